This is an optimization exercise on Yosys and OpenROAD, whose aim is small area, a short achievable clock period and few clock cycles per item, not a production implementation.
RTL that was checked went through simulation tests only; none was proved equivalent to the original.
Runs are listed by start time; runs that overlapped did not see each other's results, and the first one shown may already differ from the original design.
Some runs may be left out. An edit can pass the tests and still lose a function that they never use.
Function not checked in runs 1 and 3 to 6: the RTL went through the layout flow alone.

**flow/config.mk**
```make
export PLATFORM = sky130hd
export DESIGN_NAME = k24_xu
export DESIGN_NICKNAME = k24_xu
export VERILOG_FILES = /design/flow/design.v
export SDC_FILE = /design/flow/constraint.sdc
export NUM_CORES = 4
export LEC_CHECK = 0
export CAP_MARGIN = 20
export CORE_MARGIN = 2
export CORE_UTILIZATION = 40
export SLEW_MARGIN = 20
```
**flow/constraint.sdc**
```tcl
create_clock -name core_clock -period 16.0 [get_ports {clk}]
set_input_delay 3.2000 -clock core_clock [delete_from_list [all_inputs] [get_ports {clk}]]
set_output_delay 3.2000 -clock core_clock [all_outputs]
set_load 0.01 [all_outputs]
```
**flow/design.v**
```verilog
module k24_xu (
    input             clk,
    input             rst,           
    input             in_valid,
    output            in_ready,
    input      [23:0] in_instr,      
    input      [23:0] in_wa,         
    input      [23:0] in_wb,         
    input      [23:0] in_wd,         
    input             in_ovt,        
    output reg        out_valid,
    output reg        out_we,        
    output reg [3:0]  out_rd,        
    output reg [23:0] out_wdata,
    output     [3:0]  out_flags,     
    output reg        out_exc,
    output reg [15:0] out_ecause     
);
    localparam OP_NOP  = 8'h00, OP_ADD  = 8'h01, OP_ADC  = 8'h02, OP_SUB  = 8'h03,
               OP_SBC  = 8'h04, OP_AND  = 8'h05, OP_OR   = 8'h06, OP_XOR  = 8'h07,
               OP_SHL  = 8'h08, OP_SHR  = 8'h09, OP_SAR  = 8'h0A, OP_ROR  = 8'h0B,
               OP_MIN  = 8'h0C, OP_MAX  = 8'h0D, OP_ADDS = 8'h0E, OP_SUBS = 8'h0F,
               OP_ADDI = 8'h10, OP_ANDI = 8'h11, OP_ORI  = 8'h12, OP_XORI = 8'h13,
               OP_SHLI = 8'h14, OP_SHRI = 8'h15, OP_SARI = 8'h16, OP_CMPI = 8'h17,
               OP_CMP  = 8'h18, OP_TST  = 8'h19, OP_LDK  = 8'h1A, OP_LDH  = 8'h1B,
               OP_NEG  = 8'h1D, OP_ABS  = 8'h1E, OP_CLZ  = 8'h1F,
               OP_MUL  = 8'h30, OP_MULU = 8'h31, OP_MULF = 8'h32, OP_MAC  = 8'h33,
               OP_MACF = 8'h34, OP_MSU  = 8'h35, OP_MFH  = 8'h36, OP_MFL  = 8'h37,
               OP_MFR  = 8'h38, OP_MTA  = 8'h39, OP_DIV  = 8'h3A, OP_DIVU = 8'h3B;
    localparam CAUSE_RESERVED = 8'd1, CAUSE_DIVZERO = 8'd6, CAUSE_ACCOVF = 8'd7;
    reg  [3:0]  flags;               
    reg  [47:0] acc;                 
    wire        fN = flags[3], fZ = flags[2], fC = flags[1], fV = flags[0];
    assign out_flags = flags;
    reg         div_busy;
    reg  [4:0]  div_count;
    reg  [23:0] div_rem;
    reg  [23:0] div_quo;
    reg  [23:0] div_den;
    reg         div_signed;
    reg         div_neg;             
    reg         div_aneg;            
    reg         div_zero;            
    reg  [3:0]  div_rd;
    assign in_ready = !div_busy;
    wire accept = in_valid && in_ready;
    wire [7:0]  op    = in_instr[23:16];
    wire [3:0]  f_d   = in_instr[15:12];
    wire [3:0]  f_a   = in_instr[11:8];
    wire [3:0]  f_b   = in_instr[7:4];
    wire [3:0]  f_lo  = in_instr[3:0];
    wire [7:0]  imm8  = in_instr[7:0];
    wire [11:0] imm12 = in_instr[11:0];
    wire [23:0] imm8_s  = {{16{imm8[7]}}, imm8};
    wire [23:0] imm8_z  = {16'd0, imm8};
    wire [23:0] imm12_s = {{12{imm12[11]}}, imm12};
    reg legal;
    always @(*) begin
        case (op)
            OP_NOP:                                   legal = (in_instr[15:0] == 16'd0);
            OP_ADD, OP_ADC, OP_SUB, OP_SBC, OP_AND, OP_OR, OP_XOR,
            OP_SHL, OP_SHR, OP_SAR, OP_ROR, OP_MIN, OP_MAX, OP_ADDS,
            OP_SUBS, OP_DIV, OP_DIVU:                 legal = (f_lo == 4'd0);
            OP_ADDI, OP_ANDI, OP_ORI, OP_XORI,
            OP_LDK, OP_LDH:                           legal = 1'b1;
            OP_SHLI, OP_SHRI, OP_SARI:                legal = (imm8[7:5] == 3'd0);
            OP_CMPI:                                  legal = (f_d == 4'd0);
            OP_CMP, OP_TST,
            OP_MUL, OP_MULU, OP_MULF, OP_MAC,
            OP_MACF, OP_MSU, OP_MTA:                  legal = (f_d == 4'd0) && (f_lo == 4'd0);
            OP_NEG, OP_ABS, OP_CLZ:                   legal = (f_b == 4'd0) && (f_lo == 4'd0);
            OP_MFH, OP_MFL, OP_MFR:                   legal = (f_a == 4'd0) && (f_b == 4'd0) && (f_lo == 4'd0);
            default:                                  legal = 1'b0;
        endcase
    end
    wire is_div = (op == OP_DIV) || (op == OP_DIVU);
    wire [23:0] a = in_wa;
    reg  [23:0] b;
    always @(*) begin
        case (op)
            OP_ADDI, OP_CMPI:         b = imm8_s;
            OP_ANDI, OP_ORI, OP_XORI: b = imm8_z;
            OP_SHLI, OP_SHRI, OP_SARI: b = {19'd0, imm8[4:0]};
            default:                  b = in_wb;
        endcase
    end
    wire [24:0] sum_add = {1'b0, a} + {1'b0, b};
    wire [24:0] sum_adc = {1'b0, a} + {1'b0, b} + {24'd0, fC};
    wire [24:0] sum_sub = {1'b0, a} + {1'b0, ~b} + 25'd1;
    wire [24:0] sum_sbc = {1'b0, a} + {1'b0, ~b} + {24'd0, fC};
    wire [24:0] sum_neg = {1'b0, 24'd0} + {1'b0, ~a} + 25'd1;
    wire v_add = (a[23] == b[23]) && (sum_add[23] != a[23]);
    wire v_adc = (a[23] == b[23]) && (sum_adc[23] != a[23]);
    wire v_sub = (a[23] != b[23]) && (sum_sub[23] != a[23]);
    wire v_sbc = (a[23] != b[23]) && (sum_sbc[23] != a[23]);
    wire [23:0] sat_add = v_add ? (a[23] ? 24'h800000 : 24'h7FFFFF) : sum_add[23:0];
    wire [23:0] sat_sub = v_sub ? (a[23] ? 24'h800000 : 24'h7FFFFF) : sum_sub[23:0];
    wire [5:0]  shamt = b[5:0];
    wire [47:0] shl_full = {24'd0, a} << shamt;           
    wire [47:0] shr_full = {a, 24'd0} >> shamt;           
    wire [47:0] sar_full = $signed({a, 24'd0}) >>> shamt;
    reg  [23:0] shl_r, shr_r, sar_r;
    reg         shl_c, shr_c, sar_c;
    always @(*) begin
        shl_r = shl_full[23:0];
        shr_r = shr_full[47:24];
        sar_r = sar_full[47:24];
        if (shamt == 6'd0) begin
            shl_c = fC; shr_c = fC; sar_c = fC;
        end else if (shamt <= 6'd24) begin
            shl_c = a[5'd24 - shamt[4:0]];
            shr_c = a[shamt[4:0] - 5'd1];
            sar_c = a[shamt[4:0] - 5'd1];
        end else begin
            shl_c = 1'b0;
            shr_c = 1'b0;
            sar_c = a[23];
        end
    end
    wire [5:0]  rot = shamt % 6'd24;
    wire [47:0] ror_full = {a, a} >> rot;
    wire [23:0] ror_r = ror_full[23:0];
    wire        ror_c = (shamt == 6'd0) ? fC : ror_r[23];
    wire [23:0] and_r = a & b;
    wire        a_lt_b = $signed(a) < $signed(b);
    wire [23:0] min_r  = a_lt_b ? a : b;
    wire [23:0] max_r  = a_lt_b ? b : a;
    wire [23:0] abs_r = a[23] ? ((a == 24'h800000) ? 24'h7FFFFF : sum_neg[23:0]) : a;
    wire        abs_v = (a == 24'h800000);
    reg  [4:0]  clz_r;
    integer     i;
    always @(*) begin
        clz_r = 5'd24;
        for (i = 0; i < 24; i = i + 1)
            if (a[i]) clz_r = 5'd23 - i[4:0];
    end
    wire signed [47:0] prod_s = $signed(a) * $signed(b);
    wire        [47:0] prod_u = a * b;
    reg  signed [49:0] acc_term;
    always @(*) begin
        case (op)
            OP_MACF: acc_term = {{1{prod_s[47]}}, prod_s, 1'b0};
            OP_MSU:  acc_term = -{{2{prod_s[47]}}, prod_s};
            default: acc_term = {{2{prod_s[47]}}, prod_s};
        endcase
    end
    wire [49:0] acc_sum = {{2{acc[47]}}, acc} + acc_term;
    wire        acc_ovf = (acc_sum[49:47] != 3'b000) && (acc_sum[49:47] != 3'b111);
    wire [48:0] mfr_sum = {acc[47], acc} + 49'd8388608;    
    wire        mfr_sat = (mfr_sum[48:47] == 2'b01);
    wire [23:0] mfr_r   = mfr_sat ? 24'h7FFFFF : mfr_sum[47:24];
    reg         r_we;
    reg  [23:0] r_data;
    reg  [3:0]  r_flags;
    reg  [47:0] r_acc;
    reg         r_exc;
    reg  [15:0] r_ecause;
    always @(*) begin
        r_we     = 1'b0;
        r_data   = 24'd0;
        r_flags  = flags;
        r_acc    = acc;
        r_exc    = 1'b0;
        r_ecause = 16'd0;
        if (!legal) begin
            r_exc    = 1'b1;
            r_ecause = {op, CAUSE_RESERVED};
        end else begin
            case (op)
                OP_ADD, OP_ADDI: begin
                    r_we = 1'b1; r_data = sum_add[23:0];
                    r_flags = {sum_add[23], sum_add[23:0] == 24'd0, sum_add[24], v_add};
                end
                OP_ADC: begin
                    r_we = 1'b1; r_data = sum_adc[23:0];
                    r_flags = {sum_adc[23], sum_adc[23:0] == 24'd0, sum_adc[24], v_adc};
                end
                OP_SUB: begin
                    r_we = 1'b1; r_data = sum_sub[23:0];
                    r_flags = {sum_sub[23], sum_sub[23:0] == 24'd0, sum_sub[24], v_sub};
                end
                OP_CMP, OP_CMPI: begin
                    r_flags = {sum_sub[23], sum_sub[23:0] == 24'd0, sum_sub[24], v_sub};
                end
                OP_SBC: begin
                    r_we = 1'b1; r_data = sum_sbc[23:0];
                    r_flags = {sum_sbc[23], sum_sbc[23:0] == 24'd0, sum_sbc[24], v_sbc};
                end
                OP_AND, OP_ANDI: begin
                    r_we = 1'b1; r_data = and_r;
                    r_flags = {r_data[23], r_data == 24'd0, fC, fV};
                end
                OP_TST: begin
                    r_flags = {and_r[23], and_r == 24'd0, fC, fV};
                end
                OP_OR, OP_ORI: begin
                    r_we = 1'b1; r_data = a | b;
                    r_flags = {r_data[23], r_data == 24'd0, fC, fV};
                end
                OP_XOR, OP_XORI: begin
                    r_we = 1'b1; r_data = a ^ b;
                    r_flags = {r_data[23], r_data == 24'd0, fC, fV};
                end
                OP_SHL, OP_SHLI: begin
                    r_we = 1'b1; r_data = shl_r;
                    r_flags = {shl_r[23], shl_r == 24'd0, shl_c, 1'b0};
                end
                OP_SHR, OP_SHRI: begin
                    r_we = 1'b1; r_data = shr_r;
                    r_flags = {shr_r[23], shr_r == 24'd0, shr_c, 1'b0};
                end
                OP_SAR, OP_SARI: begin
                    r_we = 1'b1; r_data = sar_r;
                    r_flags = {sar_r[23], sar_r == 24'd0, sar_c, 1'b0};
                end
                OP_ROR: begin
                    r_we = 1'b1; r_data = ror_r;
                    r_flags = {ror_r[23], ror_r == 24'd0, ror_c, 1'b0};
                end
                OP_MIN: begin
                    r_we = 1'b1; r_data = min_r;
                    r_flags = {min_r[23], min_r == 24'd0, fC, fV};
                end
                OP_MAX: begin
                    r_we = 1'b1; r_data = max_r;
                    r_flags = {max_r[23], max_r == 24'd0, fC, fV};
                end
                OP_ADDS: begin
                    r_we = 1'b1; r_data = sat_add;
                    r_flags = {sat_add[23], sat_add == 24'd0, sum_add[24], v_add};
                end
                OP_SUBS: begin
                    r_we = 1'b1; r_data = sat_sub;
                    r_flags = {sat_sub[23], sat_sub == 24'd0, sum_sub[24], v_sub};
                end
                OP_LDK: begin
                    r_we = 1'b1; r_data = imm12_s;
                end
                OP_LDH: begin
                    r_we = 1'b1; r_data = {imm12, in_wd[11:0]};
                end
                OP_NEG: begin
                    r_we = 1'b1; r_data = sum_neg[23:0];
                    r_flags = {sum_neg[23], sum_neg[23:0] == 24'd0, sum_neg[24], a == 24'h800000};
                end
                OP_ABS: begin
                    r_we = 1'b1; r_data = abs_r;
                    r_flags = {abs_r[23], abs_r == 24'd0, fC, abs_v};
                end
                OP_CLZ: begin
                    r_we = 1'b1; r_data = {19'd0, clz_r};
                    r_flags = {fN, clz_r == 5'd0, fC, fV};
                end
                OP_MUL:  r_acc = prod_s;
                OP_MULU: r_acc = prod_u;
                OP_MULF: r_acc = {prod_s[46:0], 1'b0};
                OP_MAC, OP_MACF, OP_MSU: begin
                    r_acc = acc_sum[47:0];
                    if (in_ovt && acc_ovf) begin
                        r_exc    = 1'b1;
                        r_ecause = {8'd0, CAUSE_ACCOVF};
                    end
                end
                OP_MFH: begin
                    r_we = 1'b1; r_data = acc[47:24];
                end
                OP_MFL: begin
                    r_we = 1'b1; r_data = acc[23:0];
                end
                OP_MFR: begin
                    r_we = 1'b1; r_data = mfr_r;
                    r_flags = {fN, fZ, fC, mfr_sat};
                end
                OP_MTA:  r_acc = {a, b};
                default: ;                               
            endcase
        end
    end
    wire        dv_signed = (op == OP_DIV);
    wire [23:0] dv_amag   = (dv_signed && a[23]) ? (~a + 24'd1) : a;
    wire [23:0] dv_bmag   = (dv_signed && b[23]) ? (~b + 24'd1) : b;
    wire [24:0] div_shift = {div_rem, div_quo[23]};
    wire [24:0] div_diff  = div_shift - {1'b0, div_den};
    wire        div_fits  = !div_diff[24];
    wire [23:0] div_rem_n = div_fits ? div_diff[23:0] : div_shift[23:0];
    wire [23:0] div_quo_n = {div_quo[22:0], div_fits};
    reg  [23:0] div_result;
    always @(*) begin
        if (div_zero)
            div_result = (div_signed && div_aneg) ? 24'h800000 : 24'h7FFFFF;
        else if (!div_signed)
            div_result = div_quo_n;
        else if (div_neg)
            div_result = ~div_quo_n + 24'd1;
        else if (div_quo_n[23])
            div_result = 24'h7FFFFF;                    
        else
            div_result = div_quo_n;
    end
    always @(posedge clk) begin
        if (rst) begin
            flags      <= 4'd0;
            acc        <= 48'd0;
            div_busy   <= 1'b0;
            div_count  <= 5'd0;
            out_valid  <= 1'b0;
            out_we     <= 1'b0;
            out_rd     <= 4'd0;
            out_wdata  <= 24'd0;
            out_exc    <= 1'b0;
            out_ecause <= 16'd0;
        end else begin
            out_valid <= 1'b0;
            if (div_busy) begin
                div_rem   <= div_rem_n;
                div_quo   <= div_quo_n;
                div_count <= div_count - 5'd1;
                if (div_count == 5'd1) begin
                    div_busy   <= 1'b0;
                    out_valid  <= 1'b1;
                    out_we     <= 1'b1;
                    out_rd     <= div_rd;
                    out_wdata  <= div_result;
                    out_exc    <= div_zero;
                    out_ecause <= div_zero ? {8'd0, CAUSE_DIVZERO} : 16'd0;
                end
            end else if (accept) begin
                if (legal && is_div) begin
                    div_busy   <= 1'b1;
                    div_count  <= 5'd24;
                    div_rem    <= 24'd0;
                    div_quo    <= dv_amag;
                    div_den    <= dv_bmag;
                    div_signed <= dv_signed;
                    div_neg    <= dv_signed && (a[23] != b[23]);
                    div_aneg   <= dv_signed && a[23];
                    div_zero   <= (b == 24'd0);
                    div_rd     <= f_d;
                end else begin
                    out_valid  <= 1'b1;
                    out_we     <= r_we;
                    out_rd     <= f_d;
                    out_wdata  <= r_data;
                    out_exc    <= r_exc;
                    out_ecause <= r_ecause;
                    flags      <= r_flags;
                    acc        <= r_acc;
                end
            end
        end
    end
endmodule
```
**flow/run.sh**
```bash
#!/bin/bash
# synth_recipe.tcl (not shown) runs the flow's synth.tcl, then flattens the netlist and writes it again
# the make line also repeats each setting of config.mk as NAME=value (left out here)
make -C /OpenROAD-flow-scripts/flow DESIGN_CONFIG=/design/flow/config.mk WORK_HOME=/design/flow/orfs CLKGATE_MAP_FILE= SYNTH_SCRIPT=/design/flow/synth_recipe.tcl finish
```
==> flow_summary.ini, run 1 <==
[outcome]
status = no timing/DRC/antenna violations

[route]
num_vias = 65333
wire_per_inst_um = 34.60
drt_first_iter_violations = 8046
wl_um = 350600
first_pass_iters = 7
viasPerCell = 6.447
drc = 0
antenna_left = 0

[synthesis]
yosysMostFrequentCell = inv_1
synth.area.top_cells = fa_1 27%, ha_1 8.6%, inv_1 6.2%, nand2_1 4.9%, nor2_1 4.7%
ys_seq_area_share_pct = 7.254
synth_cell_types = 125
ys_async_sr_fraction_pct = 0
synth_area_per_cell_um2 = 7.860
synth_cells = 7690
synth_area_mm2 = 0.06044
synth_edf_count = 80
yosysWarnings = 1
ys.flop_type = dfxtp_1
synthTopCellsByCount = 992 x inv_1, 811 x fa_1, 786 x nand2_1
ys_ff_latch = 179
synth_area_leader_cell = fa_1
yosys.area.top_type_share_pct = 26.86

[min_path]
min_path_type = reg -> reg

[global_routing]
antenna_found_initial = 24
grt.total_usage_pct = 45.31
grt_max_degree = 69
grt_pass1_wl_um = 490500
grt_pass1_vias = 63631
gr-total-overflow = 0

[worst_setup_path]
crit_slowest_cell = fa_1
endpoint_kind = flop
critical_path.max_fanout = 12
crit_required_ns = 16.46
arrival_ns = 16.03
crit_top_cell = fa_1
worstSetupPathType = in -> reg
start_kind = input port
critPathMaxStageDelay_ns = 0.59
crit_family = adder cells
path_buf_inv = 8

[cells_and_area]
seqCellArea_mm2 = 0.004385
fin_nets = 9415
final_cells = 10134
multi_input_area_mm2 = 0.05041
n_fill_cell = 15263
drive_gt1_share_pct = 12.28
area_growth_pct = 13.89

[floorplanning]
ios = 152
core-area_mm2 = 0.1500
row_count = 142
die_h_um = 392.7
die_width_um = 392.7
start_util_pct = 40.31
dieArea_mm2 = 0.1542

[timing]
hold_ws_ns = 0.5021
hold_viol = 0
worstMarginPinSlew_ns = 1.403
setup-violations-final = 0
slew_violations = 0
fin_crit_sh_pct = 97.32
slew_headroom_pct = 6.496
finalSetupTns_ns = 0
fmax_mhz = 64.22
finalCriticalPeriod_ns = 15.57
finalClockSkew_ns = 0.05562

[clocking]
clock_sinks = 179
cts_buffers = 17
root_buffer = clkbuf_16
cts_hold_buffers = 0
clk_pin_slew_ns = 0.09
htree_levels = 4
cts_tree = built
clk_latency_ns = 0.60
clock_path_buffers = 2

[place]
port_buffers = 134
globalplace.congestion = 1.111
place_inst = 10084
dpl.hpwl_um = 286300

[flow_run]
maxCapViolations = 0
## layer usage
| layer | vias to the layer above | global-route usage (%) | share of wire, % |
|---|---|---|---|
| met5 | - | 0 | 0.026 |
| met4 | 14 | 31.11 | 8.6 |
| met3 | 1108 | 13.51 | 11 |
| met2 | 4362 | 65.67 | 41 |
| met1 | 32580 | 57.72 | 39 |
| li1 | 27269 | - | - |
## cells in the final DEF, fill, tap and decap left out, drive strengths merged, types with 121 or more instances in the layout
| cell type | n |
|---|---|
| a21oi | 435 |
| buf | 741 |
| clkdlybuf4s50 | 121 |
| fa | 811 |
| ha | 414 |
| inv | 1017 |
| nand2 | 790 |
| nand3 | 201 |
| nor2 | 751 |
| nor3 | 166 |
| o21ai | 418 |
| xnor2 | 245 |
## through the flow
step	utilization (%)	area, µm²	setup slack (ns)
2_1_floorplan	-	60460	0.4036
3_3_place_gp	45.40	68080	-0.1555
3_5_place_dp	45.42	68110	-0.1114
4_1_cts	45.81	68700	0.4098
5_1_grt	45.88	68800	-0.06010
6_report	45.91	68840	0.4289
## worst paths after layout
kind                                    from       endpoint  slack [ns]  depth (start not counted)
worst min-delay path            out_wdata[6]   out_wdata[6]        0.50                          2
worst max register to register   div_quo[23]  out_wdata[22]        7.61                         26
worst max-delay path            in_instr[23]        out_exc        0.43                         43
worst min register to register  out_wdata[6]   out_wdata[6]        0.50                          2
## kinds of logic after synthesis
logic type	after synthesis	share of synthesized area (%)
xor+xnor	346	5.140
flops	179	7.254
buf+inv	1520	9.668
compound gates	1879	20.89
fa+ha+maj	1225	35.43
simple gates	2400	18.25
other cells	1	0.006204
mux	140	3.360
## layout make-up
cell class	count	share of cell area, %
clock inverter	12	0.1981
sequential	179	6.371
timing repair buffer	863	10.17
tap	2016	3.664
antenna	15	0.05453
multi-input combinational	5995	73.23
inverter	1034	5.655
clock buffer	20	0.6652
## registers in the layout, indices dropped and copies added (netlist names)
signal	cells
out_ecause	10
out_wdata	24
out_exc	1
div_zero	1
div_busy	1
out_rd	4
div_quo	24
div_neg	1
div_den	24
div_aneg	1
div_count	5
out_we	1
div_rd	4
out_valid	1
div_rem	24
flags	4
acc	48
div_signed	1
## worst register-to-register path, delay by kind of cell, from the launching register on
| kind | cells | cell delay (ns) |
|---|---|---|
| AO/OA/AOI/OAI | 13 | 3.59 |
| adder cells (fa/ha/maj) | 3 | 0.92 |
| buffers and inverters | 3 | 0.90 |
| flip-flops | 1 | 0.40 |
| AND/OR/NAND/NOR | 7 | 2.39 |
## timing repair
action                     CTS  global route
setup endpoints to repair    0             3
resized for setup            0            11
setup buffers                0             1
Power of run 1 is left out: the tool's default activity adds up to more than one toggle a clock period on the data nets, which glitch-free logic cannot reach.
==> inputs of run 2 (changes only) <==
==> flow/design.v (replaced) <==
module k24_xu (
    input             clk,
    input             rst,           
    input             in_valid,
    output            in_ready,
    input      [23:0] in_instr,      
    input      [23:0] in_wa,         
    input      [23:0] in_wb,         
    input      [23:0] in_wd,         
    input             in_ovt,        
    output reg        out_valid,
    output reg        out_we,        
    output reg [3:0]  out_rd,        
    output reg [23:0] out_wdata,
    output     [3:0]  out_flags,     
    output reg        out_exc,
    output     [15:0] out_ecause     
);
    localparam OP_NOP  = 8'h00, OP_ADD  = 8'h01, OP_ADC  = 8'h02, OP_SUB  = 8'h03,
               OP_SBC  = 8'h04, OP_AND  = 8'h05, OP_OR   = 8'h06, OP_XOR  = 8'h07,
               OP_SHL  = 8'h08, OP_SHR  = 8'h09, OP_SAR  = 8'h0A, OP_ROR  = 8'h0B,
               OP_MIN  = 8'h0C, OP_MAX  = 8'h0D, OP_ADDS = 8'h0E, OP_SUBS = 8'h0F,
               OP_ADDI = 8'h10, OP_ANDI = 8'h11, OP_ORI  = 8'h12, OP_XORI = 8'h13,
               OP_SHLI = 8'h14, OP_SHRI = 8'h15, OP_SARI = 8'h16, OP_CMPI = 8'h17,
               OP_CMP  = 8'h18, OP_TST  = 8'h19, OP_LDK  = 8'h1A, OP_LDH  = 8'h1B,
               OP_NEG  = 8'h1D, OP_ABS  = 8'h1E, OP_CLZ  = 8'h1F,
               OP_MUL  = 8'h30, OP_MULU = 8'h31, OP_MULF = 8'h32, OP_MAC  = 8'h33,
               OP_MACF = 8'h34, OP_MSU  = 8'h35, OP_MFH  = 8'h36, OP_MFL  = 8'h37,
               OP_MFR  = 8'h38, OP_MTA  = 8'h39, OP_DIV  = 8'h3A, OP_DIVU = 8'h3B;
    localparam DIV_K = 3;                
    localparam DIV_N = 24 / DIV_K;       
    reg  [3:0]  flags;                   
    reg  [47:0] acc;                     
    wire        fN = flags[3], fZ = flags[2], fC = flags[1], fV = flags[0];
    assign out_flags = flags;
    reg  [7:0]  e_det;
    reg         e_c0, e_c1;
    assign out_ecause = {e_det, 5'd0, e_c1, e_c1, e_c0};
    reg         rdy;
    assign in_ready = rdy;
    wire accept = in_valid && rdy && !rst;
    wire [7:0]  i_op   = in_instr[23:16];
    wire [3:0]  i_d    = in_instr[15:12];
    wire [3:0]  i_a    = in_instr[11:8];
    wire [3:0]  i_b    = in_instr[7:4];
    wire [3:0]  i_lo   = in_instr[3:0];
    wire [7:0]  i_imm8 = in_instr[7:0];
    wire [11:0] i_imm12 = in_instr[11:0];
    reg i_legal;
    always @(*) begin
        case (i_op)
            OP_NOP:                                   i_legal = (in_instr[15:0] == 16'd0);
            OP_ADD, OP_ADC, OP_SUB, OP_SBC, OP_AND, OP_OR, OP_XOR,
            OP_SHL, OP_SHR, OP_SAR, OP_ROR, OP_MIN, OP_MAX, OP_ADDS,
            OP_SUBS, OP_DIV, OP_DIVU:                 i_legal = (i_lo == 4'd0);
            OP_ADDI, OP_ANDI, OP_ORI, OP_XORI,
            OP_LDK, OP_LDH:                           i_legal = 1'b1;
            OP_SHLI, OP_SHRI, OP_SARI:                i_legal = (i_imm8[7:5] == 3'd0);
            OP_CMPI:                                  i_legal = (i_d == 4'd0);
            OP_CMP, OP_TST,
            OP_MUL, OP_MULU, OP_MULF, OP_MAC,
            OP_MACF, OP_MSU, OP_MTA:                  i_legal = (i_d == 4'd0) && (i_lo == 4'd0);
            OP_NEG, OP_ABS, OP_CLZ:                   i_legal = (i_b == 4'd0) && (i_lo == 4'd0);
            OP_MFH, OP_MFL, OP_MFR:                   i_legal = (i_a == 4'd0) && (i_b == 4'd0) && (i_lo == 4'd0);
            default:                                  i_legal = 1'b0;
        endcase
    end
    reg [23:0] i_b_val;
    always @(*) begin
        case (i_op)
            OP_ADDI, OP_CMPI:           i_b_val = {{16{i_imm8[7]}}, i_imm8};
            OP_ANDI, OP_ORI, OP_XORI:   i_b_val = {16'd0, i_imm8};
            OP_SHLI, OP_SHRI, OP_SARI:  i_b_val = {19'd0, i_imm8[4:0]};
            OP_LDK:                     i_b_val = {{12{i_imm12[11]}}, i_imm12};
            OP_LDH:                     i_b_val = {i_imm12, in_wd[11:0]};
            default:                    i_b_val = in_wb;
        endcase
    end
    wire i_div  = i_legal && ((i_op == OP_DIV) || (i_op == OP_DIVU));
    wire i_sdiv = (i_op == OP_DIV);
    reg         v0;
    reg         lg0;
    reg  [7:0]  op0;
    reg  [3:0]  d0;
    reg  [23:0] a0, b0;
    reg         ovt0;
    wire [23:0] a = a0;
    wire [23:0] b = b0;
    wire [7:0]  op = op0;
    wire op_neg   = (op == OP_NEG) || (op == OP_ABS);
    wire op_inv   = (op == OP_SUB) || (op == OP_SBC) || (op == OP_CMP) || (op == OP_CMPI) ||
                    (op == OP_SUBS) || (op == OP_MIN) || (op == OP_MAX) || op_neg;
    wire op_cinc  = (op == OP_ADC) || (op == OP_SBC);
    wire op_cin1  = (op == OP_SUB) || (op == OP_CMP) || (op == OP_CMPI) ||
                    (op == OP_SUBS) || (op == OP_MIN) || (op == OP_MAX) || op_neg;
    wire [23:0] ad_x  = op_neg ? 24'd0 : a;
    wire [23:0] ad_y0 = op_neg ? a : b;
    wire [23:0] ad_y  = op_inv ? ~ad_y0 : ad_y0;
    wire        ad_ci = op_cinc ? fC : op_cin1;
    wire [24:0] ad_s  = {1'b0, ad_x} + {1'b0, ad_y} + {24'd0, ad_ci};
    wire [23:0] sum   = ad_s[23:0];
    wire        ad_c  = ad_s[24];
    wire        ad_v  = (ad_x[23] == ad_y[23]) && (sum[23] != ad_x[23]);
    wire [23:0] sat_r = ad_v ? (a[23] ? 24'h800000 : 24'h7FFFFF) : sum;
    wire        a_lt_b = sum[23] ^ ad_v;
    wire [23:0] min_r = a_lt_b ? a : b;
    wire [23:0] max_r = a_lt_b ? b : a;
    wire [23:0] abs_r = a[23] ? (sum[23] ? 24'h7FFFFF : sum) : a;
    wire        abs_v = a[23] & sum[23];
    wire [5:0]  n   = b[5:0];
    wire        n0  = (n == 6'd0);
    wire        nle24 = (n <= 6'd24);
    wire op_shl = (op == OP_SHL) || (op == OP_SHLI);
    wire op_shr = (op == OP_SHR) || (op == OP_SHRI);
    wire op_sar = (op == OP_SAR) || (op == OP_SARI);
    wire op_ror = (op == OP_ROR);
    reg  [23:0] sh_hi, sh_lo;
    reg  [4:0]  sh_m;
    always @(*) begin
        if (op_shl) begin
            sh_hi = nle24 ? a : 24'd0;
            sh_lo = 24'd0;
            sh_m  = 5'd24 - n[4:0];
        end else if (op_ror) begin
            sh_hi = a;
            sh_lo = a;
            sh_m  = (n >= 6'd48) ? n[4:0] - 5'd16 : (n >= 6'd24) ? n[4:0] - 5'd24 : n[4:0];
        end else begin
            sh_hi = op_sar ? {24{a[23]}} : 24'd0;
            sh_lo = (op_sar || nle24) ? a : 24'd0;
            sh_m  = nle24 ? n[4:0] : 5'd24;
        end
    end
    wire [48:0] sh_x = {sh_hi, sh_lo, 1'b0};
    wire [48:0] sh_y = sh_x >> sh_m;
    wire [23:0] sh_r = sh_y[24:1];
    wire        sh_c = n0 ? fC : op_shl ? sh_y[25] : op_ror ? sh_r[23] : sh_y[0];
    reg  [4:0]  clz_r;
    integer     i;
    always @(*) begin
        clz_r = 5'd24;
        for (i = 0; i < 24; i = i + 1)
            if (a[i]) clz_r = 5'd23 - i[4:0];
    end
    wire op_mulu = (op == OP_MULU);
    wire op_dbl  = (op == OP_MULF) || (op == OP_MACF);
    wire op_msu  = (op == OP_MSU);
    wire op_macc = (op == OP_MAC) || (op == OP_MACF) || op_msu;
    wire signed [24:0] ma  = {a[23] & ~op_mulu, a};
    wire signed [24:0] mbb = {b[23] & ~op_mulu, b};
    wire signed [25:0] mb  = op_dbl ? {mbb, 1'b0} : {mbb[24], mbb};
    wire [49:0] acc_x  = op_macc ? ({{2{acc[47]}}, acc} ^ {50{op_msu}}) : 50'd0;
    wire signed [49:0] mac_s = $signed(acc_x) + ma * mb;
    wire [49:0] mac_r  = mac_s ^ {50{op_msu}};
    wire        acc_ovf = (mac_r[49:47] != 3'b000) && (mac_r[49:47] != 3'b111);
    wire [25:0] mfr_t   = {acc[47], acc[47:23]} + 26'd1;
    wire        mfr_sat = (mfr_t[25:24] == 2'b01);
    wire [23:0] mfr_r   = mfr_sat ? 24'h7FFFFF : mfr_t[24:1];
    reg         r_we;
    reg  [23:0] r_data;
    reg         r_nz;        
    reg         r_zonly;     
    reg         r_setc;
    reg         r_c;
    reg         r_setv;
    reg         r_v;
    reg         r_acc_we;
    reg  [47:0] r_acc;
    reg         r_ovf;
    always @(*) begin
        r_we     = 1'b0;
        r_data   = sum;
        r_nz     = 1'b0;
        r_zonly  = 1'b0;
        r_setc   = 1'b0;
        r_c      = ad_c;
        r_setv   = 1'b0;
        r_v      = ad_v;
        r_acc_we = 1'b0;
        r_acc    = mac_r[47:0];
        r_ovf    = 1'b0;
        case (op)
            OP_ADD, OP_ADDI, OP_ADC, OP_SUB, OP_SBC, OP_NEG: begin
                r_we = 1'b1; r_nz = 1'b1; r_setc = 1'b1; r_setv = 1'b1;
            end
            OP_CMP, OP_CMPI: begin
                r_nz = 1'b1; r_setc = 1'b1; r_setv = 1'b1;
            end
            OP_ADDS, OP_SUBS: begin
                r_we = 1'b1; r_data = sat_r; r_nz = 1'b1; r_setc = 1'b1; r_setv = 1'b1;
            end
            OP_AND, OP_ANDI: begin
                r_we = 1'b1; r_data = a & b; r_nz = 1'b1;
            end
            OP_TST: begin
                r_data = a & b; r_nz = 1'b1;
            end
            OP_OR, OP_ORI: begin
                r_we = 1'b1; r_data = a | b; r_nz = 1'b1;
            end
            OP_XOR, OP_XORI: begin
                r_we = 1'b1; r_data = a ^ b; r_nz = 1'b1;
            end
            OP_SHL, OP_SHLI, OP_SHR, OP_SHRI, OP_SAR, OP_SARI, OP_ROR: begin
                r_we = 1'b1; r_data = sh_r; r_nz = 1'b1;
                r_setc = 1'b1; r_c = sh_c; r_setv = 1'b1; r_v = 1'b0;
            end
            OP_MIN: begin
                r_we = 1'b1; r_data = min_r; r_nz = 1'b1;
            end
            OP_MAX: begin
                r_we = 1'b1; r_data = max_r; r_nz = 1'b1;
            end
            OP_LDK, OP_LDH: begin
                r_we = 1'b1; r_data = b;
            end
            OP_ABS: begin
                r_we = 1'b1; r_data = abs_r; r_nz = 1'b1; r_setv = 1'b1; r_v = abs_v;
            end
            OP_CLZ: begin
                r_we = 1'b1; r_data = {19'd0, clz_r}; r_zonly = 1'b1;
            end
            OP_MUL, OP_MULU, OP_MULF: r_acc_we = 1'b1;
            OP_MAC, OP_MACF, OP_MSU: begin
                r_acc_we = 1'b1; r_ovf = ovt0 && acc_ovf;
            end
            OP_MFH: begin
                r_we = 1'b1; r_data = acc[47:24];
            end
            OP_MFL: begin
                r_we = 1'b1; r_data = acc[23:0];
            end
            OP_MFR: begin
                r_we = 1'b1; r_data = mfr_r; r_setv = 1'b1; r_v = mfr_sat;
            end
            OP_MTA: begin
                r_acc_we = 1'b1; r_acc = {a, b};
            end
            default: ;
        endcase
    end
    wire r_zero = (r_data == 24'd0);
    wire [3:0] r_flags = {r_nz ? r_data[23] : fN,
                          (r_nz || r_zonly) ? r_zero : fZ,
                          r_setc ? r_c : fC,
                          r_setv ? r_v : fV};
    wire [23:0] i_amag = (i_sdiv && in_wa[23]) ? (~in_wa + 24'd1) : in_wa;
    wire [23:0] i_bmag = (i_sdiv && in_wb[23]) ? (~in_wb + 24'd1) : in_wb;
    reg         dv_busy;
    reg         dv_fin;
    reg  [3:0]  dv_cnt;
    reg  [23:0] dv_rem, dv_quo, dv_den;
    reg         dv_signed, dv_neg, dv_aneg, dv_zero;
    reg  [3:0]  dv_rd;
    reg  [23:0] it_rem, it_quo;
    reg  [24:0] it_sh, it_diff;
    integer     k;
    always @(*) begin
        it_rem = dv_rem;
        it_quo = dv_quo;
        for (k = 0; k < DIV_K; k = k + 1) begin
            it_sh   = {it_rem, it_quo[23]};
            it_diff = it_sh - {1'b0, dv_den};
            it_rem  = it_diff[24] ? it_sh[23:0] : it_diff[23:0];
            it_quo  = {it_quo[22:0], ~it_diff[24]};
        end
    end
    reg  [23:0] dv_result;
    always @(*) begin
        if (dv_zero)
            dv_result = dv_aneg ? 24'h800000 : 24'h7FFFFF;
        else if (dv_neg)
            dv_result = ~dv_quo + 24'd1;
        else if (dv_signed && dv_quo[23])
            dv_result = 24'h7FFFFF;                     
        else
            dv_result = dv_quo;
    end
    always @(posedge clk) begin
        op0  <= i_op;
        d0   <= i_d;
        lg0  <= i_legal;
        a0   <= in_wa;
        b0   <= i_b_val;
        ovt0 <= in_ovt;
        if (accept && i_div) begin
            dv_rem    <= 24'd0;
            dv_quo    <= i_amag;
            dv_den    <= i_bmag;
            dv_signed <= i_sdiv;
            dv_neg    <= i_sdiv && (in_wa[23] != in_wb[23]);
            dv_aneg   <= i_sdiv && in_wa[23];
            dv_zero   <= (in_wb == 24'd0);
            dv_rd     <= i_d;
        end else if (dv_busy) begin
            dv_rem    <= it_rem;
            dv_quo    <= it_quo;
        end
        if (rst) begin
            flags     <= 4'd0;
            acc       <= 48'd0;
            rdy       <= 1'b1;
            v0        <= 1'b0;
            dv_busy   <= 1'b0;
            dv_fin    <= 1'b0;
            dv_cnt    <= 4'd0;
            out_valid <= 1'b0;
        end else begin
            v0        <= accept && !i_div;
            out_valid <= 1'b0;
            dv_fin    <= 1'b0;
            if (accept && i_div) begin
                rdy     <= 1'b0;
                dv_busy <= 1'b1;
                dv_cnt  <= DIV_N[3:0];
            end else if (dv_busy) begin
                dv_cnt <= dv_cnt - 4'd1;
                if (dv_cnt == 4'd1) begin
                    dv_busy <= 1'b0;
                    dv_fin  <= 1'b1;
                    rdy     <= 1'b1;
                end
            end
            if (dv_fin) begin
                out_valid <= 1'b1;
                out_we    <= 1'b1;
                out_rd    <= dv_rd;
                out_wdata <= dv_result;
                out_exc   <= dv_zero;
                e_det     <= 8'd0;
                e_c0      <= 1'b0;
                e_c1      <= 1'b1;                
            end else if (v0) begin
                out_valid <= 1'b1;
                out_rd    <= d0;
                out_wdata <= r_data;
                if (!lg0) begin
                    out_we  <= 1'b0;
                    out_exc <= 1'b1;
                    e_det   <= op0;
                    e_c0    <= 1'b1;              
                    e_c1    <= 1'b0;
                end else begin
                    out_we  <= r_we;
                    out_exc <= r_ovf;
                    e_det   <= 8'd0;
                    e_c0    <= 1'b1;              
                    e_c1    <= 1'b1;
                    flags   <= r_flags;
                    if (r_acc_we) acc <= r_acc;
                end
            end
        end
    end
endmodule
==> run 2 against run 1 <==
  * Count of clock-buffer cells in the layout increased by 21
  * Critical path depth increased by 1
  * Final area down 21%
  * Largest cell class unchanged
  * Still clean on timing, DRC and antenna
  * Area after synthesis down 17%
  * Critical endpoint is now dv_rem[1]
  * Critical path type is now reg -> reg
  * Flip-flop and latch count rose by 64
  * First-iteration DRC count is 37% lower
==> flow_summary.ini, run 2 <==
[clocking]
clock_path_buffers = 3
cts_buffers = 30
clk_pin_slew_ns = 0.06
htree_levels = 1
cts_resized = 0
cts_hold_buffers = 0
clock_sinks = 243
cts_setup_buffers = 0
clk_latency_ns = 0.62
cts_tree = built
root_buffer = clkbuf_16

[timing]
slew_headroom_pct = 23.71
hold_viol = 0
slew_violations = 0
hold_ws_ns = 0.4964
setup-violations-final = 0
fmax_mhz = 80.04
rsz0062_at_grt = no
fin_crit_sh_pct = 78.08
finalCriticalPeriod_ns = 12.49
worstMarginPinSlew_ns = 1.140
finalClockSkew_ns = 0.01329
finalSetupTns_ns = 0

[flow_run]
maxCapViolations = 0

[worst_setup_path]
crit_required_ns = 16.53
path_buf_inv = 5
critical_path.max_fanout = 33
start_kind = flop
endpoint_kind = flop
crit_family = compound AO/OA/AOI/OAI gates
r2r_start = dv_quo[23]
worstSetupPathType = reg -> reg
arrival_ns = 13.02
crit_start = dv_quo[23]
crit_slowest_cell = o41ai_2
critPathMaxStageDelay_ns = 0.59

[synthesis]
ys_async_sr_fraction_pct = 0
ys_ff_latch = 243
ys_seq_area_share_pct = 11.57
synth_area_leader_cell = fa_1
synth_edf_count = 96
yosysWarnings = 1
synth_cell_types = 108
ys.flop_type = dfxtp_1
synth_area_mm2 = 0.05034
synth.area.top_cells = fa_1 29%, ha_1 7.9%, inv_1 7.1%, dfxtp_1 5.8%, edfxtp_1 5.7%
yosysMostFrequentCell = inv_1
synth_area_per_cell_um2 = 8.294
yosys.area.top_type_share_pct = 29.47
synthTopCellsByCount = 950 x inv_1, 741 x fa_1, 671 x nand2_1
synth_cells = 6069

[floorplanning]
die_h_um = 358.7
die_width_um = 358.7
ios = 152
dieArea_mm2 = 0.1287
row_count = 130
core-area_mm2 = 0.1252
start_util_pct = 40.19

[global_routing]
grtUsageMet1_pct = 38.74
grtUsageMet3_pct = 6.015
gr-total-overflow = 0
grt_pass1_wl_um = 284500
grt_pass1_vias = 44194
grt.total_usage_pct = 29.40
antenna_found_initial = 12
grt.busiest_layer = met2
grt_use_met2_pct = 45.63
grt_max_degree = 93

[place]
place_inst = 7610
globalplace.congestion = 1.039
port_buffers = 134
dpl.hpwl_um = 143900

[route]
wl_um = 189600
num_vias = 44785
drc = 0
first_pass_iters = 10
wire_per_inst_um = 24.71
viasPerCell = 5.837
drt_first_iter_violations = 5098
antenna_left = 0

[min_path]
worstHoldStart = flags[2]
min_path_type = reg -> reg

[cells_and_area]
drive_gt1_share_pct = 5.601
area_growth_pct = 8.105
post-route-util_pct = 43.45
final_common_cell = inv_1
final_cells = 7672
final_cell_mix = 950 x inv_1, 741 x fa_1, 666 x nand2_1
n_fill_cell = 12556
fin_nets = 7152
largest_register = acc
largest_reg_flops = 48

[outcome]
status = no timing/DRC/antenna violations
run 2: cell types whose count changed after synthesis, sizes merged, moves of 57 or more:
| cell | delta |
|---|---|
| o21ai | -226 |
| nor2 | -212 |
| and2 | +157 |
| nand3 | -124 |
| nand2 | -118 |
| a21oi | -115 |
| ha | -96 |
| clkbuf | -88 |
| nor3 | -80 |
| fa | -70 |
| xnor2 | -65 |
| inv | -64 |
| nand4 | -57 |
run 2: worst reg2reg max path, delay by kind of cell (launching register included):
kind,cells,cell delay [ns]
XOR/XNOR,1,0.14
flip-flops,1,0.43
AND/OR/NAND/NOR,6,1.01
buffers and inverters,5,1.33
adder cells (fa/ha/maj),4,1.32
multiplexers,3,1.34
AO/OA/AOI/OAI,25,6.83
run 2: layer usage:
layer / part of all wire, % / wire, µm
met5: 0.073 / 139
met4: 6.5 / 12270
met3: 9.5 / 18080
met2: 44 / 82920
met1: 40 / 76180
run 2: final timing paths:
path / cells after the start / to / slack [ns]
min reg2reg: 2 / flags[2] / 0.50
max reg2reg: 44 / dv_rem[1] / 3.51
min: 2 / flags[2] / 0.50
max: 44 / dv_rem[1] / 3.51
run 2: through the flow:
step / cell area [µm²] / worst slack [ns]
2_1_floorplan: 50350 / 5.868
3_3_place_gp: 53360 / 3.779
3_5_place_dp: 53370 / 3.690
4_1_cts: 54390 / 3.617
5_1_grt: 54410 / 2.680
6_report: 54420 / 3.507
run 2: logic make-up after synthesis:
family,after synthesis,synth area share [%]
other cells,1,0.007450
compound gates,1175,15.84
buf+inv,1321,10.11
flops,243,11.57
mux,137,3.112
simple gates,1823,16.59
xor+xnor,310,5.394
fa+ha+maj,1059,37.37
run 2: area by class of cell:
cell class | count | area (µm²) | area share [%]
clock buffers | 41 | 895.9 | 1.646
clock inverters | 15 | 126.4 | 0.2322
multi-input cells | 4509 | 39660 | 72.88
repair buffers | 252 | 2230 | 4.097
well taps | 1650 | 2064 | 3.794
inverters | 957 | 3592 | 6.601
diodes | 5 | 12.51 | 0.02299
flip-flops and latches | 243 | 5839 | 10.73
Testbench counts for the RTL of run 2, summed over its fixed seeds: cycles 44,656, instrs 32,000.
Power of run 2 is left out for the same reason.
==> inputs of run 3 (changes only) <==
==> flow/design.v (replaced) <==
module k24_xu (
    input             clk,
    input             rst,           
    input             in_valid,
    output            in_ready,
    input      [23:0] in_instr,      
    input      [23:0] in_wa,         
    input      [23:0] in_wb,         
    input      [23:0] in_wd,         
    input             in_ovt,        
    output reg        out_valid,
    output reg        out_we,        
    output reg [3:0]  out_rd,        
    output reg [23:0] out_wdata,
    output     [3:0]  out_flags,     
    output reg        out_exc,
    output     [15:0] out_ecause     
);
    localparam OP_NOP  = 8'h00, OP_ADD  = 8'h01, OP_ADC  = 8'h02, OP_SUB  = 8'h03,
               OP_SBC  = 8'h04, OP_AND  = 8'h05, OP_OR   = 8'h06, OP_XOR  = 8'h07,
               OP_SHL  = 8'h08, OP_SHR  = 8'h09, OP_SAR  = 8'h0A, OP_ROR  = 8'h0B,
               OP_MIN  = 8'h0C, OP_MAX  = 8'h0D, OP_ADDS = 8'h0E, OP_SUBS = 8'h0F,
               OP_ADDI = 8'h10, OP_ANDI = 8'h11, OP_ORI  = 8'h12, OP_XORI = 8'h13,
               OP_SHLI = 8'h14, OP_SHRI = 8'h15, OP_SARI = 8'h16, OP_CMPI = 8'h17,
               OP_CMP  = 8'h18, OP_TST  = 8'h19, OP_LDK  = 8'h1A, OP_LDH  = 8'h1B,
               OP_NEG  = 8'h1D, OP_ABS  = 8'h1E, OP_CLZ  = 8'h1F,
               OP_MUL  = 8'h30, OP_MULU = 8'h31, OP_MULF = 8'h32, OP_MAC  = 8'h33,
               OP_MACF = 8'h34, OP_MSU  = 8'h35, OP_MFH  = 8'h36, OP_MFL  = 8'h37,
               OP_MFR  = 8'h38, OP_MTA  = 8'h39, OP_DIV  = 8'h3A, OP_DIVU = 8'h3B;
    reg  [3:0]  flags;                   
    reg  [47:0] acc;                     
    wire        fN = flags[3], fZ = flags[2], fC = flags[1], fV = flags[0];
    assign out_flags = flags;
    reg  [7:0]  e_det;
    reg         e_c0, e_c1;
    assign out_ecause = {e_det, 5'd0, e_c1, e_c1, e_c0};
    reg         rdy;
    assign in_ready = rdy;
    wire accept = in_valid && rdy && !rst;
    wire [7:0]  i_op    = in_instr[23:16];
    wire [3:0]  i_d     = in_instr[15:12];
    wire [3:0]  i_a     = in_instr[11:8];
    wire [3:0]  i_b     = in_instr[7:4];
    wire [3:0]  i_lo    = in_instr[3:0];
    wire [7:0]  i_imm8  = in_instr[7:0];
    wire [11:0] i_imm12 = in_instr[11:0];
    reg i_legal;
    always @(*) begin
        case (i_op)
            OP_NOP:                                   i_legal = (in_instr[15:0] == 16'd0);
            OP_ADD, OP_ADC, OP_SUB, OP_SBC, OP_AND, OP_OR, OP_XOR,
            OP_SHL, OP_SHR, OP_SAR, OP_ROR, OP_MIN, OP_MAX, OP_ADDS,
            OP_SUBS, OP_DIV, OP_DIVU:                 i_legal = (i_lo == 4'd0);
            OP_ADDI, OP_ANDI, OP_ORI, OP_XORI,
            OP_LDK, OP_LDH:                           i_legal = 1'b1;
            OP_SHLI, OP_SHRI, OP_SARI:                i_legal = (i_imm8[7:5] == 3'd0);
            OP_CMPI:                                  i_legal = (i_d == 4'd0);
            OP_CMP, OP_TST,
            OP_MUL, OP_MULU, OP_MULF, OP_MAC,
            OP_MACF, OP_MSU, OP_MTA:                  i_legal = (i_d == 4'd0) && (i_lo == 4'd0);
            OP_NEG, OP_ABS, OP_CLZ:                   i_legal = (i_b == 4'd0) && (i_lo == 4'd0);
            OP_MFH, OP_MFL, OP_MFR:                   i_legal = (i_a == 4'd0) && (i_b == 4'd0) && (i_lo == 4'd0);
            default:                                  i_legal = 1'b0;
        endcase
    end
    reg [23:0] i_b_val;
    always @(*) begin
        case (i_op)
            OP_ADDI, OP_CMPI:           i_b_val = {{16{i_imm8[7]}}, i_imm8};
            OP_ANDI, OP_ORI, OP_XORI:   i_b_val = {16'd0, i_imm8};
            OP_SHLI, OP_SHRI, OP_SARI:  i_b_val = {19'd0, i_imm8[4:0]};
            OP_LDK:                     i_b_val = {{12{i_imm12[11]}}, i_imm12};
            OP_LDH:                     i_b_val = {i_imm12, in_wd[11:0]};
            default:                    i_b_val = in_wb;
        endcase
    end
    wire i_div = i_legal && ((i_op == OP_DIV) || (i_op == OP_DIVU));
    wire i_xz   = (i_op == OP_NEG) || (i_op == OP_ABS);
    wire i_sub  = (i_op == OP_SUB) || (i_op == OP_CMP) || (i_op == OP_CMPI) ||
                  (i_op == OP_SUBS) || (i_op == OP_MIN) || (i_op == OP_MAX);
    wire i_cinc = (i_op == OP_ADC) || (i_op == OP_SBC);
    wire i_yinv = i_sub || i_xz || (i_op == OP_SBC);
    wire i_cin1 = i_sub || i_xz;
    wire i_mulu = (i_op == OP_MULU);
    wire i_dbl  = (i_op == OP_MULF) || (i_op == OP_MACF);
    wire i_mta  = (i_op == OP_MTA);
    reg         v0;
    reg         lg0;
    reg  [7:0]  op0;
    reg  [3:0]  d0;
    reg  [23:0] a0, b0;
    reg         ovt0;
    reg         xz0, yinv0, cinc0, cin10, mulu0, dbl0, mta0;
    reg         v1;
    reg         ill1;                    
    reg         we1;
    reg  [3:0]  rd1;
    reg  [23:0] data1;                   
    reg         inc1;                    
    reg         nz1, zo1, sc1, c1, sv1, vv1;
    reg         mfr1, mfh1, mfl1;
    reg         mac1, msu1, mta1, accwe1, ovt1, dz1;
    reg  [49:0] cs1, cc1;                
    wire [23:0] a  = a0;
    wire [23:0] b  = b0;
    wire [7:0]  op = op0;
    wire        fC1 = (v1 && sc1) ? c1 : fC;
    wire [23:0] ad_x  = xz0 ? 24'd0 : a;
    wire [23:0] ad_y0 = xz0 ? a : b;
    wire [23:0] ad_y  = yinv0 ? ~ad_y0 : ad_y0;
    wire        ad_ci = cinc0 ? fC1 : cin10;
    wire [25:0] ad_t  = {1'b0, ad_x, 1'b1} + {1'b0, ad_y, ad_ci};
    wire [23:0] sum   = ad_t[24:1];
    wire        ad_c  = ad_t[25];
    wire        ad_v  = (ad_x[23] == ad_y[23]) && (sum[23] != ad_x[23]);
    wire [23:0] sat_r  = ad_v ? (a[23] ? 24'h800000 : 24'h7FFFFF) : sum;
    wire        a_lt_b = sum[23] ^ ad_v;
    wire [23:0] min_r  = a_lt_b ? a : b;
    wire [23:0] max_r  = a_lt_b ? b : a;
    wire [23:0] abs_r  = a[23] ? (sum[23] ? 24'h7FFFFF : sum) : a;
    wire        abs_v  = a[23] & sum[23];
    wire [5:0]  n     = b[5:0];
    wire        n0    = (n == 6'd0);
    wire        nle24 = (n <= 6'd24);
    wire op_shl = (op == OP_SHL) || (op == OP_SHLI);
    wire op_sar = (op == OP_SAR) || (op == OP_SARI);
    wire op_ror = (op == OP_ROR);
    reg  [23:0] sh_hi, sh_lo;
    reg  [4:0]  sh_m;
    always @(*) begin
        if (op_shl) begin
            sh_hi = nle24 ? a : 24'd0;
            sh_lo = 24'd0;
            sh_m  = 5'd24 - n[4:0];
        end else if (op_ror) begin
            sh_hi = a;
            sh_lo = a;
            sh_m  = (n >= 6'd48) ? n[4:0] - 5'd16 : (n >= 6'd24) ? n[4:0] - 5'd24 : n[4:0];
        end else begin
            sh_hi = op_sar ? {24{a[23]}} : 24'd0;
            sh_lo = (op_sar || nle24) ? a : 24'd0;
            sh_m  = nle24 ? n[4:0] : 5'd24;
        end
    end
    wire [48:0] sh_x = {sh_hi, sh_lo, 1'b0};
    wire [48:0] sh_y = sh_x >> sh_m;
    wire [23:0] sh_r = sh_y[24:1];
    wire        sh_c = op_shl ? sh_y[25] : op_ror ? sh_r[23] : sh_y[0];
    reg  [4:0]  clz_r;
    integer     i;
    always @(*) begin
        clz_r = 5'd24;
        for (i = 0; i < 24; i = i + 1)
            if (a[i]) clz_r = 5'd23 - i[4:0];
    end
    wire [24:0] ma  = {a[23] & ~mulu0, a};
    wire [24:0] mbb = {b[23] & ~mulu0, b};
    wire [25:0] mb  = mta0 ? 26'h1000000 : dbl0 ? {mbb, 1'b0} : {mbb[24], mbb};
    wire [49:0] mt_s, mt_c;
    k24_xu_mtree mtree (.A(ma), .B(mb), .S(mt_s), .C(mt_c));
    reg         r_we;
    reg  [23:0] r_data;
    reg         r_nz, r_zo, r_sc, r_c, r_sv, r_v;
    reg         r_mfr, r_mfh, r_mfl, r_mac, r_msu, r_accwe;
    always @(*) begin
        r_we  = 1'b0;
        r_data = sum;
        r_nz  = 1'b0;
        r_zo  = 1'b0;
        r_sc  = 1'b0;
        r_c   = ad_c;
        r_sv  = 1'b0;
        r_v   = ad_v;
        r_mfr = 1'b0;
        r_mfh = 1'b0;
        r_mfl = 1'b0;
        r_mac = 1'b0;
        r_msu = 1'b0;
        r_accwe = 1'b0;
        case (op)
            OP_ADD, OP_ADDI, OP_ADC, OP_SUB, OP_SBC, OP_NEG: begin
                r_we = 1'b1; r_nz = 1'b1; r_sc = 1'b1; r_sv = 1'b1;
            end
            OP_CMP, OP_CMPI: begin
                r_nz = 1'b1; r_sc = 1'b1; r_sv = 1'b1;
            end
            OP_ADDS, OP_SUBS: begin
                r_we = 1'b1; r_data = sat_r; r_nz = 1'b1; r_sc = 1'b1; r_sv = 1'b1;
            end
            OP_AND, OP_ANDI: begin
                r_we = 1'b1; r_data = a & b; r_nz = 1'b1;
            end
            OP_TST: begin
                r_data = a & b; r_nz = 1'b1;
            end
            OP_OR, OP_ORI: begin
                r_we = 1'b1; r_data = a | b; r_nz = 1'b1;
            end
            OP_XOR, OP_XORI: begin
                r_we = 1'b1; r_data = a ^ b; r_nz = 1'b1;
            end
            OP_SHL, OP_SHLI, OP_SHR, OP_SHRI, OP_SAR, OP_SARI, OP_ROR: begin
                r_we = 1'b1; r_data = sh_r; r_nz = 1'b1;
                r_sc = !n0; r_c = sh_c; r_sv = 1'b1; r_v = 1'b0;
            end
            OP_MIN: begin
                r_we = 1'b1; r_data = min_r; r_nz = 1'b1;
            end
            OP_MAX: begin
                r_we = 1'b1; r_data = max_r; r_nz = 1'b1;
            end
            OP_LDK, OP_LDH: begin
                r_we = 1'b1; r_data = b;
            end
            OP_ABS: begin
                r_we = 1'b1; r_data = abs_r; r_nz = 1'b1; r_sv = 1'b1; r_v = abs_v;
            end
            OP_CLZ: begin
                r_we = 1'b1; r_data = {19'd0, clz_r}; r_zo = 1'b1;
            end
            OP_MUL, OP_MULU, OP_MULF: r_accwe = 1'b1;
            OP_MAC, OP_MACF: begin
                r_accwe = 1'b1; r_mac = 1'b1;
            end
            OP_MSU: begin
                r_accwe = 1'b1; r_mac = 1'b1; r_msu = 1'b1;
            end
            OP_MFH: begin
                r_we = 1'b1; r_mfh = 1'b1;
            end
            OP_MFL: begin
                r_we = 1'b1; r_mfl = 1'b1;
            end
            OP_MFR: begin
                r_we = 1'b1; r_mfr = 1'b1;
            end
            OP_MTA: begin
                r_accwe = 1'b1; r_data = b;
            end
            default: ;
        endcase
    end
    wire        s1_div  = v0 && lg0 && ((op == OP_DIV) || (op == OP_DIVU));
    wire        ds_sgn  = (op == OP_DIV);
    wire        ds_an   = ds_sgn && a[23];
    wire        ds_bn   = ds_sgn && b[23];
    wire [23:0] ds_amag = ds_an ? (~a + 24'd1) : a;
    wire [23:0] ds_bmag = ds_bn ? (~b + 24'd1) : b;
    wire [23:0] ds_ac   = ds_an ? ~a : a;        
    wire [23:0] ds_bc   = ds_bn ? ~b : b;
    wire        ds_zero = (b == 24'd0);
    reg  [4:0]  za, zb;
    always @(*) begin
        za = 5'd24;
        zb = 5'd24;
        for (i = 0; i < 24; i = i + 1) begin
            if (ds_ac[i]) za = 5'd23 - i[4:0];
            if (ds_bc[i]) zb = 5'd23 - i[4:0];
        end
    end
    wire [5:0]  ds_m  = {1'b0, zb} - {1'b0, za} + 6'd1;
    wire [4:0]  ds_s  = (ds_m[5] || ds_zero) ? 5'd1 : (ds_m[4:0] | 5'd1);
    wire [26:0] ds_d  = {3'd0, ds_bmag} << ds_s;
    reg         dv_busy;
    reg  [3:0]  dv_cnt;
    reg  [23:0] dv_rem, dv_q;
    reg  [26:0] dv_d;
    reg         dv_sgn, dv_neg, dv_an, dv_zero;
    reg  [3:0]  dv_rd;
    wire [27:0] it_t1  = {4'd0, dv_rem} - {1'b0, dv_d};
    wire        it_g1  = !it_t1[27];
    wire [23:0] it_r1  = it_g1 ? it_t1[23:0] : dv_rem;
    wire [27:0] it_t2  = {4'd0, it_r1} - {2'b0, dv_d[26:1]};
    wire        it_g2  = !it_t2[27];
    wire [23:0] it_r2  = it_g2 ? it_t2[23:0] : it_r1;
    wire [23:0] it_q   = {dv_q[21:0], it_g1, it_g2};
    wire        dv_last = dv_busy && (dv_cnt == 4'd1);
    reg  [23:0] dv_data;
    always @(*) begin
        if (dv_zero)
            dv_data = dv_an ? 24'h800000 : 24'h7FFFFF;
        else if (dv_neg)
            dv_data = ~it_q;                             
        else if (dv_sgn && it_q[23])
            dv_data = 24'h7FFFFF;                        
        else
            dv_data = it_q;
    end
    wire [49:0] acc_e  = {{2{acc[47]}}, acc};
    wire [49:0] acc_x  = mac1 ? (acc_e ^ {50{msu1}}) : mta1 ? {26'd0, data1} : 50'd0;
    wire [49:0] m_s    = acc_x ^ cs1 ^ cc1;
    wire [49:0] m_c    = (acc_x & cs1) | (acc_x & cc1) | (cs1 & cc1);
    wire [49:0] m_t    = m_s + {m_c[48:0], 1'b0};
    wire [49:0] m_r    = m_t ^ {50{msu1}};
    wire        acc_ovf = (m_r[49:47] != 3'b000) && (m_r[49:47] != 3'b111);
    wire [25:0] mfr_t   = {acc[47], acc[47:23]} + 26'd1;
    wire        mfr_sat = (mfr_t[25:24] == 2'b01);
    wire [23:0] mfr_r   = mfr_sat ? 24'h7FFFFF : mfr_t[24:1];
    wire [23:0] d2      = data1 + {23'd0, inc1};
    wire [23:0] wdata2  = mfh1 ? acc[47:24] : mfl1 ? acc[23:0] : mfr1 ? mfr_r : d2;
    wire        z2      = (data1 == 24'd0);
    wire [3:0]  flags2  = {nz1 ? data1[23] : fN,
                           (nz1 || zo1) ? z2 : fZ,
                           sc1 ? c1 : fC,
                           sv1 ? vv1 : mfr1 ? mfr_sat : fV};
    always @(posedge clk) begin
        op0   <= i_op;
        d0    <= i_d;
        lg0   <= i_legal;
        a0    <= in_wa;
        b0    <= i_b_val;
        ovt0  <= in_ovt;
        xz0   <= i_xz;
        yinv0 <= i_yinv;
        cinc0 <= i_cinc;
        cin10 <= i_cin1;
        mulu0 <= i_mulu;
        dbl0  <= i_dbl;
        mta0  <= i_mta;
        cs1    <= mt_s;
        cc1    <= mt_c;
        rd1    <= dv_busy ? dv_rd : d0;
        data1  <= dv_busy ? dv_data : lg0 ? r_data : {16'd0, op0};
        inc1   <= dv_busy && dv_neg && !dv_zero;
        ill1   <= !dv_busy && !lg0;
        we1    <= dv_busy || (lg0 && r_we);
        nz1    <= !dv_busy && lg0 && r_nz;
        zo1    <= !dv_busy && lg0 && r_zo;
        sc1    <= !dv_busy && lg0 && r_sc;
        c1     <= r_c;
        sv1    <= !dv_busy && lg0 && r_sv;
        vv1    <= r_v;
        mfr1   <= !dv_busy && lg0 && r_mfr;
        mfh1   <= !dv_busy && lg0 && r_mfh;
        mfl1   <= !dv_busy && lg0 && r_mfl;
        mac1   <= r_mac;
        msu1   <= r_msu;
        mta1   <= mta0;
        accwe1 <= !dv_busy && lg0 && r_accwe;
        ovt1   <= !dv_busy && lg0 && r_mac && ovt0;
        dz1    <= dv_busy && dv_zero;
        if (s1_div) begin
            dv_rem  <= ds_amag;
            dv_q    <= 24'd0;
            dv_d    <= ds_d;
            dv_cnt  <= ds_s[4:1] + 4'd1;
            dv_sgn  <= ds_sgn;
            dv_neg  <= ds_an ^ ds_bn;
            dv_an   <= ds_an;
            dv_zero <= ds_zero;
            dv_rd   <= d0;
        end else if (dv_busy) begin
            dv_rem  <= it_r2;
            dv_q    <= it_q;
            dv_d    <= {2'b0, dv_d[26:2]};
            dv_cnt  <= dv_cnt - 4'd1;
        end
        if (rst) begin
            flags     <= 4'd0;
            acc       <= 48'd0;
            rdy       <= 1'b1;
            v0        <= 1'b0;
            v1        <= 1'b0;
            dv_busy   <= 1'b0;
            out_valid <= 1'b0;
        end else begin
            v0 <= accept;
            v1 <= dv_last || (v0 && !s1_div);
            if (accept && i_div)
                rdy <= 1'b0;
            else if ((s1_div && ds_s[4:1] == 4'd0) || (dv_busy && dv_cnt == 4'd2))
                rdy <= 1'b1;
            if (s1_div)
                dv_busy <= 1'b1;
            else if (dv_last)
                dv_busy <= 1'b0;
            out_valid <= v1;
            if (v1) begin
                out_we    <= we1;
                out_rd    <= rd1;
                out_wdata <= wdata2;
                out_exc   <= ill1 || dz1 || (ovt1 && acc_ovf);
                e_det     <= ill1 ? data1[7:0] : 8'd0;
                e_c0      <= !dz1;
                e_c1      <= !ill1;
                flags     <= flags2;
                if (accwe1) acc <= m_r[47:0];
            end
        end
    end
endmodule
module k24_xu_mtree (
    input  [24:0] A,
    input  [25:0] B,
    output [49:0] S,
    output [49:0] C
);
    wire one0 = B[0] ^ 1'b0;
    wire two0 = (B[1] & ~B[0] & ~1'b0) | (~B[1] & B[0] & 1'b0);
    wire neg0 = B[1];
    wire p0_0 = (one0 & A[0]) ^ neg0;
    wire p0_1 = ((one0 & A[1]) | (two0 & A[0])) ^ neg0;
    wire p0_2 = ((one0 & A[2]) | (two0 & A[1])) ^ neg0;
    wire p0_3 = ((one0 & A[3]) | (two0 & A[2])) ^ neg0;
    wire p0_4 = ((one0 & A[4]) | (two0 & A[3])) ^ neg0;
    wire p0_5 = ((one0 & A[5]) | (two0 & A[4])) ^ neg0;
    wire p0_6 = ((one0 & A[6]) | (two0 & A[5])) ^ neg0;
    wire p0_7 = ((one0 & A[7]) | (two0 & A[6])) ^ neg0;
    wire p0_8 = ((one0 & A[8]) | (two0 & A[7])) ^ neg0;
    wire p0_9 = ((one0 & A[9]) | (two0 & A[8])) ^ neg0;
    wire p0_10 = ((one0 & A[10]) | (two0 & A[9])) ^ neg0;
    wire p0_11 = ((one0 & A[11]) | (two0 & A[10])) ^ neg0;
    wire p0_12 = ((one0 & A[12]) | (two0 & A[11])) ^ neg0;
    wire p0_13 = ((one0 & A[13]) | (two0 & A[12])) ^ neg0;
    wire p0_14 = ((one0 & A[14]) | (two0 & A[13])) ^ neg0;
    wire p0_15 = ((one0 & A[15]) | (two0 & A[14])) ^ neg0;
    wire p0_16 = ((one0 & A[16]) | (two0 & A[15])) ^ neg0;
    wire p0_17 = ((one0 & A[17]) | (two0 & A[16])) ^ neg0;
    wire p0_18 = ((one0 & A[18]) | (two0 & A[17])) ^ neg0;
    wire p0_19 = ((one0 & A[19]) | (two0 & A[18])) ^ neg0;
    wire p0_20 = ((one0 & A[20]) | (two0 & A[19])) ^ neg0;
    wire p0_21 = ((one0 & A[21]) | (two0 & A[20])) ^ neg0;
    wire p0_22 = ((one0 & A[22]) | (two0 & A[21])) ^ neg0;
    wire p0_23 = ((one0 & A[23]) | (two0 & A[22])) ^ neg0;
    wire p0_24 = ((one0 & A[24]) | (two0 & A[23])) ^ neg0;
    wire p0_25 = ~(((one0 & A[24]) | (two0 & A[24])) ^ neg0);
    wire one1 = B[2] ^ B[1];
    wire two1 = (B[3] & ~B[2] & ~B[1]) | (~B[3] & B[2] & B[1]);
    wire neg1 = B[3];
    wire p1_0 = (one1 & A[0]) ^ neg1;
    wire p1_1 = ((one1 & A[1]) | (two1 & A[0])) ^ neg1;
    wire p1_2 = ((one1 & A[2]) | (two1 & A[1])) ^ neg1;
    wire p1_3 = ((one1 & A[3]) | (two1 & A[2])) ^ neg1;
    wire p1_4 = ((one1 & A[4]) | (two1 & A[3])) ^ neg1;
    wire p1_5 = ((one1 & A[5]) | (two1 & A[4])) ^ neg1;
    wire p1_6 = ((one1 & A[6]) | (two1 & A[5])) ^ neg1;
    wire p1_7 = ((one1 & A[7]) | (two1 & A[6])) ^ neg1;
    wire p1_8 = ((one1 & A[8]) | (two1 & A[7])) ^ neg1;
    wire p1_9 = ((one1 & A[9]) | (two1 & A[8])) ^ neg1;
    wire p1_10 = ((one1 & A[10]) | (two1 & A[9])) ^ neg1;
    wire p1_11 = ((one1 & A[11]) | (two1 & A[10])) ^ neg1;
    wire p1_12 = ((one1 & A[12]) | (two1 & A[11])) ^ neg1;
    wire p1_13 = ((one1 & A[13]) | (two1 & A[12])) ^ neg1;
    wire p1_14 = ((one1 & A[14]) | (two1 & A[13])) ^ neg1;
    wire p1_15 = ((one1 & A[15]) | (two1 & A[14])) ^ neg1;
    wire p1_16 = ((one1 & A[16]) | (two1 & A[15])) ^ neg1;
    wire p1_17 = ((one1 & A[17]) | (two1 & A[16])) ^ neg1;
    wire p1_18 = ((one1 & A[18]) | (two1 & A[17])) ^ neg1;
    wire p1_19 = ((one1 & A[19]) | (two1 & A[18])) ^ neg1;
    wire p1_20 = ((one1 & A[20]) | (two1 & A[19])) ^ neg1;
    wire p1_21 = ((one1 & A[21]) | (two1 & A[20])) ^ neg1;
    wire p1_22 = ((one1 & A[22]) | (two1 & A[21])) ^ neg1;
    wire p1_23 = ((one1 & A[23]) | (two1 & A[22])) ^ neg1;
    wire p1_24 = ((one1 & A[24]) | (two1 & A[23])) ^ neg1;
    wire p1_25 = ~(((one1 & A[24]) | (two1 & A[24])) ^ neg1);
    wire one2 = B[4] ^ B[3];
    wire two2 = (B[5] & ~B[4] & ~B[3]) | (~B[5] & B[4] & B[3]);
    wire neg2 = B[5];
    wire p2_0 = (one2 & A[0]) ^ neg2;
    wire p2_1 = ((one2 & A[1]) | (two2 & A[0])) ^ neg2;
    wire p2_2 = ((one2 & A[2]) | (two2 & A[1])) ^ neg2;
    wire p2_3 = ((one2 & A[3]) | (two2 & A[2])) ^ neg2;
    wire p2_4 = ((one2 & A[4]) | (two2 & A[3])) ^ neg2;
    wire p2_5 = ((one2 & A[5]) | (two2 & A[4])) ^ neg2;
    wire p2_6 = ((one2 & A[6]) | (two2 & A[5])) ^ neg2;
    wire p2_7 = ((one2 & A[7]) | (two2 & A[6])) ^ neg2;
    wire p2_8 = ((one2 & A[8]) | (two2 & A[7])) ^ neg2;
    wire p2_9 = ((one2 & A[9]) | (two2 & A[8])) ^ neg2;
    wire p2_10 = ((one2 & A[10]) | (two2 & A[9])) ^ neg2;
    wire p2_11 = ((one2 & A[11]) | (two2 & A[10])) ^ neg2;
    wire p2_12 = ((one2 & A[12]) | (two2 & A[11])) ^ neg2;
    wire p2_13 = ((one2 & A[13]) | (two2 & A[12])) ^ neg2;
    wire p2_14 = ((one2 & A[14]) | (two2 & A[13])) ^ neg2;
    wire p2_15 = ((one2 & A[15]) | (two2 & A[14])) ^ neg2;
    wire p2_16 = ((one2 & A[16]) | (two2 & A[15])) ^ neg2;
    wire p2_17 = ((one2 & A[17]) | (two2 & A[16])) ^ neg2;
    wire p2_18 = ((one2 & A[18]) | (two2 & A[17])) ^ neg2;
    wire p2_19 = ((one2 & A[19]) | (two2 & A[18])) ^ neg2;
    wire p2_20 = ((one2 & A[20]) | (two2 & A[19])) ^ neg2;
    wire p2_21 = ((one2 & A[21]) | (two2 & A[20])) ^ neg2;
    wire p2_22 = ((one2 & A[22]) | (two2 & A[21])) ^ neg2;
    wire p2_23 = ((one2 & A[23]) | (two2 & A[22])) ^ neg2;
    wire p2_24 = ((one2 & A[24]) | (two2 & A[23])) ^ neg2;
    wire p2_25 = ~(((one2 & A[24]) | (two2 & A[24])) ^ neg2);
    wire one3 = B[6] ^ B[5];
    wire two3 = (B[7] & ~B[6] & ~B[5]) | (~B[7] & B[6] & B[5]);
    wire neg3 = B[7];
    wire p3_0 = (one3 & A[0]) ^ neg3;
    wire p3_1 = ((one3 & A[1]) | (two3 & A[0])) ^ neg3;
    wire p3_2 = ((one3 & A[2]) | (two3 & A[1])) ^ neg3;
    wire p3_3 = ((one3 & A[3]) | (two3 & A[2])) ^ neg3;
    wire p3_4 = ((one3 & A[4]) | (two3 & A[3])) ^ neg3;
    wire p3_5 = ((one3 & A[5]) | (two3 & A[4])) ^ neg3;
    wire p3_6 = ((one3 & A[6]) | (two3 & A[5])) ^ neg3;
    wire p3_7 = ((one3 & A[7]) | (two3 & A[6])) ^ neg3;
    wire p3_8 = ((one3 & A[8]) | (two3 & A[7])) ^ neg3;
    wire p3_9 = ((one3 & A[9]) | (two3 & A[8])) ^ neg3;
    wire p3_10 = ((one3 & A[10]) | (two3 & A[9])) ^ neg3;
    wire p3_11 = ((one3 & A[11]) | (two3 & A[10])) ^ neg3;
    wire p3_12 = ((one3 & A[12]) | (two3 & A[11])) ^ neg3;
    wire p3_13 = ((one3 & A[13]) | (two3 & A[12])) ^ neg3;
    wire p3_14 = ((one3 & A[14]) | (two3 & A[13])) ^ neg3;
    wire p3_15 = ((one3 & A[15]) | (two3 & A[14])) ^ neg3;
    wire p3_16 = ((one3 & A[16]) | (two3 & A[15])) ^ neg3;
    wire p3_17 = ((one3 & A[17]) | (two3 & A[16])) ^ neg3;
    wire p3_18 = ((one3 & A[18]) | (two3 & A[17])) ^ neg3;
    wire p3_19 = ((one3 & A[19]) | (two3 & A[18])) ^ neg3;
    wire p3_20 = ((one3 & A[20]) | (two3 & A[19])) ^ neg3;
    wire p3_21 = ((one3 & A[21]) | (two3 & A[20])) ^ neg3;
    wire p3_22 = ((one3 & A[22]) | (two3 & A[21])) ^ neg3;
    wire p3_23 = ((one3 & A[23]) | (two3 & A[22])) ^ neg3;
    wire p3_24 = ((one3 & A[24]) | (two3 & A[23])) ^ neg3;
    wire p3_25 = ~(((one3 & A[24]) | (two3 & A[24])) ^ neg3);
    wire one4 = B[8] ^ B[7];
    wire two4 = (B[9] & ~B[8] & ~B[7]) | (~B[9] & B[8] & B[7]);
    wire neg4 = B[9];
    wire p4_0 = (one4 & A[0]) ^ neg4;
    wire p4_1 = ((one4 & A[1]) | (two4 & A[0])) ^ neg4;
    wire p4_2 = ((one4 & A[2]) | (two4 & A[1])) ^ neg4;
    wire p4_3 = ((one4 & A[3]) | (two4 & A[2])) ^ neg4;
    wire p4_4 = ((one4 & A[4]) | (two4 & A[3])) ^ neg4;
    wire p4_5 = ((one4 & A[5]) | (two4 & A[4])) ^ neg4;
    wire p4_6 = ((one4 & A[6]) | (two4 & A[5])) ^ neg4;
    wire p4_7 = ((one4 & A[7]) | (two4 & A[6])) ^ neg4;
    wire p4_8 = ((one4 & A[8]) | (two4 & A[7])) ^ neg4;
    wire p4_9 = ((one4 & A[9]) | (two4 & A[8])) ^ neg4;
    wire p4_10 = ((one4 & A[10]) | (two4 & A[9])) ^ neg4;
    wire p4_11 = ((one4 & A[11]) | (two4 & A[10])) ^ neg4;
    wire p4_12 = ((one4 & A[12]) | (two4 & A[11])) ^ neg4;
    wire p4_13 = ((one4 & A[13]) | (two4 & A[12])) ^ neg4;
    wire p4_14 = ((one4 & A[14]) | (two4 & A[13])) ^ neg4;
    wire p4_15 = ((one4 & A[15]) | (two4 & A[14])) ^ neg4;
    wire p4_16 = ((one4 & A[16]) | (two4 & A[15])) ^ neg4;
    wire p4_17 = ((one4 & A[17]) | (two4 & A[16])) ^ neg4;
    wire p4_18 = ((one4 & A[18]) | (two4 & A[17])) ^ neg4;
    wire p4_19 = ((one4 & A[19]) | (two4 & A[18])) ^ neg4;
    wire p4_20 = ((one4 & A[20]) | (two4 & A[19])) ^ neg4;
    wire p4_21 = ((one4 & A[21]) | (two4 & A[20])) ^ neg4;
    wire p4_22 = ((one4 & A[22]) | (two4 & A[21])) ^ neg4;
    wire p4_23 = ((one4 & A[23]) | (two4 & A[22])) ^ neg4;
    wire p4_24 = ((one4 & A[24]) | (two4 & A[23])) ^ neg4;
    wire p4_25 = ~(((one4 & A[24]) | (two4 & A[24])) ^ neg4);
    wire one5 = B[10] ^ B[9];
    wire two5 = (B[11] & ~B[10] & ~B[9]) | (~B[11] & B[10] & B[9]);
    wire neg5 = B[11];
    wire p5_0 = (one5 & A[0]) ^ neg5;
    wire p5_1 = ((one5 & A[1]) | (two5 & A[0])) ^ neg5;
    wire p5_2 = ((one5 & A[2]) | (two5 & A[1])) ^ neg5;
    wire p5_3 = ((one5 & A[3]) | (two5 & A[2])) ^ neg5;
    wire p5_4 = ((one5 & A[4]) | (two5 & A[3])) ^ neg5;
    wire p5_5 = ((one5 & A[5]) | (two5 & A[4])) ^ neg5;
    wire p5_6 = ((one5 & A[6]) | (two5 & A[5])) ^ neg5;
    wire p5_7 = ((one5 & A[7]) | (two5 & A[6])) ^ neg5;
    wire p5_8 = ((one5 & A[8]) | (two5 & A[7])) ^ neg5;
    wire p5_9 = ((one5 & A[9]) | (two5 & A[8])) ^ neg5;
    wire p5_10 = ((one5 & A[10]) | (two5 & A[9])) ^ neg5;
    wire p5_11 = ((one5 & A[11]) | (two5 & A[10])) ^ neg5;
    wire p5_12 = ((one5 & A[12]) | (two5 & A[11])) ^ neg5;
    wire p5_13 = ((one5 & A[13]) | (two5 & A[12])) ^ neg5;
    wire p5_14 = ((one5 & A[14]) | (two5 & A[13])) ^ neg5;
    wire p5_15 = ((one5 & A[15]) | (two5 & A[14])) ^ neg5;
    wire p5_16 = ((one5 & A[16]) | (two5 & A[15])) ^ neg5;
    wire p5_17 = ((one5 & A[17]) | (two5 & A[16])) ^ neg5;
    wire p5_18 = ((one5 & A[18]) | (two5 & A[17])) ^ neg5;
    wire p5_19 = ((one5 & A[19]) | (two5 & A[18])) ^ neg5;
    wire p5_20 = ((one5 & A[20]) | (two5 & A[19])) ^ neg5;
    wire p5_21 = ((one5 & A[21]) | (two5 & A[20])) ^ neg5;
    wire p5_22 = ((one5 & A[22]) | (two5 & A[21])) ^ neg5;
    wire p5_23 = ((one5 & A[23]) | (two5 & A[22])) ^ neg5;
    wire p5_24 = ((one5 & A[24]) | (two5 & A[23])) ^ neg5;
    wire p5_25 = ~(((one5 & A[24]) | (two5 & A[24])) ^ neg5);
    wire one6 = B[12] ^ B[11];
    wire two6 = (B[13] & ~B[12] & ~B[11]) | (~B[13] & B[12] & B[11]);
    wire neg6 = B[13];
    wire p6_0 = (one6 & A[0]) ^ neg6;
    wire p6_1 = ((one6 & A[1]) | (two6 & A[0])) ^ neg6;
    wire p6_2 = ((one6 & A[2]) | (two6 & A[1])) ^ neg6;
    wire p6_3 = ((one6 & A[3]) | (two6 & A[2])) ^ neg6;
    wire p6_4 = ((one6 & A[4]) | (two6 & A[3])) ^ neg6;
    wire p6_5 = ((one6 & A[5]) | (two6 & A[4])) ^ neg6;
    wire p6_6 = ((one6 & A[6]) | (two6 & A[5])) ^ neg6;
    wire p6_7 = ((one6 & A[7]) | (two6 & A[6])) ^ neg6;
    wire p6_8 = ((one6 & A[8]) | (two6 & A[7])) ^ neg6;
    wire p6_9 = ((one6 & A[9]) | (two6 & A[8])) ^ neg6;
    wire p6_10 = ((one6 & A[10]) | (two6 & A[9])) ^ neg6;
    wire p6_11 = ((one6 & A[11]) | (two6 & A[10])) ^ neg6;
    wire p6_12 = ((one6 & A[12]) | (two6 & A[11])) ^ neg6;
    wire p6_13 = ((one6 & A[13]) | (two6 & A[12])) ^ neg6;
    wire p6_14 = ((one6 & A[14]) | (two6 & A[13])) ^ neg6;
    wire p6_15 = ((one6 & A[15]) | (two6 & A[14])) ^ neg6;
    wire p6_16 = ((one6 & A[16]) | (two6 & A[15])) ^ neg6;
    wire p6_17 = ((one6 & A[17]) | (two6 & A[16])) ^ neg6;
    wire p6_18 = ((one6 & A[18]) | (two6 & A[17])) ^ neg6;
    wire p6_19 = ((one6 & A[19]) | (two6 & A[18])) ^ neg6;
    wire p6_20 = ((one6 & A[20]) | (two6 & A[19])) ^ neg6;
    wire p6_21 = ((one6 & A[21]) | (two6 & A[20])) ^ neg6;
    wire p6_22 = ((one6 & A[22]) | (two6 & A[21])) ^ neg6;
    wire p6_23 = ((one6 & A[23]) | (two6 & A[22])) ^ neg6;
    wire p6_24 = ((one6 & A[24]) | (two6 & A[23])) ^ neg6;
    wire p6_25 = ~(((one6 & A[24]) | (two6 & A[24])) ^ neg6);
    wire one7 = B[14] ^ B[13];
    wire two7 = (B[15] & ~B[14] & ~B[13]) | (~B[15] & B[14] & B[13]);
    wire neg7 = B[15];
    wire p7_0 = (one7 & A[0]) ^ neg7;
    wire p7_1 = ((one7 & A[1]) | (two7 & A[0])) ^ neg7;
    wire p7_2 = ((one7 & A[2]) | (two7 & A[1])) ^ neg7;
    wire p7_3 = ((one7 & A[3]) | (two7 & A[2])) ^ neg7;
    wire p7_4 = ((one7 & A[4]) | (two7 & A[3])) ^ neg7;
    wire p7_5 = ((one7 & A[5]) | (two7 & A[4])) ^ neg7;
    wire p7_6 = ((one7 & A[6]) | (two7 & A[5])) ^ neg7;
    wire p7_7 = ((one7 & A[7]) | (two7 & A[6])) ^ neg7;
    wire p7_8 = ((one7 & A[8]) | (two7 & A[7])) ^ neg7;
    wire p7_9 = ((one7 & A[9]) | (two7 & A[8])) ^ neg7;
    wire p7_10 = ((one7 & A[10]) | (two7 & A[9])) ^ neg7;
    wire p7_11 = ((one7 & A[11]) | (two7 & A[10])) ^ neg7;
    wire p7_12 = ((one7 & A[12]) | (two7 & A[11])) ^ neg7;
    wire p7_13 = ((one7 & A[13]) | (two7 & A[12])) ^ neg7;
    wire p7_14 = ((one7 & A[14]) | (two7 & A[13])) ^ neg7;
    wire p7_15 = ((one7 & A[15]) | (two7 & A[14])) ^ neg7;
    wire p7_16 = ((one7 & A[16]) | (two7 & A[15])) ^ neg7;
    wire p7_17 = ((one7 & A[17]) | (two7 & A[16])) ^ neg7;
    wire p7_18 = ((one7 & A[18]) | (two7 & A[17])) ^ neg7;
    wire p7_19 = ((one7 & A[19]) | (two7 & A[18])) ^ neg7;
    wire p7_20 = ((one7 & A[20]) | (two7 & A[19])) ^ neg7;
    wire p7_21 = ((one7 & A[21]) | (two7 & A[20])) ^ neg7;
    wire p7_22 = ((one7 & A[22]) | (two7 & A[21])) ^ neg7;
    wire p7_23 = ((one7 & A[23]) | (two7 & A[22])) ^ neg7;
    wire p7_24 = ((one7 & A[24]) | (two7 & A[23])) ^ neg7;
    wire p7_25 = ~(((one7 & A[24]) | (two7 & A[24])) ^ neg7);
    wire one8 = B[16] ^ B[15];
    wire two8 = (B[17] & ~B[16] & ~B[15]) | (~B[17] & B[16] & B[15]);
    wire neg8 = B[17];
    wire p8_0 = (one8 & A[0]) ^ neg8;
    wire p8_1 = ((one8 & A[1]) | (two8 & A[0])) ^ neg8;
    wire p8_2 = ((one8 & A[2]) | (two8 & A[1])) ^ neg8;
    wire p8_3 = ((one8 & A[3]) | (two8 & A[2])) ^ neg8;
    wire p8_4 = ((one8 & A[4]) | (two8 & A[3])) ^ neg8;
    wire p8_5 = ((one8 & A[5]) | (two8 & A[4])) ^ neg8;
    wire p8_6 = ((one8 & A[6]) | (two8 & A[5])) ^ neg8;
    wire p8_7 = ((one8 & A[7]) | (two8 & A[6])) ^ neg8;
    wire p8_8 = ((one8 & A[8]) | (two8 & A[7])) ^ neg8;
    wire p8_9 = ((one8 & A[9]) | (two8 & A[8])) ^ neg8;
    wire p8_10 = ((one8 & A[10]) | (two8 & A[9])) ^ neg8;
    wire p8_11 = ((one8 & A[11]) | (two8 & A[10])) ^ neg8;
    wire p8_12 = ((one8 & A[12]) | (two8 & A[11])) ^ neg8;
    wire p8_13 = ((one8 & A[13]) | (two8 & A[12])) ^ neg8;
    wire p8_14 = ((one8 & A[14]) | (two8 & A[13])) ^ neg8;
    wire p8_15 = ((one8 & A[15]) | (two8 & A[14])) ^ neg8;
    wire p8_16 = ((one8 & A[16]) | (two8 & A[15])) ^ neg8;
    wire p8_17 = ((one8 & A[17]) | (two8 & A[16])) ^ neg8;
    wire p8_18 = ((one8 & A[18]) | (two8 & A[17])) ^ neg8;
    wire p8_19 = ((one8 & A[19]) | (two8 & A[18])) ^ neg8;
    wire p8_20 = ((one8 & A[20]) | (two8 & A[19])) ^ neg8;
    wire p8_21 = ((one8 & A[21]) | (two8 & A[20])) ^ neg8;
    wire p8_22 = ((one8 & A[22]) | (two8 & A[21])) ^ neg8;
    wire p8_23 = ((one8 & A[23]) | (two8 & A[22])) ^ neg8;
    wire p8_24 = ((one8 & A[24]) | (two8 & A[23])) ^ neg8;
    wire p8_25 = ~(((one8 & A[24]) | (two8 & A[24])) ^ neg8);
    wire one9 = B[18] ^ B[17];
    wire two9 = (B[19] & ~B[18] & ~B[17]) | (~B[19] & B[18] & B[17]);
    wire neg9 = B[19];
    wire p9_0 = (one9 & A[0]) ^ neg9;
    wire p9_1 = ((one9 & A[1]) | (two9 & A[0])) ^ neg9;
    wire p9_2 = ((one9 & A[2]) | (two9 & A[1])) ^ neg9;
    wire p9_3 = ((one9 & A[3]) | (two9 & A[2])) ^ neg9;
    wire p9_4 = ((one9 & A[4]) | (two9 & A[3])) ^ neg9;
    wire p9_5 = ((one9 & A[5]) | (two9 & A[4])) ^ neg9;
    wire p9_6 = ((one9 & A[6]) | (two9 & A[5])) ^ neg9;
    wire p9_7 = ((one9 & A[7]) | (two9 & A[6])) ^ neg9;
    wire p9_8 = ((one9 & A[8]) | (two9 & A[7])) ^ neg9;
    wire p9_9 = ((one9 & A[9]) | (two9 & A[8])) ^ neg9;
    wire p9_10 = ((one9 & A[10]) | (two9 & A[9])) ^ neg9;
    wire p9_11 = ((one9 & A[11]) | (two9 & A[10])) ^ neg9;
    wire p9_12 = ((one9 & A[12]) | (two9 & A[11])) ^ neg9;
    wire p9_13 = ((one9 & A[13]) | (two9 & A[12])) ^ neg9;
    wire p9_14 = ((one9 & A[14]) | (two9 & A[13])) ^ neg9;
    wire p9_15 = ((one9 & A[15]) | (two9 & A[14])) ^ neg9;
    wire p9_16 = ((one9 & A[16]) | (two9 & A[15])) ^ neg9;
    wire p9_17 = ((one9 & A[17]) | (two9 & A[16])) ^ neg9;
    wire p9_18 = ((one9 & A[18]) | (two9 & A[17])) ^ neg9;
    wire p9_19 = ((one9 & A[19]) | (two9 & A[18])) ^ neg9;
    wire p9_20 = ((one9 & A[20]) | (two9 & A[19])) ^ neg9;
    wire p9_21 = ((one9 & A[21]) | (two9 & A[20])) ^ neg9;
    wire p9_22 = ((one9 & A[22]) | (two9 & A[21])) ^ neg9;
    wire p9_23 = ((one9 & A[23]) | (two9 & A[22])) ^ neg9;
    wire p9_24 = ((one9 & A[24]) | (two9 & A[23])) ^ neg9;
    wire p9_25 = ~(((one9 & A[24]) | (two9 & A[24])) ^ neg9);
    wire one10 = B[20] ^ B[19];
    wire two10 = (B[21] & ~B[20] & ~B[19]) | (~B[21] & B[20] & B[19]);
    wire neg10 = B[21];
    wire p10_0 = (one10 & A[0]) ^ neg10;
    wire p10_1 = ((one10 & A[1]) | (two10 & A[0])) ^ neg10;
    wire p10_2 = ((one10 & A[2]) | (two10 & A[1])) ^ neg10;
    wire p10_3 = ((one10 & A[3]) | (two10 & A[2])) ^ neg10;
    wire p10_4 = ((one10 & A[4]) | (two10 & A[3])) ^ neg10;
    wire p10_5 = ((one10 & A[5]) | (two10 & A[4])) ^ neg10;
    wire p10_6 = ((one10 & A[6]) | (two10 & A[5])) ^ neg10;
    wire p10_7 = ((one10 & A[7]) | (two10 & A[6])) ^ neg10;
    wire p10_8 = ((one10 & A[8]) | (two10 & A[7])) ^ neg10;
    wire p10_9 = ((one10 & A[9]) | (two10 & A[8])) ^ neg10;
    wire p10_10 = ((one10 & A[10]) | (two10 & A[9])) ^ neg10;
    wire p10_11 = ((one10 & A[11]) | (two10 & A[10])) ^ neg10;
    wire p10_12 = ((one10 & A[12]) | (two10 & A[11])) ^ neg10;
    wire p10_13 = ((one10 & A[13]) | (two10 & A[12])) ^ neg10;
    wire p10_14 = ((one10 & A[14]) | (two10 & A[13])) ^ neg10;
    wire p10_15 = ((one10 & A[15]) | (two10 & A[14])) ^ neg10;
    wire p10_16 = ((one10 & A[16]) | (two10 & A[15])) ^ neg10;
    wire p10_17 = ((one10 & A[17]) | (two10 & A[16])) ^ neg10;
    wire p10_18 = ((one10 & A[18]) | (two10 & A[17])) ^ neg10;
    wire p10_19 = ((one10 & A[19]) | (two10 & A[18])) ^ neg10;
    wire p10_20 = ((one10 & A[20]) | (two10 & A[19])) ^ neg10;
    wire p10_21 = ((one10 & A[21]) | (two10 & A[20])) ^ neg10;
    wire p10_22 = ((one10 & A[22]) | (two10 & A[21])) ^ neg10;
    wire p10_23 = ((one10 & A[23]) | (two10 & A[22])) ^ neg10;
    wire p10_24 = ((one10 & A[24]) | (two10 & A[23])) ^ neg10;
    wire p10_25 = ~(((one10 & A[24]) | (two10 & A[24])) ^ neg10);
    wire one11 = B[22] ^ B[21];
    wire two11 = (B[23] & ~B[22] & ~B[21]) | (~B[23] & B[22] & B[21]);
    wire neg11 = B[23];
    wire p11_0 = (one11 & A[0]) ^ neg11;
    wire p11_1 = ((one11 & A[1]) | (two11 & A[0])) ^ neg11;
    wire p11_2 = ((one11 & A[2]) | (two11 & A[1])) ^ neg11;
    wire p11_3 = ((one11 & A[3]) | (two11 & A[2])) ^ neg11;
    wire p11_4 = ((one11 & A[4]) | (two11 & A[3])) ^ neg11;
    wire p11_5 = ((one11 & A[5]) | (two11 & A[4])) ^ neg11;
    wire p11_6 = ((one11 & A[6]) | (two11 & A[5])) ^ neg11;
    wire p11_7 = ((one11 & A[7]) | (two11 & A[6])) ^ neg11;
    wire p11_8 = ((one11 & A[8]) | (two11 & A[7])) ^ neg11;
    wire p11_9 = ((one11 & A[9]) | (two11 & A[8])) ^ neg11;
    wire p11_10 = ((one11 & A[10]) | (two11 & A[9])) ^ neg11;
    wire p11_11 = ((one11 & A[11]) | (two11 & A[10])) ^ neg11;
    wire p11_12 = ((one11 & A[12]) | (two11 & A[11])) ^ neg11;
    wire p11_13 = ((one11 & A[13]) | (two11 & A[12])) ^ neg11;
    wire p11_14 = ((one11 & A[14]) | (two11 & A[13])) ^ neg11;
    wire p11_15 = ((one11 & A[15]) | (two11 & A[14])) ^ neg11;
    wire p11_16 = ((one11 & A[16]) | (two11 & A[15])) ^ neg11;
    wire p11_17 = ((one11 & A[17]) | (two11 & A[16])) ^ neg11;
    wire p11_18 = ((one11 & A[18]) | (two11 & A[17])) ^ neg11;
    wire p11_19 = ((one11 & A[19]) | (two11 & A[18])) ^ neg11;
    wire p11_20 = ((one11 & A[20]) | (two11 & A[19])) ^ neg11;
    wire p11_21 = ((one11 & A[21]) | (two11 & A[20])) ^ neg11;
    wire p11_22 = ((one11 & A[22]) | (two11 & A[21])) ^ neg11;
    wire p11_23 = ((one11 & A[23]) | (two11 & A[22])) ^ neg11;
    wire p11_24 = ((one11 & A[24]) | (two11 & A[23])) ^ neg11;
    wire p11_25 = ~(((one11 & A[24]) | (two11 & A[24])) ^ neg11);
    wire one12 = B[24] ^ B[23];
    wire two12 = (B[25] & ~B[24] & ~B[23]) | (~B[25] & B[24] & B[23]);
    wire neg12 = B[25];
    wire p12_0 = (one12 & A[0]) ^ neg12;
    wire p12_1 = ((one12 & A[1]) | (two12 & A[0])) ^ neg12;
    wire p12_2 = ((one12 & A[2]) | (two12 & A[1])) ^ neg12;
    wire p12_3 = ((one12 & A[3]) | (two12 & A[2])) ^ neg12;
    wire p12_4 = ((one12 & A[4]) | (two12 & A[3])) ^ neg12;
    wire p12_5 = ((one12 & A[5]) | (two12 & A[4])) ^ neg12;
    wire p12_6 = ((one12 & A[6]) | (two12 & A[5])) ^ neg12;
    wire p12_7 = ((one12 & A[7]) | (two12 & A[6])) ^ neg12;
    wire p12_8 = ((one12 & A[8]) | (two12 & A[7])) ^ neg12;
    wire p12_9 = ((one12 & A[9]) | (two12 & A[8])) ^ neg12;
    wire p12_10 = ((one12 & A[10]) | (two12 & A[9])) ^ neg12;
    wire p12_11 = ((one12 & A[11]) | (two12 & A[10])) ^ neg12;
    wire p12_12 = ((one12 & A[12]) | (two12 & A[11])) ^ neg12;
    wire p12_13 = ((one12 & A[13]) | (two12 & A[12])) ^ neg12;
    wire p12_14 = ((one12 & A[14]) | (two12 & A[13])) ^ neg12;
    wire p12_15 = ((one12 & A[15]) | (two12 & A[14])) ^ neg12;
    wire p12_16 = ((one12 & A[16]) | (two12 & A[15])) ^ neg12;
    wire p12_17 = ((one12 & A[17]) | (two12 & A[16])) ^ neg12;
    wire p12_18 = ((one12 & A[18]) | (two12 & A[17])) ^ neg12;
    wire p12_19 = ((one12 & A[19]) | (two12 & A[18])) ^ neg12;
    wire p12_20 = ((one12 & A[20]) | (two12 & A[19])) ^ neg12;
    wire p12_21 = ((one12 & A[21]) | (two12 & A[20])) ^ neg12;
    wire p12_22 = ((one12 & A[22]) | (two12 & A[21])) ^ neg12;
    wire p12_23 = ((one12 & A[23]) | (two12 & A[22])) ^ neg12;
    wire p12_24 = ((one12 & A[24]) | (two12 & A[23])) ^ neg12;
    wire p12_25 = ~(((one12 & A[24]) | (two12 & A[24])) ^ neg12);
    wire s1 = p0_24 ^ p1_22;
    wire c2 = p0_24 & p1_22;
    wire s3 = p0_25 ^ p1_23 ^ p2_21;
    wire c4 = (p0_25 & p1_23) | (p2_21 & (p0_25 ^ p1_23));
    wire s5 = p1_24 ^ p2_22;
    wire c6 = p1_24 & p2_22;
    wire s7 = p0_16 ^ p1_14;
    wire c8 = p0_16 & p1_14;
    wire s9 = p0_17 ^ p1_15;
    wire c10 = p0_17 & p1_15;
    wire s11 = p0_18 ^ p1_16 ^ p2_14;
    wire c12 = (p0_18 & p1_16) | (p2_14 & (p0_18 ^ p1_16));
    wire s13 = p3_12 ^ p4_10;
    wire c14 = p3_12 & p4_10;
    wire s15 = p0_19 ^ p1_17 ^ p2_15;
    wire c16 = (p0_19 & p1_17) | (p2_15 & (p0_19 ^ p1_17));
    wire s17 = p3_13 ^ p4_11;
    wire c18 = p3_13 & p4_11;
    wire s19 = p0_20 ^ p1_18 ^ p2_16;
    wire c20 = (p0_20 & p1_18) | (p2_16 & (p0_20 ^ p1_18));
    wire s21 = p3_14 ^ p4_12 ^ p5_10;
    wire c22 = (p3_14 & p4_12) | (p5_10 & (p3_14 ^ p4_12));
    wire s23 = p6_8 ^ p7_6;
    wire c24 = p6_8 & p7_6;
    wire s25 = p0_21 ^ p1_19 ^ p2_17;
    wire c26 = (p0_21 & p1_19) | (p2_17 & (p0_21 ^ p1_19));
    wire s27 = p3_15 ^ p4_13 ^ p5_11;
    wire c28 = (p3_15 & p4_13) | (p5_11 & (p3_15 ^ p4_13));
    wire s29 = p6_9 ^ p7_7;
    wire c30 = p6_9 & p7_7;
    wire s31 = p0_22 ^ p1_20 ^ p2_18;
    wire c32 = (p0_22 & p1_20) | (p2_18 & (p0_22 ^ p1_20));
    wire s33 = p3_16 ^ p4_14 ^ p5_12;
    wire c34 = (p3_16 & p4_14) | (p5_12 & (p3_16 ^ p4_14));
    wire s35 = p6_10 ^ p7_8 ^ p8_6;
    wire c36 = (p6_10 & p7_8) | (p8_6 & (p6_10 ^ p7_8));
    wire s37 = p9_4 ^ p10_2;
    wire c38 = p9_4 & p10_2;
    wire s39 = p0_23 ^ p1_21 ^ p2_19;
    wire c40 = (p0_23 & p1_21) | (p2_19 & (p0_23 ^ p1_21));
    wire s41 = p3_17 ^ p4_15 ^ p5_13;
    wire c42 = (p3_17 & p4_15) | (p5_13 & (p3_17 ^ p4_15));
    wire s43 = p6_11 ^ p7_9 ^ p8_7;
    wire c44 = (p6_11 & p7_9) | (p8_7 & (p6_11 ^ p7_9));
    wire s45 = p9_5 ^ p10_3;
    wire c46 = p9_5 & p10_3;
    wire s47 = s1 ^ p2_20 ^ p3_18;
    wire c48 = (s1 & p2_20) | (p3_18 & (s1 ^ p2_20));
    wire s49 = p4_16 ^ p5_14 ^ p6_12;
    wire c50 = (p4_16 & p5_14) | (p6_12 & (p4_16 ^ p5_14));
    wire s51 = p7_10 ^ p8_8 ^ p9_6;
    wire c52 = (p7_10 & p8_8) | (p9_6 & (p7_10 ^ p8_8));
    wire s53 = p10_4 ^ p11_2 ^ p12_0;
    wire c54 = (p10_4 & p11_2) | (p12_0 & (p10_4 ^ p11_2));
    wire s55 = c2 ^ s3 ^ p3_19;
    wire c56 = (c2 & s3) | (p3_19 & (c2 ^ s3));
    wire s57 = p4_17 ^ p5_15 ^ p6_13;
    wire c58 = (p4_17 & p5_15) | (p6_13 & (p4_17 ^ p5_15));
    wire s59 = p7_11 ^ p8_9 ^ p9_7;
    wire c60 = (p7_11 & p8_9) | (p9_7 & (p7_11 ^ p8_9));
    wire s61 = p10_5 ^ p11_3 ^ p12_1;
    wire c62 = (p10_5 & p11_3) | (p12_1 & (p10_5 ^ p11_3));
    wire s63 = c4 ^ s5 ^ p3_20;
    wire c64 = (c4 & s5) | (p3_20 & (c4 ^ s5));
    wire s65 = p4_18 ^ p5_16 ^ p6_14;
    wire c66 = (p4_18 & p5_16) | (p6_14 & (p4_18 ^ p5_16));
    wire s67 = p7_12 ^ p8_10 ^ p9_8;
    wire c68 = (p7_12 & p8_10) | (p9_8 & (p7_12 ^ p8_10));
    wire s69 = p10_6 ^ p11_4 ^ p12_2;
    wire c70 = (p10_6 & p11_4) | (p12_2 & (p10_6 ^ p11_4));
    wire s71 = c6 ^ p1_25 ^ p2_23;
    wire c72 = (c6 & p1_25) | (p2_23 & (c6 ^ p1_25));
    wire s73 = p3_21 ^ p4_19 ^ p5_17;
    wire c74 = (p3_21 & p4_19) | (p5_17 & (p3_21 ^ p4_19));
    wire s75 = p6_15 ^ p7_13 ^ p8_11;
    wire c76 = (p6_15 & p7_13) | (p8_11 & (p6_15 ^ p7_13));
    wire s77 = p9_9 ^ p10_7 ^ p11_5;
    wire c78 = (p9_9 & p10_7) | (p11_5 & (p9_9 ^ p10_7));
    wire s79 = p2_24 ^ p3_22 ^ p4_20;
    wire c80 = (p2_24 & p3_22) | (p4_20 & (p2_24 ^ p3_22));
    wire s81 = p5_18 ^ p6_16 ^ p7_14;
    wire c82 = (p5_18 & p6_16) | (p7_14 & (p5_18 ^ p6_16));
    wire s83 = p8_12 ^ p9_10 ^ p10_8;
    wire c84 = (p8_12 & p9_10) | (p10_8 & (p8_12 ^ p9_10));
    wire s85 = p11_6 ^ p12_4;
    wire c86 = p11_6 & p12_4;
    wire s87 = p2_25 ^ p3_23 ^ p4_21;
    wire c88 = (p2_25 & p3_23) | (p4_21 & (p2_25 ^ p3_23));
    wire s89 = p5_19 ^ p6_17 ^ p7_15;
    wire c90 = (p5_19 & p6_17) | (p7_15 & (p5_19 ^ p6_17));
    wire s91 = p8_13 ^ p9_11 ^ p10_9;
    wire c92 = (p8_13 & p9_11) | (p10_9 & (p8_13 ^ p9_11));
    wire s93 = p3_24 ^ p4_22 ^ p5_20;
    wire c94 = (p3_24 & p4_22) | (p5_20 & (p3_24 ^ p4_22));
    wire s95 = p6_18 ^ p7_16 ^ p8_14;
    wire c96 = (p6_18 & p7_16) | (p8_14 & (p6_18 ^ p7_16));
    wire s97 = p9_12 ^ p10_10;
    wire c98 = p9_12 & p10_10;
    wire s99 = p3_25 ^ p4_23 ^ p5_21;
    wire c100 = (p3_25 & p4_23) | (p5_21 & (p3_25 ^ p4_23));
    wire s101 = p6_19 ^ p7_17 ^ p8_15;
    wire c102 = (p6_19 & p7_17) | (p8_15 & (p6_19 ^ p7_17));
    wire s103 = p4_24 ^ p5_22 ^ p6_20;
    wire c104 = (p4_24 & p5_22) | (p6_20 & (p4_24 ^ p5_22));
    wire s105 = p7_18 ^ p8_16;
    wire c106 = p7_18 & p8_16;
    wire s107 = p4_25 ^ p5_23 ^ p6_21;
    wire c108 = (p4_25 & p5_23) | (p6_21 & (p4_25 ^ p5_23));
    wire s109 = p5_24 ^ p6_22;
    wire c110 = p5_24 & p6_22;
    wire s111 = p0_10 ^ p1_8;
    wire c112 = p0_10 & p1_8;
    wire s113 = p0_11 ^ p1_9;
    wire c114 = p0_11 & p1_9;
    wire s115 = p0_12 ^ p1_10 ^ p2_8;
    wire c116 = (p0_12 & p1_10) | (p2_8 & (p0_12 ^ p1_10));
    wire s117 = p3_6 ^ p4_4;
    wire c118 = p3_6 & p4_4;
    wire s119 = p0_13 ^ p1_11 ^ p2_9;
    wire c120 = (p0_13 & p1_11) | (p2_9 & (p0_13 ^ p1_11));
    wire s121 = p3_7 ^ p4_5;
    wire c122 = p3_7 & p4_5;
    wire s123 = p0_14 ^ p1_12 ^ p2_10;
    wire c124 = (p0_14 & p1_12) | (p2_10 & (p0_14 ^ p1_12));
    wire s125 = p3_8 ^ p4_6 ^ p5_4;
    wire c126 = (p3_8 & p4_6) | (p5_4 & (p3_8 ^ p4_6));
    wire s127 = p6_2 ^ p7_0;
    wire c128 = p6_2 & p7_0;
    wire s129 = p0_15 ^ p1_13 ^ p2_11;
    wire c130 = (p0_15 & p1_13) | (p2_11 & (p0_15 ^ p1_13));
    wire s131 = p3_9 ^ p4_7 ^ p5_5;
    wire c132 = (p3_9 & p4_7) | (p5_5 & (p3_9 ^ p4_7));
    wire s133 = p6_3 ^ p7_1;
    wire c134 = p6_3 & p7_1;
    wire s135 = s7 ^ p2_12 ^ p3_10;
    wire c136 = (s7 & p2_12) | (p3_10 & (s7 ^ p2_12));
    wire s137 = p4_8 ^ p5_6 ^ p6_4;
    wire c138 = (p4_8 & p5_6) | (p6_4 & (p4_8 ^ p5_6));
    wire s139 = p7_2 ^ p8_0 ^ neg8;
    wire c140 = (p7_2 & p8_0) | (neg8 & (p7_2 ^ p8_0));
    wire s141 = c8 ^ s9 ^ p2_13;
    wire c142 = (c8 & s9) | (p2_13 & (c8 ^ s9));
    wire s143 = p3_11 ^ p4_9 ^ p5_7;
    wire c144 = (p3_11 & p4_9) | (p5_7 & (p3_11 ^ p4_9));
    wire s145 = p6_5 ^ p7_3 ^ p8_1;
    wire c146 = (p6_5 & p7_3) | (p8_1 & (p6_5 ^ p7_3));
    wire s147 = c10 ^ s11 ^ s13;
    wire c148 = (c10 & s11) | (s13 & (c10 ^ s11));
    wire s149 = p5_8 ^ p6_6 ^ p7_4;
    wire c150 = (p5_8 & p6_6) | (p7_4 & (p5_8 ^ p6_6));
    wire s151 = p8_2 ^ p9_0 ^ neg9;
    wire c152 = (p8_2 & p9_0) | (neg9 & (p8_2 ^ p9_0));
    wire s153 = c12 ^ c14 ^ s15;
    wire c154 = (c12 & c14) | (s15 & (c12 ^ c14));
    wire s155 = s17 ^ p5_9 ^ p6_7;
    wire c156 = (s17 & p5_9) | (p6_7 & (s17 ^ p5_9));
    wire s157 = p7_5 ^ p8_3 ^ p9_1;
    wire c158 = (p7_5 & p8_3) | (p9_1 & (p7_5 ^ p8_3));
    wire s159 = c16 ^ c18 ^ s19;
    wire c160 = (c16 & c18) | (s19 & (c16 ^ c18));
    wire s161 = s21 ^ s23 ^ p8_4;
    wire c162 = (s21 & s23) | (p8_4 & (s21 ^ s23));
    wire s163 = p9_2 ^ p10_0 ^ neg10;
    wire c164 = (p9_2 & p10_0) | (neg10 & (p9_2 ^ p10_0));
    wire s165 = c20 ^ c22 ^ c24;
    wire c166 = (c20 & c22) | (c24 & (c20 ^ c22));
    wire s167 = s25 ^ s27 ^ s29;
    wire c168 = (s25 & s27) | (s29 & (s25 ^ s27));
    wire s169 = p8_5 ^ p9_3 ^ p10_1;
    wire c170 = (p8_5 & p9_3) | (p10_1 & (p8_5 ^ p9_3));
    wire s171 = c26 ^ c28 ^ c30;
    wire c172 = (c26 & c28) | (c30 & (c26 ^ c28));
    wire s173 = s31 ^ s33 ^ s35;
    wire c174 = (s31 & s33) | (s35 & (s31 ^ s33));
    wire s175 = s37 ^ p11_0 ^ neg11;
    wire c176 = (s37 & p11_0) | (neg11 & (s37 ^ p11_0));
    wire s177 = c32 ^ c34 ^ c36;
    wire c178 = (c32 & c34) | (c36 & (c32 ^ c34));
    wire s179 = c38 ^ s39 ^ s41;
    wire c180 = (c38 & s39) | (s41 & (c38 ^ s39));
    wire s181 = s43 ^ s45 ^ p11_1;
    wire c182 = (s43 & s45) | (p11_1 & (s43 ^ s45));
    wire s183 = c40 ^ c42 ^ c44;
    wire c184 = (c40 & c42) | (c44 & (c40 ^ c42));
    wire s185 = c46 ^ s47 ^ s49;
    wire c186 = (c46 & s47) | (s49 & (c46 ^ s47));
    wire s187 = s51 ^ s53 ^ neg12;
    wire c188 = (s51 & s53) | (neg12 & (s51 ^ s53));
    wire s189 = c48 ^ c50 ^ c52;
    wire c190 = (c48 & c50) | (c52 & (c48 ^ c50));
    wire s191 = c54 ^ s55 ^ s57;
    wire c192 = (c54 & s55) | (s57 & (c54 ^ s55));
    wire s193 = s59 ^ s61 ^ 1'b1;
    wire c194 = (s59 & s61) | (1'b1 & (s59 ^ s61));
    wire s195 = c56 ^ c58 ^ c60;
    wire c196 = (c56 & c58) | (c60 & (c56 ^ c58));
    wire s197 = c62 ^ s63 ^ s65;
    wire c198 = (c62 & s63) | (s65 & (c62 ^ s63));
    wire s199 = s67 ^ s69 ^ 1'b1;
    wire c200 = (s67 & s69) | (1'b1 & (s67 ^ s69));
    wire s201 = c64 ^ c66 ^ c68;
    wire c202 = (c64 & c66) | (c68 & (c64 ^ c66));
    wire s203 = c70 ^ s71 ^ s73;
    wire c204 = (c70 & s71) | (s73 & (c70 ^ s71));
    wire s205 = s75 ^ s77 ^ p12_3;
    wire c206 = (s75 & s77) | (p12_3 & (s75 ^ s77));
    wire s207 = c72 ^ c74 ^ c76;
    wire c208 = (c72 & c74) | (c76 & (c72 ^ c74));
    wire s209 = c78 ^ s79 ^ s81;
    wire c210 = (c78 & s79) | (s81 & (c78 ^ s79));
    wire s211 = s83 ^ s85 ^ 1'b1;
    wire c212 = (s83 & s85) | (1'b1 & (s83 ^ s85));
    wire s213 = c80 ^ c82 ^ c84;
    wire c214 = (c80 & c82) | (c84 & (c80 ^ c82));
    wire s215 = c86 ^ s87 ^ s89;
    wire c216 = (c86 & s87) | (s89 & (c86 ^ s87));
    wire s217 = s91 ^ p11_7 ^ p12_5;
    wire c218 = (s91 & p11_7) | (p12_5 & (s91 ^ p11_7));
    wire s219 = c88 ^ c90 ^ c92;
    wire c220 = (c88 & c90) | (c92 & (c88 ^ c90));
    wire s221 = s93 ^ s95 ^ s97;
    wire c222 = (s93 & s95) | (s97 & (s93 ^ s95));
    wire s223 = p11_8 ^ p12_6 ^ 1'b1;
    wire c224 = (p11_8 & p12_6) | (1'b1 & (p11_8 ^ p12_6));
    wire s225 = c94 ^ c96 ^ c98;
    wire c226 = (c94 & c96) | (c98 & (c94 ^ c96));
    wire s227 = s99 ^ s101 ^ p9_13;
    wire c228 = (s99 & s101) | (p9_13 & (s99 ^ s101));
    wire s229 = p10_11 ^ p11_9 ^ p12_7;
    wire c230 = (p10_11 & p11_9) | (p12_7 & (p10_11 ^ p11_9));
    wire s231 = c100 ^ c102 ^ s103;
    wire c232 = (c100 & c102) | (s103 & (c100 ^ c102));
    wire s233 = s105 ^ p9_14 ^ p10_12;
    wire c234 = (s105 & p9_14) | (p10_12 & (s105 ^ p9_14));
    wire s235 = p11_10 ^ p12_8 ^ 1'b1;
    wire c236 = (p11_10 & p12_8) | (1'b1 & (p11_10 ^ p12_8));
    wire s237 = c104 ^ c106 ^ s107;
    wire c238 = (c104 & c106) | (s107 & (c104 ^ c106));
    wire s239 = p7_19 ^ p8_17 ^ p9_15;
    wire c240 = (p7_19 & p8_17) | (p9_15 & (p7_19 ^ p8_17));
    wire s241 = p10_13 ^ p11_11 ^ p12_9;
    wire c242 = (p10_13 & p11_11) | (p12_9 & (p10_13 ^ p11_11));
    wire s243 = c108 ^ s109 ^ p7_20;
    wire c244 = (c108 & s109) | (p7_20 & (c108 ^ s109));
    wire s245 = p8_18 ^ p9_16 ^ p10_14;
    wire c246 = (p8_18 & p9_16) | (p10_14 & (p8_18 ^ p9_16));
    wire s247 = p11_12 ^ p12_10 ^ 1'b1;
    wire c248 = (p11_12 & p12_10) | (1'b1 & (p11_12 ^ p12_10));
    wire s249 = c110 ^ p5_25 ^ p6_23;
    wire c250 = (c110 & p5_25) | (p6_23 & (c110 ^ p5_25));
    wire s251 = p7_21 ^ p8_19 ^ p9_17;
    wire c252 = (p7_21 & p8_19) | (p9_17 & (p7_21 ^ p8_19));
    wire s253 = p10_15 ^ p11_13 ^ p12_11;
    wire c254 = (p10_15 & p11_13) | (p12_11 & (p10_15 ^ p11_13));
    wire s255 = p6_24 ^ p7_22 ^ p8_20;
    wire c256 = (p6_24 & p7_22) | (p8_20 & (p6_24 ^ p7_22));
    wire s257 = p9_18 ^ p10_16 ^ p11_14;
    wire c258 = (p9_18 & p10_16) | (p11_14 & (p9_18 ^ p10_16));
    wire s259 = p12_12 ^ 1'b1;
    wire c260 = p12_12 & 1'b1;
    wire s261 = p6_25 ^ p7_23 ^ p8_21;
    wire c262 = (p6_25 & p7_23) | (p8_21 & (p6_25 ^ p7_23));
    wire s263 = p9_19 ^ p10_17 ^ p11_15;
    wire c264 = (p9_19 & p10_17) | (p11_15 & (p9_19 ^ p10_17));
    wire s265 = p7_24 ^ p8_22 ^ p9_20;
    wire c266 = (p7_24 & p8_22) | (p9_20 & (p7_24 ^ p8_22));
    wire s267 = p10_18 ^ p11_16;
    wire c268 = p10_18 & p11_16;
    wire s269 = p7_25 ^ p8_23 ^ p9_21;
    wire c270 = (p7_25 & p8_23) | (p9_21 & (p7_25 ^ p8_23));
    wire s271 = p8_24 ^ p9_22;
    wire c272 = p8_24 & p9_22;
    wire s273 = p0_6 ^ p1_4;
    wire c274 = p0_6 & p1_4;
    wire s275 = p0_7 ^ p1_5;
    wire c276 = p0_7 & p1_5;
    wire s277 = p0_8 ^ p1_6 ^ p2_4;
    wire c278 = (p0_8 & p1_6) | (p2_4 & (p0_8 ^ p1_6));
    wire s279 = p3_2 ^ p4_0;
    wire c280 = p3_2 & p4_0;
    wire s281 = p0_9 ^ p1_7 ^ p2_5;
    wire c282 = (p0_9 & p1_7) | (p2_5 & (p0_9 ^ p1_7));
    wire s283 = p3_3 ^ p4_1;
    wire c284 = p3_3 & p4_1;
    wire s285 = s111 ^ p2_6 ^ p3_4;
    wire c286 = (s111 & p2_6) | (p3_4 & (s111 ^ p2_6));
    wire s287 = p4_2 ^ p5_0 ^ neg5;
    wire c288 = (p4_2 & p5_0) | (neg5 & (p4_2 ^ p5_0));
    wire s289 = c112 ^ s113 ^ p2_7;
    wire c290 = (c112 & s113) | (p2_7 & (c112 ^ s113));
    wire s291 = p3_5 ^ p4_3 ^ p5_1;
    wire c292 = (p3_5 & p4_3) | (p5_1 & (p3_5 ^ p4_3));
    wire s293 = c114 ^ s115 ^ s117;
    wire c294 = (c114 & s115) | (s117 & (c114 ^ s115));
    wire s295 = p5_2 ^ p6_0 ^ neg6;
    wire c296 = (p5_2 & p6_0) | (neg6 & (p5_2 ^ p6_0));
    wire s297 = c116 ^ c118 ^ s119;
    wire c298 = (c116 & c118) | (s119 & (c116 ^ c118));
    wire s299 = s121 ^ p5_3 ^ p6_1;
    wire c300 = (s121 & p5_3) | (p6_1 & (s121 ^ p5_3));
    wire s301 = c120 ^ c122 ^ s123;
    wire c302 = (c120 & c122) | (s123 & (c120 ^ c122));
    wire s303 = s125 ^ s127 ^ neg7;
    wire c304 = (s125 & s127) | (neg7 & (s125 ^ s127));
    wire s305 = c124 ^ c126 ^ c128;
    wire c306 = (c124 & c126) | (c128 & (c124 ^ c126));
    wire s307 = s129 ^ s131 ^ s133;
    wire c308 = (s129 & s131) | (s133 & (s129 ^ s131));
    wire s309 = c130 ^ c132 ^ c134;
    wire c310 = (c130 & c132) | (c134 & (c130 ^ c132));
    wire s311 = s135 ^ s137 ^ s139;
    wire c312 = (s135 & s137) | (s139 & (s135 ^ s137));
    wire s313 = c136 ^ c138 ^ c140;
    wire c314 = (c136 & c138) | (c140 & (c136 ^ c138));
    wire s315 = s141 ^ s143 ^ s145;
    wire c316 = (s141 & s143) | (s145 & (s141 ^ s143));
    wire s317 = c142 ^ c144 ^ c146;
    wire c318 = (c142 & c144) | (c146 & (c142 ^ c144));
    wire s319 = s147 ^ s149 ^ s151;
    wire c320 = (s147 & s149) | (s151 & (s147 ^ s149));
    wire s321 = c148 ^ c150 ^ c152;
    wire c322 = (c148 & c150) | (c152 & (c148 ^ c150));
    wire s323 = s153 ^ s155 ^ s157;
    wire c324 = (s153 & s155) | (s157 & (s153 ^ s155));
    wire s325 = c154 ^ c156 ^ c158;
    wire c326 = (c154 & c156) | (c158 & (c154 ^ c156));
    wire s327 = s159 ^ s161 ^ s163;
    wire c328 = (s159 & s161) | (s163 & (s159 ^ s161));
    wire s329 = c160 ^ c162 ^ c164;
    wire c330 = (c160 & c162) | (c164 & (c160 ^ c162));
    wire s331 = s165 ^ s167 ^ s169;
    wire c332 = (s165 & s167) | (s169 & (s165 ^ s167));
    wire s333 = c166 ^ c168 ^ c170;
    wire c334 = (c166 & c168) | (c170 & (c166 ^ c168));
    wire s335 = s171 ^ s173 ^ s175;
    wire c336 = (s171 & s173) | (s175 & (s171 ^ s173));
    wire s337 = c172 ^ c174 ^ c176;
    wire c338 = (c172 & c174) | (c176 & (c172 ^ c174));
    wire s339 = s177 ^ s179 ^ s181;
    wire c340 = (s177 & s179) | (s181 & (s177 ^ s179));
    wire s341 = c178 ^ c180 ^ c182;
    wire c342 = (c178 & c180) | (c182 & (c178 ^ c180));
    wire s343 = s183 ^ s185 ^ s187;
    wire c344 = (s183 & s185) | (s187 & (s183 ^ s185));
    wire s345 = c184 ^ c186 ^ c188;
    wire c346 = (c184 & c186) | (c188 & (c184 ^ c186));
    wire s347 = s189 ^ s191 ^ s193;
    wire c348 = (s189 & s191) | (s193 & (s189 ^ s191));
    wire s349 = c190 ^ c192 ^ c194;
    wire c350 = (c190 & c192) | (c194 & (c190 ^ c192));
    wire s351 = s195 ^ s197 ^ s199;
    wire c352 = (s195 & s197) | (s199 & (s195 ^ s197));
    wire s353 = c196 ^ c198 ^ c200;
    wire c354 = (c196 & c198) | (c200 & (c196 ^ c198));
    wire s355 = s201 ^ s203 ^ s205;
    wire c356 = (s201 & s203) | (s205 & (s201 ^ s203));
    wire s357 = c202 ^ c204 ^ c206;
    wire c358 = (c202 & c204) | (c206 & (c202 ^ c204));
    wire s359 = s207 ^ s209 ^ s211;
    wire c360 = (s207 & s209) | (s211 & (s207 ^ s209));
    wire s361 = c208 ^ c210 ^ c212;
    wire c362 = (c208 & c210) | (c212 & (c208 ^ c210));
    wire s363 = s213 ^ s215 ^ s217;
    wire c364 = (s213 & s215) | (s217 & (s213 ^ s215));
    wire s365 = c214 ^ c216 ^ c218;
    wire c366 = (c214 & c216) | (c218 & (c214 ^ c216));
    wire s367 = s219 ^ s221 ^ s223;
    wire c368 = (s219 & s221) | (s223 & (s219 ^ s221));
    wire s369 = c220 ^ c222 ^ c224;
    wire c370 = (c220 & c222) | (c224 & (c220 ^ c222));
    wire s371 = s225 ^ s227 ^ s229;
    wire c372 = (s225 & s227) | (s229 & (s225 ^ s227));
    wire s373 = c226 ^ c228 ^ c230;
    wire c374 = (c226 & c228) | (c230 & (c226 ^ c228));
    wire s375 = s231 ^ s233 ^ s235;
    wire c376 = (s231 & s233) | (s235 & (s231 ^ s233));
    wire s377 = c232 ^ c234 ^ c236;
    wire c378 = (c232 & c234) | (c236 & (c232 ^ c234));
    wire s379 = s237 ^ s239 ^ s241;
    wire c380 = (s237 & s239) | (s241 & (s237 ^ s239));
    wire s381 = c238 ^ c240 ^ c242;
    wire c382 = (c238 & c240) | (c242 & (c238 ^ c240));
    wire s383 = s243 ^ s245 ^ s247;
    wire c384 = (s243 & s245) | (s247 & (s243 ^ s245));
    wire s385 = c244 ^ c246 ^ c248;
    wire c386 = (c244 & c246) | (c248 & (c244 ^ c246));
    wire s387 = s249 ^ s251 ^ s253;
    wire c388 = (s249 & s251) | (s253 & (s249 ^ s251));
    wire s389 = c250 ^ c252 ^ c254;
    wire c390 = (c250 & c252) | (c254 & (c250 ^ c252));
    wire s391 = s255 ^ s257 ^ s259;
    wire c392 = (s255 & s257) | (s259 & (s255 ^ s257));
    wire s393 = c256 ^ c258 ^ c260;
    wire c394 = (c256 & c258) | (c260 & (c256 ^ c258));
    wire s395 = s261 ^ s263 ^ p12_13;
    wire c396 = (s261 & s263) | (p12_13 & (s261 ^ s263));
    wire s397 = c262 ^ c264 ^ s265;
    wire c398 = (c262 & c264) | (s265 & (c262 ^ c264));
    wire s399 = s267 ^ p12_14 ^ 1'b1;
    wire c400 = (s267 & p12_14) | (1'b1 & (s267 ^ p12_14));
    wire s401 = c266 ^ c268 ^ s269;
    wire c402 = (c266 & c268) | (s269 & (c266 ^ c268));
    wire s403 = p10_19 ^ p11_17 ^ p12_15;
    wire c404 = (p10_19 & p11_17) | (p12_15 & (p10_19 ^ p11_17));
    wire s405 = c270 ^ s271 ^ p10_20;
    wire c406 = (c270 & s271) | (p10_20 & (c270 ^ s271));
    wire s407 = p11_18 ^ p12_16 ^ 1'b1;
    wire c408 = (p11_18 & p12_16) | (1'b1 & (p11_18 ^ p12_16));
    wire s409 = c272 ^ p8_25 ^ p9_23;
    wire c410 = (c272 & p8_25) | (p9_23 & (c272 ^ p8_25));
    wire s411 = p10_21 ^ p11_19 ^ p12_17;
    wire c412 = (p10_21 & p11_19) | (p12_17 & (p10_21 ^ p11_19));
    wire s413 = p9_24 ^ p10_22 ^ p11_20;
    wire c414 = (p9_24 & p10_22) | (p11_20 & (p9_24 ^ p10_22));
    wire s415 = p12_18 ^ 1'b1;
    wire c416 = p12_18 & 1'b1;
    wire s417 = p9_25 ^ p10_23 ^ p11_21;
    wire c418 = (p9_25 & p10_23) | (p11_21 & (p9_25 ^ p10_23));
    wire s419 = p10_24 ^ p11_22;
    wire c420 = p10_24 & p11_22;
    wire s421 = p0_4 ^ p1_2;
    wire c422 = p0_4 & p1_2;
    wire s423 = p0_5 ^ p1_3;
    wire c424 = p0_5 & p1_3;
    wire s425 = s273 ^ p2_2 ^ p3_0;
    wire c426 = (s273 & p2_2) | (p3_0 & (s273 ^ p2_2));
    wire s427 = c274 ^ s275 ^ p2_3;
    wire c428 = (c274 & s275) | (p2_3 & (c274 ^ s275));
    wire s429 = c276 ^ s277 ^ s279;
    wire c430 = (c276 & s277) | (s279 & (c276 ^ s277));
    wire s431 = c278 ^ c280 ^ s281;
    wire c432 = (c278 & c280) | (s281 & (c278 ^ c280));
    wire s433 = c282 ^ c284 ^ s285;
    wire c434 = (c282 & c284) | (s285 & (c282 ^ c284));
    wire s435 = c286 ^ c288 ^ s289;
    wire c436 = (c286 & c288) | (s289 & (c286 ^ c288));
    wire s437 = c290 ^ c292 ^ s293;
    wire c438 = (c290 & c292) | (s293 & (c290 ^ c292));
    wire s439 = c294 ^ c296 ^ s297;
    wire c440 = (c294 & c296) | (s297 & (c294 ^ c296));
    wire s441 = c298 ^ c300 ^ s301;
    wire c442 = (c298 & c300) | (s301 & (c298 ^ c300));
    wire s443 = c302 ^ c304 ^ s305;
    wire c444 = (c302 & c304) | (s305 & (c302 ^ c304));
    wire s445 = c306 ^ c308 ^ s309;
    wire c446 = (c306 & c308) | (s309 & (c306 ^ c308));
    wire s447 = c310 ^ c312 ^ s313;
    wire c448 = (c310 & c312) | (s313 & (c310 ^ c312));
    wire s449 = c314 ^ c316 ^ s317;
    wire c450 = (c314 & c316) | (s317 & (c314 ^ c316));
    wire s451 = c318 ^ c320 ^ s321;
    wire c452 = (c318 & c320) | (s321 & (c318 ^ c320));
    wire s453 = c322 ^ c324 ^ s325;
    wire c454 = (c322 & c324) | (s325 & (c322 ^ c324));
    wire s455 = c326 ^ c328 ^ s329;
    wire c456 = (c326 & c328) | (s329 & (c326 ^ c328));
    wire s457 = c330 ^ c332 ^ s333;
    wire c458 = (c330 & c332) | (s333 & (c330 ^ c332));
    wire s459 = c334 ^ c336 ^ s337;
    wire c460 = (c334 & c336) | (s337 & (c334 ^ c336));
    wire s461 = c338 ^ c340 ^ s341;
    wire c462 = (c338 & c340) | (s341 & (c338 ^ c340));
    wire s463 = c342 ^ c344 ^ s345;
    wire c464 = (c342 & c344) | (s345 & (c342 ^ c344));
    wire s465 = c346 ^ c348 ^ s349;
    wire c466 = (c346 & c348) | (s349 & (c346 ^ c348));
    wire s467 = c350 ^ c352 ^ s353;
    wire c468 = (c350 & c352) | (s353 & (c350 ^ c352));
    wire s469 = c354 ^ c356 ^ s357;
    wire c470 = (c354 & c356) | (s357 & (c354 ^ c356));
    wire s471 = c358 ^ c360 ^ s361;
    wire c472 = (c358 & c360) | (s361 & (c358 ^ c360));
    wire s473 = c362 ^ c364 ^ s365;
    wire c474 = (c362 & c364) | (s365 & (c362 ^ c364));
    wire s475 = c366 ^ c368 ^ s369;
    wire c476 = (c366 & c368) | (s369 & (c366 ^ c368));
    wire s477 = c370 ^ c372 ^ s373;
    wire c478 = (c370 & c372) | (s373 & (c370 ^ c372));
    wire s479 = c374 ^ c376 ^ s377;
    wire c480 = (c374 & c376) | (s377 & (c374 ^ c376));
    wire s481 = c378 ^ c380 ^ s381;
    wire c482 = (c378 & c380) | (s381 & (c378 ^ c380));
    wire s483 = c382 ^ c384 ^ s385;
    wire c484 = (c382 & c384) | (s385 & (c382 ^ c384));
    wire s485 = c386 ^ c388 ^ s389;
    wire c486 = (c386 & c388) | (s389 & (c386 ^ c388));
    wire s487 = c390 ^ c392 ^ s393;
    wire c488 = (c390 & c392) | (s393 & (c390 ^ c392));
    wire s489 = c394 ^ c396 ^ s397;
    wire c490 = (c394 & c396) | (s397 & (c394 ^ c396));
    wire s491 = c398 ^ c400 ^ s401;
    wire c492 = (c398 & c400) | (s401 & (c398 ^ c400));
    wire s493 = c402 ^ c404 ^ s405;
    wire c494 = (c402 & c404) | (s405 & (c402 ^ c404));
    wire s495 = c406 ^ c408 ^ s409;
    wire c496 = (c406 & c408) | (s409 & (c406 ^ c408));
    wire s497 = c410 ^ c412 ^ s413;
    wire c498 = (c410 & c412) | (s413 & (c410 ^ c412));
    wire s499 = c414 ^ c416 ^ s417;
    wire c500 = (c414 & c416) | (s417 & (c414 ^ c416));
    wire s501 = c418 ^ s419 ^ p12_20;
    wire c502 = (c418 & s419) | (p12_20 & (c418 ^ s419));
    wire s503 = c420 ^ p10_25 ^ p11_23;
    wire c504 = (c420 & p10_25) | (p11_23 & (c420 ^ p10_25));
    wire s505 = p11_24 ^ p12_22;
    wire c506 = p11_24 & p12_22;
    wire s507 = p0_2 ^ p1_0;
    wire c508 = p0_2 & p1_0;
    wire s509 = p0_3 ^ p1_1;
    wire c510 = p0_3 & p1_1;
    wire s511 = s421 ^ p2_0 ^ neg2;
    wire c512 = (s421 & p2_0) | (neg2 & (s421 ^ p2_0));
    wire s513 = c422 ^ s423 ^ p2_1;
    wire c514 = (c422 & s423) | (p2_1 & (c422 ^ s423));
    wire s515 = c424 ^ s425 ^ neg3;
    wire c516 = (c424 & s425) | (neg3 & (c424 ^ s425));
    wire s517 = c426 ^ s427 ^ p3_1;
    wire c518 = (c426 & s427) | (p3_1 & (c426 ^ s427));
    wire s519 = c428 ^ s429 ^ neg4;
    wire c520 = (c428 & s429) | (neg4 & (c428 ^ s429));
    wire s521 = c430 ^ s431 ^ s283;
    wire c522 = (c430 & s431) | (s283 & (c430 ^ s431));
    wire s523 = c432 ^ s433 ^ s287;
    wire c524 = (c432 & s433) | (s287 & (c432 ^ s433));
    wire s525 = c434 ^ s435 ^ s291;
    wire c526 = (c434 & s435) | (s291 & (c434 ^ s435));
    wire s527 = c436 ^ s437 ^ s295;
    wire c528 = (c436 & s437) | (s295 & (c436 ^ s437));
    wire s529 = c438 ^ s439 ^ s299;
    wire c530 = (c438 & s439) | (s299 & (c438 ^ s439));
    wire s531 = c440 ^ s441 ^ s303;
    wire c532 = (c440 & s441) | (s303 & (c440 ^ s441));
    wire s533 = c442 ^ s443 ^ s307;
    wire c534 = (c442 & s443) | (s307 & (c442 ^ s443));
    wire s535 = c444 ^ s445 ^ s311;
    wire c536 = (c444 & s445) | (s311 & (c444 ^ s445));
    wire s537 = c446 ^ s447 ^ s315;
    wire c538 = (c446 & s447) | (s315 & (c446 ^ s447));
    wire s539 = c448 ^ s449 ^ s319;
    wire c540 = (c448 & s449) | (s319 & (c448 ^ s449));
    wire s541 = c450 ^ s451 ^ s323;
    wire c542 = (c450 & s451) | (s323 & (c450 ^ s451));
    wire s543 = c452 ^ s453 ^ s327;
    wire c544 = (c452 & s453) | (s327 & (c452 ^ s453));
    wire s545 = c454 ^ s455 ^ s331;
    wire c546 = (c454 & s455) | (s331 & (c454 ^ s455));
    wire s547 = c456 ^ s457 ^ s335;
    wire c548 = (c456 & s457) | (s335 & (c456 ^ s457));
    wire s549 = c458 ^ s459 ^ s339;
    wire c550 = (c458 & s459) | (s339 & (c458 ^ s459));
    wire s551 = c460 ^ s461 ^ s343;
    wire c552 = (c460 & s461) | (s343 & (c460 ^ s461));
    wire s553 = c462 ^ s463 ^ s347;
    wire c554 = (c462 & s463) | (s347 & (c462 ^ s463));
    wire s555 = c464 ^ s465 ^ s351;
    wire c556 = (c464 & s465) | (s351 & (c464 ^ s465));
    wire s557 = c466 ^ s467 ^ s355;
    wire c558 = (c466 & s467) | (s355 & (c466 ^ s467));
    wire s559 = c468 ^ s469 ^ s359;
    wire c560 = (c468 & s469) | (s359 & (c468 ^ s469));
    wire s561 = c470 ^ s471 ^ s363;
    wire c562 = (c470 & s471) | (s363 & (c470 ^ s471));
    wire s563 = c472 ^ s473 ^ s367;
    wire c564 = (c472 & s473) | (s367 & (c472 ^ s473));
    wire s565 = c474 ^ s475 ^ s371;
    wire c566 = (c474 & s475) | (s371 & (c474 ^ s475));
    wire s567 = c476 ^ s477 ^ s375;
    wire c568 = (c476 & s477) | (s375 & (c476 ^ s477));
    wire s569 = c478 ^ s479 ^ s379;
    wire c570 = (c478 & s479) | (s379 & (c478 ^ s479));
    wire s571 = c480 ^ s481 ^ s383;
    wire c572 = (c480 & s481) | (s383 & (c480 ^ s481));
    wire s573 = c482 ^ s483 ^ s387;
    wire c574 = (c482 & s483) | (s387 & (c482 ^ s483));
    wire s575 = c484 ^ s485 ^ s391;
    wire c576 = (c484 & s485) | (s391 & (c484 ^ s485));
    wire s577 = c486 ^ s487 ^ s395;
    wire c578 = (c486 & s487) | (s395 & (c486 ^ s487));
    wire s579 = c488 ^ s489 ^ s399;
    wire c580 = (c488 & s489) | (s399 & (c488 ^ s489));
    wire s581 = c490 ^ s491 ^ s403;
    wire c582 = (c490 & s491) | (s403 & (c490 ^ s491));
    wire s583 = c492 ^ s493 ^ s407;
    wire c584 = (c492 & s493) | (s407 & (c492 ^ s493));
    wire s585 = c494 ^ s495 ^ s411;
    wire c586 = (c494 & s495) | (s411 & (c494 ^ s495));
    wire s587 = c496 ^ s497 ^ s415;
    wire c588 = (c496 & s497) | (s415 & (c496 ^ s497));
    wire s589 = c498 ^ s499 ^ p12_19;
    wire c590 = (c498 & s499) | (p12_19 & (c498 ^ s499));
    wire s591 = c500 ^ s501 ^ 1'b1;
    wire c592 = (c500 & s501) | (1'b1 & (c500 ^ s501));
    wire s593 = c502 ^ s503 ^ p12_21;
    wire c594 = (c502 & s503) | (p12_21 & (c502 ^ s503));
    wire s595 = c504 ^ s505 ^ 1'b1;
    wire c596 = (c504 & s505) | (1'b1 & (c504 ^ s505));
    wire s597 = c506 ^ p11_25 ^ p12_23;
    wire c598 = (c506 & p11_25) | (p12_23 & (c506 ^ p11_25));
    wire s599 = p12_24 ^ 1'b1;
    wire c600 = p12_24 & 1'b1;
    assign S = {c600, c598, c596, c594, c592, c590, c588, c586, c584, c582, c580, c578, c576, c574, c572, c570, c568, c566, c564, c562, c560, c558, c556, c554, c552, c550, c548, c546, c544, c542, c540, c538, c536, c534, c532, c530, c528, c526, c524, c522, c520, c518, c516, c514, c512, c510, c508, s507, p0_1, p0_0};
    assign C = {p12_25, s599, s597, s595, s593, s591, s589, s587, s585, s583, s581, s579, s577, s575, s573, s571, s569, s567, s565, s563, s561, s559, s557, s555, s553, s551, s549, s547, s545, s543, s541, s539, s537, s535, s533, s531, s529, s527, s525, s523, s521, s519, s517, s515, s513, s511, s509, neg1, 1'b0, neg0};
endmodule
--- a/flow/config.mk
+++ b/flow/config.mk
@@ -7,2 +7,3 @@
 export LEC_CHECK = 0
+export ABC_AREA = 1
 export CAP_MARGIN = 20
==> run 3 against run 2 <==
  * Still clean on timing, DRC and antenna
  * Non-clock buffer count increased by 13
  * Register-to-register slack improved by 5.2 ns
  * Global-route usage increased by 1.2 points
  * Final area decreased by 7.2%
  * Utilization increased by 0.67 points
  * Sequential share of layout area increased by 7.0 points
  * Synthesized cell count increased by 6.6%
==> flow_summary.ini, run 3 <==
[outcome]
status = no timing/DRC/antenna violations

[synthesis]
synth_edf_count = 103
synthTopCellsByCount = 1,045 x nand2_1, 896 x inv_1, 513 x xor2_1
ys_seq_area_share_pct = 19.36
ys_async_sr_fraction_pct = 0
synth_compound_area_share_pct = 21.42
synth_area_leader_cell = fa_1
synth_area_mm2 = 0.04628
yosysMostFrequentCell = nand2_1
synth.area.top_cells = fa_1 13%, dfxtp_1 13%, xor2_1 9.7%, nand2_1 8.5%, inv_1 7.3%
muxShareOfSynthArea_pct = 0.3244
synth_area_per_cell_um2 = 7.157
synth_comb_area_leader = compound AO/OA/AOI/OAI gates
yosys.area_share.adder_pct = 19.35
yosysWarnings = 1
synth_xor_area_share_pct = 11.32
ys.flop_type = dfxtp_1
synth_cell_types = 70
synth_cells = 6467
yosys.area.top_type_share_pct = 13.02
ys_ff_latch = 396
synth-simple-area-share_pct = 16.79

[clocking]
clock_sinks = 396
cts_resized = 0
cts_tree = built
clk_pin_slew_ns = 0.06
root_buffer = clkbuf_16
htree_levels = 2
cts_buffers = 47
clock_path_buffers = 3
cts_setup_buffers = 0
clk_latency_ns = 0.68
cts_hold_buffers = 0

[route]
drt_first_iter_violations = 5289
drc = 0
num_vias = 45717
wire_per_inst_um = 23.41
antenna_left = 0
wl_um = 185200
viasPerCell = 5.779
first_pass_iters = 7

[floorplanning]
row_count = 124
die_h_um = 344.2
ios = 152
core-area_mm2 = 0.1145
die_width_um = 344.2
dieArea_mm2 = 0.1184
start_util_pct = 40.42

[place]
port_buffers = 134
globalplace.congestion = 0.9864
dpl.hpwl_um = 137600

[timing]
finalClockSkew_ns = 0.09278
fin_crit_sh_pct = 45.43
fmax_mhz = 137.6
worstMarginPinSlew_ns = 1.130
setup-violations-final = 0
finalSetupTns_ns = 0
hold_ws_ns = 0.4016
slew_violations = 0
rsz0062_at_grt = no
slew_headroom_pct = 24.56
hold_viol = 0
finalCriticalPeriod_ns = 7.269

[global_routing]
grt_max_degree = 86
grt.total_usage_pct = 30.63
grt_pass1_vias = 43061
gr-total-overflow = 0
grt_pass1_wl_um = 273700
antenna_found_initial = 11

[flow_run]
maxCapViolations = 0

[cells_and_area]
seqCellArea_mm2 = 0.008964
n_fill_cell = 11741
largest_register = cs1
drive_gt1_share_pct = 4.909
final_cell_mix = 1,042 x nand2_1, 894 x inv_1, 512 x xor2_1
fin_nets = 6994
multi_input_area_mm2 = 0.03215
post-route-util_pct = 44.12
final_common_cell = nand2_1
largest_reg_flops = 50
reg_top3 = cs1 (50), cc1 (49), acc (48)
area_growth_pct = 9.154

[worst_setup_path]
crit_required_ns = 16.39
endpoint_kind = flop
start_kind = flop
worstSetupPathType = reg -> reg
crit_top_cell = nand2_1
arrival_ns = 7.66
critical_path.max_fanout = 34
crit_slowest_cell = inv_1
critPathMaxStageDelay_ns = 0.74

[min_path]
min_path_type = reg -> reg
## run 3: changes by cell type after synthesis, moves of 59 or more
cell,delta
a21o_1,-65
nor2_1,-112
dfxtp_1,+146
o22ai_1,+367
nand3_1,+116
nand2_1,+374
mux2i_1,-59
ha_1,-84
fa_1,-440
and2_1,-190
xor2_1,+383
o21ai_0,+347
xnor2_1,-95
a211oi_1,-101
## run 3: cell families (layout without fill, tap and decap cells)
group	Yosys count	in the layout
buf+inv	1361	1286
compound gates	1688	1688
mux	15	15
other cells	1	8
fa+ha+maj	535	535
simple gates	1873	1873
xor+xnor	598	598
flops	396	396
## run 3: path summary, 6_finish.rpt
path | start | to | slack [ns] | cells past startpoint
worst min-delay path | rd1[3] | out_rd[3] | 0.40 | 0
worst max-delay path | op0[1] | dv_d[21] | 8.73 | 43
worst max register to register | op0[1] | dv_d[21] | 8.73 | 43
worst min register to register | rd1[3] | out_rd[3] | 0.40 | 0
## run 3: per-layer routing
layer | part of all wire, % | wire length, µm | vias to the layer above | global-route usage (%)
li1 | - | - | 21252 | -
met2 | 40 | 74460 | 2371 | 43.80
met3 | 11 | 19770 | 429 | 6.768
met1 | 44 | 81980 | 21655 | 43.90
met5 | 0.032 | 59 | - | 0
met4 | 4.8 | 8943 | 10 | 13.50
## run 3: layout make-up
cell class                 instances  area share (%)
timing repair buffer             265           4.602
inverter                         935           6.950
clock inverter                    24          0.6563
clock buffer                      62           2.645
multi-input combinational       4714           63.65
tap                             1512           3.745
sequential                       396           17.74
antenna                            3         0.01486
## run 3: stage by stage
stage / cells / instance area, µm² / setup WS [ns]
6_report: 7911 / 50520 / 8.731
2_1_floorplan: 6471 / 46300 / 10.46
3_5_place_dp: 7822 / 48840 / 8.921
5_1_grt: 7908 / 50510 / 8.104
4_1_cts: 7908 / 50510 / 8.890
3_3_place_gp: 7822 / 48830 / 8.887
## run 3: critical path, delay by kind of cell, from the launching register on
kind	cells	cell delay [ns]
mux	1	0.22
xor+xnor	1	0.14
simple gates	30	3.02
fa+ha+maj	2	0.70
flops	1	0.55
buf+inv	4	1.47
compound gates	5	0.86
Power of run 3 is not shown: the default activity estimate is doubtful for this run.
==> inputs of run 4 (changes only) <==
--- a/flow/design.v
+++ b/flow/design.v
@@ -77,3 +77,3 @@
     wire i_div = i_legal && ((i_op == OP_DIV) || (i_op == OP_DIVU));
-    wire i_xz   = (i_op == OP_NEG) || (i_op == OP_ABS);
+    wire i_xz   = (i_op == OP_NEG) || (i_op == OP_ABS) || i_dvop;
     wire i_sub  = (i_op == OP_SUB) || (i_op == OP_CMP) || (i_op == OP_CMPI) ||
@@ -81,3 +81,3 @@
     wire i_cinc = (i_op == OP_ADC) || (i_op == OP_SBC);
-    wire i_yinv = i_sub || i_xz || (i_op == OP_SBC);
+    wire i_yinv = i_sub || (i_op == OP_SBC);
     wire i_cin1 = i_sub || i_xz;
@@ -86,2 +86,22 @@
     wire i_mta  = (i_op == OP_MTA);
+    wire i_mul  = (i_op == OP_MUL) || (i_op == OP_MULU) || (i_op == OP_MULF) ||
+                  (i_op == OP_MAC) || (i_op == OP_MACF) || (i_op == OP_MSU);
+    wire i_dvop = (i_op == OP_DIV) || (i_op == OP_DIVU);
+    wire i_msu  = (i_op == OP_MSU);
+    wire        i_bext = in_wb[23] & ~i_mulu;
+    wire [25:0] i_mb   = !accept ? 26'd0 :
+                         i_mta   ? 26'h1000000 :
+                         !i_mul  ? 26'd0 :
+                         i_dbl   ? {i_bext, in_wb, 1'b0} : {i_bext, i_bext, in_wb};
+    wire [26:0] i_mbx  = {i_mb, 1'b0};
+    reg  [12:0] i_one, i_two, i_neg;
+    integer     j;
+    always @(*) begin
+        for (j = 0; j < 13; j = j + 1) begin
+            i_one[j] = i_mbx[2*j+1] ^ i_mbx[2*j];
+            i_two[j] = (i_mbx[2*j+2] & ~i_mbx[2*j+1] & ~i_mbx[2*j]) |
+                       (~i_mbx[2*j+2] & i_mbx[2*j+1] & i_mbx[2*j]);
+            i_neg[j] = i_mbx[2*j+2] ^ i_msu;            
+        end
+    end
     reg         v0;
@@ -90,5 +110,7 @@
     reg  [3:0]  d0;
-    reg  [23:0] a0, b0;
+    reg  [23:0] a0;
     reg         ovt0;
-    reg         xz0, yinv0, cinc0, cin10, mulu0, dbl0, mta0;
+    reg         xz0, xk0, cinc0, cin10, mulu0;
+    reg  [23:0] by0;                     
+    reg  [12:0] one0, two0, neg0;
     reg         v1;
@@ -98,18 +120,17 @@
     reg  [23:0] data1;                   
-    reg         inc1;                    
     reg         nz1, zo1, sc1, c1, sv1, vv1;
     reg         mfr1, mfh1, mfl1;
-    reg         mac1, msu1, mta1, accwe1, ovt1, dz1;
+    reg         mac1, accwe1, ovt1;
+    reg         dq1, dneg1, dsat1, dz1, dan1;    
     reg  [49:0] cs1, cc1;                
     wire [23:0] a  = a0;
-    wire [23:0] b  = b0;
+    wire [23:0] b  = by0;                
     wire [7:0]  op = op0;
     wire        fC1 = (v1 && sc1) ? c1 : fC;
-    wire [23:0] ad_x  = xz0 ? 24'd0 : a;
-    wire [23:0] ad_y0 = xz0 ? a : b;
-    wire [23:0] ad_y  = yinv0 ? ~ad_y0 : ad_y0;
+    wire [23:0] ad_x  = a & {24{xk0}};
+    wire [23:0] ad_y  = xz0 ? ~a : by0;
     wire        ad_ci = cinc0 ? fC1 : cin10;
-    wire [25:0] ad_t  = {1'b0, ad_x, 1'b1} + {1'b0, ad_y, ad_ci};
-    wire [23:0] sum   = ad_t[24:1];
-    wire        ad_c  = ad_t[25];
+    wire [24:0] ad_t  = {1'b0, ad_x} + {1'b0, ad_y} + {24'd0, ad_ci};
+    wire [23:0] sum   = ad_t[23:0];
+    wire        ad_c  = ad_t[24];
     wire        ad_v  = (ad_x[23] == ad_y[23]) && (sum[23] != ad_x[23]);
@@ -117,4 +138,4 @@
     wire        a_lt_b = sum[23] ^ ad_v;
-    wire [23:0] min_r  = a_lt_b ? a : b;
-    wire [23:0] max_r  = a_lt_b ? b : a;
+    wire [23:0] min_r  = a_lt_b ? a : ~by0;
+    wire [23:0] max_r  = a_lt_b ? ~by0 : a;
     wire [23:0] abs_r  = a[23] ? (sum[23] ? 24'h7FFFFF : sum) : a;
@@ -156,6 +177,4 @@
     wire [24:0] ma  = {a[23] & ~mulu0, a};
-    wire [24:0] mbb = {b[23] & ~mulu0, b};
-    wire [25:0] mb  = mta0 ? 26'h1000000 : dbl0 ? {mbb, 1'b0} : {mbb[24], mbb};
     wire [49:0] mt_s, mt_c;
-    k24_xu_mtree mtree (.A(ma), .B(mb), .S(mt_s), .C(mt_c));
+    k24_xu_mtree mtree (.A(ma), .ONE(one0), .TWO(two0), .NEG(neg0), .S(mt_s), .C(mt_c));
     reg         r_we;
@@ -220,3 +239,5 @@
             end
-            OP_MUL, OP_MULU, OP_MULF: r_accwe = 1'b1;
+            OP_MUL, OP_MULU, OP_MULF: begin
+                r_accwe = 1'b1; r_data = 24'd0;
+            end
             OP_MAC, OP_MACF: begin
@@ -246,4 +267,3 @@
     wire        ds_bn   = ds_sgn && b[23];
-    wire [23:0] ds_amag = ds_an ? (~a + 24'd1) : a;
-    wire [23:0] ds_bmag = ds_bn ? (~b + 24'd1) : b;
+    wire [23:0] ds_amag = ds_an ? sum : a;
     wire [23:0] ds_ac   = ds_an ? ~a : a;        
@@ -262,3 +282,4 @@
     wire [4:0]  ds_s  = (ds_m[5] || ds_zero) ? 5'd1 : (ds_m[4:0] | 5'd1);
-    wire [26:0] ds_d  = {3'd0, ds_bmag} << ds_s;
+    wire [27:0] ds_d  = {{4{ds_bn}}, b} << ds_s;
+    wire [27:0] ds_e  = ds_bn ? ds_d : ~ds_d;
     reg         dv_busy;
@@ -266,9 +287,10 @@
     reg  [23:0] dv_rem, dv_q;
-    reg  [26:0] dv_d;
+    reg  [27:0] dv_e;
+    reg         dv_ci;
     reg         dv_sgn, dv_neg, dv_an, dv_zero;
     reg  [3:0]  dv_rd;
-    wire [27:0] it_t1  = {4'd0, dv_rem} - {1'b0, dv_d};
+    wire [27:0] it_t1  = {4'd0, dv_rem} + dv_e + {27'd0, dv_ci};
     wire        it_g1  = !it_t1[27];
     wire [23:0] it_r1  = it_g1 ? it_t1[23:0] : dv_rem;
-    wire [27:0] it_t2  = {4'd0, it_r1} - {2'b0, dv_d[26:1]};
+    wire [27:0] it_t2  = {4'd0, it_r1} + {dv_e[27], dv_e[27:1]} + {27'd0, dv_ci};
     wire        it_g2  = !it_t2[27];
@@ -277,19 +299,10 @@
     wire        dv_last = dv_busy && (dv_cnt == 4'd1);
-    reg  [23:0] dv_data;
-    always @(*) begin
-        if (dv_zero)
-            dv_data = dv_an ? 24'h800000 : 24'h7FFFFF;
-        else if (dv_neg)
-            dv_data = ~it_q;                             
-        else if (dv_sgn && it_q[23])
-            dv_data = 24'h7FFFFF;                        
-        else
-            dv_data = it_q;
-    end
     wire [49:0] acc_e  = {{2{acc[47]}}, acc};
-    wire [49:0] acc_x  = mac1 ? (acc_e ^ {50{msu1}}) : mta1 ? {26'd0, data1} : 50'd0;
+    wire [49:0] acc_x  = mac1 ? acc_e : {26'd0, data1 ^ {24{dneg1}}};
     wire [49:0] m_s    = acc_x ^ cs1 ^ cc1;
     wire [49:0] m_c    = (acc_x & cs1) | (acc_x & cc1) | (cs1 & cc1);
-    wire [49:0] m_t    = m_s + {m_c[48:0], 1'b0};
-    wire [49:0] m_r    = m_t ^ {50{msu1}};
+    wire [49:0] m_t;
+    wire        m_co;
+    k24_xu_add #(50) acc_add (.a(m_s), .b({m_c[48:0], 1'b0}), .ci(dneg1), .s(m_t), .co(m_co));
+    wire [49:0] m_r    = m_t;
     wire        acc_ovf = (m_r[49:47] != 3'b000) && (m_r[49:47] != 3'b111);
@@ -298,4 +311,5 @@
     wire [23:0] mfr_r   = mfr_sat ? 24'h7FFFFF : mfr_t[24:1];
-    wire [23:0] d2      = data1 + {23'd0, inc1};
-    wire [23:0] wdata2  = mfh1 ? acc[47:24] : mfl1 ? acc[23:0] : mfr1 ? mfr_r : d2;
+    wire        dsat2   = dz1 || (dsat1 && data1[23]);
+    wire [23:0] wdata2  = mfh1 ? acc[47:24] : mfl1 ? acc[23:0] : mfr1 ? mfr_r :
+                          dsat2 ? (dan1 ? 24'h800000 : 24'h7FFFFF) : m_t[23:0];
     wire        z2      = (data1 == 24'd0);
@@ -310,6 +324,6 @@
         a0    <= in_wa;
-        b0    <= i_b_val;
+        by0   <= i_yinv ? ~i_b_val : i_b_val;
         ovt0  <= in_ovt;
         xz0   <= i_xz;
-        yinv0 <= i_yinv;
+        xk0   <= !i_xz;
         cinc0 <= i_cinc;
@@ -317,4 +331,5 @@
         mulu0 <= i_mulu;
-        dbl0  <= i_dbl;
-        mta0  <= i_mta;
+        one0  <= i_one;
+        two0  <= i_two;
+        neg0  <= i_neg;
         cs1    <= mt_s;
@@ -322,4 +337,8 @@
         rd1    <= dv_busy ? dv_rd : d0;
-        data1  <= dv_busy ? dv_data : lg0 ? r_data : {16'd0, op0};
-        inc1   <= dv_busy && dv_neg && !dv_zero;
+        data1  <= dv_busy ? it_q : lg0 ? r_data : {16'd0, op0};
+        dq1    <= dv_busy;
+        dneg1  <= dv_busy && dv_neg;
+        dsat1  <= dv_busy && dv_sgn && !dv_neg;
+        dz1    <= dv_busy && dv_zero;
+        dan1   <= dv_zero && dv_an;
         ill1   <= !dv_busy && !lg0;
@@ -335,8 +354,5 @@
         mfl1   <= !dv_busy && lg0 && r_mfl;
-        mac1   <= r_mac;
-        msu1   <= r_msu;
-        mta1   <= mta0;
+        mac1   <= !dv_busy && r_mac;
         accwe1 <= !dv_busy && lg0 && r_accwe;
         ovt1   <= !dv_busy && lg0 && r_mac && ovt0;
-        dz1    <= dv_busy && dv_zero;
         if (s1_div) begin
@@ -344,4 +360,12 @@
             dv_q    <= 24'd0;
-            dv_d    <= ds_d;
+            dv_e    <= ds_e;
+            dv_ci   <= !ds_bn;
             dv_cnt  <= ds_s[4:1] + 4'd1;
+        end else begin
+            dv_rem  <= it_r2;
+            dv_q    <= it_q;
+            dv_e    <= {{2{dv_e[27]}}, dv_e[27:2]};
+            dv_cnt  <= dv_cnt - 4'd1;
+        end
+        if (s1_div) begin
             dv_sgn  <= ds_sgn;
@@ -351,8 +375,10 @@
             dv_rd   <= d0;
-        end else if (dv_busy) begin
-            dv_rem  <= it_r2;
-            dv_q    <= it_q;
-            dv_d    <= {2'b0, dv_d[26:2]};
-            dv_cnt  <= dv_cnt - 4'd1;
         end
+        out_we    <= we1;
+        out_rd    <= rd1;
+        out_wdata <= wdata2;
+        out_exc   <= ill1 || dz1 || (ovt1 && acc_ovf);
+        e_det     <= ill1 ? data1[7:0] : 8'd0;
+        e_c0      <= !dz1;
+        e_c1      <= !ill1;
         if (rst) begin
@@ -378,10 +404,3 @@
             if (v1) begin
-                out_we    <= we1;
-                out_rd    <= rd1;
-                out_wdata <= wdata2;
-                out_exc   <= ill1 || dz1 || (ovt1 && acc_ovf);
-                e_det     <= ill1 ? data1[7:0] : 8'd0;
-                e_c0      <= !dz1;
-                e_c1      <= !ill1;
-                flags     <= flags2;
+                flags <= flags2;
                 if (accwe1) acc <= m_r[47:0];
@@ -391,5 +410,37 @@
 endmodule
+module k24_xu_add #(parameter W = 50) (
+    input  [W-1:0] a,
+    input  [W-1:0] b,
+    input          ci,
+    output [W-1:0] s,
+    output         co
+);
+    reg [W-1:0] g, p, gg, pp, ng, np;
+    integer l, i;
+    always @(*) begin
+        g = a & b;
+        p = a ^ b;
+        gg = g;
+        pp = p;
+        gg[0] = g[0] | (p[0] & ci);
+        for (l = 0; l < 7; l = l + 1) begin
+            ng = gg;
+            np = pp;
+            for (i = 0; i < W; i = i + 1)
+                if (((i >> l) & 1) == 1) begin
+                    ng[i] = gg[i] | (pp[i] & gg[((i >> l) << l) - 1]);
+                    np[i] = pp[i] & pp[((i >> l) << l) - 1];
+                end
+            gg = ng;
+            pp = np;
+        end
+    end
+    assign s  = p ^ {gg[W-2:0], ci};
+    assign co = gg[W-1];
+endmodule
 module k24_xu_mtree (
     input  [24:0] A,
-    input  [25:0] B,
+    input  [12:0] ONE,
+    input  [12:0] TWO,
+    input  [12:0] NEG,
     output [49:0] S,
@@ -397,5 +448,5 @@
 );
-    wire one0 = B[0] ^ 1'b0;
-    wire two0 = (B[1] & ~B[0] & ~1'b0) | (~B[1] & B[0] & 1'b0);
-    wire neg0 = B[1];
+    wire one0 = ONE[0];
+    wire two0 = TWO[0];
+    wire neg0 = NEG[0];
     wire p0_0 = (one0 & A[0]) ^ neg0;
@@ -426,5 +477,5 @@
     wire p0_25 = ~(((one0 & A[24]) | (two0 & A[24])) ^ neg0);
-    wire one1 = B[2] ^ B[1];
-    wire two1 = (B[3] & ~B[2] & ~B[1]) | (~B[3] & B[2] & B[1]);
-    wire neg1 = B[3];
+    wire one1 = ONE[1];
+    wire two1 = TWO[1];
+    wire neg1 = NEG[1];
     wire p1_0 = (one1 & A[0]) ^ neg1;
@@ -455,5 +506,5 @@
     wire p1_25 = ~(((one1 & A[24]) | (two1 & A[24])) ^ neg1);
-    wire one2 = B[4] ^ B[3];
-    wire two2 = (B[5] & ~B[4] & ~B[3]) | (~B[5] & B[4] & B[3]);
-    wire neg2 = B[5];
+    wire one2 = ONE[2];
+    wire two2 = TWO[2];
+    wire neg2 = NEG[2];
     wire p2_0 = (one2 & A[0]) ^ neg2;
@@ -484,5 +535,5 @@
     wire p2_25 = ~(((one2 & A[24]) | (two2 & A[24])) ^ neg2);
-    wire one3 = B[6] ^ B[5];
-    wire two3 = (B[7] & ~B[6] & ~B[5]) | (~B[7] & B[6] & B[5]);
-    wire neg3 = B[7];
+    wire one3 = ONE[3];
+    wire two3 = TWO[3];
+    wire neg3 = NEG[3];
     wire p3_0 = (one3 & A[0]) ^ neg3;
@@ -513,5 +564,5 @@
     wire p3_25 = ~(((one3 & A[24]) | (two3 & A[24])) ^ neg3);
-    wire one4 = B[8] ^ B[7];
-    wire two4 = (B[9] & ~B[8] & ~B[7]) | (~B[9] & B[8] & B[7]);
-    wire neg4 = B[9];
+    wire one4 = ONE[4];
+    wire two4 = TWO[4];
+    wire neg4 = NEG[4];
     wire p4_0 = (one4 & A[0]) ^ neg4;
@@ -542,5 +593,5 @@
     wire p4_25 = ~(((one4 & A[24]) | (two4 & A[24])) ^ neg4);
-    wire one5 = B[10] ^ B[9];
-    wire two5 = (B[11] & ~B[10] & ~B[9]) | (~B[11] & B[10] & B[9]);
-    wire neg5 = B[11];
+    wire one5 = ONE[5];
+    wire two5 = TWO[5];
+    wire neg5 = NEG[5];
     wire p5_0 = (one5 & A[0]) ^ neg5;
@@ -571,5 +622,5 @@
     wire p5_25 = ~(((one5 & A[24]) | (two5 & A[24])) ^ neg5);
-    wire one6 = B[12] ^ B[11];
-    wire two6 = (B[13] & ~B[12] & ~B[11]) | (~B[13] & B[12] & B[11]);
-    wire neg6 = B[13];
+    wire one6 = ONE[6];
+    wire two6 = TWO[6];
+    wire neg6 = NEG[6];
     wire p6_0 = (one6 & A[0]) ^ neg6;
@@ -600,5 +651,5 @@
     wire p6_25 = ~(((one6 & A[24]) | (two6 & A[24])) ^ neg6);
-    wire one7 = B[14] ^ B[13];
-    wire two7 = (B[15] & ~B[14] & ~B[13]) | (~B[15] & B[14] & B[13]);
-    wire neg7 = B[15];
+    wire one7 = ONE[7];
+    wire two7 = TWO[7];
+    wire neg7 = NEG[7];
     wire p7_0 = (one7 & A[0]) ^ neg7;
@@ -629,5 +680,5 @@
     wire p7_25 = ~(((one7 & A[24]) | (two7 & A[24])) ^ neg7);
-    wire one8 = B[16] ^ B[15];
-    wire two8 = (B[17] & ~B[16] & ~B[15]) | (~B[17] & B[16] & B[15]);
-    wire neg8 = B[17];
+    wire one8 = ONE[8];
+    wire two8 = TWO[8];
+    wire neg8 = NEG[8];
     wire p8_0 = (one8 & A[0]) ^ neg8;
@@ -658,5 +709,5 @@
     wire p8_25 = ~(((one8 & A[24]) | (two8 & A[24])) ^ neg8);
-    wire one9 = B[18] ^ B[17];
-    wire two9 = (B[19] & ~B[18] & ~B[17]) | (~B[19] & B[18] & B[17]);
-    wire neg9 = B[19];
+    wire one9 = ONE[9];
+    wire two9 = TWO[9];
+    wire neg9 = NEG[9];
     wire p9_0 = (one9 & A[0]) ^ neg9;
@@ -687,5 +738,5 @@
     wire p9_25 = ~(((one9 & A[24]) | (two9 & A[24])) ^ neg9);
-    wire one10 = B[20] ^ B[19];
-    wire two10 = (B[21] & ~B[20] & ~B[19]) | (~B[21] & B[20] & B[19]);
-    wire neg10 = B[21];
+    wire one10 = ONE[10];
+    wire two10 = TWO[10];
+    wire neg10 = NEG[10];
     wire p10_0 = (one10 & A[0]) ^ neg10;
@@ -716,5 +767,5 @@
     wire p10_25 = ~(((one10 & A[24]) | (two10 & A[24])) ^ neg10);
-    wire one11 = B[22] ^ B[21];
-    wire two11 = (B[23] & ~B[22] & ~B[21]) | (~B[23] & B[22] & B[21]);
-    wire neg11 = B[23];
+    wire one11 = ONE[11];
+    wire two11 = TWO[11];
+    wire neg11 = NEG[11];
     wire p11_0 = (one11 & A[0]) ^ neg11;
@@ -745,5 +796,5 @@
     wire p11_25 = ~(((one11 & A[24]) | (two11 & A[24])) ^ neg11);
-    wire one12 = B[24] ^ B[23];
-    wire two12 = (B[25] & ~B[24] & ~B[23]) | (~B[25] & B[24] & B[23]);
-    wire neg12 = B[25];
+    wire one12 = ONE[12];
+    wire two12 = TWO[12];
+    wire neg12 = NEG[12];
     wire p12_0 = (one12 & A[0]) ^ neg12;
==> run 4 against run 3 <==
  * Still clean
  * Non-clock buffer count down 21
  * Flip-flop and latch count grew 39
  * Routed wire length decreased by 8.0%
  * Highest routed layer unchanged
==> flow_summary.ini, run 4 <==
[outcome]
status = no timing/DRC/antenna violations

[cells_and_area]
drive_gt1_share_pct = 4.591
largest_register = cs1
n_fill_cell = 10886
largest_reg_flops = 50
multi_input_area_mm2 = 0.02983
final_common_cell = nand2_1
fin_nets = 6516
seqCellArea_mm2 = 0.008810
area_growth_pct = 9.408
reg_top3 = cs1 (50), cc1 (49), acc (48)
final_cell_mix = 1,037 x nand2_1, 834 x inv_1, 500 x xor2_1

[synthesis]
yosysWarnings = 2
synth_area_leader_cell = dfxtp_1
synth.area.top_cells = dfxtp_1 20%, fa_1 14%, xor2_1 10%, nand2_1 9.0%, inv_1 7.2%
synth-simple-area-share_pct = 15.74
yosysMostFrequentCell = nand2_1
synth_xor_area_share_pct = 11.42
synth_area_per_cell_um2 = 7.275
synth_comb_area_leader = adder cells
synth_cell_types = 70
yosys.area_share.adder_pct = 20.63
synth_cells = 5980
ys_seq_area_share_pct = 20.25
synth_compound_area_share_pct = 19.74
ys_async_sr_fraction_pct = 0
synthTopCellsByCount = 1,038 x nand2_1, 839 x inv_1, 500 x xor2_1
yosys.area.top_type_share_pct = 19.56
ys_ff_latch = 435
synth_edf_count = 10
muxShareOfSynthArea_pct = 0.9347
ys.flop_type = dfxtp_1
synth_area_mm2 = 0.04350

[floorplanning]
die_h_um = 333.8
row_count = 120
core-area_mm2 = 0.1075
ios = 152
dieArea_mm2 = 0.1114
start_util_pct = 40.47
die_width_um = 333.8

[route]
drc = 0
antenna_left = 0
wl_met2_um = 66770
wire_per_inst_um = 23.23
viasPerCell = 5.723
wl_um = 170300
route.met3.wl_um = 21490
routedLengthMet1_um = 73700
routed.top_layer = met5
num_vias = 41956
drt_first_iter_violations = 4910
first_pass_iters = 6

[clocking]
clock_path_buffers = 3
clk_latency_ns = 0.66
cts_buffers = 51
cts_resized = 0
htree_levels = 2
clock_sinks = 435
root_buffer = clkbuf_16
cts_hold_buffers = 0
cts_tree = built
clk_pin_slew_ns = 0.06
cts_setup_buffers = 0

[timing]
fin_crit_sh_pct = 46.15
hold_viol = 0
slew_violations = 0
finalClockSkew_ns = 0.05316
rsz0062_at_grt = no
worstMarginPinSlew_ns = 1.094
fmax_mhz = 135.4
slew_headroom_pct = 27.03
setup-violations-final = 0
finalCriticalPeriod_ns = 7.384
finalSetupTns_ns = 0

[global_routing]
grt_pass1_vias = 39615
grt.total_usage_pct = 29.65
grt_pass1_wl_um = 251000
grt_max_degree = 84
antenna_found_initial = 10
gr-total-overflow = 0

[place]
port_buffers = 134
dpl.hpwl_um = 124600
globalplace.congestion = 1.030

[worst_setup_path]
critPathMaxStageDelay_ns = 0.74
crit_top_cell = nand2_1
crit_required_ns = 16.36
critical_path.max_fanout = 50
crit_slowest_cell = clkinv_1
arrival_ns = 7.74
start_kind = flop
endpoint_kind = flop
worstSetupPathType = reg -> reg

[min_path]
min_path_type = reg -> reg

[flow_run]
maxCapViolations = 0
-- run 4: cell types whose count changed after synthesis, sizes merged, moves of 13 or more --
cell,delta
a21oi,-69
xnor2,-18
nor3,-52
inv,-58
edfxtp,-93
clkbuf,-31
dfxtp,+132
o22ai,-52
mux2i,+20
nor2,-167
xor2,-13
o221ai,-36
-- run 4: cell type report --
type	instances	share of cell area [%]
multi-input combinational	4276	62.68
clock buffer	64	2.915
clock inverter	29	0.7229
tap	1403	3.688
antenna	4	0.02103
sequential	435	18.51
inverter	876	6.908
timing repair buffer	244	4.553
-- run 4: through the flow --
| stage | util [%] | std cells | setup WS, ns | hold slack [ns] | area (µm²) |
|---|---|---|---|---|---|
| floorplan | - | 5985 | 10.78 | 0.3096 | 43520 |
| global placement | 42.65 | 7233 | 8.900 | 0.3103 | 45850 |
| detailed placement | 42.65 | 7233 | 8.898 | 0.3128 | 45850 |
| CTS | 44.26 | 7326 | 8.831 | 0.3268 | 47580 |
| global route | 44.27 | 7327 | 8.067 | 0.3312 | 47590 |
| finish | 44.27 | 7331 | 8.616 | 0.3273 | 47600 |
-- run 4: routing by layer --
| layer | vias to the layer above | track usage (%) |
|---|---|---|
| met5 | - | 0 |
| met1 | 19619 | 41.74 |
| met2 | 2448 | 41.83 |
| met4 | 10 | 12.25 |
| li1 | 19391 | - |
| met3 | 488 | 8.930 |
-- run 4: logic make-up (layout without fill, tap and decap cells) --
logic type      count (synthesis)  in the layout
buf+inv                      1274           1213
fa+ha+maj                     532            532
mux                            40             40
other cells                     1             10
simple gates                 1649           1649
compound gates               1482           1482
flops                         435            435
xor+xnor                      567            567
-- run 4: critical path: cells and delay by family (launching register included) --
kind                     cells  cell delay (ns)
AO/OA/AOI/OAI                9             2.01
XOR/XNOR                     2             0.25
adder cells (fa/ha/maj)      3             0.95
buffers and inverters        6             1.60
flip-flops                   1             0.53
multiplexers                 1             0.20
AND/OR/NAND/NOR             12             1.46
-- run 4: final timing paths --
path	slack [ns]	start	depth (start not counted)	endpoint
worst max-delay path	8.62	op0[0]	33	dv_e[27]
worst min-delay path	0.33	rd1[0]	0	out_rd[0]
worst max register to register	8.62	op0[0]	33	dv_e[27]
worst min register to register	0.33	rd1[0]	0	out_rd[0]
Power of run 4 is not shown: the default activity estimate is doubtful for this run.
==> inputs of run 5 (changes only) <==
--- a/flow/config.mk
+++ b/flow/config.mk
@@ -10,3 +10,4 @@
 export CORE_MARGIN = 2
-export CORE_UTILIZATION = 40
+export CORE_UTILIZATION = 60
+export PLACE_DENSITY = 0.75
 export SLEW_MARGIN = 20
==> run 5 against run 4 <==
  * Non-clock buffer count is 26 lower
  * Synthesized cell count stayed put
  * Fmax is 1.2% higher
  * Setup slack better by 0.088 ns
  * Count of clock-buffer cells in the layout is 6 lower
  * Highest routed layer unchanged
  * First-iteration DRC count is 25% higher
==> flow_summary.ini, run 5 <==
[outcome]
status = no timing/DRC/antenna violations

[min_path]
worstHoldStart = rd1[3]
min_path_type = reg -> reg

[worst_setup_path]
crit_family = compound AO/OA/AOI/OAI gates
crit_slowest_cell = o21ai_0
r2r_end = dv_e[27]
path_buf_inv = 6
crit_start = op0[2]
crit_top_cell = nand2_1
critPathMaxStageDelay_ns = 0.74
r2r_start = op0[2]
reg2reg_depth = 33
endpoint_kind = flop
cp_num_cells = 33
critical_path.max_fanout = 50
crit_required_ns = 16.35
crit_path_end = dv_e[27]
arrival_ns = 7.64
reg2reg_slack_ns = 8.70
worstSetupPathType = reg -> reg
start_kind = flop

[global_routing]
grt_max_degree = 84
grt.total_usage_pct = 42.73
grt_use_met2_pct = 59.21
antenna_found_initial = 10
grt_pass1_vias = 39637
grtUsageMet3_pct = 15.89
gr-total-overflow = 0
grt.busiest_layer = met1
grt_pass1_wl_um = 241700
grtUsageMet1_pct = 59.27

[timing]
fin_crit_sh_pct = 45.60
finalClockSkew_ns = 0.04407
fmax_mhz = 137.1
slew_headroom_pct = 19.58
rsz0062_at_grt = no
hold_viol = 0
slew_violations = 0
hold_ws_ns = 0.3262
finalSetupTns_ns = 0
finalCriticalPeriod_ns = 7.296
worstMarginPinSlew_ns = 1.196
setup-violations-final = 0
setup_ws_ns = 8.704

[cells_and_area]
reg_top3 = cs1 (50), cc1 (49), acc (48)
largest_register = cs1
area_growth_pct = 7.435
final_cell_mix = 1,037 x nand2_1, 834 x inv_1, 500 x xor2_1
drive_gt1_share_pct = 4.107
fin_nets = 6486
largest_reg_flops = 50
final_common_cell = nand2_1
finalInstanceArea_mm2 = 0.04674

[clocking]
htree_levels = 2
cts_hold_buffers = 0
clock_sinks = 435
root_buffer = clkbuf_16
cts_setup_buffers = 0
cts_resized = 0
cts_tree = built
clk_latency_ns = 0.65
clk_pin_slew_ns = 0.06
cts_buffers = 47
clock_path_buffers = 3

[floorplanning]
ios = 152
dieArea_mm2 = 0.07468
start_util_pct = 60.75
core-area_mm2 = 0.07161
die_h_um = 273.3
die_width_um = 273.3
row_count = 98

[synthesis]
ys_async_sr_fraction_pct = 0
ys_ff_latch = 435
ys_seq_area_share_pct = 20.25
synthTopCellsByCount = 1,038 x nand2_1, 839 x inv_1, 500 x xor2_1
synth_area_mm2 = 0.04350
synth_cells = 5980
ys.flop_type = dfxtp_1
synth_area_leader_cell = dfxtp_1
synth_area_per_cell_um2 = 7.275
yosys.area.top_type_share_pct = 19.56
synth_cell_types = 70
yosysMostFrequentCell = nand2_1
synth_edf_count = 10
yosysWarnings = 2
synth.area.top_cells = dfxtp_1 20%, fa_1 14%, xor2_1 10%, nand2_1 9.0%, inv_1 7.2%

[route]
antenna_left = 0
wire_per_inst_um = 23.68
first_pass_iters = 10
num_vias = 42594
wl_um = 162100
viasPerCell = 6.221
drc = 0
drt_first_iter_violations = 6120

[place]
dpl.hpwl_um = 118500
pre_cts_ws_ns = 8.979
placed_cell_area_mm2 = 0.04509
globalplace.congestion = 1.051
port_buffers = 134

[flow_run]
maxCapViolations = 0
-- run 5: worst min-delay path by stage --
stage                      to  slack, ns  cells after the start
global route        out_rd[3]       0.33                      0
detailed placement  out_rd[1]       0.31                      0
CTS                 out_rd[1]       0.33                      0
finish              out_rd[3]       0.33                      0
global placement    out_rd[3]       0.31                      0
floorplan           out_rd[0]       0.31                      0
-- run 5: final cells by class --
type | count | area (µm²)
multi-input combinational | 4276 | 29830
antenna | 4 | 10.01
clock inverter | 30 | 362.8
inverter | 876 | 3288
fill | 6436 | 24870
clock buffer | 58 | 1277
sequential | 435 | 8810
tap | 950 | 1189
timing repair buffer | 218 | 1972
-- run 5: cells by family (layout without fill, tap and decap cells) --
kind of cell               Yosys count  count (layout)  synth area share (%)
DFF                                435             435                 20.25
and+or+nand+nor                   1649            1649                 15.74
other                                1              10              0.008620
xor gates and xnor gates           567             567                 11.42
AOI/OAI and AO/OA                 1482            1482                 19.74
adders and majority gates          532             532                 20.63
buffers and inverters             1274            1182                 11.29
muxes                               40              40                0.9347
-- run 5: metrics by stage --
step           std cells  util (%)
2_1_floorplan       5985         -
3_3_place_gp        6755     62.96
6_report            6847     65.27
4_1_cts             6843     65.26
5_1_grt             6843     65.26
3_5_place_dp        6755     62.96
-- run 5: routing by layer --
metal | wire length [µm] | share of wire, % | vias up
li1 | - | - | 19331
met4 | 8279 | 5.1 | 12
met2 | 62940 | 39 | 2931
met1 | 66440 | 41 | 19713
met5 | 124 | 0.076 | -
met3 | 24320 | 15 | 607
Power of run 5 is not shown: the default activity estimate is doubtful for this run.
==> inputs of run 6 (changes only) <==
--- a/flow/config.mk
+++ b/flow/config.mk
@@ -8,3 +8,3 @@
 export ABC_AREA = 1
-export CAP_MARGIN = 20
+export CAP_MARGIN = 60
 export CORE_MARGIN = 2
@@ -12,2 +12,2 @@
 export PLACE_DENSITY = 0.75
-export SLEW_MARGIN = 20
+export SLEW_MARGIN = 80
==> run 6 against run 5 <==
  * Still clean
  * Synthesized cell count unchanged
  * Routed wire length grew 2.8%
  * Final area grew 8.7%
  * Count of clock-buffer cells in the layout up 6
  * First-iteration DRC count down 0.21%
  * Critical path depth up 19
  * Critical path type unchanged
==> flow_summary.ini, run 6 <==
[global_routing]
grt_pass1_wl_um = 248200
gr-total-overflow = 0
grt.total_usage_pct = 43.77
grt_pass1_vias = 41288
grt_max_degree = 52
antenna_found_initial = 12

[worst_setup_path]
crit_required_ns = 16.51
r2r_end = dv_e[18]
crit_top_cell = nand2_1
critical_path.max_fanout = 26
worstSetupPathType = reg -> reg
critPathMaxStageDelay_ns = 0.47
crit_slowest_cell = dfxtp_2
endpoint_kind = flop
reg2reg_slack_ns = 9.66
arrival_ns = 6.85
reg2reg_depth = 52
r2r_start = op0[3]
start_kind = flop

[synthesis]
synth_edf_count = 10
synth_cells = 5980
yosys.area.top_type_share_pct = 19.56
yosysMostFrequentCell = nand2_1
yosysWarnings = 2
ys_ff_latch = 435
ys_async_sr_fraction_pct = 0
ys.flop_type = dfxtp_1
synthTopCellsByCount = 1,038 x nand2_1, 839 x inv_1, 500 x xor2_1
synth_area_mm2 = 0.04350
synth_area_per_cell_um2 = 7.275
synth_cell_types = 70
synth_area_leader_cell = dfxtp_1
ys_seq_area_share_pct = 20.25
synth.area.top_cells = dfxtp_1 20%, fa_1 14%, xor2_1 10%, nand2_1 9.0%, inv_1 7.2%

[clocking]
cts_hold_buffers = 0
clk_latency_ns = 0.66
clk_pin_slew_ns = 0.06
htree_levels = 2
clock_path_buffers = 3
clock_sinks = 435
cts_resized = 0
root_buffer = clkbuf_16
cts_tree = built
cts_buffers = 48
cts_setup_buffers = 0

[floorplanning]
dieArea_mm2 = 0.07468
die_h_um = 273.3
start_util_pct = 60.75
row_count = 98
core-area_mm2 = 0.07161
ios = 152
die_width_um = 273.3

[flow_run]
maxCapViolations = 0

[route]
antenna_left = 0
viasPerCell = 6.258
first_pass_iters = 9
wire_per_inst_um = 23.90
drt_first_iter_violations = 6107
wl_um = 166700
num_vias = 43653
drc = 0

[timing]
fmax_mhz = 157.7
slew_violations = 0
rsz0062_at_grt = no
fin_crit_sh_pct = 39.63
setup-violations-final = 0
finalClockSkew_ns = 0.04716
finalSetupTns_ns = 0
finalCriticalPeriod_ns = 6.340
hold_viol = 0

[cells_and_area]
drive_gt1_share_pct = 11.76
largest_reg_flops = 50
fin_nets = 6614
largest_register = cs1
final_common_cell = nand2_1
area_growth_pct = 16.78
reg_top3 = cs1 (50), cc1 (49), acc (48)
n_fill_cell = 5797
final_cell_mix = 1,021 x nand2_1, 778 x inv_1, 468 x xor2_1

[outcome]
status = no timing/DRC/antenna violations

[place]
globalplace.congestion = 1.051
dpl.hpwl_um = 123500
port_buffers = 134

[min_path]
min_to = out_rd[0]
min_path_type = reg -> reg
hold_depth = 0
worstHoldStart = rd1[0]
==> run 6: changes by cell type in the layout (fill, tap and decap cells not counted), sizes merged, moves of 3 or more <==
cell and delta:
clkdlybuf4s50 +6, clkdlybuf4s15 +3, bufinv -3, buf +106, clkbuf +13, clkdlybuf4s25 +4
==> run 6: per-layer routing <==
metal,share of wire (%),vias up,GRT usage (%)
met5,0.15,-,1.926
met4,5.4,16,18.36
met3,15,670,17.37
met2,39,3090,61.61
met1,40,20265,59.21
li1,-,19612,-
==> run 6: kinds of logic after synthesis <==
family | after synthesis | synth area share, %
and+or+nand+nor | 1649 | 15.74
AOI/OAI and AO/OA | 1482 | 19.74
buffers and inverters | 1274 | 11.29
xor gates and xnor gates | 567 | 11.42
adders and majority gates | 532 | 20.63
DFF | 435 | 20.25
muxes | 40 | 0.9347
other | 1 | 0.008620
==> run 6: area by class of cell <==
cell class / count / area, µm² / share of cell area [%]
clock inverter: 25 / 297.8 / 0.5861
tap: 950 / 1189 / 2.340
clock buffer: 64 / 1365 / 2.687
antenna: 4 / 10.01 / 0.01970
timing repair buffer: 345 / 3777 / 7.435
inverter: 876 / 3556 / 6.999
multi-input combinational: 4276 / 31640 / 62.28
sequential: 435 / 8971 / 17.66
==> run 6: worst max path at each step <==
stage	from	end	slack [ns]
detailed placement	in_instr[22]	by0[9]	9.69
global route	op0[0]	dv_e[18]	9.15
global placement	op0[2]	dv_e[22]	8.95
finish	op0[3]	dv_e[18]	9.66
floorplan	in_instr[23]	by0[2]	10.78
CTS	op0[0]	dv_e[9]	9.82
==> run 6: critical path, delay by kind of cell (launching register included) <==
family | cells | cell delay (ns)
xor+xnor | 3 | 0.44
fa+ha+maj | 2 | 0.71
simple gates | 33 | 2.50
compound gates | 5 | 0.58
buf+inv | 8 | 1.26
flops | 1 | 0.47
mux | 1 | 0.14
==> run 6: per-stage QoR <==
stage	instance area, µm²	utilization, %	setup slack [ns]	std cells	hold slack [ns]
global route	50800	70.94	9.152	6971	0.3321
finish	50810	70.95	9.660	6975	0.3261
global placement	45090	62.96	8.950	6755	0.3124
CTS	49930	69.73	9.816	6955	0.3263
floorplan	43520	-	10.78	5985	0.3096
detailed placement	48270	67.40	9.687	6866	0.3121
Power of run 6 is not shown: the default activity estimate is doubtful for this run.
==> inputs of run 7 (changes only) <==
--- a/flow/design.v
+++ b/flow/design.v
@@ -46,2 +46,3 @@
     wire [11:0] i_imm12 = in_instr[11:0];
+    integer j;
     reg i_legal;
@@ -77,2 +78,17 @@
     wire i_div = i_legal && ((i_op == OP_DIV) || (i_op == OP_DIVU));
+    reg  [4:0]  i_clza, i_cloa, i_clzb, i_clob;
+    always @(*) begin
+        i_clza = 5'd24;
+        i_cloa = 5'd24;
+        i_clzb = 5'd24;
+        i_clob = 5'd24;
+        for (j = 0; j < 24; j = j + 1) begin
+            if (in_wa[j])  i_clza = 5'd23 - j[4:0];
+            if (!in_wa[j]) i_cloa = 5'd23 - j[4:0];
+            if (in_wb[j])  i_clzb = 5'd23 - j[4:0];
+            if (!in_wb[j]) i_clob = 5'd23 - j[4:0];
+        end
+    end
+    wire [4:0]  i_za = (in_wa[23] && !in_instr[16]) ? i_cloa : i_clza;
+    wire [4:0]  i_zb = (in_wb[23] && !in_instr[16]) ? i_clob : i_clzb;
     wire i_xz   = (i_op == OP_NEG) || (i_op == OP_ABS) || i_dvop;
@@ -97,3 +113,2 @@
     reg  [12:0] i_one, i_two, i_neg;
-    integer     j;
     always @(*) begin
@@ -115,2 +130,3 @@
     reg  [12:0] one0, two0, neg0;
+    reg  [4:0]  za0, zb0;
     reg         v1;
@@ -268,18 +284,7 @@
     wire [23:0] ds_amag = ds_an ? sum : a;
-    wire [23:0] ds_ac   = ds_an ? ~a : a;        
-    wire [23:0] ds_bc   = ds_bn ? ~b : b;
-    wire        ds_zero = (b == 24'd0);
-    reg  [4:0]  za, zb;
-    always @(*) begin
-        za = 5'd24;
-        zb = 5'd24;
-        for (i = 0; i < 24; i = i + 1) begin
-            if (ds_ac[i]) za = 5'd23 - i[4:0];
-            if (ds_bc[i]) zb = 5'd23 - i[4:0];
-        end
-    end
-    wire [5:0]  ds_m  = {1'b0, zb} - {1'b0, za} + 6'd1;
-    wire [4:0]  ds_s  = (ds_m[5] || ds_zero) ? 5'd1 : (ds_m[4:0] | 5'd1);
-    wire [27:0] ds_d  = {{4{ds_bn}}, b} << ds_s;
-    wire [27:0] ds_e  = ds_bn ? ds_d : ~ds_d;
+    wire        ds_zero = (zb0 == 5'd24) && !b[23];
+    wire [5:0]  ds_m    = {1'b0, zb0} - {1'b0, za0} + {5'd0, ds_an};
+    wire [4:0]  ds_s    = (ds_m[5] || ds_zero) ? 5'd1 : (ds_m[4:0] | 5'd1);
+    wire [27:0] ds_d    = {{4{ds_bn}}, b} << ds_s;
+    wire [27:0] ds_e    = ds_bn ? ds_d : ~ds_d;
     reg         dv_busy;
@@ -334,2 +339,4 @@
         neg0  <= i_neg;
+        za0   <= i_za;
+        zb0   <= i_zb;
         cs1    <= mt_s;
==> run 7 against run 6 <==
  * Die area is 4.7% higher
  * Flip-flop and latch count increased by 10
  * Area after synthesis rose by 4.7%
  * Sequential share of layout area shrank 0.33 points
  * Final area grew 4.4%
  * Fmax is 13% higher
  * Non-clock buffer count fell by 1
  * Still clean on timing, DRC and antenna
  * Critical path depth down 21
  * Count of clock-buffer cells in the layout fell by 5
  * Global-route usage grew 1.5 points
  * Register-to-register slack gained 0.71 ns
==> flow_summary.ini, run 7 <==
[outcome]
status = no timing/DRC/antenna violations

[timing]
finalClockSkew_ns = 0.06238
rsz0062_at_grt = no
hold_ws_ns = 0.3222
finalCriticalPeriod_ns = 5.631
fmax_mhz = 177.6
slew_violations = 0
fin_crit_sh_pct = 35.20
setup-violations-final = 0
finalSetupTns_ns = 0
hold_viol = 0

[synthesis]
ys_seq_area_share_pct = 19.77
yosysMostFrequentCell = nand2_1
synth_cells = 6491
ys_ff_latch = 445
synth_area_leader_cell = dfxtp_1
synth.area.top_cells = dfxtp_1 19%, fa_1 14%, nand2_1 11%, xor2_1 8.7%, inv_1 7.6%
synth_cell_types = 69
synth_area_mm2 = 0.04556
yosysWarnings = 2
synth_edf_count = 10
ys.flop_type = dfxtp_1
yosys.area.top_type_share_pct = 19.11
ys_async_sr_fraction_pct = 0
synthTopCellsByCount = 1,393 x nand2_1, 928 x inv_1, 451 x xor2_1
synth_area_per_cell_um2 = 7.020

[floorplanning]
ios = 152
dieArea_mm2 = 0.07816
die_h_um = 279.6
die_width_um = 279.6
core-area_mm2 = 0.07557
row_count = 101
start_util_pct = 60.30

[cells_and_area]
area_growth_pct = 16.40
drive_gt1_share_pct = 12.33
final_common_cell = nand2_1
seqCellArea_mm2 = 0.009190
final_cell_mix = 1,371 x nand2_1, 862 x inv_1, 410 x xor2_1
fin_nets = 7129
largest_register = cs1
largest_reg_flops = 50
n_fill_cell = 6211
multi_input_area_mm2 = 0.03345
reg_top3 = cs1 (50), cc1 (49), acc (48)

[global_routing]
antenna_found_initial = 4
grt.total_usage_pct = 45.30
grt_max_degree = 49
gr-total-overflow = 0
grt_pass1_vias = 44295
grt_pass1_wl_um = 267900

[route]
first_pass_iters = 12
wire_per_inst_um = 24.07
viasPerCell = 6.218
drc = 0
drt_first_iter_violations = 5791
num_vias = 46731
wl_um = 180900
antenna_left = 0

[clocking]
cts_resized = 0
clock_path_buffers = 3
root_buffer = clkbuf_16
cts_tree = built
clk_latency_ns = 0.65
cts_hold_buffers = 0
clk_pin_slew_ns = 0.06
clock_sinks = 445
cts_setup_buffers = 0
cts_buffers = 50
htree_levels = 2

[worst_setup_path]
arrival_ns = 6.15
crit_family = simple AND/OR/NAND/NOR gates
crit_slowest_cell = edfxtp_1
endpoint_kind = flop
worstSetupPathType = reg -> reg
start_kind = flop
critPathMaxStageDelay_ns = 0.45
critical_path.max_fanout = 36
crit_required_ns = 16.51
crit_top_cell = nand3_1
path_buf_inv = 5

[flow_run]
maxCapViolations = 0

[place]
dpl.hpwl_um = 134700
port_buffers = 134
globalplace.congestion = 1.031

[min_path]
min_path_type = reg -> reg
## run 7: changes by cell type in the layout (fill, tap and decap cells not counted), moves of 19 or more
cell and change:
nand2_1 +350, nand3_1 +184, o21ai_1 -99, inv_1 +84
o21ai_0 -59, xor2_1 -58, nor2_1 +33, clkdlybuf4s50_1 -28
o21ai_4 +25, buf_2 +23, dfxtp_2 +21, o31ai_1 +19
## run 7: cell type report
type | instances | area share, %
multi-input cells | 4693 | 63.07
flip-flops and latches | 445 | 17.33
inverters | 961 | 7.334
repair buffers | 344 | 6.669
clock buffers | 59 | 2.519
well taps | 978 | 2.307
clock inverters | 35 | 0.7738
diodes | 1 | 0.004718
## run 7: logic make-up (layout without fill, tap and decap cells)
kind of cell,Yosys count,after routing,synth area share [%]
simple gates,2258,2258,20.74
compound gates,1361,1361,17.61
buf+inv,1358,1399,11.78
fa+ha+maj,534,534,19.75
xor+xnor,514,514,9.880
flops,445,445,19.77
mux,20,20,0.4558
other cells,1,7,0.008230
## run 7: per-layer routing
metal  global-route usage [%]  vias up  routed length (µm)
li1                         -    21133                   -
met1                    54.62    21619               65920
met2                    68.36     3122               76340
met3                    11.93      851               20280
met4                    36.46        6               18330
met5                        0        -                  24
## run 7: worst reg2reg max path, delay by kind of cell, from the launching register on
kind                     cells  cell delay, ns
AO/OA/AOI/OAI                7            1.17
adder cells (fa/ha/maj)      2            0.71
buffers and inverters        5            1.04
flip-flops                   1            0.45
AND/OR/NAND/NOR             17            2.13
## run 7: path summary, 6_finish.rpt
path	slack, ns	endpoint	from	cells past startpoint
worst min register to register	0.32	out_rd[2]	rd1[2]	0
worst max-delay path	10.37	dv_rem[11]	dv_ci	31
worst max register to register	10.37	dv_rem[11]	dv_ci	31
worst min-delay path	0.32	out_rd[2]	rd1[2]	0
## run 7: through the flow
step / utilization, % / worst slack (ns) / cell area [µm²] / instances
6_report: 70.19 / 10.37 / 53040 / 7516
5_1_grt: 70.18 / 9.954 / 53040 / 7515
4_1_cts: 69.07 / 10.43 / 52200 / 7495
3_5_place_dp: 66.76 / 10.11 / 50450 / 7401
3_3_place_gp: 62.24 / 9.165 / 47040 / 7292
2_1_floorplan: - / 10.96 / 45580 / 6496
Testbench counts for the RTL of run 7, summed over its fixed seeds: cycles 39,242, instrs 32,000.
Power of run 7 is not shown: the default activity estimate is doubtful for this run.
==> inputs of run 8 (changes only) <==
==> flow/flow/run.sh (new file) <==
#!/bin/bash
set -euo pipefail
cd "$(dirname "$0")/.."
bash standard.sh SETUP_SLACK_MARGIN=11.5 finish > standard_flow.log 2>&1
==> flow/standard.sh (new file) <==
#!/bin/bash
# synth_recipe.tcl (not shown) runs the flow's synth.tcl, then flattens the netlist and writes it again
# the make line also repeats each setting of config.mk as NAME=value (left out here)
make -C /OpenROAD-flow-scripts/flow DESIGN_CONFIG=/design/flow/config.mk WORK_HOME=/design/flow/orfs CLKGATE_MAP_FILE= SYNTH_SCRIPT=/design/flow/synth_recipe.tcl "${@:-finish}"
removed: flow/run.sh
==> run 8 against run 7 <==
  * Routed wire length rose by 2.1%
  * Critical path depth decreased by 15
  * Critical path type is now in -> reg
  * Utilization rose by 2.9 points
  * Final cell count increased by 1.6%
  * Die area did not move
  * Largest cell class unchanged
  * First-iteration DRC count rose by 13%
  * Clock skew decreased by 0.033 ns
  * Fmax increased by 17%
==> flow_summary.ini, run 8 <==
[outcome]
status = no timing/DRC/antenna violations

[floorplanning]
die_width_um = 279.6
ios = 152
dieArea_mm2 = 0.07816
core-area_mm2 = 0.07557
start_util_pct = 60.30
row_count = 101
die_h_um = 279.6

[synthesis]
synth_area_leader_cell = dfxtp_1
synth_cell_types = 69
yosysMostFrequentCell = nand2_1
yosys.area.top_type_share_pct = 19.11
ys_async_sr_fraction_pct = 0
synth_cells = 6491
synth_edf_count = 10
ys_ff_latch = 445
synth_area_mm2 = 0.04556
ys_seq_area_share_pct = 19.77
synth_area_per_cell_um2 = 7.020
ys.flop_type = dfxtp_1
synthTopCellsByCount = 1,393 x nand2_1, 928 x inv_1, 451 x xor2_1
synth.area.top_cells = dfxtp_1 19%, fa_1 14%, nand2_1 11%, xor2_1 8.7%, inv_1 7.6%
yosysWarnings = 2

[timing]
finalClockSkew_ns = 0.02988
rsz0062_at_grt = yes
slew_violations = 0
fin_crit_sh_pct = 29.99
hold_viol = 0
setup_ws_ns = 11.20
finalCriticalPeriod_ns = 4.798
setup-violations-final = 0
finalSetupTns_ns = 0
fmax_mhz = 208.4

[clocking]
clock_path_buffers = 3
clk_latency_ns = 0.63
root_buffer = clkbuf_16
htree_levels = 2
cts_tree = built
cts_buffers = 48
clock_sinks = 445
clk_pin_slew_ns = 0.07

[worst_setup_path]
start_kind = input port
crit_slowest_cell = a211oi_1
crit_family = buffers and inverters
reg2reg_slack_ns = 11.39
r2r_start = dv_ci
critical_path.max_fanout = 6
critPathMaxStageDelay_ns = 0.24
crit_required_ns = 16.54
endpoint_kind = flop
crit_top_cell = nand2_1
worstPathCellList = clkbuf_4 -> inv_1 -> nor2_1 -> inv_1 -> nand3_1 -> o21ai_0 -> nand2_1 -> nand2_1 -> a211oi_1 -> o211ai_1 -> nand2_1 -> o211ai_1 -> buf_2 -> buf_6 -> buf_6 -> a32oi_1
arrival_ns = 5.34
crit_start = in_instr[17]
path_buf_inv = 6
worstSetupPathType = in -> reg

[route]
first_pass_iters = 9
antenna_left = 0
wl_um = 184700
drc = 0
num_vias = 48556
wire_per_inst_um = 24.18
drt_first_iter_violations = 6567
viasPerCell = 6.355

[place]
dpl.hpwl_um = 128200
pre_cts_ws_ns = 9.660
port_buffers = 134
globalplace.congestion = 1.082

[global_routing]
grt_pass1_wl_um = 265100
grt_pass1_vias = 44699
grt.total_usage_pct = 44.29
antenna_found_initial = 10
gr-total-overflow = 0
grt_max_degree = 54

[min_path]
min_path_type = reg -> reg
worstHoldStart = rd1[2]

[cells_and_area]
area_growth_pct = 21.26
post-route-util_pct = 73.11
multi_input_area_mm2 = 0.03424
drive_gt1_share_pct = 16.96
n_fill_cell = 5801
final_common_cell = nand2_1
final_cell_mix = 1,328 x nand2_1, 834 x inv_1, 417 x xor2_1
fin_nets = 7251
largest_reg_flops = 50
reg_top3 = cs1 (50), cc1 (49), acc (48)
seqCellArea_mm2 = 0.009234
largest_register = cs1

[flow_run]
maxCapViolations = 0
run 8: path summary, 6_finish.rpt:
| kind | to | cells after the start |
|---|---|---|
| setup / recovery | rdy | 16 |
| hold / removal | out_rd[2] | 0 |
| hold reg to reg | out_rd[2] | 0 |
| setup reg to reg | dv_rem[22] | 25 |
run 8: layout make-up:
cell class	count	area share [%]
Clock inverter	36	0.7768
Timing Repair inverter	4	0.06794
Multi-Input combinational cell	4696	61.97
Antenna cell	6	0.02718
Sequential cell	445	16.71
Inverter	961	7.133
Clock buffer	53	2.323
Timing Repair Buffer	461	8.773
Tap cell	978	2.215
run 8: what timing repair did:
item | CTS | global route
endpoints found under the setup margin | 199 | 153
setup buffers | 42 | 88
pin swaps | 50 | 111
resized for setup | 256 | 277
cloned | 9 | 9
hold buffers | 0 | 0
run 8: per-stage QoR:
step	std cells	hold slack, ns	cell area (µm²)
3_3_place_gp	7293	0.3098	47210
2_1_floorplan	6496	0.3096	45830
5_1_grt	7634	0.3350	55240
6_report	7640	0.3178	55250
3_5_place_dp	7376	0.3121	49990
4_1_cts	7516	0.3244	52720
run 8: per-layer routing:
| metal | track usage, % | routed length, µm | vias up |
|---|---|---|---|
| li1 | - | - | 21399 |
| met1 | 57.17 | 66430 | 22326 |
| met2 | 63.76 | 73800 | 3813 |
| met3 | 14.18 | 27850 | 1012 |
| met4 | 28.47 | 16610 | 6 |
| met5 | 0 | 37 | - |
run 8: kinds of logic after synthesis:
logic type | synth area share [%]
and+or+nand+nor | 20.74
other | 0.008230
buffers and inverters | 11.78
AOI/OAI and AO/OA | 17.61
adders and majority gates | 19.75
muxes | 0.4558
DFF | 19.77
xor gates and xnor gates | 9.880
Power of run 8 is not shown: the default activity estimate is doubtful for this run.
==> inputs of run 9 (changes only) <==
--- a/flow/design.v
+++ b/flow/design.v
@@ -47,33 +47,30 @@
     integer j;
-    reg i_legal;
-    always @(*) begin
-        case (i_op)
-            OP_NOP:                                   i_legal = (in_instr[15:0] == 16'd0);
-            OP_ADD, OP_ADC, OP_SUB, OP_SBC, OP_AND, OP_OR, OP_XOR,
-            OP_SHL, OP_SHR, OP_SAR, OP_ROR, OP_MIN, OP_MAX, OP_ADDS,
-            OP_SUBS, OP_DIV, OP_DIVU:                 i_legal = (i_lo == 4'd0);
-            OP_ADDI, OP_ANDI, OP_ORI, OP_XORI,
-            OP_LDK, OP_LDH:                           i_legal = 1'b1;
-            OP_SHLI, OP_SHRI, OP_SARI:                i_legal = (i_imm8[7:5] == 3'd0);
-            OP_CMPI:                                  i_legal = (i_d == 4'd0);
-            OP_CMP, OP_TST,
-            OP_MUL, OP_MULU, OP_MULF, OP_MAC,
-            OP_MACF, OP_MSU, OP_MTA:                  i_legal = (i_d == 4'd0) && (i_lo == 4'd0);
-            OP_NEG, OP_ABS, OP_CLZ:                   i_legal = (i_b == 4'd0) && (i_lo == 4'd0);
-            OP_MFH, OP_MFL, OP_MFR:                   i_legal = (i_a == 4'd0) && (i_b == 4'd0) && (i_lo == 4'd0);
-            default:                                  i_legal = 1'b0;
-        endcase
-    end
-    reg [23:0] i_b_val;
-    always @(*) begin
-        case (i_op)
-            OP_ADDI, OP_CMPI:           i_b_val = {{16{i_imm8[7]}}, i_imm8};
-            OP_ANDI, OP_ORI, OP_XORI:   i_b_val = {16'd0, i_imm8};
-            OP_SHLI, OP_SHRI, OP_SARI:  i_b_val = {19'd0, i_imm8[4:0]};
-            OP_LDK:                     i_b_val = {{12{i_imm12[11]}}, i_imm12};
-            OP_LDH:                     i_b_val = {i_imm12, in_wd[11:0]};
-            default:                    i_b_val = in_wb;
-        endcase
-    end
-    wire i_div = i_legal && ((i_op == OP_DIV) || (i_op == OP_DIVU));
+    wire [7:0]  o       = i_op;
+    wire oc_r    = (o[7:4] == 4'h0) && (o[3:0] != 4'h0);                     
+    wire oc_div  = (o[7:1] == 7'b0011101);                                    
+    wire oc_i    = (o[7:2] == 6'b000100) || (o[7:1] == 7'b0001101);          
+    wire oc_si   = (o[7:2] == 6'b000101) && (o[1:0] != 2'b11);               
+    wire oc_cmpi = (o == 8'h17);
+    wire oc_dz   = (o[7:1] == 7'b0001100) || (o == 8'h39) ||
+                   ((o[7:3] == 5'b00110) && (o[2:1] != 2'b11));               
+    wire oc_nac  = (o[7:2] == 6'b000111) && (o[1:0] != 2'b00);               
+    wire oc_mf   = ((o[7:1] == 7'b0011011)) || (o == 8'h38);                  
+    wire oc_nop  = (o == 8'h00);
+    wire z_lo    = (i_lo == 4'd0);
+    wire z_d     = (i_d == 4'd0);
+    wire z_a     = (i_a == 4'd0);
+    wire z_b     = (i_b == 4'd0);
+    wire z_hi3   = (i_imm8[7:5] == 3'd0);
+    wire i_legal = ((oc_r || oc_div) && z_lo) || oc_i || (oc_si && z_hi3) ||
+                   (oc_cmpi && z_d) || (oc_dz && z_d && z_lo) ||
+                   (oc_nac && z_b && z_lo) || (oc_mf && z_a && z_b && z_lo) ||
+                   (oc_nop && z_d && z_a && z_b && z_lo);
+    wire ob_imm8 = (o[7:3] == 5'b00010);                                      
+    wire ob_sx   = ob_imm8 && i_imm8[7] && ((o[2:0] == 3'd0) || (o[2:0] == 3'd7));
+    wire ob_ld   = (o[7:1] == 7'b0001101);                                    
+    wire [23:0] i_b_val;
+    assign i_b_val[7:0]   = ob_imm8 ? i_imm8 : ob_ld ? (o[0] ? in_wd[7:0] : i_imm12[7:0]) : in_wb[7:0];
+    assign i_b_val[11:8]  = ob_imm8 ? {4{ob_sx}} : ob_ld ? (o[0] ? in_wd[11:8] : i_imm12[11:8]) : in_wb[11:8];
+    assign i_b_val[23:12] = ob_imm8 ? {12{ob_sx}} : ob_ld ? (o[0] ? i_imm12 : {12{i_imm12[11]}}) : in_wb[23:12];
+    wire i_div = oc_div && z_lo;
     reg  [4:0]  i_clza, i_cloa, i_clzb, i_clob;
@@ -106,8 +103,6 @@
     wire i_msu  = (i_op == OP_MSU);
-    wire        i_bext = in_wb[23] & ~i_mulu;
-    wire [25:0] i_mb   = !accept ? 26'd0 :
-                         i_mta   ? 26'h1000000 :
-                         !i_mul  ? 26'd0 :
-                         i_dbl   ? {i_bext, in_wb, 1'b0} : {i_bext, i_bext, in_wb};
-    wire [26:0] i_mbx  = {i_mb, 1'b0};
+    wire        i_mulacc = accept && i_mul;
+    wire        i_bext   = in_wb[23] & ~i_mulu;
+    wire [26:0] i_xn     = {i_bext, i_bext, in_wb, 1'b0};
+    wire [26:0] i_xd     = {i_bext, in_wb, 2'b0};
     reg  [12:0] i_one, i_two, i_neg;
@@ -115,7 +110,9 @@
         for (j = 0; j < 13; j = j + 1) begin
-            i_one[j] = i_mbx[2*j+1] ^ i_mbx[2*j];
-            i_two[j] = (i_mbx[2*j+2] & ~i_mbx[2*j+1] & ~i_mbx[2*j]) |
-                       (~i_mbx[2*j+2] & i_mbx[2*j+1] & i_mbx[2*j]);
-            i_neg[j] = i_mbx[2*j+2] ^ i_msu;            
+            i_one[j] = i_mulacc && (i_dbl ? (i_xd[2*j+1] ^ i_xd[2*j]) : (i_xn[2*j+1] ^ i_xn[2*j]));
+            i_two[j] = i_mulacc && (i_dbl ?
+                       ((i_xd[2*j+2] & ~i_xd[2*j+1] & ~i_xd[2*j]) | (~i_xd[2*j+2] & i_xd[2*j+1] & i_xd[2*j])) :
+                       ((i_xn[2*j+2] & ~i_xn[2*j+1] & ~i_xn[2*j]) | (~i_xn[2*j+2] & i_xn[2*j+1] & i_xn[2*j])));
+            i_neg[j] = i_mulacc && ((i_dbl ? i_xd[2*j+2] : i_xn[2*j+2]) ^ i_msu);    
         end
+        i_one[12] = i_one[12] || (accept && i_mta);                             
     end
@@ -148,5 +145,5 @@
     wire        ad_ci = cinc0 ? fC1 : cin10;
-    wire [24:0] ad_t  = {1'b0, ad_x} + {1'b0, ad_y} + {24'd0, ad_ci};
-    wire [23:0] sum   = ad_t[23:0];
-    wire        ad_c  = ad_t[24];
+    wire [25:0] ad_t  = {1'b0, ad_x, 1'b1} + {1'b0, ad_y, ad_ci};
+    wire [23:0] sum   = ad_t[24:1];
+    wire        ad_c  = ad_t[25];
     wire        ad_v  = (ad_x[23] == ad_y[23]) && (sum[23] != ad_x[23]);
@@ -158,31 +155,34 @@
     wire        abs_v  = a[23] & sum[23];
-    wire [5:0]  n     = b[5:0];
-    wire        n0    = (n == 6'd0);
-    wire        nle24 = (n <= 6'd24);
+    integer     i;
+    wire [5:0]  n      = b[5:0];
+    wire        n0     = (n == 6'd0);
+    wire        nlt24  = (n < 6'd24);
+    wire        nle24  = (n <= 6'd24);
     wire op_shl = (op == OP_SHL) || (op == OP_SHLI);
+    wire op_shr = (op == OP_SHR) || (op == OP_SHRI);
     wire op_sar = (op == OP_SAR) || (op == OP_SARI);
     wire op_ror = (op == OP_ROR);
-    reg  [23:0] sh_hi, sh_lo;
-    reg  [4:0]  sh_m;
+    wire [4:0]  r_ror  = (n >= 6'd48) ? n[4:0] - 5'd16 : (n >= 6'd24) ? n[4:0] - 5'd24 : n[4:0];
+    wire [4:0]  sh_r5  = op_ror ? r_ror : !nlt24 ? 5'd0 : op_shl ? (n0 ? 5'd0 : 5'd24 - n[4:0]) : n[4:0];
+    reg  [23:0] rot;
+    reg  [23:0] nthr;                    
     always @(*) begin
-        if (op_shl) begin
-            sh_hi = nle24 ? a : 24'd0;
-            sh_lo = 24'd0;
-            sh_m  = 5'd24 - n[4:0];
-        end else if (op_ror) begin
-            sh_hi = a;
-            sh_lo = a;
-            sh_m  = (n >= 6'd48) ? n[4:0] - 5'd16 : (n >= 6'd24) ? n[4:0] - 5'd24 : n[4:0];
-        end else begin
-            sh_hi = op_sar ? {24{a[23]}} : 24'd0;
-            sh_lo = (op_sar || nle24) ? a : 24'd0;
-            sh_m  = nle24 ? n[4:0] : 5'd24;
-        end
+        rot = a;
+        if (sh_r5[4]) rot = {rot[15:0], rot[23:16]};
+        if (sh_r5[3]) rot = {rot[7:0],  rot[23:8]};
+        if (sh_r5[2]) rot = {rot[3:0],  rot[23:4]};
+        if (sh_r5[1]) rot = {rot[1:0],  rot[23:2]};
+        if (sh_r5[0]) rot = {rot[0],    rot[23:1]};
+        for (i = 0; i < 24; i = i + 1)
+            nthr[i] = (n > i);
     end
-    wire [48:0] sh_x = {sh_hi, sh_lo, 1'b0};
-    wire [48:0] sh_y = sh_x >> sh_m;
-    wire [23:0] sh_r = sh_y[24:1];
-    wire        sh_c = op_shl ? sh_y[25] : op_ror ? sh_r[23] : sh_y[0];
+    reg  [23:0] sh_r;
+    always @(*) begin
+        for (i = 0; i < 24; i = i + 1)
+            sh_r[i] = op_ror ? rot[i] :
+                      op_shl ? (nthr[i] ? 1'b0 : rot[i]) :
+                      (nthr[23-i] ? (op_sar & a[23]) : rot[i]);
+    end
+    wire        sh_c = op_shl ? (nle24 & rot[0]) : op_shr ? (nle24 & rot[23]) : rot[23];
     reg  [4:0]  clz_r;
-    integer     i;
     always @(*) begin
@@ -292,3 +292,3 @@
     reg  [23:0] dv_rem, dv_q;
-    reg  [27:0] dv_e;
+    reg  [26:0] dv_e;
     reg         dv_ci;
@@ -296,7 +296,9 @@
     reg  [3:0]  dv_rd;
-    wire [27:0] it_t1  = {4'd0, dv_rem} + dv_e + {27'd0, dv_ci};
-    wire        it_g1  = !it_t1[27];
+    wire [25:0] it_u1  = {1'b0, dv_rem, 1'b1} + {1'b0, dv_e[23:0], dv_ci};
+    wire [24:0] it_t1  = it_u1[25:1];
+    wire        it_g1  = it_t1[24] && (dv_e[26:24] == 3'b111);
     wire [23:0] it_r1  = it_g1 ? it_t1[23:0] : dv_rem;
-    wire [27:0] it_t2  = {4'd0, it_r1} + {dv_e[27], dv_e[27:1]} + {27'd0, dv_ci};
-    wire        it_g2  = !it_t2[27];
+    wire [25:0] it_u2  = {1'b0, it_r1, 1'b1} + {1'b0, dv_e[24:1], dv_ci};
+    wire [24:0] it_t2  = it_u2[25:1];
+    wire        it_g2  = it_t2[24] && (dv_e[26:25] == 2'b11);
     wire [23:0] it_r2  = it_g2 ? it_t2[23:0] : it_r1;
@@ -367,3 +369,3 @@
             dv_q    <= 24'd0;
-            dv_e    <= ds_e;
+            dv_e    <= ds_e[26:0];
             dv_ci   <= !ds_bn;
@@ -373,3 +375,3 @@
             dv_q    <= it_q;
-            dv_e    <= {{2{dv_e[27]}}, dv_e[27:2]};
+            dv_e    <= {2'b11, dv_e[26:2]};
             dv_cnt  <= dv_cnt - 4'd1;
--- a/flow/config.mk
+++ b/flow/config.mk
@@ -8,3 +8,3 @@
 export ABC_AREA = 1
-export CAP_MARGIN = 60
+export CAP_MARGIN = 20
 export CORE_MARGIN = 2
@@ -12,2 +12,2 @@
 export PLACE_DENSITY = 0.75
-export SLEW_MARGIN = 80
+export SLEW_MARGIN = 20
==> run 9 against run 8 <==
  * Non-clock buffer count down 70
  * Critical endpoint is now dv_rem[11]
  * Final cell count is 4.9% lower
  * Sequential share of layout area up 0.90 points
  * Count of clock-buffer cells in the layout is 14 higher
  * Critical path depth is 17 higher
  * Via count shrank 3.7%
  * Area after synthesis decreased by 2.5%
  * First-iteration DRC count up 1.8%
  * Die area shrank 2.5%
  * Still clean
  * Flip-flop and latch count fell by 1
==> flow_summary.ini, run 9 <==
[route]
drc = 0
wl_um = 181800
antenna_left = 0
num_vias = 46747
wire_per_inst_um = 25.03
drt_first_iter_violations = 6683
first_pass_iters = 10
viasPerCell = 6.437

[clocking]
clock_path_buffers = 3
cts_buffers = 48
clock_sinks = 444
clk_pin_slew_ns = 0.06
root_buffer = clkbuf_16
cts_hold_buffers = 0
cts_tree = built
clk_latency_ns = 0.64
htree_levels = 2

[synthesis]
synth_edf_count = 9
synth_area_leader_cell = dfxtp_1
yosysMostFrequentCell = nand2_1
synth_cells = 6168
yosysWarnings = 2
ys_seq_area_share_pct = 20.21
ys_async_sr_fraction_pct = 0
ys_ff_latch = 444
synthTopCellsByCount = 977 x nand2_1, 873 x inv_1, 479 x o21ai_0
synth_area_mm2 = 0.04443
synth.area.top_cells = dfxtp_1 20%, fa_1 14%, xor2_1 8.9%, nand2_1 8.3%, inv_1 7.4%
yosys.area.top_type_share_pct = 19.60
ys.flop_type = dfxtp_1
synth_area_per_cell_um2 = 7.203
synth_cell_types = 79

[place]
globalplace.congestion = 1.029
dpl.hpwl_um = 124200
port_buffers = 134

[timing]
hold_viol = 0
rsz0062_at_grt = yes
finalClockSkew_ns = 0.03980
slew_headroom_pct = 20.21
fmax_mhz = 204.8
setup-violations-final = 0
finalSetupTns_ns = 0
worstMarginPinSlew_ns = 1.196
finalCriticalPeriod_ns = 4.883
fin_crit_sh_pct = 30.52
slew_violations = 0

[worst_setup_path]
arrival_ns = 5.34
r2r_start = dv_rem[0]
r2r_end = dv_rem[11]
reg2reg_slack_ns = 11.12
crit_start = dv_rem[0]
critical_path.max_fanout = 6
worstSetupPathType = reg -> reg
reg2reg_depth = 33
endpoint_kind = flop
crit_top_cell = buf_4
crit_slowest_cell = dfxtp_1
critPathMaxStageDelay_ns = 0.36
start_kind = flop
crit_path_end = dv_rem[11]
crit_required_ns = 16.46

[global_routing]
antenna_found_initial = 8
grt_pass1_vias = 43609
grt.total_usage_pct = 45.10
grt_pass1_wl_um = 264600
gr-total-overflow = 0
grt_max_degree = 75

[floorplanning]
row_count = 99
dieArea_mm2 = 0.07624
start_util_pct = 60.79
die_h_um = 276.1
ios = 152
die_width_um = 276.1
core-area_mm2 = 0.07308

[cells_and_area]
reg_top3 = cs1 (50), cc1 (49), acc (48)
fin_nets = 6898
largest_reg_flops = 50
final_cell_mix = 922 x nand2_1, 826 x inv_1, 446 x xor2_1
final_common_cell = nand2_1
area_growth_pct = 16.02
drive_gt1_share_pct = 13.48
largest_register = cs1

[min_path]
min_path_type = reg -> reg

[outcome]
status = no timing/DRC/antenna violations

[flow_run]
maxCapViolations = 0
run 9: area by class of cell:
type	count	area, µm²
sequential	444	9079
timing repair buffer	391	3731
multi-input combinational	4448	32220
fill	6084	21540
timing repair inverter	13	81.33
tap	959	1200
antenna	3	7.507
clock buffer	67	1444
clock inverter	23	224.0
inverter	914	3561
run 9: per-stage QoR:
| stage | hold slack [ns] | cell area [µm²] | cells | worst slack (ns) | util (%) |
|---|---|---|---|---|---|
| 3_5_place_dp | 0.3121 | 46100 | 6962 | 9.375 | 63.08 |
| 5_1_grt | 0.3355 | 51540 | 7259 | 10.90 | 70.52 |
| 3_3_place_gp | 0.3104 | 46100 | 6962 | 9.367 | 63.08 |
| 4_1_cts | 0.3268 | 50150 | 7181 | 11.37 | 68.62 |
| 6_report | 0.3257 | 51550 | 7262 | 11.12 | 70.53 |
| 2_1_floorplan | 0.3096 | 44640 | 6173 | 11.36 | - |
run 9: worst min path at each step:
| stage | from | to | slack [ns] | cells past startpoint |
|---|---|---|---|---|
| floorplan | rd1[0] | out_rd[0] | 0.31 | 0 |
| global placement | we1 | out_we | 0.31 | 0 |
| detailed placement | we1 | out_we | 0.31 | 0 |
| CTS | rd1[3] | out_rd[3] | 0.33 | 0 |
| global route | rd1[2] | out_rd[2] | 0.34 | 0 |
| finish | rd1[3] | out_rd[3] | 0.33 | 0 |
run 9: metal layers:
layer	up-vias	global-route usage [%]	wire [µm]	part of all wire, %
li1	20570	-	-	-
met1	21763	59.83	69780	38
met2	3576	63.98	71520	39
met3	832	16.29	27890	15
met4	6	23.78	12580	6.9
met5	-	0.5629	32	0.018
run 9: cells by family (layout without fill, tap and decap cells):
kind of cell             count (synthesis)  after routing  synth area share (%)
AND/OR/NAND/NOR                       1856           1862                 17.78
XOR/XNOR                               497            497                 9.798
other                                    1              9              0.008440
buffers and inverters                 1289           1408                 11.23
flip-flops                             444            444                 20.21
adder cells (fa/ha/maj)                538            538                 20.32
multiplexers                            18             18                0.4196
AO/OA/AOI/OAI                         1525           1527                 20.23
run 9: critical path, delay by kind of cell, from the launching register on:
| family | cells | cell delay (ns) |
|---|---|---|
| AOI/OAI and AO/OA | 6 | 1.13 |
| xor gates and xnor gates | 1 | 0.16 |
| adders and majority gates | 2 | 0.52 |
| buffers and inverters | 14 | 1.84 |
| DFF | 1 | 0.36 |
| and+or+nand+nor | 10 | 0.72 |
run 9: what timing repair did:
item	CTS	global route
cloned	24	10
endpoints found under the setup margin	266	188
setup buffers	105	68
pin swaps	90	112
gates resized for setup	427	328
Testbench counts for the RTL of run 9, summed over its fixed seeds: cycles 39,242, instrs 32,000.
Power of run 9 is not shown: the default activity estimate is doubtful for this run.
==> inputs of run 10 (changes only) <==
--- a/flow/design.v
+++ b/flow/design.v
@@ -291,4 +291,5 @@
     reg  [3:0]  dv_cnt;
-    reg  [23:0] dv_rem, dv_q;
-    reg  [26:0] dv_e;
+    reg  [2:0]  e_hi;
+    wire [23:0] dv_rem = a0;
+    wire [26:0] dv_e   = {e_hi, by0};
     reg         dv_ci;
@@ -296,12 +297,23 @@
     reg  [3:0]  dv_rd;
-    wire [25:0] it_u1  = {1'b0, dv_rem, 1'b1} + {1'b0, dv_e[23:0], dv_ci};
+    wire [23:0] it_e1  = dv_e[23:0];
+    wire [23:0] it_e2  = dv_e[24:1];
+    wire        it_f1  = (dv_e[26:24] == 3'b111);
+    wire        it_f2  = (dv_e[26:25] == 2'b11);
+    wire [25:0] it_u1  = {1'b0, dv_rem, 1'b1} + {1'b0, it_e1, dv_ci};
     wire [24:0] it_t1  = it_u1[25:1];
-    wire        it_g1  = it_t1[24] && (dv_e[26:24] == 3'b111);
-    wire [23:0] it_r1  = it_g1 ? it_t1[23:0] : dv_rem;
-    wire [25:0] it_u2  = {1'b0, it_r1, 1'b1} + {1'b0, dv_e[24:1], dv_ci};
-    wire [24:0] it_t2  = it_u2[25:1];
-    wire        it_g2  = it_t2[24] && (dv_e[26:25] == 2'b11);
-    wire [23:0] it_r2  = it_g2 ? it_t2[23:0] : it_r1;
-    wire [23:0] it_q   = {dv_q[21:0], it_g1, it_g2};
+    wire        it_g1  = it_t1[24] && it_f1;
+    wire [25:0] it_u2a = {1'b0, dv_rem, 1'b1} + {1'b0, it_e2, dv_ci};
+    wire [24:0] it_t2a = it_u2a[25:1];
+    wire        it_g2a = it_t2a[24] && it_f2;
+    wire [23:0] it_cs  = dv_rem ^ it_e1 ^ it_e2;
+    wire [23:0] it_cc  = (dv_rem & it_e1) | (dv_rem & it_e2) | (it_e1 & it_e2);
+    wire [26:0] it_u2b = {2'b0, it_cs, 1'b1} + {1'b0, it_cc, dv_ci, dv_ci};
+    wire [25:0] it_t2b = it_u2b[26:1];           
+    wire        it_g2b = it_t2b[25] && it_f2;
+    wire        it_g2  = it_g1 ? it_g2b : it_g2a;
+    wire [23:0] it_r2  = it_g1 ? (it_g2b ? it_t2b[23:0] : it_t1[23:0]) :
+                                 (it_g2a ? it_t2a[23:0] : dv_rem);
+    wire [23:0] it_q   = {data1[21:0], it_g1, it_g2};
     wire        dv_last = dv_busy && (dv_cnt == 4'd1);
+    wire        it_next = s1_div || (dv_busy && !dv_last);    
     wire [49:0] acc_e  = {{2{acc[47]}}, acc};
@@ -330,4 +342,5 @@
         lg0   <= i_legal;
-        a0    <= in_wa;
-        by0   <= i_yinv ? ~i_b_val : i_b_val;
+        a0    <= !it_next ? in_wa : s1_div ? ds_amag : it_r2;
+        by0   <= !it_next ? (i_yinv ? ~i_b_val : i_b_val) :
+                 s1_div ? ds_e[23:0] : {e_hi[1:0], by0[23:2]};
         ovt0  <= in_ovt;
@@ -346,3 +359,3 @@
         rd1    <= dv_busy ? dv_rd : d0;
-        data1  <= dv_busy ? it_q : lg0 ? r_data : {16'd0, op0};
+        data1  <= dv_busy ? it_q : s1_div ? 24'd0 : lg0 ? r_data : {16'd0, op0};
         dq1    <= dv_busy;
@@ -367,5 +380,3 @@
         if (s1_div) begin
-            dv_rem  <= ds_amag;
-            dv_q    <= 24'd0;
-            dv_e    <= ds_e[26:0];
+            e_hi    <= ds_e[26:24];
             dv_ci   <= !ds_bn;
@@ -373,5 +384,3 @@
         end else begin
-            dv_rem  <= it_r2;
-            dv_q    <= it_q;
-            dv_e    <= {2'b11, dv_e[26:2]};
+            e_hi    <= {2'b11, e_hi[2]};
             dv_cnt  <= dv_cnt - 4'd1;
==> flow/flow/run.sh (replaced) <==
#!/bin/bash
set -euo pipefail
cd "$(dirname "$0")/.."
bash standard.sh SETUP_SLACK_MARGIN=11.5 'BUFFER_PORTS_ARGS=-buffer_cell sky130_fd_sc_hd__buf_4' finish > standard_flow.log 2>&1
==> run 10 against run 9 <==
  * Still clean on timing, DRC and antenna
  * Area after synthesis is 0.80% higher
  * Setup slack better by 0.16 ns
  * Routed wire length up 2.1%
  * Final area decreased by 3.8%
  * Non-clock buffer count decreased by 53
  * Synthesized cell count up 2.5%
  * Flip-flop and latch count shrank 70
  * Worst hold slack got worse by 0.0018 ns
  * Final cell count is 1.1% higher
  * Critical path depth shrank 19
  * Count of clock-buffer cells in the layout down 12
  * Critical path type is now in -> reg
  * Critical endpoint is now by0[15]
==> flow_summary.ini, run 10 <==
[cells_and_area]
drive_gt1_share_pct = 10.36
reg_top3 = cs1 (50), cc1 (49), acc (48)
largest_reg_flops = 50
final_common_cell = nand2_1
final_cell_mix = 1,084 x nand2_1, 853 x inv_1, 497 x o21ai_0
largest_register = cs1
area_growth_pct = 10.73
finalInstanceArea_mm2 = 0.04959
fin_nets = 7001

[worst_setup_path]
arrival_ns = 5.21
start_kind = input port
critical_path.max_fanout = 10
crit_required_ns = 16.48
critPathMaxStageDelay_ns = 0.42
crit_top_cell = nor2_4
crit_slowest_cell = nor3_4
worstSetupPathType = in -> reg
endpoint_kind = flop
worstPathCellList = buf_8 -> nor3_4 -> inv_2 -> nor2_4 -> inv_4 -> nor2_4 -> inv_6 -> buf_4 -> a21oi_1 -> a21oi_2 -> xor2_1 -> nand2_1 -> o21ai_1 -> nor2_1

[global_routing]
grt_pass1_wl_um = 270900
grt.total_usage_pct = 46.35
grt_use_met2_pct = 65.49
gr-total-overflow = 0
grt.busiest_layer = met2
grtUsageMet1_pct = 62.13
grtUsageMet3_pct = 17.56
grt_pass1_vias = 44084
antenna_found_initial = 12
grt_max_degree = 78

[timing]
finalClockSkew_ns = 0.01874
hold_viol = 0
fmax_mhz = 211.6
finalCriticalPeriod_ns = 4.727
worstMarginPinSlew_ns = 1.222
finalSetupTns_ns = 0
setup-violations-final = 0
fin_crit_sh_pct = 29.54
rsz0062_at_grt = yes
slew_violations = 0
slew_headroom_pct = 17.93

[clocking]
cts_buffers = 41
clk_pin_slew_ns = 0.07
htree_levels = 2
clock_sinks = 374
clock_path_buffers = 3
cts_tree = built
root_buffer = clkbuf_16
clk_latency_ns = 0.60
cts_hold_buffers = 0

[floorplanning]
ios = 152
core-area_mm2 = 0.07420
row_count = 100
start_util_pct = 60.36
die_width_um = 277.2
dieArea_mm2 = 0.07684
die_h_um = 277.2

[synthesis]
synth_area_leader_cell = dfxtp_1
ys.flop_type = dfxtp_1
ys_seq_area_share_pct = 17.46
synth_area_per_cell_um2 = 7.085
yosysMostFrequentCell = nand2_1
synth_cell_types = 76
yosys.area.top_type_share_pct = 15.24
synth.area.top_cells = dfxtp_1 15%, fa_1 15%, nand2_1 9.1%, xor2_1 9.1%, inv_1 7.4%
synth_area_mm2 = 0.04479
synthTopCellsByCount = 1,091 x nand2_1, 882 x inv_1, 580 x o21ai_0
ys_async_sr_fraction_pct = 0
ys_ff_latch = 374
yosysWarnings = 2
synth_edf_count = 33
synth_cells = 6321

[route]
wl_um = 185600
viasPerCell = 6.527
drt_first_iter_violations = 7500
antenna_left = 0
wire_per_inst_um = 25.28
drc = 0
first_pass_iters = 8
num_vias = 47922

[flow_run]
maxCapViolations = 0

[place]
placed_cell_area_mm2 = 0.04626
globalplace.congestion = 1.079
dpl.hpwl_um = 132600
port_buffers = 134

[outcome]
status = no timing/DRC/antenna violations

[min_path]
min_path_type = reg -> reg
## run 10: cell count changes after synthesis, moves of 14 or more
cell | previous run | this run
edfxtp_1 | 9 | 33
o21ai_0 | 479 | 580
clkbuf_1 | 249 | 233
nand2_1 | 977 | 1091
a21oi_1 | 342 | 405
nor2_1 | 382 | 289
dfxtp_1 | 435 | 341
a22oi_1 | 15 | 1
fa_1 | 306 | 330
xor2_1 | 449 | 463
## run 10: routing by layer
| metal | part of all wire, % | up-vias | wire length (µm) |
|---|---|---|---|
| met5 | 0.13 | - | 250 |
| li1 | - | 21004 | - |
| met2 | 39 | 3893 | 72550 |
| met4 | 6.5 | 12 | 12120 |
| met1 | 38 | 22175 | 69990 |
| met3 | 17 | 838 | 30720 |
## run 10: cell families after synthesis
family / Yosys count / synth area share, %
AO/OA/AOI/OAI: 1677 / 21.57
XOR/XNOR: 511 / 9.993
adder cells (fa/ha/maj): 563 / 21.26
buffers and inverters: 1302 / 11.42
flip-flops: 374 / 17.46
multiplexers: 14 / 0.3325
other: 1 / 0.008373
AND/OR/NAND/NOR: 1879 / 17.96
## run 10: area by class of cell
| cell class | instances | area, µm² |
|---|---|---|
| multi-input combinational | 4654 | 32490 |
| clock buffer | 55 | 1186 |
| clock inverter | 19 | 245.2 |
| inverter | 921 | 3576 |
| timing repair inverter | 8 | 50.05 |
| sequential | 374 | 7851 |
| tap | 969 | 1212 |
| fill | 6524 | 24600 |
| antenna | 4 | 10.01 |
| timing repair buffer | 338 | 2968 |
## run 10: worst paths after layout
kind                startpoint       to  slack (ns)  cells after the start
hold / removal             we1   out_we        0.32                      0
setup / recovery  in_instr[22]  by0[15]       11.27                     14
setup reg to reg        op0[2]   by0[4]       11.37                     21
hold reg to reg            we1   out_we        0.32                      0
## run 10: timing repair
action,CTS,global route
pin swaps,36,41
gates resized for setup,171,113
endpoints found under the setup margin,187,181
cloned,10,9
setup buffers,44,47
## run 10: critical path: cells and delay by family
family | cells | cell delay, ns
AND/OR/NAND/NOR | 5 | 0.84
XOR/XNOR | 1 | 0.20
AO/OA/AOI/OAI | 3 | 0.46
buffers and inverters | 5 | 0.50
## run 10: stage by stage
step,setup slack [ns],hold slack [ns],util (%),instances
CTS,11.33,0.3302,65.73,7282
global route,11.19,0.3321,66.83,7339
detailed placement,9.775,0.3193,62.35,7154
floorplan,11.15,0.3096,-,6326
global placement,9.736,0.3117,62.35,7154
finish,11.27,0.3239,66.84,7342
Testbench counts for the RTL of run 10, summed over its fixed seeds: cycles 39,242, instrs 32,000.
Power of run 10 is not shown: the default activity estimate is doubtful for this run.
==> inputs of run 11 (changes only) <==
--- a/flow/design.v
+++ b/flow/design.v
@@ -37,2 +37,3 @@
     reg         rdy;
+    reg         dvr;                     
     assign in_ready = rdy;
@@ -279,3 +280,3 @@
     end
-    wire        s1_div  = v0 && lg0 && ((op == OP_DIV) || (op == OP_DIVU));
+    wire        s1_div  = dvr && !dv_busy;           
     wire        ds_sgn  = (op == OP_DIV);
@@ -317,3 +318,3 @@
     wire        dv_last = dv_busy && (dv_cnt == 4'd1);
-    wire        it_next = s1_div || (dv_busy && !dv_last);    
+    wire        it_next = dvr;                        
     wire [49:0] acc_e  = {{2{acc[47]}}, acc};
@@ -405,2 +406,3 @@
             rdy       <= 1'b1;
+            dvr       <= 1'b0;
             v0        <= 1'b0;
@@ -412,6 +414,9 @@
             v1 <= dv_last || (v0 && !s1_div);
-            if (accept && i_div)
+            if (accept && i_div) begin
                 rdy <= 1'b0;
-            else if ((s1_div && ds_s[4:1] == 4'd0) || (dv_busy && dv_cnt == 4'd2))
+                dvr <= 1'b1;
+            end else if ((s1_div && ds_s[4:1] == 4'd0) || (dv_busy && dv_cnt == 4'd2)) begin
                 rdy <= 1'b1;
+                dvr <= 1'b0;
+            end
             if (s1_div)
--- a/flow/config.mk
+++ b/flow/config.mk
@@ -8,3 +8,3 @@
 export ABC_AREA = 1
-export CAP_MARGIN = 20
+export CAP_MARGIN = 30
 export CORE_MARGIN = 2
==> run 11 against run 10 <==
  * Clock skew is 0.010 ns higher
  * Still clean on timing, DRC and antenna
  * Final area hardly changed
  * Register-to-register slack better by 0.06 ns
  * Flip-flop and latch count is 1 higher
  * Sequential share of layout area is 0.059 points higher
  * Utilization is 0.95 points higher
==> flow_summary.ini, run 11 <==
[outcome]
status = no timing/DRC/antenna violations

[worst_setup_path]
start_kind = input port
critPathMaxStageDelay_ns = 0.42
crit_required_ns = 16.45
crit_slowest_cell = nor3_4
reg2reg_depth = 9
worstPathCellList = buf_8 -> nor3_4 -> inv_2 -> nor2_4 -> inv_4 -> nor2_4 -> buf_12 -> inv_12 -> o21ai_4 -> buf_4 -> buf_4 -> a22oi_1 -> xnor2_1 -> o221ai_1
crit_family = buffers and inverters
cp_num_cells = 14
arrival_ns = 5.27
reg2reg_slack_ns = 11.43
worstSetupPathType = in -> reg
r2r_end = cc1[26]
path_buf_inv = 7
r2r_start = one0[4]
endpoint_kind = flop
critical_path.max_fanout = 7

[timing]
hold_viol = 0
slew_violations = 0
setup-violations-final = 0
finalClockSkew_ns = 0.02883
worstMarginPinSlew_ns = 1.208
fmax_mhz = 207.3
finalCriticalPeriod_ns = 4.825
finalSetupTns_ns = 0
slew_headroom_pct = 18.92
rsz0062_at_grt = yes
fin_crit_sh_pct = 30.15

[route]
viasPerCell = 6.495
route.met3.wl_um = 31310
wire_per_inst_um = 25.26
drc = 0
routed.top_layer = met5
wl_um = 183500
wl_met2_um = 71280
num_vias = 47183
first_pass_iters = 26
drt_first_iter_violations = 7870
antenna_left = 0
routedLengthMet1_um = 68390

[synthesis]
synth_edf_count = 33
synth_cell_types = 75
yosys.area.top_type_share_pct = 15.44
ys_seq_area_share_pct = 17.67
ys_ff_latch = 375
synth_cells = 6223
synth_area_mm2 = 0.04435
synth.area.top_cells = dfxtp_1 15%, fa_1 15%, xor2_1 9.0%, nand2_1 9.0%, inv_1 7.3%
synthTopCellsByCount = 1,062 x nand2_1, 863 x inv_1, 472 x o21ai_0
synth_area_leader_cell = dfxtp_1
yosysMostFrequentCell = nand2_1
synth_area_per_cell_um2 = 7.126
ys_async_sr_fraction_pct = 0
yosysWarnings = 2
ys.flop_type = dfxtp_1

[cells_and_area]
largest_reg_flops = 50
final_common_cell = nand2_1
final_cell_mix = 1,054 x nand2_1, 834 x inv_1, 454 x xor2_1
finalInstanceArea_mm2 = 0.04954
fin_nets = 6920
largest_register = cs1
reg_top3 = cs1 (50), cc1 (49), acc (48)
drive_gt1_share_pct = 11.03
area_growth_pct = 11.71
n_fill_cell = 6332

[min_path]
min_to = out_rd[3]
worstHoldStart = rd1[3]
min_path_type = reg -> reg
hold_depth = 0

[place]
port_buffers = 134
placed_cell_area_mm2 = 0.04573
globalplace.congestion = 1.039
dpl.hpwl_um = 128900

[floorplanning]
row_count = 99
die_width_um = 275.9
dieArea_mm2 = 0.07610
ios = 152
start_util_pct = 60.68
core-area_mm2 = 0.07308
die_h_um = 275.9

[clocking]
clock_path_buffers = 3
clk_pin_slew_ns = 0.06
cts_tree = built
cts_buffers = 43
root_buffer = clkbuf_16
cts_hold_buffers = 0
htree_levels = 2
clock_sinks = 375
clk_latency_ns = 0.62

[flow_run]
maxCapViolations = 0

[global_routing]
gr-total-overflow = 0
grt_pass1_vias = 43632
antenna_found_initial = 11
grt_pass1_wl_um = 266100
grt.total_usage_pct = 46.53
grt_max_degree = 79
[run 11: cells by family after synthesis]
logic type      after synthesis  share of synthesized area [%]
other cells                   1                       0.008456
buf+inv                    1277                          11.24
xor+xnor                    501                          9.894
flops                       375                          17.67
fa+ha+maj                   563                          21.47
mux                          18                         0.4260
compound gates             1627                          21.32
simple gates               1861                          17.97
[run 11: timing repair]
action                     4_1_cts  5_1_grt
cloned                          12       13
setup buffers                   51       64
gates resized for setup        146      140
pin swaps                       51       38
setup endpoints to repair      195      178
[run 11: area by class of cell]
| class | instances | area [µm²] | area share [%] |
|---|---|---|---|
| clock buffers | 61 | 1295 | 2.614 |
| inverters | 892 | 3460 | 6.983 |
| flip-flops and latches | 375 | 7873 | 15.89 |
| multi-input cells | 4581 | 32190 | 64.98 |
| diodes | 13 | 32.53 | 0.06566 |
| clock inverters | 19 | 232.7 | 0.4697 |
| well taps | 959 | 1200 | 2.422 |
| repair inverters | 13 | 82.58 | 0.1667 |
| repair buffers | 351 | 3176 | 6.410 |
[run 11: worst max path at each step]
| stage | end | slack, ns | from |
|---|---|---|---|
| after floorplan | by0[21] | 11.25 | in_instr[21] |
| after global placement | by0[20] | 9.66 | in_instr[23] |
| after detailed placement | by0[20] | 9.64 | in_instr[23] |
| after CTS | by0[3] | 11.29 | in_instr[22] |
| after global routing | by0[12] | 11.17 | in_instr[23] |
| final | by0[7] | 11.18 | in_instr[23] |
[run 11: routing by layer]
metal	global-route usage (%)	up-vias
met5	0.8145	-
met4	23.92	17
met3	20.85	921
met2	64.36	3754
met1	60.70	21736
li1	-	20755
[run 11: per-stage QoR]
stage,cells,utilization (%),setup slack [ns],hold slack [ns]
2_1_floorplan,6228,-,11.25,0.3096
3_3_place_gp,7018,62.45,9.658,0.3116
3_5_place_dp,7021,62.57,9.636,0.3121
4_1_cts,7164,66.11,11.29,0.3308
5_1_grt,7251,67.75,11.17,0.3344
6_report,7264,67.79,11.18,0.3301
Testbench counts for the RTL of run 11, summed over its fixed seeds: cycles 39,242, instrs 32,000.
Power of run 11 is not shown: the default activity estimate is doubtful for this run.
==> inputs of run 12 (changes only) <==
--- a/flow/design.v
+++ b/flow/design.v
@@ -68,9 +68,9 @@
                    (oc_nop && z_d && z_a && z_b && z_lo);
-    wire ob_imm8 = (o[7:3] == 5'b00010);                                      
-    wire ob_sx   = ob_imm8 && i_imm8[7] && ((o[2:0] == 3'd0) || (o[2:0] == 3'd7));
-    wire ob_ld   = (o[7:1] == 7'b0001101);                                    
-    wire [23:0] i_b_val;
-    assign i_b_val[7:0]   = ob_imm8 ? i_imm8 : ob_ld ? (o[0] ? in_wd[7:0] : i_imm12[7:0]) : in_wb[7:0];
-    assign i_b_val[11:8]  = ob_imm8 ? {4{ob_sx}} : ob_ld ? (o[0] ? in_wd[11:8] : i_imm12[11:8]) : in_wb[11:8];
-    assign i_b_val[23:12] = ob_imm8 ? {12{ob_sx}} : ob_ld ? (o[0] ? i_imm12 : {12{i_imm12[11]}}) : in_wb[23:12];
+    wire ob_imm  = (o[7:4] == 4'b0001) && !(o[3:1] == 3'b100);               
+    wire ob_sx   = i_imm8[7] && ((o[2:0] == 3'd0) || (o[2:0] == 3'd7));      
+    wire [23:0] i_imm_val;
+    assign i_imm_val[7:0]   = o[3] ? (o[0] ? in_wd[7:0] : i_imm12[7:0]) : i_imm8;
+    assign i_imm_val[11:8]  = o[3] ? (o[0] ? in_wd[11:8] : i_imm12[11:8]) : {4{ob_sx}};
+    assign i_imm_val[23:12] = o[3] ? (o[0] ? i_imm12 : {12{i_imm12[11]}}) : {12{ob_sx}};
+    wire [23:0] i_b_val = ob_imm ? i_imm_val : in_wb;
     wire i_div = oc_div && z_lo;
@@ -95,11 +95,12 @@
     wire i_cinc = (i_op == OP_ADC) || (i_op == OP_SBC);
-    wire i_yinv = i_sub || (i_op == OP_SBC);
+    wire i_yinv = (o[7:5] == 3'b000) &&
+                  (o[4] ? ((o[2] & o[1] & o[0]) | (o[3] & !o[1] & !o[0])) :
+                          ((o[2:0] == 3'b100) | (o[3] & o[2] & o[0]) | (o[3:0] == 4'b0011)));
     wire i_cin1 = i_sub || i_xz;
-    wire i_mulu = (i_op == OP_MULU);
-    wire i_dbl  = (i_op == OP_MULF) || (i_op == OP_MACF);
+    wire i_mulu = (i_op[2:0] == 3'd1);
+    wire i_dbl  = (i_op[2:0] == 3'd2) || (i_op[2:0] == 3'd4);
     wire i_mta  = (i_op == OP_MTA);
-    wire i_mul  = (i_op == OP_MUL) || (i_op == OP_MULU) || (i_op == OP_MULF) ||
-                  (i_op == OP_MAC) || (i_op == OP_MACF) || (i_op == OP_MSU);
+    wire i_mul  = (i_op[7:3] == 5'b00110);
     wire i_dvop = (i_op == OP_DIV) || (i_op == OP_DIVU);
-    wire i_msu  = (i_op == OP_MSU);
+    wire i_msu  = (i_op[2:0] == 3'd5);
     wire        i_mulacc = accept && i_mul;
==> run 12 against run 11 <==
  * Via count up 0.28%
  * First-iteration DRC count is 12% lower
  * Sequential share of layout area about the same
  * Worst hold slack got worse by 0.0034 ns
  * Final cell count decreased by 0.12%
  * Flip-flop and latch count did not move
  * Critical path depth is 1 lower
  * Synthesized cell count barely moved
  * Clock skew about the same
  * Die area is 0.33% lower
  * Register-to-register slack gained 0.06 ns
==> flow_summary.ini, run 12 <==
[cells_and_area]
seqCellArea_mm2 = 0.007860
n_fill_cell = 6242
largest_register = cs1
area_growth_pct = 12.08
final_common_cell = nand2_1
reg_top3 = cs1 (50), cc1 (49), acc (48)
final_cell_mix = 1,056 x nand2_1, 855 x inv_1, 457 x xor2_1
drive_gt1_share_pct = 10.89
multi_input_area_mm2 = 0.03227
largest_reg_flops = 50
fin_nets = 6920

[clocking]
cts_tree = built
clk_latency_ns = 0.61
clock_path_buffers = 3
cts_buffers = 41
htree_levels = 2
clock_sinks = 375
root_buffer = clkbuf_16
clk_pin_slew_ns = 0.06

[floorplanning]
row_count = 99
ios = 152
die_width_um = 275.4
die_h_um = 275.4
core-area_mm2 = 0.07296
dieArea_mm2 = 0.07585
start_util_pct = 60.58

[timing]
finalClockSkew_ns = 0.02846
slew_violations = 0
worstMarginPinSlew_ns = 1.091
fin_crit_sh_pct = 29.85
hold_viol = 0
finalCriticalPeriod_ns = 4.776
slew_headroom_pct = 27.20
fmax_mhz = 209.4
rsz0062_at_grt = yes
setup-violations-final = 0
finalSetupTns_ns = 0

[worst_setup_path]
worstSetupPathType = in -> reg
path_buf_inv = 6
critPathMaxStageDelay_ns = 0.45
crit_top_cell = buf_6
crit_slowest_cell = nor3_4
critical_path.max_fanout = 4
crit_required_ns = 16.50
endpoint_kind = flop
worstPathCellList = buf_8 -> nor3_4 -> inv_2 -> nor2_4 -> inv_4 -> a21oi_4 -> buf_6 -> buf_6 -> buf_6 -> a31oi_4 -> xor2_2 -> o22ai_1 -> o21bai_1
start_kind = input port
arrival_ns = 5.27
crit_family = buffers and inverters

[global_routing]
grtUsageMet3_pct = 18.59
antenna_found_initial = 13
grt.total_usage_pct = 46.54
gr-total-overflow = 0
grt_max_degree = 63
grt.busiest_layer = met2
grt_pass1_vias = 43616
grtUsageMet1_pct = 61.59
grt_pass1_wl_um = 266200
grt_use_met2_pct = 65.41

[outcome]
status = no timing/DRC/antenna violations

[synthesis]
ys_seq_area_share_pct = 17.73
synthTopCellsByCount = 1,072 x nand2_1, 883 x inv_1, 480 x o21ai_0
ys_async_sr_fraction_pct = 0
synth_edf_count = 33
ys.flop_type = dfxtp_1
synth_area_mm2 = 0.04420
synth_cell_types = 75
synth_cells = 6224
synth_area_leader_cell = dfxtp_1
ys_ff_latch = 375
synth.area.top_cells = dfxtp_1 15%, fa_1 15%, xor2_1 9.2%, nand2_1 9.1%, inv_1 7.5%
synth_area_per_cell_um2 = 7.102
yosysMostFrequentCell = nand2_1
yosys.area.top_type_share_pct = 15.49
yosysWarnings = 2

[route]
num_vias = 47314
drc = 0
viasPerCell = 6.522
wire_per_inst_um = 25.34
drt_first_iter_violations = 6923
antenna_left = 0
wl_um = 183900
first_pass_iters = 8

[min_path]
min_path_type = reg -> reg

[place]
dpl.hpwl_um = 132200
globalplace.congestion = 1.071
port_buffers = 134

[flow_run]
maxCapViolations = 0
[run 12: final timing paths]
check	startpoint	end	slack, ns	depth (start not counted)
worst min-delay path	rd1[3]	out_rd[3]	0.33	0
worst min register to register	rd1[3]	out_rd[3]	0.33	0
worst max register to register	a0[19]	cc1[21]	11.49	13
worst max-delay path	in_instr[23]	by0[20]	11.22	13
[run 12: kinds of logic after synthesis]
logic type | Yosys count | share of synthesized area, %
compound gates | 1573 | 20.88
xor+xnor | 513 | 10.17
fa+ha+maj | 563 | 21.54
buf+inv | 1291 | 11.26
flops | 375 | 17.73
mux | 19 | 0.4501
other cells | 1 | 0.008484
simple gates | 1889 | 17.96
[run 12: final cells by class]
cell class                      count  share of cell area (%)
Timing Repair inverter             13                  0.1667
Inverter                          916                   7.137
Sequential cell                   375                   15.87
Antenna cell                        8                 0.04041
Tap cell                          959                   2.422
Multi-Input combinational cell   4566                   65.14
Timing Repair Buffer              344                   6.314
Clock buffer                       56                   2.392
Clock inverter                     18                  0.5228
[run 12: metal layers]
metal	wire [µm]	share of wire, %
met5	180	0.098
met4	11750	6.4
met1	68560	37
met2	72630	39
met3	30760	17
[run 12: metrics by stage]
step | cell area, µm² | hold slack [ns] | setup slack (ns) | util (%) | cells
final | 49540 | 0.3267 | 11.22 | 67.90 | 7255
after global routing | 49530 | 0.3341 | 11.20 | 67.88 | 7249
after CTS | 48140 | 0.3284 | 11.37 | 65.99 | 7178
after detailed placement | 45840 | 0.3182 | 10.01 | 62.83 | 7044
after global placement | 45780 | 0.3116 | 10.05 | 62.74 | 7041
after floorplan | 44510 | 0.3096 | 11.30 | - | 6229
[run 12: repair_timing]
item | 4_1_cts | 5_1_grt
gates cloned | 10 | 11
gates resized for setup | 108 | 195
setup buffers | 50 | 51
pin swaps | 22 | 51
hold buffers | 0 | 0
endpoints found under the setup margin | 216 | 184
Testbench counts for the RTL of run 12, summed over its fixed seeds: cycles 39,242, instrs 32,000.
Power of run 12 is not shown: the default activity estimate is doubtful for this run.
==> inputs of run 13 (changes only) <==
--- a/flow/design.v
+++ b/flow/design.v
@@ -49,21 +49,3 @@
     wire [7:0]  o       = i_op;
-    wire oc_r    = (o[7:4] == 4'h0) && (o[3:0] != 4'h0);                     
-    wire oc_div  = (o[7:1] == 7'b0011101);                                    
-    wire oc_i    = (o[7:2] == 6'b000100) || (o[7:1] == 7'b0001101);          
-    wire oc_si   = (o[7:2] == 6'b000101) && (o[1:0] != 2'b11);               
-    wire oc_cmpi = (o == 8'h17);
-    wire oc_dz   = (o[7:1] == 7'b0001100) || (o == 8'h39) ||
-                   ((o[7:3] == 5'b00110) && (o[2:1] != 2'b11));               
-    wire oc_nac  = (o[7:2] == 6'b000111) && (o[1:0] != 2'b00);               
-    wire oc_mf   = ((o[7:1] == 7'b0011011)) || (o == 8'h38);                  
-    wire oc_nop  = (o == 8'h00);
-    wire z_lo    = (i_lo == 4'd0);
-    wire z_d     = (i_d == 4'd0);
-    wire z_a     = (i_a == 4'd0);
-    wire z_b     = (i_b == 4'd0);
-    wire z_hi3   = (i_imm8[7:5] == 3'd0);
-    wire i_legal = ((oc_r || oc_div) && z_lo) || oc_i || (oc_si && z_hi3) ||
-                   (oc_cmpi && z_d) || (oc_dz && z_d && z_lo) ||
-                   (oc_nac && z_b && z_lo) || (oc_mf && z_a && z_b && z_lo) ||
-                   (oc_nop && z_d && z_a && z_b && z_lo);
+    wire        z_lo    = (i_lo == 4'd0);
     wire ob_imm  = (o[7:4] == 4'b0001) && !(o[3:1] == 3'b100);               
@@ -75,3 +57,3 @@
     wire [23:0] i_b_val = ob_imm ? i_imm_val : in_wb;
-    wire i_div = oc_div && z_lo;
+    wire i_div = (o[7:1] == 7'b0011101) && z_lo;    
     reg  [4:0]  i_clza, i_cloa, i_clzb, i_clob;
@@ -121,3 +103,3 @@
     reg         v0;
-    reg         lg0;
+    reg         fz_lo0, fz_a0, fz_b0, fz_h0;   
     reg  [7:0]  op0;
@@ -143,2 +125,17 @@
     wire [7:0]  op = op0;
+    wire oc_r    = (op[7:4] == 4'h0) && (op[3:0] != 4'h0);                    
+    wire oc_div  = (op[7:1] == 7'b0011101);                                   
+    wire oc_i    = (op[7:2] == 6'b000100) || (op[7:1] == 7'b0001101);        
+    wire oc_si   = (op[7:2] == 6'b000101) && (op[1:0] != 2'b11);             
+    wire oc_cmpi = (op == 8'h17);
+    wire oc_dz   = (op[7:1] == 7'b0001100) || (op == 8'h39) ||
+                   ((op[7:3] == 5'b00110) && (op[2:1] != 2'b11));             
+    wire oc_nac  = (op[7:2] == 6'b000111) && (op[1:0] != 2'b00);             
+    wire oc_mf   = (op[7:1] == 7'b0011011) || (op == 8'h38);                  
+    wire oc_nop  = (op == 8'h00);
+    wire fz_d0   = (d0 == 4'd0);
+    wire lg0     = ((oc_r || oc_div) && fz_lo0) || oc_i || (oc_si && fz_h0) ||
+                   (oc_cmpi && fz_d0) || (oc_dz && fz_d0 && fz_lo0) ||
+                   (oc_nac && fz_b0 && fz_lo0) || (oc_mf && fz_a0 && fz_b0 && fz_lo0) ||
+                   (oc_nop && fz_d0 && fz_a0 && fz_b0 && fz_lo0);
     wire        fC1 = (v1 && sc1) ? c1 : fC;
@@ -343,3 +340,6 @@
         d0    <= i_d;
-        lg0   <= i_legal;
+        fz_lo0 <= z_lo;
+        fz_a0 <= (i_a == 4'd0);
+        fz_b0 <= (i_b == 4'd0);
+        fz_h0 <= (i_imm8[7:5] == 3'd0);
         a0    <= !it_next ? in_wa : s1_div ? ds_amag : it_r2;
==> run 13 against run 12 <==
  * Area after synthesis increased by 0.78%
  * Worst hold slack got worse by 0.0027 ns
  * Clock skew increased by 0.015 ns
  * Critical endpoint is now cc1[21]
  * Critical path depth unchanged
  * Sequential share of layout area increased by 0.14 points
  * Synthesized cell count increased by 0.21%
  * Critical path type is now reg -> reg
  * Still clean on timing, DRC and antenna
  * Count of clock-buffer cells in the layout increased by 5
  * Flip-flop and latch count increased by 3
  * First-iteration DRC count increased by 4.2%
==> flow_summary.ini, run 13 <==
[cells_and_area]
seqCellArea_mm2 = 0.007919
fin_nets = 6937
n_fill_cell = 6392
final_cell_mix = 994 x nand2_1, 862 x inv_1, 461 x xor2_1
drive_gt1_share_pct = 11.07
multi_input_area_mm2 = 0.03200
area_growth_pct = 11.05
largest_register = cs1
largest_reg_flops = 50
reg_top3 = cs1 (50), cc1 (49), acc (48)
final_common_cell = nand2_1
final_cells = 7273

[timing]
finalClockSkew_ns = 0.04353
hold_viol = 0
fin_crit_sh_pct = 28.36
slew_violations = 0
slew_headroom_pct = 22.83
fmax_mhz = 220.4
finalCriticalPeriod_ns = 4.538
setup_ws_ns = 11.46
rsz0062_at_grt = yes
worstMarginPinSlew_ns = 1.156
finalSetupTns_ns = 0
setup-violations-final = 0

[global_routing]
grt_pass1_vias = 43902
grt_use_met2_pct = 62.93
grt.busiest_layer = met2
grtUsageMet1_pct = 61.81
gr-total-overflow = 0
antenna_found_initial = 17
grt_pass1_wl_um = 267900
grt_max_degree = 76
grt.total_usage_pct = 45.84
grtUsageMet3_pct = 20.20

[place]
dpl.hpwl_um = 130100
port_buffers = 134
globalplace.congestion = 1.063
place_inst = 7067
pre_cts_ws_ns = 10.14

[worst_setup_path]
crit_required_ns = 16.43
endpoint_kind = flop
crit_top_cell = fa_1
critical_path.max_fanout = 29
worstPathCellList = buf_4 -> inv_1 -> buf_4 -> o22ai_1 -> xor2_1 -> fa_1 -> inv_1 -> fa_1 -> inv_1 -> fa_1 -> inv_1 -> fa_1 -> fa_1
crit_slowest_cell = fa_1
path_buf_inv = 6
crit_family = adder cells
worstSetupPathType = reg -> reg
start_kind = flop
cp_num_cells = 13
arrival_ns = 4.97
critPathMaxStageDelay_ns = 0.59
reg2reg_depth = 13

[outcome]
status = no timing/DRC/antenna violations

[synthesis]
synth_area_leader_cell = dfxtp_1
ys_seq_area_share_pct = 17.73
synth_cells = 6237
yosysMostFrequentCell = nand2_1
ys.flop_type = dfxtp_1
synth_area_mm2 = 0.04455
synth_cell_types = 81
yosysWarnings = 2
synth_edf_count = 33
synth.area.top_cells = dfxtp_1 16%, fa_1 15%, xor2_1 9.2%, nand2_1 8.4%, inv_1 7.5%
ys_async_sr_fraction_pct = 0
ys_ff_latch = 378
synthTopCellsByCount = 1,002 x nand2_1, 890 x inv_1, 488 x o21ai_0
synth_area_per_cell_um2 = 7.142
yosys.area.top_type_share_pct = 15.50

[clocking]
htree_levels = 2
clk_latency_ns = 0.62
root_buffer = clkbuf_16
clk_pin_slew_ns = 0.06
clock_sinks = 378
cts_buffers = 44
cts_tree = built
clock_path_buffers = 3

[route]
first_pass_iters = 9
drt_first_iter_violations = 7217
viasPerCell = 6.496
wl_um = 182200
antenna_left = 0
num_vias = 47248
drc = 0
wire_per_inst_um = 25.05

[floorplanning]
ios = 152
die_width_um = 276.5
row_count = 99
dieArea_mm2 = 0.07644
core-area_mm2 = 0.07321
start_util_pct = 60.85
die_h_um = 276.5

[flow_run]
maxCapViolations = 0

[min_path]
min_path_type = reg -> reg
hold_depth = 0
==> run 13: cell count changes after synthesis, sizes merged, moves of 11 or more <==
cell / previous run / this run
nand4: 51 / 77
nand2: 1088 / 1014
nor3: 67 / 40
o21ai: 526 / 560
inv: 903 / 927
o211ai: 94 / 80
a21oi: 389 / 400
o221ai: 46 / 28
buf: 130 / 147
clkbuf: 245 / 231
nand3: 302 / 347
==> run 13: cells by family after synthesis <==
| family | after synthesis | share of synthesized area, % |
|---|---|---|
| mux | 17 | 0.4045 |
| other cells | 1 | 0.008418 |
| flops | 378 | 17.73 |
| simple gates | 1861 | 18.13 |
| xor+xnor | 506 | 9.949 |
| buf+inv | 1313 | 11.47 |
| fa+ha+maj | 563 | 21.38 |
| compound gates | 1598 | 20.94 |
==> run 13: worst paths after layout <==
kind | from | endpoint | slack [ns]
max | a0[19] | cc1[21] | 11.46
min | we1 | out_we | 0.32
max reg2reg | a0[19] | cc1[21] | 11.46
min reg2reg | we1 | out_we | 0.32
==> run 13: final cells by class <==
class                      count  area share [%]
antenna                        6         0.03035
clock buffer                  61           2.562
clock inverter                19          0.4781
inverter                     935           7.318
multi-input combinational   4552           64.68
sequential                   378           16.01
tap                          959           2.426
timing repair buffer         357           6.417
timing repair inverter         6         0.07588
==> run 13: through the flow <==
| stage | utilization (%) | hold slack, ns | area (µm²) |
|---|---|---|---|
| floorplan | - | 0.3096 | 44660 |
| global placement | 62.88 | 0.3100 | 46030 |
| detailed placement | 62.95 | 0.3147 | 46080 |
| CTS | 65.83 | 0.3262 | 48190 |
| global route | 67.55 | 0.3356 | 49450 |
| finish | 67.57 | 0.3240 | 49470 |
==> run 13: metal layers <==
layer	vias up	wire length, µm
met5	-	138
met4	18	10240
met3	811	32730
met2	3871	69900
met1	21779	69200
li1	20769	-
==> run 13: repair_timing <==
action,4_1_cts,5_1_grt
pin swaps,7,26
gates resized for setup,70,172
gates cloned,7,10
setup buffers,34,59
endpoints found under the setup margin,181,168
hold buffers,0,0
Testbench counts for the RTL of run 13, summed over its fixed seeds: cycles 39,242, instrs 32,000.
Power of run 13 is not shown: the default activity estimate is doubtful for this run.
==> inputs of run 14 (changes only) <==
--- a/flow/design.v
+++ b/flow/design.v
@@ -80,3 +80,3 @@
                           ((o[2:0] == 3'b100) | (o[3] & o[2] & o[0]) | (o[3:0] == 4'b0011)));
-    wire i_cin1 = i_sub || i_xz;
+    wire i_sub0 = i_yinv || i_xz;        
     wire i_mulu = (i_op[2:0] == 3'd1);
@@ -108,3 +108,3 @@
     reg         ovt0;
-    reg         xz0, xk0, cinc0, cin10, mulu0;
+    reg         xz0, xs0, sub0, cinc0, mulu0;
     reg  [23:0] by0;                     
@@ -123,3 +123,3 @@
     wire [23:0] a  = a0;
-    wire [23:0] b  = by0;                
+    wire [23:0] b  = by0;
     wire [7:0]  op = op0;
@@ -141,13 +141,15 @@
     wire        fC1 = (v1 && sc1) ? c1 : fC;
-    wire [23:0] ad_x  = a & {24{xk0}};
-    wire [23:0] ad_y  = xz0 ? ~a : by0;
-    wire        ad_ci = cinc0 ? fC1 : cin10;
+    wire [23:0] ad_x  = (a ^ {24{sub0}}) | {24{xs0}};
+    wire [23:0] ad_y  = xz0 ? a : by0;
+    wire        ad_ci = cinc0 & (fC1 ^ sub0);
     wire [25:0] ad_t  = {1'b0, ad_x, 1'b1} + {1'b0, ad_y, ad_ci};
-    wire [23:0] sum   = ad_t[24:1];
-    wire        ad_c  = ad_t[25];
-    wire        ad_v  = (ad_x[23] == ad_y[23]) && (sum[23] != ad_x[23]);
+    wire [23:0] sum   = ad_t[24:1] ^ {24{sub0}};
+    wire        ad_c  = ad_t[25] ^ sub0;
+    wire        ad_m  = a[23] & !xz0;            
+    wire        ad_n  = xz0 ? a[23] : by0[23];   
+    wire        ad_v  = ((ad_m ^ ad_n) == sub0) && (sum[23] != ad_m);
     wire [23:0] sat_r  = ad_v ? (a[23] ? 24'h800000 : 24'h7FFFFF) : sum;
     wire        a_lt_b = sum[23] ^ ad_v;
-    wire [23:0] min_r  = a_lt_b ? a : ~by0;
-    wire [23:0] max_r  = a_lt_b ? ~by0 : a;
+    wire [23:0] min_r  = a_lt_b ? a : by0;
+    wire [23:0] max_r  = a_lt_b ? by0 : a;
     wire [23:0] abs_r  = a[23] ? (sum[23] ? 24'h7FFFFF : sum) : a;
@@ -345,3 +347,3 @@
         a0    <= !it_next ? in_wa : s1_div ? ds_amag : it_r2;
-        by0   <= !it_next ? (i_yinv ? ~i_b_val : i_b_val) :
+        by0   <= !it_next ? i_b_val :
                  s1_div ? ds_e[23:0] : {e_hi[1:0], by0[23:2]};
@@ -349,5 +351,5 @@
         xz0   <= i_xz;
-        xk0   <= !i_xz;
+        xs0   <= i_xz;
+        sub0  <= i_sub0;
         cinc0 <= i_cinc;
-        cin10 <= i_cin1;
         mulu0 <= i_mulu;
==> run 14 against run 13 <==
  * Final cell count down 0.60%
  * Synthesized cell count shrank 0.91%
  * Die area fell by 0.49%
==> flow_summary.ini, run 14 <==
[worst_setup_path]
endpoint_kind = flop
crit_required_ns = 16.50
crit_family = simple AND/OR/NAND/NOR gates
reg2reg_slack_ns = 11.36
crit_slowest_cell = a2111oi_1
critical_path.max_fanout = 33
critPathMaxStageDelay_ns = 0.69
worstPathCellList = nor2_1 -> nand2_1 -> nor2_2 -> nand2_1 -> clkinv_1 -> nor3_1 -> nand2_1 -> nor3_1 -> nand2_1 -> inv_4 -> a2111oi_1 -> o21ai_0 -> nor3_1 -> nand3_1 -> nand2_1 -> nand2_1
arrival_ns = 5.14
crit_top_cell = nand2_1
start_kind = flop
worstSetupPathType = reg -> reg
path_buf_inv = 2

[route]
num_vias = 47612
drt_first_iter_violations = 7348
wl_um = 187000
viasPerCell = 6.586
first_pass_iters = 22
wire_per_inst_um = 25.87
antenna_left = 0
drc = 0

[clocking]
clock_sinks = 377
clk_pin_slew_ns = 0.07
root_buffer = clkbuf_16
cts_buffers = 44
cts_tree = built
clock_path_buffers = 3
clk_latency_ns = 0.62
htree_levels = 2
cts_hold_buffers = 0

[place]
dpl.hpwl_um = 132800
port_buffers = 134
globalplace.congestion = 1.065

[synthesis]
synth_area_mm2 = 0.04433
yosysMostFrequentCell = nand2_1
ys_ff_latch = 377
synth_edf_count = 33
synthTopCellsByCount = 971 x nand2_1, 845 x inv_1, 498 x o21ai_0
ys_async_sr_fraction_pct = 0
ys_seq_area_share_pct = 17.77
synth_area_per_cell_um2 = 7.172
yosysWarnings = 2
synth.area.top_cells = dfxtp_1 16%, fa_1 15%, xor2_1 9.5%, nand2_1 8.2%, inv_1 7.2%
yosys.area.top_type_share_pct = 15.54
ys.flop_type = dfxtp_1
synth_area_leader_cell = dfxtp_1
synth_cells = 6180
synth_cell_types = 73

[timing]
finalCriticalPeriod_ns = 4.639
finalSetupTns_ns = 0
slew_headroom_pct = 16.19
fin_crit_sh_pct = 28.99
rsz0062_at_grt = no
finalClockSkew_ns = 0.05430
slew_violations = 0
hold_viol = 0
fmax_mhz = 215.6
worstMarginPinSlew_ns = 1.253
setup-violations-final = 0

[global_routing]
antenna_found_initial = 14
grt_pass1_wl_um = 268400
grt_pass1_vias = 43647
gr-total-overflow = 0
grt_max_degree = 75
grt.total_usage_pct = 47.09

[floorplanning]
dieArea_mm2 = 0.07607
die_width_um = 275.8
core-area_mm2 = 0.07308
row_count = 99
start_util_pct = 60.65
die_h_um = 275.8
ios = 152

[min_path]
min_path_type = reg -> reg

[cells_and_area]
final_cell_mix = 965 x nand2_1, 812 x inv_1, 472 x xor2_1
reg_top3 = cs1 (50), cc1 (49), acc (48)
largest_reg_flops = 50
multi_input_area_mm2 = 0.03221
seqCellArea_mm2 = 0.007916
area_growth_pct = 12.08
drive_gt1_share_pct = 11.06
largest_register = cs1
fin_nets = 6886
final_common_cell = nand2_1
n_fill_cell = 6294

[flow_run]
maxCapViolations = 0

[outcome]
status = no timing/DRC/antenna violations
## run 14: cell types whose count changed in the layout (fill, tap and decap cells not counted), sizes merged, moves of 14 or more
| cell | change |
|---|---|
| o211ai | +30 |
| nand2 | -32 |
| inv | -51 |
| o21bai | -15 |
| o221ai | +15 |
| nand4 | -20 |
| o21ai | -14 |
## run 14: layout make-up
class | instances | area share [%]
Clock buffer | 57 | 2.458
Antenna cell | 11 | 0.05541
Timing Repair Buffer | 358 | 6.609
Sequential cell | 377 | 15.94
Clock inverter | 25 | 0.6246
Multi-Input combinational cell | 4551 | 64.84
Inverter | 883 | 6.956
Timing Repair inverter | 8 | 0.1033
Tap cell | 959 | 2.415
## run 14: through the flow
step                hold WS [ns]  util (%)  area [µm²]  setup WS, ns  instances
finish                    0.3277     67.97       49680         11.36       7229
global route              0.3340     67.94       49650         11.44       7219
CTS                       0.3285     66.05       48270         11.50       7134
detailed placement        0.3132     62.86       45940         10.08       7004
global placement          0.3107     62.76       45870         10.11       6999
floorplan                 0.3096         -       44560         11.43       6185
## run 14: repair_timing
item | 4_1_cts | 5_1_grt
endpoints found under the setup margin | 212 | 174
gates resized for setup | 108 | 173
gates cloned | 12 | 12
pin swaps | 11 | 34
setup buffers | 36 | 64
## run 14: cell families (layout without fill, tap and decap cells)
kind of cell / after synthesis / in the layout / synth area share (%)
xor gates and xnor gates: 524 / 524 / 10.35
buffers and inverters: 1261 / 1331 / 11.02
DFF: 377 / 377 / 17.77
AOI/OAI and AO/OA: 1602 / 1603 / 21.19
other: 1 / 17 / 0.008460
and+or+nand+nor: 1835 / 1838 / 17.77
muxes: 17 / 17 / 0.4037
adders and majority gates: 563 / 563 / 21.48
## run 14: routing by layer
metal | up-vias | track usage (%) | share of wire, %
met3 | 919 | 20.41 | 17
met4 | 20 | 23.80 | 6.2
met1 | 21970 | 61.57 | 38
li1 | 20758 | - | -
met2 | 3945 | 65.68 | 39
met5 | - | 0.8772 | 0.12
## run 14: path summary, 6_finish.rpt
| kind | depth (start not counted) | to | from |
|---|---|---|---|
| setup / recovery | 16 | data1[21] | op0[6] |
| hold / removal | 0 | out_rd[3] | rd1[3] |
| setup reg to reg | 16 | data1[21] | op0[6] |
| hold reg to reg | 0 | out_rd[3] | rd1[3] |
Testbench counts for the RTL of run 14, summed over its fixed seeds: cycles 39,242, instrs 32,000.
Power of run 14 is not shown: the default activity estimate is doubtful for this run.
==> inputs of run 15 (changes only) <==
--- a/flow/design.v
+++ b/flow/design.v
@@ -87,3 +87,4 @@
     wire i_msu  = (i_op[2:0] == 3'd5);
-    wire        i_mulacc = accept && i_mul;
+    wire        i_offer  = in_valid && rdy;
+    wire        i_mulacc = i_offer && i_mul;
     wire        i_bext   = in_wb[23] & ~i_mulu;
@@ -100,3 +101,3 @@
         end
-        i_one[12] = i_one[12] || (accept && i_mta);                             
+        i_one[12] = i_one[12] || (i_offer && i_mta);                             
     end
@@ -107,4 +108,5 @@
     reg  [23:0] a0;
+    reg  [24:0] ma0;                     
     reg         ovt0;
-    reg         xz0, xs0, sub0, cinc0, mulu0;
+    reg         xz0, xs0, sub0, cinc0;
     reg  [23:0] by0;                     
@@ -193,3 +195,3 @@
     end
-    wire [24:0] ma  = {a[23] & ~mulu0, a};
+    wire [24:0] ma  = ma0;
     wire [49:0] mt_s, mt_c;
@@ -354,3 +356,3 @@
         cinc0 <= i_cinc;
-        mulu0 <= i_mulu;
+        ma0   <= {in_wa[23] & ~i_mulu, in_wa};
         one0  <= i_one;
==> run 15 against run 14 <==
  * Utilization grew 0.75 points
  * Count of clock-buffer cells in the layout shrank 2
  * Routed wire length grew 0.53%
  * Non-clock buffer count grew 49
  * Area after synthesis grew 0.13%
  * Critical path depth shrank 10
  * Largest cell class unchanged
  * Highest routed layer unchanged
  * Synthesized cell count shrank 1.1%
  * Setup slack lost 0.033 ns
  * Die area grew 0.13%
  * Worst hold slack is essentially flat
  * Global-route usage shrank 0.17 points
==> flow_summary.ini, run 15 <==
[min_path]
min_path_type = reg -> reg
hold_depth = 0
min_to = out_rd[1]
worstHoldStart = rd1[1]

[floorplanning]
die_width_um = 276.0
core-area_mm2 = 0.07308
dieArea_mm2 = 0.07617
start_util_pct = 60.73
ios = 152
row_count = 99
die_h_um = 276.0

[synthesis]
synthTopCellsByCount = 889 x nand2_1, 848 x inv_1, 553 x o21ai_0
yosysWarnings = 2
ys_async_sr_fraction_pct = 0
synth_cell_types = 74
yosys.area.top_type_share_pct = 16.60
ys.flop_type = dfxtp_1
synth_area_mm2 = 0.04438
ys_seq_area_share_pct = 18.83
synth_area_leader_cell = dfxtp_1
yosysMostFrequentCell = nand2_1
ys_ff_latch = 401
synth_cells = 6111
synth_area_per_cell_um2 = 7.263
synth.area.top_cells = dfxtp_1 17%, fa_1 15%, xor2_1 9.6%, nand2_1 7.5%, inv_1 7.2%
synth_edf_count = 33

[route]
antenna_left = 0
drt_first_iter_violations = 8045
drc = 0
viasPerCell = 6.587
num_vias = 47553
wire_per_inst_um = 26.04
first_pass_iters = 30
wl_um = 188000

[clocking]
htree_levels = 2
cts_buffers = 42
clock_sinks = 401
cts_tree = built
clk_pin_slew_ns = 0.06
root_buffer = clkbuf_16
clock_path_buffers = 3
clk_latency_ns = 0.61

[global_routing]
grt.total_usage_pct = 46.92
antenna_found_initial = 14
gr-total-overflow = 0
grt_max_degree = 83
grt_pass1_vias = 43681
grt_pass1_wl_um = 268400

[worst_setup_path]
worstPathCellList = buf_4 -> nand2_1 -> clkinvlp_2 -> o211ai_1 -> o21ai_2 -> o221ai_1
crit_required_ns = 16.53
reg2reg_slack_ns = 11.45
crit_slowest_cell = clkinvlp_2
worstSetupPathType = in -> reg
reg2reg_depth = 9
critical_path.max_fanout = 12
start_kind = input port
r2r_start = neg0[9]
arrival_ns = 5.20
critPathMaxStageDelay_ns = 0.61
r2r_end = cc1[32]
endpoint_kind = flop

[cells_and_area]
final_common_cell = nand2_1
n_fill_cell = 6123
drive_gt1_share_pct = 11.51
final_cell_mix = 877 x nand2_1, 812 x inv_1, 502 x o21ai_0
reg_top3 = cs1 (50), cc1 (49), acc (48)
largest_reg_flops = 50
fin_nets = 6886
largest_register = cs1
area_growth_pct = 13.16

[timing]
slew_headroom_pct = 22.34
setup-violations-final = 0
slew_violations = 0
hold_viol = 0
finalClockSkew_ns = 0.05325
fmax_mhz = 214.0
finalSetupTns_ns = 0
finalCriticalPeriod_ns = 4.672
rsz0062_at_grt = yes
worstMarginPinSlew_ns = 1.155
fin_crit_sh_pct = 29.20

[place]
dpl.hpwl_um = 134700
globalplace.congestion = 1.070
port_buffers = 134

[flow_run]
maxCapViolations = 0

[outcome]
status = no timing/DRC/antenna violations
-- run 15: critical path, delay by kind of cell --
family                 cells  cell delay [ns]
and+or+nand+nor            1             0.39
buffers and inverters      2             0.79
AOI/OAI and AO/OA          3             0.79
-- run 15: repair_timing --
action / 4_1_cts / 5_1_grt
hold buffers: 0 / 0
pin swaps: 6 / 26
gates cloned: 9 / 18
resized for setup: 90 / 185
setup buffers: 39 / 110
setup endpoints to repair: 138 / 156
-- run 15: cells by family after synthesis --
| family | after synthesis | share of synthesized area [%] |
|---|---|---|
| buf+inv | 1257 | 10.93 |
| fa+ha+maj | 563 | 21.45 |
| mux | 17 | 0.3918 |
| compound gates | 1670 | 21.85 |
| other cells | 1 | 0.008449 |
| simple gates | 1659 | 15.82 |
| flops | 401 | 18.83 |
| xor+xnor | 543 | 10.72 |
-- run 15: per-stage QoR --
step           cells  hold slack (ns)  worst slack (ns)  cell area (µm²)  utilization (%)
2_1_floorplan   6116           0.3096             11.42            44500                -
5_1_grt         7215           0.3383             11.30            50220            68.71
3_5_place_dp    6958           0.3150             10.40            46160            63.17
6_report        7219           0.3276             11.33            50230            68.72
4_1_cts         7081           0.3286             11.49            48420            66.25
3_3_place_gp    6948           0.3100             9.862            45940            62.86
-- run 15: worst max-delay path by stage --
stage | slack, ns | cells past startpoint | start | to
2_1_floorplan | 11.42 | 15 | in_wb[3] | zb0[0]
3_3_place_gp | 9.86 | 10 | in_instr[21] | by0[20]
3_5_place_dp | 10.40 | 27 | sub0 | data1[19]
4_1_cts | 11.49 | 12 | in_instr[22] | by0[11]
5_1_grt | 11.30 | 6 | in_instr[16] | by0[3]
6_report | 11.33 | 6 | in_instr[16] | by0[3]
-- run 15: area by class of cell --
| type | instances | area, µm² | share of cell area (%) |
|---|---|---|---|
| multi-input cells | 4459 | 31810 | 63.33 |
| diodes | 6 | 15.01 | 0.02989 |
| clock inverters | 20 | 355.3 | 0.7075 |
| flip-flops and latches | 401 | 8397 | 16.72 |
| well taps | 959 | 1200 | 2.389 |
| repair inverters | 12 | 71.32 | 0.1420 |
| clock buffers | 55 | 1170 | 2.329 |
| repair buffers | 407 | 3697 | 7.361 |
| inverters | 900 | 3513 | 6.995 |
-- run 15: metal layers --
layer | wire, µm | GRT usage [%] | vias to the layer above
li1 | - | - | 20643
met2 | 74180 | 66.09 | 4022
met5 | 217 | 1.190 | -
met4 | 13260 | 24.34 | 14
met1 | 68720 | 61.83 | 21823
met3 | 31600 | 18.38 | 1051
Testbench counts for the RTL of run 15, summed over its fixed seeds: cycles 39,242, instrs 32,000.
Power of run 15 is not shown: the default activity estimate is doubtful for this run.
==> inputs of run 16 (changes only) <==
--- a/flow/config.mk
+++ b/flow/config.mk
@@ -12,2 +12,2 @@
 export PLACE_DENSITY = 0.75
-export SLEW_MARGIN = 20
+export SLEW_MARGIN = 50
==> run 16 against run 15 <==
  * Sequential share of layout area increased by 0.29 points
  * First-iteration DRC count decreased by 3.0%
  * Still clean
  * Critical endpoint is now by0[12]
  * Utilization decreased by 1.2 points
==> flow_summary.ini, run 16 <==
[outcome]
status = no timing/DRC/antenna violations

[clocking]
clock_sinks = 401
cts_tree = built
root_buffer = clkbuf_16
clock_path_buffers = 3
clk_latency_ns = 0.60
clk_pin_slew_ns = 0.06
cts_buffers = 42
htree_levels = 2
cts_hold_buffers = 0

[synthesis]
ys_seq_area_share_pct = 18.83
yosys.area.top_type_share_pct = 16.60
synth_cell_types = 74
synthTopCellsByCount = 889 x nand2_1, 848 x inv_1, 553 x o21ai_0
ys_ff_latch = 401
synth_area_per_cell_um2 = 7.263
synth_cells = 6111
ys.flop_type = dfxtp_1
yosysWarnings = 2
synth_area_leader_cell = dfxtp_1
yosysMostFrequentCell = nand2_1
synth_area_mm2 = 0.04438
synth.area.top_cells = dfxtp_1 17%, fa_1 15%, xor2_1 9.6%, nand2_1 7.5%, inv_1 7.2%
synth_edf_count = 33
ys_async_sr_fraction_pct = 0

[place]
port_buffers = 134
dpl.hpwl_um = 133700
globalplace.congestion = 1.070

[timing]
rsz0062_at_grt = yes
finalCriticalPeriod_ns = 4.493
fin_crit_sh_pct = 28.08
finalSetupTns_ns = 0
fmax_mhz = 222.6
hold_viol = 0
slew_headroom_pct = 40.53
setup-violations-final = 0
slew_violations = 0
worstMarginPinSlew_ns = 0.8882
finalClockSkew_ns = 0.03112

[worst_setup_path]
r2r_start = sub0
start_kind = input port
worstSetupPathType = in -> reg
reg2reg_slack_ns = 11.52
reg2reg_depth = 24
r2r_end = data1[19]
crit_required_ns = 16.46
crit_start = in_instr[16]
arrival_ns = 4.95
critical_path.max_fanout = 12
endpoint_kind = flop

[route]
drc = 0
first_pass_iters = 19
viasPerCell = 6.598
wl_um = 186300
wire_per_inst_um = 26.02
drt_first_iter_violations = 7806
num_vias = 47244
antenna_left = 0

[global_routing]
grt_max_degree = 83
gr-total-overflow = 0
grt_pass1_vias = 43231
grt_pass1_wl_um = 268000
antenna_found_initial = 14
grt.total_usage_pct = 46.87

[floorplanning]
start_util_pct = 60.73
row_count = 99
core-area_mm2 = 0.07308
ios = 152
dieArea_mm2 = 0.07617
die_h_um = 276.0
die_width_um = 276.0

[cells_and_area]
fin_nets = 6828
n_fill_cell = 6278
final_common_cell = nand2_1
largest_reg_flops = 50
reg_top3 = cs1 (50), cc1 (49), acc (48)
drive_gt1_share_pct = 11.04
final_cell_mix = 875 x nand2_1, 792 x inv_1, 512 x o21ai_0
area_growth_pct = 11.24
largest_register = cs1

[min_path]
worstHoldStart = rd1[1]
min_path_type = reg -> reg
min_to = out_rd[1]
hold_depth = 0

[flow_run]
maxCapViolations = 0
-- run 16: changes by cell type in the layout (fill, tap and decap cells not counted), moves of 6 or more --
| cell | delta |
|---|---|
| buf_4 | -34 |
| inv_2 | +27 |
| inv_1 | -20 |
| clkinv_2 | +16 |
| clkinv_1 | -10 |
| o21ai_0 | +10 |
| o21ai_2 | -10 |
| clkinvlp_4 | -9 |
| buf_16 | -8 |
| xor2_2 | +6 |
-- run 16: critical path, cell delays in order --
cell        delay (ns)
buf_4             0.21
clkinvlp_4        0.20
a21oi_2           0.25
nor4_2            0.08
inv_1             0.13
nand2_1           0.06
o21ai_0           0.07
buf_4             0.22
o211ai_1          0.10
o211ai_1          0.22
o221ai_1          0.18
-- run 16: worst max-delay path by stage --
stage	slack (ns)	to	depth (start not counted)
3_3_place_gp	9.86	by0[20]	10
6_report	11.51	by0[12]	11
4_1_cts	11.41	by0[23]	27
2_1_floorplan	11.42	zb0[0]	15
3_5_place_dp	10.14	by0[10]	9
5_1_grt	11.33	acc[42]	24
-- run 16: cells by family (layout without fill, tap and decap cells) --
logic type	after synthesis	after routing	share of synthesized area, %
AO/OA/AOI/OAI	1670	1672	21.85
XOR/XNOR	543	543	10.72
adder cells (fa/ha/maj)	563	563	21.45
buffers and inverters	1257	1334	10.93
flip-flops	401	401	18.83
multiplexers	17	17	0.3918
other	1	12	0.008449
AND/OR/NAND/NOR	1659	1659	15.82
-- run 16: final cells by class --
class / count / area (µm²) / share of cell area (%)
multi-input cells: 4460 / 31780 / 64.36
flip-flops and latches: 401 / 8398 / 17.01
inverters: 900 / 3502 / 7.093
repair buffers: 355 / 3054 / 6.186
well taps: 959 / 1200 / 2.430
clock buffers: 54 / 1136 / 2.301
clock inverters: 20 / 262.8 / 0.5322
repair inverters: 5 / 30.03 / 0.06082
diodes: 6 / 15.01 / 0.03041
-- run 16: layer usage --
metal / routed length (µm) / part of all wire, % / up-vias / track usage [%]
met4: 12060 / 6.5 / 22 / 22.11
met3: 30960 / 17 / 962 / 18.75
li1: - / - / 20526 / -
met1: 68690 / 37 / 21793 / 61.70
met5: 255 / 0.14 / - / 1.128
met2: 74350 / 40 / 3941 / 66.83
-- run 16: stage by stage --
| stage | instance area [µm²] | instances | util [%] | setup slack (ns) | hold slack (ns) |
|---|---|---|---|---|---|
| after global routing | 49360 | 7155 | 67.54 | 11.33 | 0.3348 |
| after detailed placement | 46080 | 6952 | 63.05 | 10.14 | 0.3132 |
| after floorplan | 44500 | 6116 | - | 11.42 | 0.3096 |
| after CTS | 48070 | 7065 | 65.78 | 11.41 | 0.3266 |
| after global placement | 45940 | 6948 | 62.86 | 9.862 | 0.3100 |
| final | 49370 | 7160 | 67.56 | 11.51 | 0.3275 |
-- run 16: what timing repair did --
action / 4_1_cts / 5_1_grt
setup buffers: 34 / 74
resized for setup: 81 / 132
pin swaps: 5 / 22
endpoints found under the setup margin: 127 / 130
cloned: 5 / 13
Power of run 16 is not shown: the default activity estimate is doubtful for this run.
==> inputs of run 17 (changes only) <==
--- a/flow/design.v
+++ b/flow/design.v
@@ -119,2 +119,3 @@
     reg  [23:0] data1;                   
+    reg  [7:0]  op1;                     
     reg         nz1, zo1, sc1, c1, sv1, vv1;
@@ -365,3 +366,4 @@
         rd1    <= dv_busy ? dv_rd : d0;
-        data1  <= dv_busy ? it_q : s1_div ? 24'd0 : lg0 ? r_data : {16'd0, op0};
+        data1  <= dv_busy ? it_q : s1_div ? 24'd0 : r_data;
+        op1    <= op0;
         dq1    <= dv_busy;
@@ -404,3 +406,3 @@
         out_exc   <= ill1 || dz1 || (ovt1 && acc_ovf);
-        e_det     <= ill1 ? data1[7:0] : 8'd0;
+        e_det     <= ill1 ? op1 : 8'd0;
         e_c0      <= !dz1;
--- a/flow/config.mk
+++ b/flow/config.mk
@@ -12,2 +12,2 @@
 export PLACE_DENSITY = 0.75
-export SLEW_MARGIN = 50
+export SLEW_MARGIN = 20
==> run 17 against run 16 <==
  * Still clean
  * Area after synthesis grew 1.2%
  * Setup slack lost 0.088 ns
  * Worst hold slack lost 0.0023 ns
  * Critical path depth shrank 4
  * Global-route usage shrank 1.6 points
  * Routed wire length shrank 1.5%
  * Count of clock-buffer cells in the layout grew 6
  * First-iteration DRC count shrank 6.0%
  * Flip-flop and latch count grew 8
  * Clock skew grew 0.0088 ns
  * Sequential share of layout area is essentially flat
  * Fmax shrank 1.9%
  * Highest routed layer unchanged
==> flow_summary.ini, run 17 <==
[outcome]
status = no timing/DRC/antenna violations

[synthesis]
ys_ff_latch = 409
ys_async_sr_fraction_pct = 0
synthTopCellsByCount = 972 x nand2_1, 838 x inv_1, 516 x o21ai_0
synth_area_per_cell_um2 = 7.217
yosysMostFrequentCell = nand2_1
yosys.area.top_type_share_pct = 16.75
synth_area_leader_cell = dfxtp_1
synth_area_mm2 = 0.04493
synth_cells = 6225
synth.area.top_cells = dfxtp_1 17%, fa_1 15%, xor2_1 9.3%, nand2_1 8.1%, inv_1 7.0%
synth_edf_count = 33
ys.flop_type = dfxtp_1
yosysWarnings = 2
ys_seq_area_share_pct = 18.96
synth_cell_types = 74

[floorplanning]
ios = 152
die_h_um = 277.6
dieArea_mm2 = 0.07708
die_width_um = 277.6
core-area_mm2 = 0.07432
row_count = 100
start_util_pct = 60.45

[global_routing]
grt.total_usage_pct = 45.24
grt_max_degree = 75
grt_pass1_vias = 43014
antenna_found_initial = 5
gr-total-overflow = 0
grt_pass1_wl_um = 265500

[cells_and_area]
final_cell_mix = 961 x nand2_1, 809 x inv_1, 473 x xor2_1
n_fill_cell = 6416
largest_reg_flops = 50
fin_nets = 6928
final_common_cell = nand2_1
post-route-util_pct = 67.43
reg_top3 = cs1 (50), cc1 (49), acc (48)
drive_gt1_share_pct = 10.37
finalInstanceArea_mm2 = 0.05012
seqCellArea_mm2 = 0.008546
multi_input_area_mm2 = 0.03215
area_growth_pct = 11.55
largest_register = cs1

[worst_setup_path]
endpoint_kind = flop
crit_slowest_cell = o21ai_0
crit_required_ns = 16.43
path_buf_inv = 3
critPathMaxStageDelay_ns = 0.54
crit_start = in_instr[19]
r2r_start = by0[12]
critical_path.max_fanout = 11
arrival_ns = 5.01
worstPathCellList = buf_4 -> inv_1 -> nor2_2 -> a21oi_4 -> buf_6 -> o21ai_0 -> o221ai_1
start_kind = input port
crit_family = compound AO/OA/AOI/OAI gates
worstSetupPathType = in -> reg

[clocking]
clock_path_buffers = 3
cts_buffers = 48
clk_latency_ns = 0.62
root_buffer = clkbuf_16
cts_tree = built
clock_sinks = 409
clk_pin_slew_ns = 0.06
htree_levels = 2

[min_path]
min_path_type = reg -> reg
worstHoldStart = rd1[2]

[timing]
hold_ws_ns = 0.3251
fmax_mhz = 218.3
slew_headroom_pct = 24.18
fin_crit_sh_pct = 28.63
hold_viol = 0
finalCriticalPeriod_ns = 4.582
rsz0062_at_grt = yes
setup-violations-final = 0
slew_violations = 0
finalSetupTns_ns = 0
finalClockSkew_ns = 0.03993
worstMarginPinSlew_ns = 1.136

[route]
wire_per_inst_um = 25.21
drc = 0
num_vias = 47095
drt_first_iter_violations = 7339
wl_um = 183500
antenna_left = 0
viasPerCell = 6.472
first_pass_iters = 11

[place]
placed_cell_area_mm2 = 0.04670
dpl.hpwl_um = 133100
port_buffers = 134
globalplace.congestion = 1.097

[flow_run]
maxCapViolations = 0
==> run 17: worst reg2reg max path: stages, from the launching register on <==
cell and delay (ns):
dfxtp_1 0.73, inv_1 0.49, o21ai_0 0.29, ha_1 0.32
a21oi_1 0.27, o21ai_0 0.13, a21oi_1 0.18, nand3_1 0.20
nand3_1 0.12, nand2_1 0.08, a21oi_1 0.16, xor2_1 0.68
nand2_1 0.11, a211oi_1 0.27, nand4_1 0.17, o21ai_1 0.16
nand2_1 0.06
==> run 17: worst paths after layout <==
path	to	slack, ns	depth (start not counted)
setup reg to reg	data1[21]	11.48	16
setup / recovery	by0[1]	11.42	7
hold reg to reg	out_rd[2]	0.33	0
hold / removal	out_rd[2]	0.33	0
==> run 17: cell type report <==
| class | count | share of cell area [%] |
|---|---|---|
| flip-flops and latches | 409 | 17.05 |
| repair inverters | 12 | 0.1648 |
| well taps | 969 | 2.419 |
| clock buffers | 60 | 2.671 |
| diodes | 3 | 0.01498 |
| clock inverters | 30 | 0.6416 |
| inverters | 898 | 6.950 |
| multi-input cells | 4561 | 64.14 |
| repair buffers | 335 | 5.942 |
==> run 17: repair_timing <==
item / in CTS / in global routing
hold buffers: 0 / 0
resized for setup: 86 / 129
pin swaps: 5 / 16
setup endpoints to repair: 191 / 149
setup buffers: 33 / 51
cloned: 7 / 13
==> run 17: cell families (layout without fill, tap and decap cells) <==
logic type                 Yosys count  count (layout)  share of synthesized area (%)
buffers and inverters             1261            1335                          10.82
other                                1               9                       0.008347
DFF                                409             409                          18.96
AOI/OAI and AO/OA                 1662            1663                          21.49
and+or+nand+nor                   1791            1791                          17.00
adders and majority gates          563             563                          21.19
xor gates and xnor gates           526             526                          10.25
muxes                               12              12                         0.2757
==> run 17: metal layers <==
| metal | part of all wire (%) | GRT usage (%) | up-vias |
|---|---|---|---|
| met1 | 38 | 61.71 | 21818 |
| met2 | 39 | 62.79 | 3625 |
| li1 | - | - | 20878 |
| met3 | 16 | 17.25 | 762 |
| met5 | 0.12 | 1.126 | - |
| met4 | 6.0 | 20.91 | 12 |
==> run 17: stage by stage <==
stage / instances / worst slack (ns)
after floorplan: 6230 / 11.45
after global placement: 7061 / 10.00
after detailed placement: 7069 / 9.968
after CTS: 7199 / 11.50
after global routing: 7274 / 11.41
final: 7277 / 11.42
Testbench counts for the RTL of run 17, summed over its fixed seeds: cycles 39,242, instrs 32,000.
Power of run 17 is not shown: the default activity estimate is doubtful for this run.
==> inputs of run 18 (changes only) <==
--- a/flow/config.mk
+++ b/flow/config.mk
@@ -12,2 +12,2 @@
 export PLACE_DENSITY = 0.75
-export SLEW_MARGIN = 20
+export SLEW_MARGIN = 50
==> run 18 against run 17 <==
  * Still clean
  * Non-clock buffer count is 43 lower
  * Flip-flop and latch count unchanged
  * Synthesized cell count stayed put
  * Routed wire length shrank 0.60%
  * Register-to-register slack improved by 0.05 ns
  * Sequential share of layout area up 0.23 points
  * Final cell count shrank 0.74%
  * Count of clock-buffer cells in the layout grew 4
  * Fmax is 2.2% higher
  * Critical path type unchanged
  * Highest routed layer unchanged
==> flow_summary.ini, run 18 <==
[worst_setup_path]
endpoint_kind = flop
critPathMaxStageDelay_ns = 0.35
worstSetupPathType = in -> reg
crit_top_cell = a21oi_1
critical_path.max_fanout = 29
crit_slowest_cell = a221oi_2
arrival_ns = 5.01
crit_family = compound AO/OA/AOI/OAI gates
cp_num_cells = 9
path_buf_inv = 3
reg2reg_depth = 14
crit_required_ns = 16.52
worstPathCellList = buf_4 -> inv_1 -> nor2_2 -> a21oi_4 -> inv_6 -> a21oi_1 -> a221oi_2 -> a21oi_1 -> o21ai_0
start_kind = input port

[timing]
slew_headroom_pct = 43.82
finalCriticalPeriod_ns = 4.481
fmax_mhz = 223.2
finalSetupTns_ns = 0
rsz0062_at_grt = yes
worstMarginPinSlew_ns = 0.8364
slew_violations = 0
fin_crit_sh_pct = 28.00
setup-violations-final = 0
hold_viol = 0
finalClockSkew_ns = 0.02618

[place]
port_buffers = 134
globalplace.congestion = 1.097
dpl.hpwl_um = 132500

[route]
drt_first_iter_violations = 7487
antenna_left = 0
num_vias = 46727
drc = 0
routedLengthMet1_um = 70000
wl_met2_um = 72390
route.met3.wl_um = 29300
wire_per_inst_um = 25.25
viasPerCell = 6.469
first_pass_iters = 10
routed.top_layer = met5
wl_um = 182400

[global_routing]
grt.total_usage_pct = 45.06
grt_pass1_vias = 42806
grt_max_degree = 75
grt_pass1_wl_um = 264200
gr-total-overflow = 0
antenna_found_initial = 9

[clocking]
clk_latency_ns = 0.62
clock_path_buffers = 3
root_buffer = clkbuf_16
cts_tree = built
htree_levels = 2
clk_pin_slew_ns = 0.06
clock_sinks = 409
cts_buffers = 48

[cells_and_area]
drive_gt1_share_pct = 9.998
reg_top3 = cs1 (50), cc1 (49), acc (48)
fin_nets = 6877
final_cell_mix = 961 x nand2_1, 786 x inv_1, 476 x o21ai_0
post-route-util_pct = 66.58
final_common_cell = nand2_1
largest_reg_flops = 50
largest_register = cs1
n_fill_cell = 6534
area_growth_pct = 10.14

[floorplanning]
ios = 152
core-area_mm2 = 0.07432
die_width_um = 277.6
die_h_um = 277.6
row_count = 100
start_util_pct = 60.45
dieArea_mm2 = 0.07708

[synthesis]
ys_seq_area_share_pct = 18.96
synth_area_per_cell_um2 = 7.217
yosysWarnings = 2
synth.area.top_cells = dfxtp_1 17%, fa_1 15%, xor2_1 9.3%, nand2_1 8.1%, inv_1 7.0%
synth_area_mm2 = 0.04493
yosysMostFrequentCell = nand2_1
synth_edf_count = 33
synth_cell_types = 74
synth_area_leader_cell = dfxtp_1
ys_ff_latch = 409
synthTopCellsByCount = 972 x nand2_1, 838 x inv_1, 516 x o21ai_0
ys.flop_type = dfxtp_1
ys_async_sr_fraction_pct = 0
yosys.area.top_type_share_pct = 16.75
synth_cells = 6225

[min_path]
hold_depth = 0
min_path_type = reg -> reg

[outcome]
status = no timing/DRC/antenna violations

[flow_run]
maxCapViolations = 0
## run 18: cells by family after synthesis
| logic type | share of synthesized area (%) |
|---|---|
| xor gates and xnor gates | 10.25 |
| other | 0.008347 |
| AOI/OAI and AO/OA | 21.49 |
| adders and majority gates | 21.19 |
| buffers and inverters | 10.82 |
| muxes | 0.2757 |
| and+or+nand+nor | 17.00 |
| DFF | 18.96 |
## run 18: path summary, 6_finish.rpt
check / from / endpoint / slack (ns)
min: rd1[3] / out_rd[3] / 0.33
min reg2reg: rd1[3] / out_rd[3] / 0.33
max reg2reg: dv_ci / a0[21] / 11.53
max: in_instr[19] / by0[15] / 11.52
## run 18: final cells by class
cell class | instances | area, µm² | area share [%]
diodes | 3 | 7.507 | 0.01517
repair inverters | 4 | 27.53 | 0.05563
inverters | 898 | 3466 | 7.004
repair buffers | 292 | 2450 | 4.951
clock buffers | 64 | 1331 | 2.690
multi-input cells | 4561 | 32160 | 64.99
clock inverters | 23 | 276.5 | 0.5588
well taps | 969 | 1212 | 2.450
flip-flops and latches | 409 | 8552 | 17.28
## run 18: layer usage
layer,vias up,GRT usage (%)
li1,20769,-
met4,20,19.58
met5,-,0.3752
met3,760,18.00
met1,21613,60.73
met2,3565,63.45
## run 18: metrics by stage
stage                     instances  worst slack, ns  hold WS, ns  cell area [µm²]
after global routing           7220            11.44       0.3303            49480
after CTS                      7175            11.49       0.3280            48630
after global placement         7061            10.00       0.3106            46520
after floorplan                6230            11.45       0.3096            45130
final                          7223            11.52       0.3258            49480
after detailed placement       7061            10.19       0.3143            46590
## run 18: timing repair
item	in CTS	in global routing
endpoints found under the hold margin	0	0
resized for setup	60	117
pin swaps	7	17
setup buffers	26	32
cloned	1	12
hold buffers	0	0
setup endpoints to repair	175	136
Power of run 18 is not shown: the default activity estimate is doubtful for this run.

[afterwards: timing with drivers on the ports]
In the flow no input, the clock included, has a driving cell. The finished layouts below were timed again as built, in two steps. Step 1 assumes that a clkbuf_16 drives the clock port and a buf_2 every other input. Step 2 times the ports against the registers' clock, not the clock port: input delays grow and output delays shrink by t, the midpoint of the rising clock arrivals with the driver on. Slacks: no drivers / after step 1 / after step 2; pairs: no drivers / after step 1.
run	t, ns	slack for setup (ns)	worst slew at a driven data input, ns
run 1	0.658	0.429 / 0.495 / -0.163	0.12
run 2	0.663	3.507 / 3.507 / 3.507	0.06
run 3	0.717	8.731 / 8.731 / 8.731	0.05
run 4	0.711	8.616 / 8.616 / 8.616	0.05
run 5	0.695	8.704 / 8.704 / 8.704	0.09
run 6	0.703	9.660 / 9.660 / 9.599	0.09
run 7	0.696	10.369 / 10.369 / 9.959	0.05
run 8	0.689	11.202 / 11.246 / 10.557	0.06
run 9	0.693	11.117 / 11.117 / 10.828	0.07
run 10	0.657	11.273 / 11.278 / 10.621	0.09
run 11	0.674	11.175 / 11.202 / 10.527	0.06
run 12	0.659	11.224 / 11.247 / 10.587	0.06
run 13	0.670	11.463 / 11.463 / 10.902	0.06
run 14	0.664	11.361 / 11.361 / 10.928	0.05
run 15	0.654	11.328 / 11.317 / 10.663	0.11
run 16	0.655	11.507 / 11.468 / 10.813	0.10
run 17	0.672	11.419 / 11.466 / 10.794	0.05
run 18	0.679	11.519 / 11.526 / 10.886	0.05
Met with ideal ports but missed after step 2: setup timing in run 1. For run 16, which loses most, drivers alone change the setup slack by -0.039 ns; drivers and shift together by -0.694 ns.
